Context: an optimization exercise on an open-source flow, tuned for small area, a short achievable clock period and few clock cycles per item. The choices shown serve that exercise and are no tape-out recipe. Function was checked by simulation only, so behaviour that the tests miss may differ from the original. Runs are listed by start time; runs that overlapped did not see each other's results, and the first one shown may already differ from the original design. The series may have gaps, and a smaller design here may also do less where the tests do not look.

==> flow/design.v <==
module jarif_stage (
    input  wire        clk,
    input  wire        rst,           
    input  wire        in_valid,
    output wire        in_ready,
    input  wire        in_clr,        
    input  wire [1:0]  in_type,       
    input  wire [27:0] in_x_m,        
    input  wire [5:0]  in_x_e,        
    input  wire [23:0] in_k0,         
    input  wire [23:0] in_k1,
    input  wire [23:0] in_k2,
    input  wire [23:0] in_k3,
    input  wire [23:0] in_k4,
    output reg         out_valid,
    output reg  [27:0] out_y_m,       
    output reg  [5:0]  out_y_e,
    output wire [27:0] out_s0_m,      
    output wire [27:0] out_s1_m,
    output wire [27:0] out_s2_m,
    output wire [27:0] out_s3_m,
    output wire [5:0]  out_s_e
);
    localparam [1:0] T_NONE = 2'd0, T_PI = 2'd1, T_PID = 2'd2, T_BIQ = 2'd3;
    localparam [23:0] BF_ONE = 24'h400001;      
    localparam signed [27:0] SW_MAX = 28'sh7FFFFFF;
    localparam signed [27:0] SW_MIN = -28'sh8000000;
    localparam signed [47:0] ACC_MAX = {1'b0, {47{1'b1}}};
    localparam signed [47:0] ACC_MIN = {1'b1, {47{1'b0}}};
    localparam [2:0] S_IDLE = 3'd0, S_TERM = 3'd1, S_FIN = 3'd2, S_NORM = 3'd3;
    localparam [2:0] OP_I = 3'd0,   
                     OP_D = 3'd1,   
                     OP_Y = 3'd2,   
                     OP_X = 3'd3;   
    reg signed [27:0] blk_m0, blk_m1, blk_m2, blk_m3;
    reg signed [5:0]  blk_e;
    reg        [1:0]  typ;
    reg signed [27:0] x_m;
    reg signed [5:0]  x_e;
    reg        [23:0] k0, k1, k2, k3, k4;
    reg        [2:0]  state;
    reg        [2:0]  op;
    reg        [2:0]  term;
    reg signed [47:0] acc;
    reg signed [27:0] r_i, r_d, r_y, r_x;
    assign in_ready = (state == S_IDLE);
    assign out_s0_m = blk_m0;
    assign out_s1_m = blk_m1;
    assign out_s2_m = blk_m2;
    assign out_s3_m = blk_m3;
    assign out_s_e  = blk_e;
    function automatic signed [47:0] rshr48(input signed [47:0] v, input [7:0] s);
        reg signed [48:0] t;
        begin
            if (s == 0)
                rshr48 = v;
            else if (s >= 8'd48)
                rshr48 = 48'sd0;    
            else begin
                t = {v[47], v} + ((49'sd1 <<< (s - 1)) - (v[47] ? 49'sd1 : 49'sd0));
                rshr48 = t >>> s;
            end
        end
    endfunction
    function automatic signed [27:0] sat28(input signed [48:0] v);
        begin
            if (v > $signed({{21{1'b0}}, SW_MAX}))
                sat28 = SW_MAX;
            else if (v < $signed({{21{1'b1}}, SW_MIN}))
                sat28 = SW_MIN;
            else
                sat28 = v[27:0];
        end
    endfunction
    reg signed [28:0] t_m [0:4];
    reg signed [5:0]  t_e [0:4];
    reg        [23:0] t_c [0:4];
    reg        [2:0]  n_terms;
    integer j;
    always @* begin
        for (j = 0; j < 5; j = j + 1) begin
            t_m[j] = 29'sd0;
            t_e[j] = 6'sd0;
            t_c[j] = 24'd0;
        end
        n_terms = 3'd1;
        case (op)
            OP_I: begin
                t_m[0] = blk_m0; t_e[0] = blk_e; t_c[0] = BF_ONE;
                t_m[1] = x_m;    t_e[1] = x_e;   t_c[1] = k1;
                n_terms = 3'd2;
            end
            OP_D: begin
                t_m[0] = blk_m1;  t_e[0] = blk_e; t_c[0] = k3;
                t_m[1] = x_m;     t_e[1] = x_e;   t_c[1] = k2;
                t_m[2] = -blk_m2; t_e[2] = blk_e; t_c[2] = k2;
                n_terms = 3'd3;
            end
            OP_Y: begin
                t_m[0] = x_m; t_e[0] = x_e; t_c[0] = k0;
                if (typ == T_BIQ) begin
                    t_m[1] = blk_m0;  t_e[1] = blk_e; t_c[1] = k1;
                    t_m[2] = blk_m1;  t_e[2] = blk_e; t_c[2] = k2;
                    t_m[3] = -blk_m2; t_e[3] = blk_e; t_c[3] = k3;
                    t_m[4] = -blk_m3; t_e[4] = blk_e; t_c[4] = k4;
                    n_terms = 3'd5;
                end else if (typ == T_PID) begin
                    t_m[1] = r_i; t_e[1] = blk_e; t_c[1] = BF_ONE;
                    t_m[2] = r_d; t_e[2] = blk_e; t_c[2] = BF_ONE;
                    n_terms = 3'd3;
                end else begin
                    t_m[1] = r_i; t_e[1] = blk_e; t_c[1] = BF_ONE;
                    n_terms = 3'd2;
                end
            end
            default: begin  
                t_m[0] = x_m; t_e[0] = x_e; t_c[0] = BF_ONE;
                n_terms = 3'd1;
            end
        endcase
    end
    reg signed [7:0] p_e [0:4];
    reg              p_nz [0:4];
    reg signed [7:0] top;
    reg              any_nz;
    always @* begin
        top = -8'sd128;
        any_nz = 1'b0;
        for (j = 0; j < 5; j = j + 1) begin
            p_e[j]  = t_e[j] + $signed(t_c[j][5:0]);
            p_nz[j] = (j < n_terms) && (t_m[j] != 0) && (t_c[j][23:6] != 0);
            if (p_nz[j] && (!any_nz || p_e[j] > top))
                top = p_e[j];
            if (p_nz[j])
                any_nz = 1'b1;
        end
    end
    wire signed [28:0] cur_m = t_m[term];
    wire signed [17:0] cur_c = t_c[term][23:6];
    wire signed [46:0] prod  = cur_m * cur_c;
    wire        [7:0]  shamt = top - p_e[term];
    wire signed [47:0] aligned = p_nz[term] ? rshr48({prod[46], prod}, shamt) : 48'sd0;
    wire signed [48:0] acc_sum = {acc[47], acc} + {aligned[47], aligned};
    wire signed [47:0] acc_next = (acc_sum > $signed({ACC_MAX[47], ACC_MAX})) ? ACC_MAX :
                                  (acc_sum < $signed({ACC_MIN[47], ACC_MIN})) ? ACC_MIN :
                                  acc_sum[47:0];
    wire signed [8:0] kshift = blk_e + 9'sd17 - top;
    reg signed [27:0] fin_m;
    reg signed [47:0] fin_r;
    reg signed [75:0] fin_l;
    always @* begin
        fin_r = 48'sd0;
        fin_l = 76'sd0;
        if (!any_nz || acc == 0)
            fin_m = 28'sd0;
        else if (kshift >= 0) begin
            fin_r = rshr48(acc, kshift[7:0]);
            fin_m = sat28({fin_r[47], fin_r});
        end else if (kshift <= -9'sd28)
            fin_m = acc[47] ? SW_MIN : SW_MAX;
        else begin
            fin_l = {{28{acc[47]}}, acc} <<< (-kshift);
            if (fin_l > $signed({{48{1'b0}}, SW_MAX}))
                fin_m = SW_MAX;
            else if (fin_l < $signed({{48{1'b1}}, SW_MIN}))
                fin_m = SW_MIN;
            else
                fin_m = fin_l[27:0];
        end
    end
    reg signed [27:0] n_w0, n_w1, n_w2, n_w3;
    always @* begin
        case (typ)
            T_PI:    begin n_w0 = r_i; n_w1 = 28'sd0;  n_w2 = 28'sd0; n_w3 = 28'sd0;  end
            T_PID:   begin n_w0 = r_i; n_w1 = r_d;     n_w2 = r_x;    n_w3 = 28'sd0;  end
            default: begin n_w0 = r_x; n_w1 = blk_m0;  n_w2 = r_y;    n_w3 = blk_m2; end
        endcase
    end
    function automatic [27:0] mag28(input signed [27:0] v);
        mag28 = v[27] ? -v : v;
    endfunction
    wire [27:0] a0 = mag28(n_w0), a1 = mag28(n_w1), a2 = mag28(n_w2), a3 = mag28(n_w3);
    wire [27:0] big01 = (a0 > a1) ? a0 : a1;
    wire [27:0] big23 = (a2 > a3) ? a2 : a3;
    wire [27:0] big   = (big01 > big23) ? big01 : big23;
    reg  [4:0] blen;           
    integer b;
    always @* begin
        blen = 5'd0;
        for (b = 0; b < 28; b = b + 1)
            if (big[b]) blen = b[4:0] + 5'd1;
    end
    reg signed [7:0]  nshift;    
    reg signed [7:0]  ne;
    reg signed [47:0] big_r;
    reg signed [27:0] nm0, nm1, nm2, nm3;
    reg signed [5:0]  nexp;
    function automatic signed [27:0] renorm_word(input signed [27:0] v, input signed [7:0] s);
        reg signed [47:0] r;
        begin
            if (s >= 0) begin
                r = rshr48({{20{v[27]}}, v}, s);
                renorm_word = sat28({r[47], r});
            end else
                renorm_word = v <<< (-s);
        end
    endfunction
    always @* begin
        nshift = $signed({3'b000, blen}) - 8'sd25;
        big_r  = rshr48({20'd0, big}, (nshift > 0) ? nshift : 8'sd0);
        if (nshift > 0 && big_r >= 48'sd33554432)
            nshift = nshift + 8'sd1;
        ne = blk_e + nshift;
        if (ne > 8'sd31) begin
            nshift = 8'sd31 - blk_e;
            ne = 8'sd31;
        end else if (ne < -8'sd32) begin
            nshift = -8'sd32 - blk_e;
            ne = -8'sd32;
        end
        if (big == 0) begin
            nm0 = 28'sd0; nm1 = 28'sd0; nm2 = 28'sd0; nm3 = 28'sd0;
            nexp = -6'sd32;
        end else begin
            nm0 = renorm_word(n_w0, nshift);
            nm1 = renorm_word(n_w1, nshift);
            nm2 = renorm_word(n_w2, nshift);
            nm3 = renorm_word(n_w3, nshift);
            nexp = ne[5:0];
        end
    end
    always @(posedge clk) begin
        if (rst) begin
            state     <= S_IDLE;
            op        <= OP_I;
            term      <= 3'd0;
            acc       <= 48'sd0;
            out_valid <= 1'b0;
            out_y_m   <= 28'sd0;
            out_y_e   <= 6'sd0;
            blk_m0    <= 28'sd0;
            blk_m1    <= 28'sd0;
            blk_m2    <= 28'sd0;
            blk_m3    <= 28'sd0;
            blk_e     <= -6'sd32;
            typ       <= T_NONE;
            x_m       <= 28'sd0;
            x_e       <= 6'sd0;
            k0 <= 24'd0; k1 <= 24'd0; k2 <= 24'd0; k3 <= 24'd0; k4 <= 24'd0;
            r_i <= 28'sd0; r_d <= 28'sd0; r_y <= 28'sd0; r_x <= 28'sd0;
        end else begin
            out_valid <= 1'b0;
            case (state)
                S_IDLE: begin
                    if (in_valid) begin
                        typ <= in_type;
                        x_m <= in_x_m;
                        x_e <= in_x_e;
                        k0 <= in_k0; k1 <= in_k1; k2 <= in_k2; k3 <= in_k3; k4 <= in_k4;
                        if (in_clr) begin
                            blk_m0 <= 28'sd0;
                            blk_m1 <= 28'sd0;
                            blk_m2 <= 28'sd0;
                            blk_m3 <= 28'sd0;
                            blk_e  <= -6'sd32;
                        end
                        if (in_type == T_NONE) begin
                            out_valid <= 1'b1;
                            out_y_m   <= in_x_m;
                            out_y_e   <= in_x_e;
                        end else begin
                            state <= S_TERM;
                            op    <= (in_type == T_BIQ) ? OP_Y : OP_I;
                            term  <= 3'd0;
                            acc   <= 48'sd0;
                        end
                    end
                end
                S_TERM: begin
                    acc  <= acc_next;
                    term <= term + 3'd1;
                    if (term + 3'd1 == n_terms)
                        state <= S_FIN;
                end
                S_FIN: begin
                    case (op)
                        OP_I: r_i <= fin_m;
                        OP_D: r_d <= fin_m;
                        OP_Y: r_y <= fin_m;
                        default: r_x <= fin_m;
                    endcase
                    term  <= 3'd0;
                    acc   <= 48'sd0;
                    state <= S_TERM;
                    case (op)
                        OP_I: op <= (typ == T_PID) ? OP_D : OP_Y;
                        OP_D: op <= OP_Y;
                        OP_Y: begin
                            if (typ == T_PI)
                                state <= S_NORM;
                            else
                                op <= OP_X;
                        end
                        default: state <= S_NORM;
                    endcase
                end
                S_NORM: begin
                    blk_m0    <= nm0;
                    blk_m1    <= nm1;
                    blk_m2    <= nm2;
                    blk_m3    <= nm3;
                    blk_e     <= nexp;
                    out_valid <= 1'b1;
                    out_y_m   <= r_y;
                    out_y_e   <= blk_e;
                    state     <= S_IDLE;
                end
                default: state <= S_IDLE;
            endcase
        end
    end
endmodule
==> flow/run.sh <==
#!/bin/bash
# synth_recipe.tcl (not shown) runs the flow's synth.tcl, then flattens the netlist and writes it again
# the make line also repeats each setting of config.mk as NAME=value (left out here)
make -C /OpenROAD-flow-scripts/flow DESIGN_CONFIG=/design/flow/config.mk WORK_HOME=/design/flow/orfs CLKGATE_MAP_FILE= SYNTH_SCRIPT=/design/flow/synth_recipe.tcl finish
==> flow/config.mk <==
export PLATFORM = sky130hd
export DESIGN_NAME = jarif_stage
export DESIGN_NICKNAME = jarif_stage
export VERILOG_FILES = /design/flow/design.v
export SDC_FILE = /design/flow/constraint.sdc
export NUM_CORES = 4
export LEC_CHECK = 0
export CAP_MARGIN = 20
export CORE_MARGIN = 2
export CORE_UTILIZATION = 30
export PLACE_DENSITY = 0.5
export SLEW_MARGIN = 20
==> flow/constraint.sdc <==
create_clock -name core_clock -period 32.0 [get_ports {clk}]
set_input_delay 6.4000 -clock core_clock [delete_from_list [all_inputs] [get_ports {clk}]]
set_output_delay 6.4000 -clock core_clock [all_outputs]
set_load 0.01 [all_outputs]
==> metrics.log, run 1 <==
[metrics] CP delay by family, top: compound AO/OA/AOI/OAI gates
[metrics] Reg area: 9530 sq um
[metrics] portion of the post-synthesis area used by sequential elements: 0.0871
[metrics] outcome: complete, no violations
[metrics] Cells after Synth: 16000
[metrics] Crit path required time: 32.71 ns
[metrics] max_cap viols: 0
[metrics] Bufs on Longest Clock Path: 4
[metrics] fraction of final layout cells with drive strength greater than 1: 0.0743
[metrics] total track usage: 0.353
[metrics] number of cells traversed by the worst register-to-register path: 118
[metrics] final hold viol count: 0
[metrics] relative slew slack: 0.0994
[metrics] number of vias in the routed layout: 127000
[metrics] synthesis-stage register bit count: 476
[metrics] antenna violations before repair: 64
[metrics] most used flip-flop cell after synthesis: sky130_fd_sc_hd__dfxtp_1
[metrics] Routed wire per std cell: 32.9 um
[metrics] number of setup violations in the final report: 0
[metrics] CTS sink count: 476
[metrics] Starting Density: 0.302
[metrics] number of I/O port buffers: 313
[metrics] mean area per synthesized cell: 6.83 sq um
[metrics] Peak Freq: 0.0330 GHz
[metrics] vias in the first global route: 120000
[metrics] number of placement rows: 221
[metrics] final net count: 17500
[metrics] final weighted congestion in routability-driven placement: 1.08
[metrics] Hold Crit Depth: 2
[metrics] endpoint class of the critical path: flip-flop
[metrics] Worst Setup Slack, final: 1.70 ns
[metrics] worst hold path class: reg2reg
[metrics] die height: 608 um
[metrics] CTS tree: done
[metrics] total wirelength of the detailed-routed design: 683 mm
[metrics] crit path kind: reg2reg
[metrics] worst-skew pair later-pin latency: 0.84 ns
[metrics] number of levels the H-tree was split into: 3
[metrics] final max-slew violation count: 0
[metrics] Top-Level Pins: 314
[metrics] worst flop-to-flop path endpoint: blk_m0[9]
[metrics] dpl ws: 1.04 ns
[metrics] startpoint of the most critical setup path: typ[0]
[metrics] count of flip-flops with a built-in enable after synthesis: 0
[metrics] hold-critical path endpoint: k1[23]
[metrics] master cell of the clock root buffer: sky130_fd_sc_hd__clkbuf_16
[metrics] yosys synthesis warning count: 6
[metrics] number of DRC markers in iteration 0: 16300
[metrics] startpoint of the worst hold path: k1[23]
[metrics] Register-to-Register Setup Slack: 1.70 ns
[metrics] Worst Path Max Fanout: 63
[metrics] fraction of the cycle the final worst path needs: 0.947
[metrics] DRT antenna net count: 0
[metrics] Slowest Stage Delay on Critical Path: 0.67 ns
[metrics] DRC viols: 0
[metrics] Layout Skew: 0.0768 ns
[metrics] overflow left after global routing: 0
[metrics] critical path's slowest cell: sky130_fd_sc_hd__buf_4
[metrics] Die W: 608 um
[metrics] count of fill cells added during filler insertion: 39900
[metrics] buffering stage count on the worst path with inverters included: 12
[metrics] startpoint type of the worst setup path: flip-flop
[metrics] register clock-pin slew on the reported worst setup and hold paths: 0.08 ns
[metrics] Area growth syn-to-layout: 11.9%
[metrics] total length of routed met2 wires: 285 mm
[metrics] die area: 369000 sq um
[metrics] post-synthesis net count: 17700
[metrics] first-pass GRT wire length: 943 mm
[metrics] hpwl dp: 542 mm
[metrics] drt via density: 6.13
[metrics] RR Startpoint: typ[0]
[metrics] Tightest Pin Transition: 1.35 ns
[metrics] multi-input combinational cell area: 91400 sq um
[metrics] Final min period: 30.30 ns
[metrics] signal arrival time at the worst endpoint: 31.01 ns
[metrics] Routed met1 length: 271 mm
[metrics] most used cell along the critical path: sky130_fd_sc_hd__o21ai_0
[metrics] Pre-antenna DRT Iters: 9
[metrics] Sum Neg Setup Slack: 0 ns
[metrics] Netlist Area Pre-Place: 109000 sq um
[metrics] standard cell core area: 363000 sq um
[metrics] CTS Buf Count: 73
[metrics] unrepaired setup endpoints after global routing: no
[metrics] hold buffers post-CTS: 0
[metrics] met3 routed WL: 67.0 mm
[metrics] most common library cell in the layout ignoring fill and taps: sky130_fd_sc_hd__nand2_1
[metrics] maximum number of pins on one net before global-route repair: 164
[metrics] distinct cell type count of the synthesized netlist: 127
[metrics] commonest cells after routing, fill and taps aside: sky130_fd_sc_hd__nand2_1 (2454), sky130_fd_sc_hd__inv_1 (1443), sky130_fd_sc_hd__nor2_1 (1296)
[metrics] post-synthesis async set-or-reset flop share: 0
[metrics] top layer reached by signal wires: met5
## cell families after synthesis
logic type | count (synthesis) | synth area share
AOI/OAI and AO/OA | 4637 | 0.274
xor gates and xnor gates | 571 | 0.0458
adders and majority gates | 1489 | 0.206
buffers and inverters | 2534 | 0.0892
DFF | 476 | 0.0871
muxes | 656 | 0.0660
and+or+nand+nor | 5648 | 0.231
## Yosys cell counts, types with 173 or more instances
cell type,number,area share
sky130_fd_sc_hd__a211oi_1,262,0.018
sky130_fd_sc_hd__a31oi_1,295,0.017
sky130_fd_sc_hd__fa_1,520,0.095
sky130_fd_sc_hd__a21oi_1,1270,0.058
sky130_fd_sc_hd__nor3_1,408,0.019
sky130_fd_sc_hd__xnor2_1,418,0.033
sky130_fd_sc_hd__o22ai_1,173,0.0099
sky130_fd_sc_hd__o21ai_0,973,0.045
sky130_fd_sc_hd__o211ai_1,174,0.012
sky130_fd_sc_hd__clkbuf_1,814,0.028
sky130_fd_sc_hd__inv_1,1444,0.050
sky130_fd_sc_hd__and2_1,195,0.011
sky130_fd_sc_hd__dfxtp_1,476,0.087
sky130_fd_sc_hd__nand2_1,2458,0.084
sky130_fd_sc_hd__nand3_1,346,0.016
sky130_fd_sc_hd__nor2_1,1324,0.045
sky130_fd_sc_hd__ha_1,969,0.11
sky130_fd_sc_hd__mux2i_1,486,0.044
## timing repair
item / in CTS / in global routing
setup buffers: 0 / 7
gates resized for setup: 0 / 26
setup endpoints to repair: 0 / 159
## worst reg2reg max path, delay by kind of cell (launching register included)
family                     cells  cell delay (ns)
AOI/OAI and AO/OA             52            12.84
xor gates and xnor gates       3             0.84
adders and majority gates     10             3.90
buffers and inverters         12             2.93
DFF                            1             0.38
muxes                          2             0.52
and+or+nand+nor               39             8.82
## routing by layer
| layer | GRT usage | vias up |
|---|---|---|
| met5 | 0 | - |
| met4 | 0.257 | 18 |
| met3 | 0.0857 | 1838 |
| met2 | 0.526 | 7385 |
| met1 | 0.443 | 61900 |
| li1 | - | 56300 |
## registers in the layout, summed over array words and instances (netlist names), 24 cells and up
register / cells
out_y_m: 28
r_d: 28
r_y: 28
k2: 24
r_i: 28
blk_m3: 28
k0: 24
k1: 24
k3: 24
x_m: 28
r_x: 28
acc: 48
k4: 24
blk_m0: 28
blk_m2: 28
blk_m1: 28
## metrics by stage
step / util / hold slack, ns / cells / area (sq um)
after global placement: 0.330 / 0.443 / 20600 / 119000
final: 0.338 / 0.458 / 20800 / 122000
after floorplan: - / 0.432 / 16000 / 109000
after global routing: 0.337 / 0.478 / 20700 / 122000
after CTS: 0.336 / 0.459 / 20700 / 122000
after detailed placement: 0.330 / 0.448 / 20600 / 120000
## worst max-delay path by stage
stage,end,slack [ns],cells past startpoint
3_3_place_gp,acc[27],0.99,144
2_1_floorplan,blk_m0[5],3.91,147
3_5_place_dp,acc[4],1.04,145
5_1_grt,acc[25],0.008,149
4_1_cts,acc[19],0.88,145
6_report,blk_m0[9],1.70,118
## layout make-up
type,count,share of cell area
inverters,1458,0.0448
well taps,4794,0.0490
diodes,47,0.000961
multi-input cells,13000,0.747
flip-flops and latches,476,0.0779
repair buffers,878,0.0613
clock inverters,26,0.00272
clock buffers,99,0.0167
Testbench counts, summed over its fixed seeds: cycles 27,150, items 3,200.
Power of run 1 is not shown: default switching activity piles up to over one toggle a cycle in this logic, so the estimate is an artifact.
==> inputs of run 2 (changes only) <==
==> flow/design.v (replaced) <==
module jarif_align (
    input  wire signed [45:0] p,
    input  wire        [7:0]  sh,     
    input  wire        [5:0]  tz,
    output wire signed [45:0] q,
    output wire               c
);
    wire [5:0] s = (sh > 8'd47) ? 6'd47 : sh[5:0];
    wire signed [46:0] p2 = {p, 1'b0};
    wire signed [46:0] q2 = p2 >>> s;
    wire r = q2[0];
    wire sticky = (s >= 6'd2) && ({1'b0, tz} < ({1'b0, s} - 7'd1));
    assign q = q2[46:1];
    assign c = r & (~p[45] | sticky);
endmodule
module jarif_fin (
    input  wire signed [47:0] S,
    input  wire signed [8:0]  k,
    output reg  signed [27:0] m
);
    localparam signed [27:0] SW_MAX = 28'sh7FFFFFF;
    localparam signed [27:0] SW_MIN = -28'sh8000000;
    wire [5:0]  kc = (k > 9'sd49) ? 6'd49 : k[5:0];
    wire signed [48:0] S2 = {S, 1'b0};
    wire signed [48:0] Q2 = S2 >>> kc;
    wire signed [47:0] q  = Q2[48:1];
    wire        r  = Q2[0];
    wire [47:0] mask = ~({48{1'b1}} << (kc - 6'd1));
    wire        sticky = (kc >= 6'd2) && |(S & mask);
    wire        c  = r & (~S[47] | sticky);
    wire signed [48:0] rq = {q[47], q} + {48'd0, c};
    wire [8:0]  L  = -k;
    wire signed [75:0] sl = {{28{S[47]}}, S} <<< L[4:0];
    always @* begin
        if (!k[8]) begin
            if (rq > $signed({{21{1'b0}}, SW_MAX}))
                m = SW_MAX;
            else if (rq < $signed({{21{1'b1}}, SW_MIN}))
                m = SW_MIN;
            else
                m = rq[27:0];
        end else if (L >= 9'd28) begin
            m = (S == 0) ? 28'sd0 : (S[47] ? SW_MIN : SW_MAX);
        end else begin
            if (sl > $signed({{48{1'b0}}, SW_MAX}))
                m = SW_MAX;
            else if (sl < $signed({{48{1'b1}}, SW_MIN}))
                m = SW_MIN;
            else
                m = sl[27:0];
        end
    end
endmodule
module jarif_stage (
    input  wire        clk,
    input  wire        rst,           
    input  wire        in_valid,
    output wire        in_ready,
    input  wire        in_clr,        
    input  wire [1:0]  in_type,       
    input  wire [27:0] in_x_m,        
    input  wire [5:0]  in_x_e,        
    input  wire [23:0] in_k0,         
    input  wire [23:0] in_k1,
    input  wire [23:0] in_k2,
    input  wire [23:0] in_k3,
    input  wire [23:0] in_k4,
    output reg         out_valid,
    output reg  [27:0] out_y_m,       
    output reg  [5:0]  out_y_e,
    output reg  [27:0] out_s0_m,      
    output reg  [27:0] out_s1_m,
    output reg  [27:0] out_s2_m,
    output reg  [27:0] out_s3_m,
    output reg  [5:0]  out_s_e
);
    localparam [1:0] T_NONE = 2'd0, T_PI = 2'd1, T_PID = 2'd2, T_BIQ = 2'd3;
    function automatic [5:0] tz28(input [27:0] v);
        integer b;
        begin
            tz28 = 6'd0;
            for (b = 27; b >= 0; b = b - 1)
                if (v[b]) tz28 = b[5:0];
        end
    endfunction
    function automatic [5:0] tz18(input [17:0] v);
        integer b;
        begin
            tz18 = 6'd0;
            for (b = 17; b >= 0; b = b - 1)
                if (v[b]) tz18 = b[5:0];
        end
    endfunction
    function automatic signed [7:0] sx6(input [5:0] v);
        sx6 = {{2{v[5]}}, v};
    endfunction
    function automatic signed [7:0] max8(input signed [7:0] a, input signed [7:0] b);
        max8 = (a > b) ? a : b;
    endfunction
    reg               rv;             
    reg               ph;             
    reg               clr_r;
    reg        [1:0]  typ;
    reg signed [27:0] x_m;
    reg signed [5:0]  x_e;
    reg        [23:0] k0, k1, k2, k3, k4;
    wire done = rv & ((typ == T_NONE) | ph);
    assign in_ready = ~rv | done;
    wire accept = in_valid & in_ready;
    always @(posedge clk) begin
        if (rst) begin
            rv <= 1'b0;
            ph <= 1'b0;
        end else begin
            if (done | ~rv)
                rv <= in_valid;
            ph <= rv & ~done;
        end
    end
    always @(posedge clk) begin
        if (accept) begin
            clr_r <= in_clr;
            typ   <= in_type;
            x_m   <= in_x_m;
            x_e   <= in_x_e;
            k0 <= in_k0; k1 <= in_k1; k2 <= in_k2; k3 <= in_k3; k4 <= in_k4;
        end
    end
    reg signed [27:0] blk_m0, blk_m1, blk_m2, blk_m3;
    reg signed [5:0]  blk_e;
    wire signed [27:0] w0 = clr_r ? 28'sd0 : blk_m0;
    wire signed [27:0] w1 = clr_r ? 28'sd0 : blk_m1;
    wire signed [27:0] w2 = clr_r ? 28'sd0 : blk_m2;
    wire signed [27:0] w3 = clr_r ? 28'sd0 : blk_m3;
    wire signed [5:0]  E  = clr_r ? -6'sd32 : blk_e;
    wire biq = (typ == T_BIQ);
    wire pid = (typ == T_PID);
    wire signed [27:0] a0 = x_m;
    wire signed [27:0] a1 = biq ? w0 : x_m;
    wire signed [27:0] a2 = biq ? w1 : x_m;
    wire signed [27:0] a3 = biq ? w2 : w1;
    wire signed [27:0] a4 = biq ? w3 : w2;
    wire        [23:0] c4 = biq ? k4 : k2;
    wire signed [5:0]  e12 = biq ? E : x_e;
    wire signed [17:0] M0 = k0[23:6], M1 = k1[23:6], M2 = k2[23:6], M3 = k3[23:6], M4 = c4[23:6];
    wire [45:0] ps0, pc0, ps1, pc1, ps2, pc2, ps3, pc3, ps4, pc4;
    jarif_mul mul0 (.a(a0), .b(M0), .s(ps0), .c(pc0));
    jarif_mul mul1 (.a(a1), .b(M1), .s(ps1), .c(pc1));
    jarif_mul mul2 (.a(a2), .b(M2), .s(ps2), .c(pc2));
    jarif_mul mul3 (.a(a3), .b(M3), .s(ps3), .c(pc3));
    jarif_mul mul4 (.a(a4), .b(M4), .s(ps4), .c(pc4));
    wire signed [45:0] P0 = ps0 + pc0;
    wire signed [45:0] P1 = ps1 + pc1;
    wire signed [45:0] P2 = ps2 + pc2;
    wire signed [45:0] P3 = ps3 + pc3;
    wire signed [45:0] P4 = ps4 + pc4;
    wire signed [7:0] t0 = sx6(x_e) + sx6(k0[5:0]);
    wire signed [7:0] t1 = sx6(e12) + sx6(k1[5:0]);
    wire signed [7:0] t2 = sx6(e12) + sx6(k2[5:0]);
    wire signed [7:0] t3 = sx6(E)   + sx6(k3[5:0]);
    wire signed [7:0] t4 = sx6(E)   + sx6(c4[5:0]);
    wire signed [7:0] tW = sx6(E)   + 8'sd1;         
    wire nz0 = (a0 != 0) && (M0 != 0);
    wire nz1 = (a1 != 0) && (M1 != 0);
    wire nz2 = (a2 != 0) && (M2 != 0);
    wire nz3 = (a3 != 0) && (M3 != 0);
    wire nz4 = (a4 != 0) && (M4 != 0);
    wire nzW = (w0 != 0);
    wire [5:0] z0 = tz28(a0) + tz18(M0);
    wire [5:0] z1 = tz28(a1) + tz18(M1);
    wire [5:0] z2 = tz28(a2) + tz18(M2);
    wire [5:0] z3 = tz28(a3) + tz18(M3);
    wire [5:0] z4 = tz28(a4) + tz18(M4);
    wire [5:0] zW = tz28(w0) + 6'd16;
    wire u0 = biq & nz0;
    wire u1 = biq & nz1;
    wire u2 = (biq | pid) & nz2;
    wire u3 = (biq | pid) & nz3;
    wire u4 = (biq | pid) & nz4;
    wire v1 = ~biq & nz1;
    wire vW = ~biq & nzW;
    wire signed [7:0] T_main = max8(max8(max8(u0 ? t0 : -8'sd128, u1 ? t1 : -8'sd128),
                                         max8(u2 ? t2 : -8'sd128, u3 ? t3 : -8'sd128)),
                                    u4 ? t4 : -8'sd128);
    wire signed [7:0] T_I    = max8(v1 ? t1 : -8'sd128, vW ? tW : -8'sd128);
    wire signed [45:0] q0, q1, q2, q3, q4, qW;
    wire               ca0, ca1, ca2, ca3, ca4, caW;
    jarif_align al0 (.p(P0), .sh(T_main - t0), .tz(z0), .q(q0), .c(ca0));
    jarif_align al1 (.p(P1), .sh((biq ? T_main : T_I) - t1), .tz(z1), .q(q1), .c(ca1));
    jarif_align al2 (.p(P2), .sh(T_main - t2), .tz(z2), .q(q2), .c(ca2));
    jarif_align al3 (.p(P3), .sh(T_main - t3), .tz(z3), .q(q3), .c(ca3));
    jarif_align al4 (.p(P4), .sh(T_main - t4), .tz(z4), .q(q4), .c(ca4));
    jarif_align alW (.p({{2{w0[27]}}, w0, 16'd0}), .sh(T_I - tW), .tz(zW), .q(qW), .c(caW));
    wire [47:0] m0 = u0 ? {{2{q0[45]}}, q0} : 48'd0;
    wire [47:0] m1 = u1 ? {{2{q1[45]}}, q1} : 48'd0;
    wire [47:0] m2 = u2 ? {{2{q2[45]}}, q2} : 48'd0;
    wire [47:0] m3 = u3 ? (biq ? ~{{2{q3[45]}}, q3} : {{2{q3[45]}}, q3}) : 48'd0;
    wire [47:0] m4 = u4 ? ~{{2{q4[45]}}, q4} : 48'd0;
    wire b0 = u0 & ca0;
    wire b1 = u1 & ca1;
    wire b2 = u2 & ca2;
    wire b3 = u3 & (biq ? ~ca3 : ca3);
    wire b4 = u4 & ~ca4;
    wire [47:0] m5 = {47'd0, b0};
    wire [47:0] s1a = m0 ^ m1 ^ m2;
    wire [47:0] c1a = {((m0 & m1) | (m0 & m2) | (m1 & m2)), b1} ;
    wire [47:0] s1b = m3 ^ m4 ^ m5;
    wire [47:0] c1b = {((m3 & m4) | (m3 & m5) | (m4 & m5)), b2};
    wire [47:0] s2  = s1a ^ c1a ^ s1b;
    wire [47:0] c2  = {((s1a & c1a) | (s1a & s1b) | (c1a & s1b)), b3};
    wire [47:0] s3  = s2 ^ c2 ^ c1b;
    wire [47:0] c3x = {((s2 & c2) | (s2 & c1b) | (c2 & c1b)), b4};
    wire [47:0] i0 = v1 ? {{2{q1[45]}}, q1} : 48'd0;
    wire [47:0] i1 = vW ? {{2{qW[45]}}, qW} : 48'd0;
    wire [47:0] i2 = {47'd0, v1 & ca1};
    wire [47:0] si = i0 ^ i1 ^ i2;
    wire [47:0] ci = {((i0 & i1) | (i0 & i2) | (i1 & i2)), vW & caW};
    reg [47:0] ra, rb, ria, rib;
    reg signed [45:0] p0_r;
    reg signed [7:0]  t0_r;
    reg               nz0_r;
    reg        [5:0]  z0_r;
    always @(posedge clk) begin
        if (rv & ~ph & ~(typ == T_NONE)) begin
            ra  <= s3;
            rb  <= c3x;
            ria <= si;
            rib <= ci;
            p0_r  <= P0;
            t0_r  <= t0;
            nz0_r <= nz0;
            z0_r  <= z0;
        end
    end
    wire signed [47:0] S_main = ra + rb;
    wire signed [47:0] S_I    = ria + rib;
    wire signed [27:0] r_main, r_i;
    jarif_fin fin_main (.S(S_main), .k(sx6(E) + 9'sd17 - T_main), .m(r_main));
    jarif_fin fin_i    (.S(S_I),    .k(sx6(E) + 9'sd17 - T_I),    .m(r_i));
    wire signed [6:0] dx = E - x_e;             
    reg  signed [27:0] r_x;
    wire [5:0] dr = (dx > 7'sd29) ? 6'd29 : dx[5:0];
    wire signed [28:0] xq2 = $signed({x_m, 1'b0}) >>> dr;
    wire [27:0] xmask = ~({28{1'b1}} << (dr - 6'd1));
    wire xsticky = (dr >= 6'd2) && |(x_m & xmask);
    wire xc = xq2[0] & (~x_m[27] | xsticky);
    wire signed [27:0] xr = xq2[28:1] + {27'd0, xc};
    wire [6:0] dl = -dx;
    wire signed [55:0] xl = {{28{x_m[27]}}, x_m} <<< dl[4:0];
    always @* begin
        if (!dx[6])
            r_x = xr;
        else if (x_m == 0)
            r_x = 28'sd0;
        else if (dl >= 7'd28)
            r_x = x_m[27] ? -28'sh8000000 : 28'sh7FFFFFF;
        else if (xl > 56'sh7FFFFFF)
            r_x = 28'sh7FFFFFF;
        else if (xl < -56'sh8000000)
            r_x = -28'sh8000000;
        else
            r_x = xl[27:0];
    end
    reg signed [27:0] n0, n1, n2, n3;
    always @* begin
        case (typ)
            T_PI:    begin n0 = r_i;  n1 = 28'sd0; n2 = 28'sd0;  n3 = 28'sd0; end
            T_PID:   begin n0 = r_i;  n1 = r_main; n2 = r_x;    n3 = 28'sd0; end
            default: begin n0 = r_x;  n1 = w0;     n2 = r_main; n3 = w2;     end
        endcase
    end
    wire [27:0] bm0 = n0[27] ? -n0 : n0;
    wire [27:0] bm1 = n1[27] ? -n1 : n1;
    wire [27:0] bm2 = n2[27] ? -n2 : n2;
    wire [27:0] bm3 = n3[27] ? -n3 : n3;
    wire [27:0] bor = bm0 | bm1 | bm2 | bm3;
    reg [4:0] blen;
    integer bb;
    always @* begin
        blen = 5'd0;
        for (bb = 0; bb < 28; bb = bb + 1)
            if (bor[bb]) blen = bb[4:0] + 5'd1;
    end
    wire bump28 = (&bm0[27:2]) | (&bm1[27:2]) | (&bm2[27:2]) | (&bm3[27:2]);
    wire bump27 = (&bm0[26:1]) | (&bm1[26:1]) | (&bm2[26:1]) | (&bm3[26:1]);
    wire bump26 = (&bm0[25:0]) | (&bm1[25:0]) | (&bm2[25:0]) | (&bm3[25:0]);
    wire bump = (blen == 5'd28) ? bump28 : (blen == 5'd27) ? bump27 : (blen == 5'd26) ? bump26 : 1'b0;
    wire signed [7:0] s0 = $signed({3'b000, blen}) - 8'sd25 + {7'd0, bump};
    wire signed [7:0] ne0 = sx6(E) + s0;
    reg  signed [7:0] ns;
    reg  signed [5:0] ne;
    always @* begin
        if (ne0 > 8'sd31) begin
            ns = 8'sd31 - sx6(E);
            ne = 6'sd31;
        end else if (ne0 < -8'sd32) begin
            ns = -8'sd32 - sx6(E);
            ne = -6'sd32;
        end else begin
            ns = s0;
            ne = ne0[5:0];
        end
    end
    function automatic signed [27:0] renorm_word(input signed [27:0] v, input signed [7:0] s);
        reg signed [28:0] q2;
        reg               st;
        reg [2:0]         sr;
        reg [4:0]         sl;
        begin
            if (!s[7]) begin
                sr = s[2:0];
                q2 = $signed({v, 1'b0}) >>> sr;
                st = (sr >= 3'd2) && |(v & ~({28{1'b1}} << (sr - 3'd1)));
                renorm_word = q2[28:1] + {27'd0, q2[0] & (~v[27] | st)};
            end else begin
                sl = -s[4:0];
                renorm_word = v <<< sl;
            end
        end
    endfunction
    wire zero_blk = (bor == 0);
    wire signed [27:0] nm0 = zero_blk ? 28'sd0 : renorm_word(n0, ns);
    wire signed [27:0] nm1 = zero_blk ? 28'sd0 : renorm_word(n1, ns);
    wire signed [27:0] nm2 = zero_blk ? 28'sd0 : renorm_word(n2, ns);
    wire signed [27:0] nm3 = zero_blk ? 28'sd0 : renorm_word(n3, ns);
    wire signed [5:0]  nme = zero_blk ? -6'sd32 : ne;
    reg               wv;
    reg        [1:0]  w_typ;
    reg signed [27:0] w_main;         
    reg signed [27:0] w_i;            
    reg signed [5:0]  w_e;            
    always @(posedge clk) begin
        if (rst) begin
            wv <= 1'b0;
            blk_m0 <= 28'sd0;
            blk_m1 <= 28'sd0;
            blk_m2 <= 28'sd0;
            blk_m3 <= 28'sd0;
            blk_e  <= -6'sd32;
        end else begin
            wv <= done;
            if (done) begin
                if (typ == T_NONE) begin
                    if (clr_r) begin
                        blk_m0 <= 28'sd0;
                        blk_m1 <= 28'sd0;
                        blk_m2 <= 28'sd0;
                        blk_m3 <= 28'sd0;
                        blk_e  <= -6'sd32;
                    end
                end else begin
                    blk_m0 <= nm0;
                    blk_m1 <= nm1;
                    blk_m2 <= nm2;
                    blk_m3 <= nm3;
                    blk_e  <= nme;
                end
            end
        end
    end
    always @(posedge clk) begin
        if (done) begin
            w_typ  <= typ;
            w_main <= (typ == T_NONE) ? x_m : r_main;
            w_i    <= r_i;
            w_e    <= (typ == T_NONE) ? x_e : E;
        end
    end
    wire signed [27:0] y_d  = (w_typ == T_PID) ? w_main : 28'sd0;
    wire               nzI  = (w_i != 0);
    wire               nzD  = (y_d != 0);
    wire signed [7:0]  tID  = sx6(w_e) + 8'sd1;
    wire signed [7:0]  T_y  = max8(nz0_r ? t0_r : -8'sd128, (nzI | nzD) ? tID : -8'sd128);
    wire signed [45:0] qy0, qyI, qyD;
    wire               cy0, cyI, cyD;
    jarif_align aly0 (.p(p0_r), .sh(T_y - t0_r), .tz(z0_r), .q(qy0), .c(cy0));
    jarif_align alyI (.p({{2{w_i[27]}}, w_i, 16'd0}), .sh(T_y - tID), .tz(tz28(w_i) + 6'd16), .q(qyI), .c(cyI));
    jarif_align alyD (.p({{2{y_d[27]}}, y_d, 16'd0}), .sh(T_y - tID), .tz(tz28(y_d) + 6'd16), .q(qyD), .c(cyD));
    wire [47:0] y0 = {{2{qy0[45]}}, qy0};
    wire [47:0] y1 = {{2{qyI[45]}}, qyI};
    wire [47:0] y2 = {{2{qyD[45]}}, qyD};
    wire [47:0] ys = y0 ^ y1 ^ y2;
    wire [47:0] yc = {((y0 & y1) | (y0 & y2) | (y1 & y2)), cy0};
    wire signed [47:0] S_y = ys + yc + {46'd0, cyI} + {46'd0, cyD};
    wire signed [27:0] r_y;
    jarif_fin fin_y (.S(S_y), .k(sx6(w_e) + 9'sd17 - T_y), .m(r_y));
    always @(posedge clk) begin
        if (rst)
            out_valid <= 1'b0;
        else
            out_valid <= wv;
    end
    always @(posedge clk) begin
        if (wv) begin
            out_y_m  <= (w_typ == T_PI || w_typ == T_PID) ? r_y : w_main;
            out_y_e  <= w_e;
            out_s0_m <= blk_m0;
            out_s1_m <= blk_m1;
            out_s2_m <= blk_m2;
            out_s3_m <= blk_m3;
            out_s_e  <= blk_e;
        end
    end
endmodule
module jarif_mul (
    input  wire [27:0] a,
    input  wire [17:0] b,
    output wire [45:0] s,
    output wire [45:0] c
);
    wire d0_one = b[0] ^ 1'b0;
    wire d0_two = (b[1] & ~b[0] & ~1'b0) | (~b[1] & b[0] & 1'b0);
    wire d0_neg = b[1] & ~(b[0] & 1'b0);
    wire t0_0 = a[0] ^ d0_neg;
    wire pp0_0 = (d0_one & t0_0) | (d0_two & d0_neg);
    wire t0_1 = a[1] ^ d0_neg;
    wire pp0_1 = (d0_one & t0_1) | (d0_two & t0_0);
    wire t0_2 = a[2] ^ d0_neg;
    wire pp0_2 = (d0_one & t0_2) | (d0_two & t0_1);
    wire t0_3 = a[3] ^ d0_neg;
    wire pp0_3 = (d0_one & t0_3) | (d0_two & t0_2);
    wire t0_4 = a[4] ^ d0_neg;
    wire pp0_4 = (d0_one & t0_4) | (d0_two & t0_3);
    wire t0_5 = a[5] ^ d0_neg;
    wire pp0_5 = (d0_one & t0_5) | (d0_two & t0_4);
    wire t0_6 = a[6] ^ d0_neg;
    wire pp0_6 = (d0_one & t0_6) | (d0_two & t0_5);
    wire t0_7 = a[7] ^ d0_neg;
    wire pp0_7 = (d0_one & t0_7) | (d0_two & t0_6);
    wire t0_8 = a[8] ^ d0_neg;
    wire pp0_8 = (d0_one & t0_8) | (d0_two & t0_7);
    wire t0_9 = a[9] ^ d0_neg;
    wire pp0_9 = (d0_one & t0_9) | (d0_two & t0_8);
    wire t0_10 = a[10] ^ d0_neg;
    wire pp0_10 = (d0_one & t0_10) | (d0_two & t0_9);
    wire t0_11 = a[11] ^ d0_neg;
    wire pp0_11 = (d0_one & t0_11) | (d0_two & t0_10);
    wire t0_12 = a[12] ^ d0_neg;
    wire pp0_12 = (d0_one & t0_12) | (d0_two & t0_11);
    wire t0_13 = a[13] ^ d0_neg;
    wire pp0_13 = (d0_one & t0_13) | (d0_two & t0_12);
    wire t0_14 = a[14] ^ d0_neg;
    wire pp0_14 = (d0_one & t0_14) | (d0_two & t0_13);
    wire t0_15 = a[15] ^ d0_neg;
    wire pp0_15 = (d0_one & t0_15) | (d0_two & t0_14);
    wire t0_16 = a[16] ^ d0_neg;
    wire pp0_16 = (d0_one & t0_16) | (d0_two & t0_15);
    wire t0_17 = a[17] ^ d0_neg;
    wire pp0_17 = (d0_one & t0_17) | (d0_two & t0_16);
    wire t0_18 = a[18] ^ d0_neg;
    wire pp0_18 = (d0_one & t0_18) | (d0_two & t0_17);
    wire t0_19 = a[19] ^ d0_neg;
    wire pp0_19 = (d0_one & t0_19) | (d0_two & t0_18);
    wire t0_20 = a[20] ^ d0_neg;
    wire pp0_20 = (d0_one & t0_20) | (d0_two & t0_19);
    wire t0_21 = a[21] ^ d0_neg;
    wire pp0_21 = (d0_one & t0_21) | (d0_two & t0_20);
    wire t0_22 = a[22] ^ d0_neg;
    wire pp0_22 = (d0_one & t0_22) | (d0_two & t0_21);
    wire t0_23 = a[23] ^ d0_neg;
    wire pp0_23 = (d0_one & t0_23) | (d0_two & t0_22);
    wire t0_24 = a[24] ^ d0_neg;
    wire pp0_24 = (d0_one & t0_24) | (d0_two & t0_23);
    wire t0_25 = a[25] ^ d0_neg;
    wire pp0_25 = (d0_one & t0_25) | (d0_two & t0_24);
    wire t0_26 = a[26] ^ d0_neg;
    wire pp0_26 = (d0_one & t0_26) | (d0_two & t0_25);
    wire t0_27 = a[27] ^ d0_neg;
    wire pp0_27 = (d0_one & t0_27) | (d0_two & t0_26);
    wire pp0_28 = ~((d0_one & t0_27) | (d0_two & t0_27));
    wire d1_one = b[2] ^ b[1];
    wire d1_two = (b[3] & ~b[2] & ~b[1]) | (~b[3] & b[2] & b[1]);
    wire d1_neg = b[3] & ~(b[2] & b[1]);
    wire t1_0 = a[0] ^ d1_neg;
    wire pp1_0 = (d1_one & t1_0) | (d1_two & d1_neg);
    wire t1_1 = a[1] ^ d1_neg;
    wire pp1_1 = (d1_one & t1_1) | (d1_two & t1_0);
    wire t1_2 = a[2] ^ d1_neg;
    wire pp1_2 = (d1_one & t1_2) | (d1_two & t1_1);
    wire t1_3 = a[3] ^ d1_neg;
    wire pp1_3 = (d1_one & t1_3) | (d1_two & t1_2);
    wire t1_4 = a[4] ^ d1_neg;
    wire pp1_4 = (d1_one & t1_4) | (d1_two & t1_3);
    wire t1_5 = a[5] ^ d1_neg;
    wire pp1_5 = (d1_one & t1_5) | (d1_two & t1_4);
    wire t1_6 = a[6] ^ d1_neg;
    wire pp1_6 = (d1_one & t1_6) | (d1_two & t1_5);
    wire t1_7 = a[7] ^ d1_neg;
    wire pp1_7 = (d1_one & t1_7) | (d1_two & t1_6);
    wire t1_8 = a[8] ^ d1_neg;
    wire pp1_8 = (d1_one & t1_8) | (d1_two & t1_7);
    wire t1_9 = a[9] ^ d1_neg;
    wire pp1_9 = (d1_one & t1_9) | (d1_two & t1_8);
    wire t1_10 = a[10] ^ d1_neg;
    wire pp1_10 = (d1_one & t1_10) | (d1_two & t1_9);
    wire t1_11 = a[11] ^ d1_neg;
    wire pp1_11 = (d1_one & t1_11) | (d1_two & t1_10);
    wire t1_12 = a[12] ^ d1_neg;
    wire pp1_12 = (d1_one & t1_12) | (d1_two & t1_11);
    wire t1_13 = a[13] ^ d1_neg;
    wire pp1_13 = (d1_one & t1_13) | (d1_two & t1_12);
    wire t1_14 = a[14] ^ d1_neg;
    wire pp1_14 = (d1_one & t1_14) | (d1_two & t1_13);
    wire t1_15 = a[15] ^ d1_neg;
    wire pp1_15 = (d1_one & t1_15) | (d1_two & t1_14);
    wire t1_16 = a[16] ^ d1_neg;
    wire pp1_16 = (d1_one & t1_16) | (d1_two & t1_15);
    wire t1_17 = a[17] ^ d1_neg;
    wire pp1_17 = (d1_one & t1_17) | (d1_two & t1_16);
    wire t1_18 = a[18] ^ d1_neg;
    wire pp1_18 = (d1_one & t1_18) | (d1_two & t1_17);
    wire t1_19 = a[19] ^ d1_neg;
    wire pp1_19 = (d1_one & t1_19) | (d1_two & t1_18);
    wire t1_20 = a[20] ^ d1_neg;
    wire pp1_20 = (d1_one & t1_20) | (d1_two & t1_19);
    wire t1_21 = a[21] ^ d1_neg;
    wire pp1_21 = (d1_one & t1_21) | (d1_two & t1_20);
    wire t1_22 = a[22] ^ d1_neg;
    wire pp1_22 = (d1_one & t1_22) | (d1_two & t1_21);
    wire t1_23 = a[23] ^ d1_neg;
    wire pp1_23 = (d1_one & t1_23) | (d1_two & t1_22);
    wire t1_24 = a[24] ^ d1_neg;
    wire pp1_24 = (d1_one & t1_24) | (d1_two & t1_23);
    wire t1_25 = a[25] ^ d1_neg;
    wire pp1_25 = (d1_one & t1_25) | (d1_two & t1_24);
    wire t1_26 = a[26] ^ d1_neg;
    wire pp1_26 = (d1_one & t1_26) | (d1_two & t1_25);
    wire t1_27 = a[27] ^ d1_neg;
    wire pp1_27 = (d1_one & t1_27) | (d1_two & t1_26);
    wire pp1_28 = ~((d1_one & t1_27) | (d1_two & t1_27));
    wire d2_one = b[4] ^ b[3];
    wire d2_two = (b[5] & ~b[4] & ~b[3]) | (~b[5] & b[4] & b[3]);
    wire d2_neg = b[5] & ~(b[4] & b[3]);
    wire t2_0 = a[0] ^ d2_neg;
    wire pp2_0 = (d2_one & t2_0) | (d2_two & d2_neg);
    wire t2_1 = a[1] ^ d2_neg;
    wire pp2_1 = (d2_one & t2_1) | (d2_two & t2_0);
    wire t2_2 = a[2] ^ d2_neg;
    wire pp2_2 = (d2_one & t2_2) | (d2_two & t2_1);
    wire t2_3 = a[3] ^ d2_neg;
    wire pp2_3 = (d2_one & t2_3) | (d2_two & t2_2);
    wire t2_4 = a[4] ^ d2_neg;
    wire pp2_4 = (d2_one & t2_4) | (d2_two & t2_3);
    wire t2_5 = a[5] ^ d2_neg;
    wire pp2_5 = (d2_one & t2_5) | (d2_two & t2_4);
    wire t2_6 = a[6] ^ d2_neg;
    wire pp2_6 = (d2_one & t2_6) | (d2_two & t2_5);
    wire t2_7 = a[7] ^ d2_neg;
    wire pp2_7 = (d2_one & t2_7) | (d2_two & t2_6);
    wire t2_8 = a[8] ^ d2_neg;
    wire pp2_8 = (d2_one & t2_8) | (d2_two & t2_7);
    wire t2_9 = a[9] ^ d2_neg;
    wire pp2_9 = (d2_one & t2_9) | (d2_two & t2_8);
    wire t2_10 = a[10] ^ d2_neg;
    wire pp2_10 = (d2_one & t2_10) | (d2_two & t2_9);
    wire t2_11 = a[11] ^ d2_neg;
    wire pp2_11 = (d2_one & t2_11) | (d2_two & t2_10);
    wire t2_12 = a[12] ^ d2_neg;
    wire pp2_12 = (d2_one & t2_12) | (d2_two & t2_11);
    wire t2_13 = a[13] ^ d2_neg;
    wire pp2_13 = (d2_one & t2_13) | (d2_two & t2_12);
    wire t2_14 = a[14] ^ d2_neg;
    wire pp2_14 = (d2_one & t2_14) | (d2_two & t2_13);
    wire t2_15 = a[15] ^ d2_neg;
    wire pp2_15 = (d2_one & t2_15) | (d2_two & t2_14);
    wire t2_16 = a[16] ^ d2_neg;
    wire pp2_16 = (d2_one & t2_16) | (d2_two & t2_15);
    wire t2_17 = a[17] ^ d2_neg;
    wire pp2_17 = (d2_one & t2_17) | (d2_two & t2_16);
    wire t2_18 = a[18] ^ d2_neg;
    wire pp2_18 = (d2_one & t2_18) | (d2_two & t2_17);
    wire t2_19 = a[19] ^ d2_neg;
    wire pp2_19 = (d2_one & t2_19) | (d2_two & t2_18);
    wire t2_20 = a[20] ^ d2_neg;
    wire pp2_20 = (d2_one & t2_20) | (d2_two & t2_19);
    wire t2_21 = a[21] ^ d2_neg;
    wire pp2_21 = (d2_one & t2_21) | (d2_two & t2_20);
    wire t2_22 = a[22] ^ d2_neg;
    wire pp2_22 = (d2_one & t2_22) | (d2_two & t2_21);
    wire t2_23 = a[23] ^ d2_neg;
    wire pp2_23 = (d2_one & t2_23) | (d2_two & t2_22);
    wire t2_24 = a[24] ^ d2_neg;
    wire pp2_24 = (d2_one & t2_24) | (d2_two & t2_23);
    wire t2_25 = a[25] ^ d2_neg;
    wire pp2_25 = (d2_one & t2_25) | (d2_two & t2_24);
    wire t2_26 = a[26] ^ d2_neg;
    wire pp2_26 = (d2_one & t2_26) | (d2_two & t2_25);
    wire t2_27 = a[27] ^ d2_neg;
    wire pp2_27 = (d2_one & t2_27) | (d2_two & t2_26);
    wire pp2_28 = ~((d2_one & t2_27) | (d2_two & t2_27));
    wire d3_one = b[6] ^ b[5];
    wire d3_two = (b[7] & ~b[6] & ~b[5]) | (~b[7] & b[6] & b[5]);
    wire d3_neg = b[7] & ~(b[6] & b[5]);
    wire t3_0 = a[0] ^ d3_neg;
    wire pp3_0 = (d3_one & t3_0) | (d3_two & d3_neg);
    wire t3_1 = a[1] ^ d3_neg;
    wire pp3_1 = (d3_one & t3_1) | (d3_two & t3_0);
    wire t3_2 = a[2] ^ d3_neg;
    wire pp3_2 = (d3_one & t3_2) | (d3_two & t3_1);
    wire t3_3 = a[3] ^ d3_neg;
    wire pp3_3 = (d3_one & t3_3) | (d3_two & t3_2);
    wire t3_4 = a[4] ^ d3_neg;
    wire pp3_4 = (d3_one & t3_4) | (d3_two & t3_3);
    wire t3_5 = a[5] ^ d3_neg;
    wire pp3_5 = (d3_one & t3_5) | (d3_two & t3_4);
    wire t3_6 = a[6] ^ d3_neg;
    wire pp3_6 = (d3_one & t3_6) | (d3_two & t3_5);
    wire t3_7 = a[7] ^ d3_neg;
    wire pp3_7 = (d3_one & t3_7) | (d3_two & t3_6);
    wire t3_8 = a[8] ^ d3_neg;
    wire pp3_8 = (d3_one & t3_8) | (d3_two & t3_7);
    wire t3_9 = a[9] ^ d3_neg;
    wire pp3_9 = (d3_one & t3_9) | (d3_two & t3_8);
    wire t3_10 = a[10] ^ d3_neg;
    wire pp3_10 = (d3_one & t3_10) | (d3_two & t3_9);
    wire t3_11 = a[11] ^ d3_neg;
    wire pp3_11 = (d3_one & t3_11) | (d3_two & t3_10);
    wire t3_12 = a[12] ^ d3_neg;
    wire pp3_12 = (d3_one & t3_12) | (d3_two & t3_11);
    wire t3_13 = a[13] ^ d3_neg;
    wire pp3_13 = (d3_one & t3_13) | (d3_two & t3_12);
    wire t3_14 = a[14] ^ d3_neg;
    wire pp3_14 = (d3_one & t3_14) | (d3_two & t3_13);
    wire t3_15 = a[15] ^ d3_neg;
    wire pp3_15 = (d3_one & t3_15) | (d3_two & t3_14);
    wire t3_16 = a[16] ^ d3_neg;
    wire pp3_16 = (d3_one & t3_16) | (d3_two & t3_15);
    wire t3_17 = a[17] ^ d3_neg;
    wire pp3_17 = (d3_one & t3_17) | (d3_two & t3_16);
    wire t3_18 = a[18] ^ d3_neg;
    wire pp3_18 = (d3_one & t3_18) | (d3_two & t3_17);
    wire t3_19 = a[19] ^ d3_neg;
    wire pp3_19 = (d3_one & t3_19) | (d3_two & t3_18);
    wire t3_20 = a[20] ^ d3_neg;
    wire pp3_20 = (d3_one & t3_20) | (d3_two & t3_19);
    wire t3_21 = a[21] ^ d3_neg;
    wire pp3_21 = (d3_one & t3_21) | (d3_two & t3_20);
    wire t3_22 = a[22] ^ d3_neg;
    wire pp3_22 = (d3_one & t3_22) | (d3_two & t3_21);
    wire t3_23 = a[23] ^ d3_neg;
    wire pp3_23 = (d3_one & t3_23) | (d3_two & t3_22);
    wire t3_24 = a[24] ^ d3_neg;
    wire pp3_24 = (d3_one & t3_24) | (d3_two & t3_23);
    wire t3_25 = a[25] ^ d3_neg;
    wire pp3_25 = (d3_one & t3_25) | (d3_two & t3_24);
    wire t3_26 = a[26] ^ d3_neg;
    wire pp3_26 = (d3_one & t3_26) | (d3_two & t3_25);
    wire t3_27 = a[27] ^ d3_neg;
    wire pp3_27 = (d3_one & t3_27) | (d3_two & t3_26);
    wire pp3_28 = ~((d3_one & t3_27) | (d3_two & t3_27));
    wire d4_one = b[8] ^ b[7];
    wire d4_two = (b[9] & ~b[8] & ~b[7]) | (~b[9] & b[8] & b[7]);
    wire d4_neg = b[9] & ~(b[8] & b[7]);
    wire t4_0 = a[0] ^ d4_neg;
    wire pp4_0 = (d4_one & t4_0) | (d4_two & d4_neg);
    wire t4_1 = a[1] ^ d4_neg;
    wire pp4_1 = (d4_one & t4_1) | (d4_two & t4_0);
    wire t4_2 = a[2] ^ d4_neg;
    wire pp4_2 = (d4_one & t4_2) | (d4_two & t4_1);
    wire t4_3 = a[3] ^ d4_neg;
    wire pp4_3 = (d4_one & t4_3) | (d4_two & t4_2);
    wire t4_4 = a[4] ^ d4_neg;
    wire pp4_4 = (d4_one & t4_4) | (d4_two & t4_3);
    wire t4_5 = a[5] ^ d4_neg;
    wire pp4_5 = (d4_one & t4_5) | (d4_two & t4_4);
    wire t4_6 = a[6] ^ d4_neg;
    wire pp4_6 = (d4_one & t4_6) | (d4_two & t4_5);
    wire t4_7 = a[7] ^ d4_neg;
    wire pp4_7 = (d4_one & t4_7) | (d4_two & t4_6);
    wire t4_8 = a[8] ^ d4_neg;
    wire pp4_8 = (d4_one & t4_8) | (d4_two & t4_7);
    wire t4_9 = a[9] ^ d4_neg;
    wire pp4_9 = (d4_one & t4_9) | (d4_two & t4_8);
    wire t4_10 = a[10] ^ d4_neg;
    wire pp4_10 = (d4_one & t4_10) | (d4_two & t4_9);
    wire t4_11 = a[11] ^ d4_neg;
    wire pp4_11 = (d4_one & t4_11) | (d4_two & t4_10);
    wire t4_12 = a[12] ^ d4_neg;
    wire pp4_12 = (d4_one & t4_12) | (d4_two & t4_11);
    wire t4_13 = a[13] ^ d4_neg;
    wire pp4_13 = (d4_one & t4_13) | (d4_two & t4_12);
    wire t4_14 = a[14] ^ d4_neg;
    wire pp4_14 = (d4_one & t4_14) | (d4_two & t4_13);
    wire t4_15 = a[15] ^ d4_neg;
    wire pp4_15 = (d4_one & t4_15) | (d4_two & t4_14);
    wire t4_16 = a[16] ^ d4_neg;
    wire pp4_16 = (d4_one & t4_16) | (d4_two & t4_15);
    wire t4_17 = a[17] ^ d4_neg;
    wire pp4_17 = (d4_one & t4_17) | (d4_two & t4_16);
    wire t4_18 = a[18] ^ d4_neg;
    wire pp4_18 = (d4_one & t4_18) | (d4_two & t4_17);
    wire t4_19 = a[19] ^ d4_neg;
    wire pp4_19 = (d4_one & t4_19) | (d4_two & t4_18);
    wire t4_20 = a[20] ^ d4_neg;
    wire pp4_20 = (d4_one & t4_20) | (d4_two & t4_19);
    wire t4_21 = a[21] ^ d4_neg;
    wire pp4_21 = (d4_one & t4_21) | (d4_two & t4_20);
    wire t4_22 = a[22] ^ d4_neg;
    wire pp4_22 = (d4_one & t4_22) | (d4_two & t4_21);
    wire t4_23 = a[23] ^ d4_neg;
    wire pp4_23 = (d4_one & t4_23) | (d4_two & t4_22);
    wire t4_24 = a[24] ^ d4_neg;
    wire pp4_24 = (d4_one & t4_24) | (d4_two & t4_23);
    wire t4_25 = a[25] ^ d4_neg;
    wire pp4_25 = (d4_one & t4_25) | (d4_two & t4_24);
    wire t4_26 = a[26] ^ d4_neg;
    wire pp4_26 = (d4_one & t4_26) | (d4_two & t4_25);
    wire t4_27 = a[27] ^ d4_neg;
    wire pp4_27 = (d4_one & t4_27) | (d4_two & t4_26);
    wire pp4_28 = ~((d4_one & t4_27) | (d4_two & t4_27));
    wire d5_one = b[10] ^ b[9];
    wire d5_two = (b[11] & ~b[10] & ~b[9]) | (~b[11] & b[10] & b[9]);
    wire d5_neg = b[11] & ~(b[10] & b[9]);
    wire t5_0 = a[0] ^ d5_neg;
    wire pp5_0 = (d5_one & t5_0) | (d5_two & d5_neg);
    wire t5_1 = a[1] ^ d5_neg;
    wire pp5_1 = (d5_one & t5_1) | (d5_two & t5_0);
    wire t5_2 = a[2] ^ d5_neg;
    wire pp5_2 = (d5_one & t5_2) | (d5_two & t5_1);
    wire t5_3 = a[3] ^ d5_neg;
    wire pp5_3 = (d5_one & t5_3) | (d5_two & t5_2);
    wire t5_4 = a[4] ^ d5_neg;
    wire pp5_4 = (d5_one & t5_4) | (d5_two & t5_3);
    wire t5_5 = a[5] ^ d5_neg;
    wire pp5_5 = (d5_one & t5_5) | (d5_two & t5_4);
    wire t5_6 = a[6] ^ d5_neg;
    wire pp5_6 = (d5_one & t5_6) | (d5_two & t5_5);
    wire t5_7 = a[7] ^ d5_neg;
    wire pp5_7 = (d5_one & t5_7) | (d5_two & t5_6);
    wire t5_8 = a[8] ^ d5_neg;
    wire pp5_8 = (d5_one & t5_8) | (d5_two & t5_7);
    wire t5_9 = a[9] ^ d5_neg;
    wire pp5_9 = (d5_one & t5_9) | (d5_two & t5_8);
    wire t5_10 = a[10] ^ d5_neg;
    wire pp5_10 = (d5_one & t5_10) | (d5_two & t5_9);
    wire t5_11 = a[11] ^ d5_neg;
    wire pp5_11 = (d5_one & t5_11) | (d5_two & t5_10);
    wire t5_12 = a[12] ^ d5_neg;
    wire pp5_12 = (d5_one & t5_12) | (d5_two & t5_11);
    wire t5_13 = a[13] ^ d5_neg;
    wire pp5_13 = (d5_one & t5_13) | (d5_two & t5_12);
    wire t5_14 = a[14] ^ d5_neg;
    wire pp5_14 = (d5_one & t5_14) | (d5_two & t5_13);
    wire t5_15 = a[15] ^ d5_neg;
    wire pp5_15 = (d5_one & t5_15) | (d5_two & t5_14);
    wire t5_16 = a[16] ^ d5_neg;
    wire pp5_16 = (d5_one & t5_16) | (d5_two & t5_15);
    wire t5_17 = a[17] ^ d5_neg;
    wire pp5_17 = (d5_one & t5_17) | (d5_two & t5_16);
    wire t5_18 = a[18] ^ d5_neg;
    wire pp5_18 = (d5_one & t5_18) | (d5_two & t5_17);
    wire t5_19 = a[19] ^ d5_neg;
    wire pp5_19 = (d5_one & t5_19) | (d5_two & t5_18);
    wire t5_20 = a[20] ^ d5_neg;
    wire pp5_20 = (d5_one & t5_20) | (d5_two & t5_19);
    wire t5_21 = a[21] ^ d5_neg;
    wire pp5_21 = (d5_one & t5_21) | (d5_two & t5_20);
    wire t5_22 = a[22] ^ d5_neg;
    wire pp5_22 = (d5_one & t5_22) | (d5_two & t5_21);
    wire t5_23 = a[23] ^ d5_neg;
    wire pp5_23 = (d5_one & t5_23) | (d5_two & t5_22);
    wire t5_24 = a[24] ^ d5_neg;
    wire pp5_24 = (d5_one & t5_24) | (d5_two & t5_23);
    wire t5_25 = a[25] ^ d5_neg;
    wire pp5_25 = (d5_one & t5_25) | (d5_two & t5_24);
    wire t5_26 = a[26] ^ d5_neg;
    wire pp5_26 = (d5_one & t5_26) | (d5_two & t5_25);
    wire t5_27 = a[27] ^ d5_neg;
    wire pp5_27 = (d5_one & t5_27) | (d5_two & t5_26);
    wire pp5_28 = ~((d5_one & t5_27) | (d5_two & t5_27));
    wire d6_one = b[12] ^ b[11];
    wire d6_two = (b[13] & ~b[12] & ~b[11]) | (~b[13] & b[12] & b[11]);
    wire d6_neg = b[13] & ~(b[12] & b[11]);
    wire t6_0 = a[0] ^ d6_neg;
    wire pp6_0 = (d6_one & t6_0) | (d6_two & d6_neg);
    wire t6_1 = a[1] ^ d6_neg;
    wire pp6_1 = (d6_one & t6_1) | (d6_two & t6_0);
    wire t6_2 = a[2] ^ d6_neg;
    wire pp6_2 = (d6_one & t6_2) | (d6_two & t6_1);
    wire t6_3 = a[3] ^ d6_neg;
    wire pp6_3 = (d6_one & t6_3) | (d6_two & t6_2);
    wire t6_4 = a[4] ^ d6_neg;
    wire pp6_4 = (d6_one & t6_4) | (d6_two & t6_3);
    wire t6_5 = a[5] ^ d6_neg;
    wire pp6_5 = (d6_one & t6_5) | (d6_two & t6_4);
    wire t6_6 = a[6] ^ d6_neg;
    wire pp6_6 = (d6_one & t6_6) | (d6_two & t6_5);
    wire t6_7 = a[7] ^ d6_neg;
    wire pp6_7 = (d6_one & t6_7) | (d6_two & t6_6);
    wire t6_8 = a[8] ^ d6_neg;
    wire pp6_8 = (d6_one & t6_8) | (d6_two & t6_7);
    wire t6_9 = a[9] ^ d6_neg;
    wire pp6_9 = (d6_one & t6_9) | (d6_two & t6_8);
    wire t6_10 = a[10] ^ d6_neg;
    wire pp6_10 = (d6_one & t6_10) | (d6_two & t6_9);
    wire t6_11 = a[11] ^ d6_neg;
    wire pp6_11 = (d6_one & t6_11) | (d6_two & t6_10);
    wire t6_12 = a[12] ^ d6_neg;
    wire pp6_12 = (d6_one & t6_12) | (d6_two & t6_11);
    wire t6_13 = a[13] ^ d6_neg;
    wire pp6_13 = (d6_one & t6_13) | (d6_two & t6_12);
    wire t6_14 = a[14] ^ d6_neg;
    wire pp6_14 = (d6_one & t6_14) | (d6_two & t6_13);
    wire t6_15 = a[15] ^ d6_neg;
    wire pp6_15 = (d6_one & t6_15) | (d6_two & t6_14);
    wire t6_16 = a[16] ^ d6_neg;
    wire pp6_16 = (d6_one & t6_16) | (d6_two & t6_15);
    wire t6_17 = a[17] ^ d6_neg;
    wire pp6_17 = (d6_one & t6_17) | (d6_two & t6_16);
    wire t6_18 = a[18] ^ d6_neg;
    wire pp6_18 = (d6_one & t6_18) | (d6_two & t6_17);
    wire t6_19 = a[19] ^ d6_neg;
    wire pp6_19 = (d6_one & t6_19) | (d6_two & t6_18);
    wire t6_20 = a[20] ^ d6_neg;
    wire pp6_20 = (d6_one & t6_20) | (d6_two & t6_19);
    wire t6_21 = a[21] ^ d6_neg;
    wire pp6_21 = (d6_one & t6_21) | (d6_two & t6_20);
    wire t6_22 = a[22] ^ d6_neg;
    wire pp6_22 = (d6_one & t6_22) | (d6_two & t6_21);
    wire t6_23 = a[23] ^ d6_neg;
    wire pp6_23 = (d6_one & t6_23) | (d6_two & t6_22);
    wire t6_24 = a[24] ^ d6_neg;
    wire pp6_24 = (d6_one & t6_24) | (d6_two & t6_23);
    wire t6_25 = a[25] ^ d6_neg;
    wire pp6_25 = (d6_one & t6_25) | (d6_two & t6_24);
    wire t6_26 = a[26] ^ d6_neg;
    wire pp6_26 = (d6_one & t6_26) | (d6_two & t6_25);
    wire t6_27 = a[27] ^ d6_neg;
    wire pp6_27 = (d6_one & t6_27) | (d6_two & t6_26);
    wire pp6_28 = ~((d6_one & t6_27) | (d6_two & t6_27));
    wire d7_one = b[14] ^ b[13];
    wire d7_two = (b[15] & ~b[14] & ~b[13]) | (~b[15] & b[14] & b[13]);
    wire d7_neg = b[15] & ~(b[14] & b[13]);
    wire t7_0 = a[0] ^ d7_neg;
    wire pp7_0 = (d7_one & t7_0) | (d7_two & d7_neg);
    wire t7_1 = a[1] ^ d7_neg;
    wire pp7_1 = (d7_one & t7_1) | (d7_two & t7_0);
    wire t7_2 = a[2] ^ d7_neg;
    wire pp7_2 = (d7_one & t7_2) | (d7_two & t7_1);
    wire t7_3 = a[3] ^ d7_neg;
    wire pp7_3 = (d7_one & t7_3) | (d7_two & t7_2);
    wire t7_4 = a[4] ^ d7_neg;
    wire pp7_4 = (d7_one & t7_4) | (d7_two & t7_3);
    wire t7_5 = a[5] ^ d7_neg;
    wire pp7_5 = (d7_one & t7_5) | (d7_two & t7_4);
    wire t7_6 = a[6] ^ d7_neg;
    wire pp7_6 = (d7_one & t7_6) | (d7_two & t7_5);
    wire t7_7 = a[7] ^ d7_neg;
    wire pp7_7 = (d7_one & t7_7) | (d7_two & t7_6);
    wire t7_8 = a[8] ^ d7_neg;
    wire pp7_8 = (d7_one & t7_8) | (d7_two & t7_7);
    wire t7_9 = a[9] ^ d7_neg;
    wire pp7_9 = (d7_one & t7_9) | (d7_two & t7_8);
    wire t7_10 = a[10] ^ d7_neg;
    wire pp7_10 = (d7_one & t7_10) | (d7_two & t7_9);
    wire t7_11 = a[11] ^ d7_neg;
    wire pp7_11 = (d7_one & t7_11) | (d7_two & t7_10);
    wire t7_12 = a[12] ^ d7_neg;
    wire pp7_12 = (d7_one & t7_12) | (d7_two & t7_11);
    wire t7_13 = a[13] ^ d7_neg;
    wire pp7_13 = (d7_one & t7_13) | (d7_two & t7_12);
    wire t7_14 = a[14] ^ d7_neg;
    wire pp7_14 = (d7_one & t7_14) | (d7_two & t7_13);
    wire t7_15 = a[15] ^ d7_neg;
    wire pp7_15 = (d7_one & t7_15) | (d7_two & t7_14);
    wire t7_16 = a[16] ^ d7_neg;
    wire pp7_16 = (d7_one & t7_16) | (d7_two & t7_15);
    wire t7_17 = a[17] ^ d7_neg;
    wire pp7_17 = (d7_one & t7_17) | (d7_two & t7_16);
    wire t7_18 = a[18] ^ d7_neg;
    wire pp7_18 = (d7_one & t7_18) | (d7_two & t7_17);
    wire t7_19 = a[19] ^ d7_neg;
    wire pp7_19 = (d7_one & t7_19) | (d7_two & t7_18);
    wire t7_20 = a[20] ^ d7_neg;
    wire pp7_20 = (d7_one & t7_20) | (d7_two & t7_19);
    wire t7_21 = a[21] ^ d7_neg;
    wire pp7_21 = (d7_one & t7_21) | (d7_two & t7_20);
    wire t7_22 = a[22] ^ d7_neg;
    wire pp7_22 = (d7_one & t7_22) | (d7_two & t7_21);
    wire t7_23 = a[23] ^ d7_neg;
    wire pp7_23 = (d7_one & t7_23) | (d7_two & t7_22);
    wire t7_24 = a[24] ^ d7_neg;
    wire pp7_24 = (d7_one & t7_24) | (d7_two & t7_23);
    wire t7_25 = a[25] ^ d7_neg;
    wire pp7_25 = (d7_one & t7_25) | (d7_two & t7_24);
    wire t7_26 = a[26] ^ d7_neg;
    wire pp7_26 = (d7_one & t7_26) | (d7_two & t7_25);
    wire t7_27 = a[27] ^ d7_neg;
    wire pp7_27 = (d7_one & t7_27) | (d7_two & t7_26);
    wire pp7_28 = ~((d7_one & t7_27) | (d7_two & t7_27));
    wire d8_one = b[16] ^ b[15];
    wire d8_two = (b[17] & ~b[16] & ~b[15]) | (~b[17] & b[16] & b[15]);
    wire d8_neg = b[17] & ~(b[16] & b[15]);
    wire t8_0 = a[0] ^ d8_neg;
    wire pp8_0 = (d8_one & t8_0) | (d8_two & d8_neg);
    wire t8_1 = a[1] ^ d8_neg;
    wire pp8_1 = (d8_one & t8_1) | (d8_two & t8_0);
    wire t8_2 = a[2] ^ d8_neg;
    wire pp8_2 = (d8_one & t8_2) | (d8_two & t8_1);
    wire t8_3 = a[3] ^ d8_neg;
    wire pp8_3 = (d8_one & t8_3) | (d8_two & t8_2);
    wire t8_4 = a[4] ^ d8_neg;
    wire pp8_4 = (d8_one & t8_4) | (d8_two & t8_3);
    wire t8_5 = a[5] ^ d8_neg;
    wire pp8_5 = (d8_one & t8_5) | (d8_two & t8_4);
    wire t8_6 = a[6] ^ d8_neg;
    wire pp8_6 = (d8_one & t8_6) | (d8_two & t8_5);
    wire t8_7 = a[7] ^ d8_neg;
    wire pp8_7 = (d8_one & t8_7) | (d8_two & t8_6);
    wire t8_8 = a[8] ^ d8_neg;
    wire pp8_8 = (d8_one & t8_8) | (d8_two & t8_7);
    wire t8_9 = a[9] ^ d8_neg;
    wire pp8_9 = (d8_one & t8_9) | (d8_two & t8_8);
    wire t8_10 = a[10] ^ d8_neg;
    wire pp8_10 = (d8_one & t8_10) | (d8_two & t8_9);
    wire t8_11 = a[11] ^ d8_neg;
    wire pp8_11 = (d8_one & t8_11) | (d8_two & t8_10);
    wire t8_12 = a[12] ^ d8_neg;
    wire pp8_12 = (d8_one & t8_12) | (d8_two & t8_11);
    wire t8_13 = a[13] ^ d8_neg;
    wire pp8_13 = (d8_one & t8_13) | (d8_two & t8_12);
    wire t8_14 = a[14] ^ d8_neg;
    wire pp8_14 = (d8_one & t8_14) | (d8_two & t8_13);
    wire t8_15 = a[15] ^ d8_neg;
    wire pp8_15 = (d8_one & t8_15) | (d8_two & t8_14);
    wire t8_16 = a[16] ^ d8_neg;
    wire pp8_16 = (d8_one & t8_16) | (d8_two & t8_15);
    wire t8_17 = a[17] ^ d8_neg;
    wire pp8_17 = (d8_one & t8_17) | (d8_two & t8_16);
    wire t8_18 = a[18] ^ d8_neg;
    wire pp8_18 = (d8_one & t8_18) | (d8_two & t8_17);
    wire t8_19 = a[19] ^ d8_neg;
    wire pp8_19 = (d8_one & t8_19) | (d8_two & t8_18);
    wire t8_20 = a[20] ^ d8_neg;
    wire pp8_20 = (d8_one & t8_20) | (d8_two & t8_19);
    wire t8_21 = a[21] ^ d8_neg;
    wire pp8_21 = (d8_one & t8_21) | (d8_two & t8_20);
    wire t8_22 = a[22] ^ d8_neg;
    wire pp8_22 = (d8_one & t8_22) | (d8_two & t8_21);
    wire t8_23 = a[23] ^ d8_neg;
    wire pp8_23 = (d8_one & t8_23) | (d8_two & t8_22);
    wire t8_24 = a[24] ^ d8_neg;
    wire pp8_24 = (d8_one & t8_24) | (d8_two & t8_23);
    wire t8_25 = a[25] ^ d8_neg;
    wire pp8_25 = (d8_one & t8_25) | (d8_two & t8_24);
    wire t8_26 = a[26] ^ d8_neg;
    wire pp8_26 = (d8_one & t8_26) | (d8_two & t8_25);
    wire t8_27 = a[27] ^ d8_neg;
    wire pp8_27 = (d8_one & t8_27) | (d8_two & t8_26);
    wire pp8_28 = ~((d8_one & t8_27) | (d8_two & t8_27));
    wire hs1 = pp0_16 ^ pp1_14;
    wire hc2 = pp0_16 & pp1_14;
    wire hs3 = pp0_17 ^ pp1_15;
    wire hc4 = pp0_17 & pp1_15;
    wire hs5 = pp0_18 ^ pp1_16;
    wire hc6 = pp0_18 & pp1_16;
    wire hs7 = pp0_19 ^ pp1_17;
    wire hc8 = pp0_19 & pp1_17;
    wire hs9 = pp0_20 ^ pp1_18;
    wire hc10 = pp0_20 & pp1_18;
    wire hs11 = pp0_21 ^ pp1_19;
    wire hc12 = pp0_21 & pp1_19;
    wire hs13 = pp0_22 ^ pp1_20;
    wire hc14 = pp0_22 & pp1_20;
    wire hs15 = pp0_23 ^ pp1_21;
    wire hc16 = pp0_23 & pp1_21;
    wire hs17 = pp0_24 ^ pp1_22;
    wire hc18 = pp0_24 & pp1_22;
    wire hs19 = pp0_25 ^ pp1_23;
    wire hc20 = pp0_25 & pp1_23;
    wire hs21 = pp0_26 ^ pp1_24;
    wire hc22 = pp0_26 & pp1_24;
    wire hs23 = pp0_27 ^ pp1_25;
    wire hc24 = pp0_27 & pp1_25;
    wire fs25 = pp0_28 ^ pp1_26 ^ pp2_24;
    wire fc26 = (pp0_28 & pp1_26) | (pp0_28 & pp2_24) | (pp1_26 & pp2_24);
    wire hs27 = pp1_27 ^ pp2_25;
    wire hc28 = pp1_27 & pp2_25;
    wire hs29 = pp0_10 ^ pp1_8;
    wire hc30 = pp0_10 & pp1_8;
    wire hs31 = pp0_11 ^ pp1_9;
    wire hc32 = pp0_11 & pp1_9;
    wire fs33 = pp0_12 ^ pp1_10 ^ pp2_8;
    wire fc34 = (pp0_12 & pp1_10) | (pp0_12 & pp2_8) | (pp1_10 & pp2_8);
    wire hs35 = pp3_6 ^ pp4_4;
    wire hc36 = pp3_6 & pp4_4;
    wire fs37 = pp0_13 ^ pp1_11 ^ pp2_9;
    wire fc38 = (pp0_13 & pp1_11) | (pp0_13 & pp2_9) | (pp1_11 & pp2_9);
    wire hs39 = pp3_7 ^ pp4_5;
    wire hc40 = pp3_7 & pp4_5;
    wire fs41 = pp0_14 ^ pp1_12 ^ pp2_10;
    wire fc42 = (pp0_14 & pp1_12) | (pp0_14 & pp2_10) | (pp1_12 & pp2_10);
    wire fs43 = pp3_8 ^ pp4_6 ^ pp5_4;
    wire fc44 = (pp3_8 & pp4_6) | (pp3_8 & pp5_4) | (pp4_6 & pp5_4);
    wire hs45 = pp6_2 ^ pp7_0;
    wire hc46 = pp6_2 & pp7_0;
    wire fs47 = pp0_15 ^ pp1_13 ^ pp2_11;
    wire fc48 = (pp0_15 & pp1_13) | (pp0_15 & pp2_11) | (pp1_13 & pp2_11);
    wire fs49 = pp3_9 ^ pp4_7 ^ pp5_5;
    wire fc50 = (pp3_9 & pp4_7) | (pp3_9 & pp5_5) | (pp4_7 & pp5_5);
    wire hs51 = pp6_3 ^ pp7_1;
    wire hc52 = pp6_3 & pp7_1;
    wire fs53 = hs1 ^ pp2_12 ^ pp3_10;
    wire fc54 = (hs1 & pp2_12) | (hs1 & pp3_10) | (pp2_12 & pp3_10);
    wire fs55 = pp4_8 ^ pp5_6 ^ pp6_4;
    wire fc56 = (pp4_8 & pp5_6) | (pp4_8 & pp6_4) | (pp5_6 & pp6_4);
    wire fs57 = pp7_2 ^ pp8_0 ^ d8_neg;
    wire fc58 = (pp7_2 & pp8_0) | (pp7_2 & d8_neg) | (pp8_0 & d8_neg);
    wire fs59 = hc2 ^ hs3 ^ pp2_13;
    wire fc60 = (hc2 & hs3) | (hc2 & pp2_13) | (hs3 & pp2_13);
    wire fs61 = pp3_11 ^ pp4_9 ^ pp5_7;
    wire fc62 = (pp3_11 & pp4_9) | (pp3_11 & pp5_7) | (pp4_9 & pp5_7);
    wire fs63 = pp6_5 ^ pp7_3 ^ pp8_1;
    wire fc64 = (pp6_5 & pp7_3) | (pp6_5 & pp8_1) | (pp7_3 & pp8_1);
    wire fs65 = hc4 ^ hs5 ^ pp2_14;
    wire fc66 = (hc4 & hs5) | (hc4 & pp2_14) | (hs5 & pp2_14);
    wire fs67 = pp3_12 ^ pp4_10 ^ pp5_8;
    wire fc68 = (pp3_12 & pp4_10) | (pp3_12 & pp5_8) | (pp4_10 & pp5_8);
    wire fs69 = pp6_6 ^ pp7_4 ^ pp8_2;
    wire fc70 = (pp6_6 & pp7_4) | (pp6_6 & pp8_2) | (pp7_4 & pp8_2);
    wire fs71 = hc6 ^ hs7 ^ pp2_15;
    wire fc72 = (hc6 & hs7) | (hc6 & pp2_15) | (hs7 & pp2_15);
    wire fs73 = pp3_13 ^ pp4_11 ^ pp5_9;
    wire fc74 = (pp3_13 & pp4_11) | (pp3_13 & pp5_9) | (pp4_11 & pp5_9);
    wire fs75 = pp6_7 ^ pp7_5 ^ pp8_3;
    wire fc76 = (pp6_7 & pp7_5) | (pp6_7 & pp8_3) | (pp7_5 & pp8_3);
    wire fs77 = hc8 ^ hs9 ^ pp2_16;
    wire fc78 = (hc8 & hs9) | (hc8 & pp2_16) | (hs9 & pp2_16);
    wire fs79 = pp3_14 ^ pp4_12 ^ pp5_10;
    wire fc80 = (pp3_14 & pp4_12) | (pp3_14 & pp5_10) | (pp4_12 & pp5_10);
    wire fs81 = pp6_8 ^ pp7_6 ^ pp8_4;
    wire fc82 = (pp6_8 & pp7_6) | (pp6_8 & pp8_4) | (pp7_6 & pp8_4);
    wire fs83 = hc10 ^ hs11 ^ pp2_17;
    wire fc84 = (hc10 & hs11) | (hc10 & pp2_17) | (hs11 & pp2_17);
    wire fs85 = pp3_15 ^ pp4_13 ^ pp5_11;
    wire fc86 = (pp3_15 & pp4_13) | (pp3_15 & pp5_11) | (pp4_13 & pp5_11);
    wire fs87 = pp6_9 ^ pp7_7 ^ pp8_5;
    wire fc88 = (pp6_9 & pp7_7) | (pp6_9 & pp8_5) | (pp7_7 & pp8_5);
    wire fs89 = hc12 ^ hs13 ^ pp2_18;
    wire fc90 = (hc12 & hs13) | (hc12 & pp2_18) | (hs13 & pp2_18);
    wire fs91 = pp3_16 ^ pp4_14 ^ pp5_12;
    wire fc92 = (pp3_16 & pp4_14) | (pp3_16 & pp5_12) | (pp4_14 & pp5_12);
    wire fs93 = pp6_10 ^ pp7_8 ^ pp8_6;
    wire fc94 = (pp6_10 & pp7_8) | (pp6_10 & pp8_6) | (pp7_8 & pp8_6);
    wire fs95 = hc14 ^ hs15 ^ pp2_19;
    wire fc96 = (hc14 & hs15) | (hc14 & pp2_19) | (hs15 & pp2_19);
    wire fs97 = pp3_17 ^ pp4_15 ^ pp5_13;
    wire fc98 = (pp3_17 & pp4_15) | (pp3_17 & pp5_13) | (pp4_15 & pp5_13);
    wire fs99 = pp6_11 ^ pp7_9 ^ pp8_7;
    wire fc100 = (pp6_11 & pp7_9) | (pp6_11 & pp8_7) | (pp7_9 & pp8_7);
    wire fs101 = hc16 ^ hs17 ^ pp2_20;
    wire fc102 = (hc16 & hs17) | (hc16 & pp2_20) | (hs17 & pp2_20);
    wire fs103 = pp3_18 ^ pp4_16 ^ pp5_14;
    wire fc104 = (pp3_18 & pp4_16) | (pp3_18 & pp5_14) | (pp4_16 & pp5_14);
    wire fs105 = pp6_12 ^ pp7_10 ^ pp8_8;
    wire fc106 = (pp6_12 & pp7_10) | (pp6_12 & pp8_8) | (pp7_10 & pp8_8);
    wire fs107 = hc18 ^ hs19 ^ pp2_21;
    wire fc108 = (hc18 & hs19) | (hc18 & pp2_21) | (hs19 & pp2_21);
    wire fs109 = pp3_19 ^ pp4_17 ^ pp5_15;
    wire fc110 = (pp3_19 & pp4_17) | (pp3_19 & pp5_15) | (pp4_17 & pp5_15);
    wire fs111 = pp6_13 ^ pp7_11 ^ pp8_9;
    wire fc112 = (pp6_13 & pp7_11) | (pp6_13 & pp8_9) | (pp7_11 & pp8_9);
    wire fs113 = hc20 ^ hs21 ^ pp2_22;
    wire fc114 = (hc20 & hs21) | (hc20 & pp2_22) | (hs21 & pp2_22);
    wire fs115 = pp3_20 ^ pp4_18 ^ pp5_16;
    wire fc116 = (pp3_20 & pp4_18) | (pp3_20 & pp5_16) | (pp4_18 & pp5_16);
    wire fs117 = pp6_14 ^ pp7_12 ^ pp8_10;
    wire fc118 = (pp6_14 & pp7_12) | (pp6_14 & pp8_10) | (pp7_12 & pp8_10);
    wire fs119 = hc22 ^ hs23 ^ pp2_23;
    wire fc120 = (hc22 & hs23) | (hc22 & pp2_23) | (hs23 & pp2_23);
    wire fs121 = pp3_21 ^ pp4_19 ^ pp5_17;
    wire fc122 = (pp3_21 & pp4_19) | (pp3_21 & pp5_17) | (pp4_19 & pp5_17);
    wire fs123 = pp6_15 ^ pp7_13 ^ pp8_11;
    wire fc124 = (pp6_15 & pp7_13) | (pp6_15 & pp8_11) | (pp7_13 & pp8_11);
    wire fs125 = hc24 ^ fs25 ^ pp3_22;
    wire fc126 = (hc24 & fs25) | (hc24 & pp3_22) | (fs25 & pp3_22);
    wire fs127 = pp4_20 ^ pp5_18 ^ pp6_16;
    wire fc128 = (pp4_20 & pp5_18) | (pp4_20 & pp6_16) | (pp5_18 & pp6_16);
    wire fs129 = pp7_14 ^ pp8_12 ^ 1'b1;
    wire fc130 = (pp7_14 & pp8_12) | (pp7_14 & 1'b1) | (pp8_12 & 1'b1);
    wire fs131 = fc26 ^ hs27 ^ pp3_23;
    wire fc132 = (fc26 & hs27) | (fc26 & pp3_23) | (hs27 & pp3_23);
    wire fs133 = pp4_21 ^ pp5_19 ^ pp6_17;
    wire fc134 = (pp4_21 & pp5_19) | (pp4_21 & pp6_17) | (pp5_19 & pp6_17);
    wire fs135 = pp7_15 ^ pp8_13 ^ 1'b1;
    wire fc136 = (pp7_15 & pp8_13) | (pp7_15 & 1'b1) | (pp8_13 & 1'b1);
    wire fs137 = hc28 ^ pp1_28 ^ pp2_26;
    wire fc138 = (hc28 & pp1_28) | (hc28 & pp2_26) | (pp1_28 & pp2_26);
    wire fs139 = pp3_24 ^ pp4_22 ^ pp5_20;
    wire fc140 = (pp3_24 & pp4_22) | (pp3_24 & pp5_20) | (pp4_22 & pp5_20);
    wire fs141 = pp6_18 ^ pp7_16 ^ pp8_14;
    wire fc142 = (pp6_18 & pp7_16) | (pp6_18 & pp8_14) | (pp7_16 & pp8_14);
    wire fs143 = pp2_27 ^ pp3_25 ^ pp4_23;
    wire fc144 = (pp2_27 & pp3_25) | (pp2_27 & pp4_23) | (pp3_25 & pp4_23);
    wire fs145 = pp5_21 ^ pp6_19 ^ pp7_17;
    wire fc146 = (pp5_21 & pp6_19) | (pp5_21 & pp7_17) | (pp6_19 & pp7_17);
    wire hs147 = pp8_15 ^ 1'b1;
    wire hc148 = pp8_15 & 1'b1;
    wire fs149 = pp2_28 ^ pp3_26 ^ pp4_24;
    wire fc150 = (pp2_28 & pp3_26) | (pp2_28 & pp4_24) | (pp3_26 & pp4_24);
    wire fs151 = pp5_22 ^ pp6_20 ^ pp7_18;
    wire fc152 = (pp5_22 & pp6_20) | (pp5_22 & pp7_18) | (pp6_20 & pp7_18);
    wire fs153 = pp3_27 ^ pp4_25 ^ pp5_23;
    wire fc154 = (pp3_27 & pp4_25) | (pp3_27 & pp5_23) | (pp4_25 & pp5_23);
    wire hs155 = pp6_21 ^ pp7_19;
    wire hc156 = pp6_21 & pp7_19;
    wire fs157 = pp3_28 ^ pp4_26 ^ pp5_24;
    wire fc158 = (pp3_28 & pp4_26) | (pp3_28 & pp5_24) | (pp4_26 & pp5_24);
    wire hs159 = pp4_27 ^ pp5_25;
    wire hc160 = pp4_27 & pp5_25;
    wire hs161 = pp0_6 ^ pp1_4;
    wire hc162 = pp0_6 & pp1_4;
    wire hs163 = pp0_7 ^ pp1_5;
    wire hc164 = pp0_7 & pp1_5;
    wire fs165 = pp0_8 ^ pp1_6 ^ pp2_4;
    wire fc166 = (pp0_8 & pp1_6) | (pp0_8 & pp2_4) | (pp1_6 & pp2_4);
    wire hs167 = pp3_2 ^ pp4_0;
    wire hc168 = pp3_2 & pp4_0;
    wire fs169 = pp0_9 ^ pp1_7 ^ pp2_5;
    wire fc170 = (pp0_9 & pp1_7) | (pp0_9 & pp2_5) | (pp1_7 & pp2_5);
    wire hs171 = pp3_3 ^ pp4_1;
    wire hc172 = pp3_3 & pp4_1;
    wire fs173 = hs29 ^ pp2_6 ^ pp3_4;
    wire fc174 = (hs29 & pp2_6) | (hs29 & pp3_4) | (pp2_6 & pp3_4);
    wire fs175 = pp4_2 ^ pp5_0 ^ d5_neg;
    wire fc176 = (pp4_2 & pp5_0) | (pp4_2 & d5_neg) | (pp5_0 & d5_neg);
    wire fs177 = hc30 ^ hs31 ^ pp2_7;
    wire fc178 = (hc30 & hs31) | (hc30 & pp2_7) | (hs31 & pp2_7);
    wire fs179 = pp3_5 ^ pp4_3 ^ pp5_1;
    wire fc180 = (pp3_5 & pp4_3) | (pp3_5 & pp5_1) | (pp4_3 & pp5_1);
    wire fs181 = hc32 ^ fs33 ^ hs35;
    wire fc182 = (hc32 & fs33) | (hc32 & hs35) | (fs33 & hs35);
    wire fs183 = pp5_2 ^ pp6_0 ^ d6_neg;
    wire fc184 = (pp5_2 & pp6_0) | (pp5_2 & d6_neg) | (pp6_0 & d6_neg);
    wire fs185 = fc34 ^ hc36 ^ fs37;
    wire fc186 = (fc34 & hc36) | (fc34 & fs37) | (hc36 & fs37);
    wire fs187 = hs39 ^ pp5_3 ^ pp6_1;
    wire fc188 = (hs39 & pp5_3) | (hs39 & pp6_1) | (pp5_3 & pp6_1);
    wire fs189 = fc38 ^ hc40 ^ fs41;
    wire fc190 = (fc38 & hc40) | (fc38 & fs41) | (hc40 & fs41);
    wire fs191 = fs43 ^ hs45 ^ d7_neg;
    wire fc192 = (fs43 & hs45) | (fs43 & d7_neg) | (hs45 & d7_neg);
    wire fs193 = fc42 ^ fc44 ^ hc46;
    wire fc194 = (fc42 & fc44) | (fc42 & hc46) | (fc44 & hc46);
    wire fs195 = fs47 ^ fs49 ^ hs51;
    wire fc196 = (fs47 & fs49) | (fs47 & hs51) | (fs49 & hs51);
    wire fs197 = fc48 ^ fc50 ^ hc52;
    wire fc198 = (fc48 & fc50) | (fc48 & hc52) | (fc50 & hc52);
    wire fs199 = fs53 ^ fs55 ^ fs57;
    wire fc200 = (fs53 & fs55) | (fs53 & fs57) | (fs55 & fs57);
    wire fs201 = fc54 ^ fc56 ^ fc58;
    wire fc202 = (fc54 & fc56) | (fc54 & fc58) | (fc56 & fc58);
    wire fs203 = fs59 ^ fs61 ^ fs63;
    wire fc204 = (fs59 & fs61) | (fs59 & fs63) | (fs61 & fs63);
    wire fs205 = fc60 ^ fc62 ^ fc64;
    wire fc206 = (fc60 & fc62) | (fc60 & fc64) | (fc62 & fc64);
    wire fs207 = fs65 ^ fs67 ^ fs69;
    wire fc208 = (fs65 & fs67) | (fs65 & fs69) | (fs67 & fs69);
    wire fs209 = fc66 ^ fc68 ^ fc70;
    wire fc210 = (fc66 & fc68) | (fc66 & fc70) | (fc68 & fc70);
    wire fs211 = fs71 ^ fs73 ^ fs75;
    wire fc212 = (fs71 & fs73) | (fs71 & fs75) | (fs73 & fs75);
    wire fs213 = fc72 ^ fc74 ^ fc76;
    wire fc214 = (fc72 & fc74) | (fc72 & fc76) | (fc74 & fc76);
    wire fs215 = fs77 ^ fs79 ^ fs81;
    wire fc216 = (fs77 & fs79) | (fs77 & fs81) | (fs79 & fs81);
    wire fs217 = fc78 ^ fc80 ^ fc82;
    wire fc218 = (fc78 & fc80) | (fc78 & fc82) | (fc80 & fc82);
    wire fs219 = fs83 ^ fs85 ^ fs87;
    wire fc220 = (fs83 & fs85) | (fs83 & fs87) | (fs85 & fs87);
    wire fs221 = fc84 ^ fc86 ^ fc88;
    wire fc222 = (fc84 & fc86) | (fc84 & fc88) | (fc86 & fc88);
    wire fs223 = fs89 ^ fs91 ^ fs93;
    wire fc224 = (fs89 & fs91) | (fs89 & fs93) | (fs91 & fs93);
    wire fs225 = fc90 ^ fc92 ^ fc94;
    wire fc226 = (fc90 & fc92) | (fc90 & fc94) | (fc92 & fc94);
    wire fs227 = fs95 ^ fs97 ^ fs99;
    wire fc228 = (fs95 & fs97) | (fs95 & fs99) | (fs97 & fs99);
    wire fs229 = fc96 ^ fc98 ^ fc100;
    wire fc230 = (fc96 & fc98) | (fc96 & fc100) | (fc98 & fc100);
    wire fs231 = fs101 ^ fs103 ^ fs105;
    wire fc232 = (fs101 & fs103) | (fs101 & fs105) | (fs103 & fs105);
    wire fs233 = fc102 ^ fc104 ^ fc106;
    wire fc234 = (fc102 & fc104) | (fc102 & fc106) | (fc104 & fc106);
    wire fs235 = fs107 ^ fs109 ^ fs111;
    wire fc236 = (fs107 & fs109) | (fs107 & fs111) | (fs109 & fs111);
    wire fs237 = fc108 ^ fc110 ^ fc112;
    wire fc238 = (fc108 & fc110) | (fc108 & fc112) | (fc110 & fc112);
    wire fs239 = fs113 ^ fs115 ^ fs117;
    wire fc240 = (fs113 & fs115) | (fs113 & fs117) | (fs115 & fs117);
    wire fs241 = fc114 ^ fc116 ^ fc118;
    wire fc242 = (fc114 & fc116) | (fc114 & fc118) | (fc116 & fc118);
    wire fs243 = fs119 ^ fs121 ^ fs123;
    wire fc244 = (fs119 & fs121) | (fs119 & fs123) | (fs121 & fs123);
    wire fs245 = fc120 ^ fc122 ^ fc124;
    wire fc246 = (fc120 & fc122) | (fc120 & fc124) | (fc122 & fc124);
    wire fs247 = fs125 ^ fs127 ^ fs129;
    wire fc248 = (fs125 & fs127) | (fs125 & fs129) | (fs127 & fs129);
    wire fs249 = fc126 ^ fc128 ^ fc130;
    wire fc250 = (fc126 & fc128) | (fc126 & fc130) | (fc128 & fc130);
    wire fs251 = fs131 ^ fs133 ^ fs135;
    wire fc252 = (fs131 & fs133) | (fs131 & fs135) | (fs133 & fs135);
    wire fs253 = fc132 ^ fc134 ^ fc136;
    wire fc254 = (fc132 & fc134) | (fc132 & fc136) | (fc134 & fc136);
    wire fs255 = fs137 ^ fs139 ^ fs141;
    wire fc256 = (fs137 & fs139) | (fs137 & fs141) | (fs139 & fs141);
    wire fs257 = fc138 ^ fc140 ^ fc142;
    wire fc258 = (fc138 & fc140) | (fc138 & fc142) | (fc140 & fc142);
    wire fs259 = fs143 ^ fs145 ^ hs147;
    wire fc260 = (fs143 & fs145) | (fs143 & hs147) | (fs145 & hs147);
    wire fs261 = fc144 ^ fc146 ^ hc148;
    wire fc262 = (fc144 & fc146) | (fc144 & hc148) | (fc146 & hc148);
    wire fs263 = fs149 ^ fs151 ^ pp8_16;
    wire fc264 = (fs149 & fs151) | (fs149 & pp8_16) | (fs151 & pp8_16);
    wire fs265 = fc150 ^ fc152 ^ fs153;
    wire fc266 = (fc150 & fc152) | (fc150 & fs153) | (fc152 & fs153);
    wire fs267 = hs155 ^ pp8_17 ^ 1'b1;
    wire fc268 = (hs155 & pp8_17) | (hs155 & 1'b1) | (pp8_17 & 1'b1);
    wire fs269 = fc154 ^ hc156 ^ fs157;
    wire fc270 = (fc154 & hc156) | (fc154 & fs157) | (hc156 & fs157);
    wire fs271 = pp6_22 ^ pp7_20 ^ pp8_18;
    wire fc272 = (pp6_22 & pp7_20) | (pp6_22 & pp8_18) | (pp7_20 & pp8_18);
    wire fs273 = fc158 ^ hs159 ^ pp6_23;
    wire fc274 = (fc158 & hs159) | (fc158 & pp6_23) | (hs159 & pp6_23);
    wire fs275 = pp7_21 ^ pp8_19 ^ 1'b1;
    wire fc276 = (pp7_21 & pp8_19) | (pp7_21 & 1'b1) | (pp8_19 & 1'b1);
    wire fs277 = hc160 ^ pp4_28 ^ pp5_26;
    wire fc278 = (hc160 & pp4_28) | (hc160 & pp5_26) | (pp4_28 & pp5_26);
    wire fs279 = pp6_24 ^ pp7_22 ^ pp8_20;
    wire fc280 = (pp6_24 & pp7_22) | (pp6_24 & pp8_20) | (pp7_22 & pp8_20);
    wire fs281 = pp5_27 ^ pp6_25 ^ pp7_23;
    wire fc282 = (pp5_27 & pp6_25) | (pp5_27 & pp7_23) | (pp6_25 & pp7_23);
    wire hs283 = pp8_21 ^ 1'b1;
    wire hc284 = pp8_21 & 1'b1;
    wire fs285 = pp5_28 ^ pp6_26 ^ pp7_24;
    wire fc286 = (pp5_28 & pp6_26) | (pp5_28 & pp7_24) | (pp6_26 & pp7_24);
    wire hs287 = pp6_27 ^ pp7_25;
    wire hc288 = pp6_27 & pp7_25;
    wire hs289 = pp0_4 ^ pp1_2;
    wire hc290 = pp0_4 & pp1_2;
    wire hs291 = pp0_5 ^ pp1_3;
    wire hc292 = pp0_5 & pp1_3;
    wire fs293 = hs161 ^ pp2_2 ^ pp3_0;
    wire fc294 = (hs161 & pp2_2) | (hs161 & pp3_0) | (pp2_2 & pp3_0);
    wire fs295 = hc162 ^ hs163 ^ pp2_3;
    wire fc296 = (hc162 & hs163) | (hc162 & pp2_3) | (hs163 & pp2_3);
    wire fs297 = hc164 ^ fs165 ^ hs167;
    wire fc298 = (hc164 & fs165) | (hc164 & hs167) | (fs165 & hs167);
    wire fs299 = fc166 ^ hc168 ^ fs169;
    wire fc300 = (fc166 & hc168) | (fc166 & fs169) | (hc168 & fs169);
    wire fs301 = fc170 ^ hc172 ^ fs173;
    wire fc302 = (fc170 & hc172) | (fc170 & fs173) | (hc172 & fs173);
    wire fs303 = fc174 ^ fc176 ^ fs177;
    wire fc304 = (fc174 & fc176) | (fc174 & fs177) | (fc176 & fs177);
    wire fs305 = fc178 ^ fc180 ^ fs181;
    wire fc306 = (fc178 & fc180) | (fc178 & fs181) | (fc180 & fs181);
    wire fs307 = fc182 ^ fc184 ^ fs185;
    wire fc308 = (fc182 & fc184) | (fc182 & fs185) | (fc184 & fs185);
    wire fs309 = fc186 ^ fc188 ^ fs189;
    wire fc310 = (fc186 & fc188) | (fc186 & fs189) | (fc188 & fs189);
    wire fs311 = fc190 ^ fc192 ^ fs193;
    wire fc312 = (fc190 & fc192) | (fc190 & fs193) | (fc192 & fs193);
    wire fs313 = fc194 ^ fc196 ^ fs197;
    wire fc314 = (fc194 & fc196) | (fc194 & fs197) | (fc196 & fs197);
    wire fs315 = fc198 ^ fc200 ^ fs201;
    wire fc316 = (fc198 & fc200) | (fc198 & fs201) | (fc200 & fs201);
    wire fs317 = fc202 ^ fc204 ^ fs205;
    wire fc318 = (fc202 & fc204) | (fc202 & fs205) | (fc204 & fs205);
    wire fs319 = fc206 ^ fc208 ^ fs209;
    wire fc320 = (fc206 & fc208) | (fc206 & fs209) | (fc208 & fs209);
    wire fs321 = fc210 ^ fc212 ^ fs213;
    wire fc322 = (fc210 & fc212) | (fc210 & fs213) | (fc212 & fs213);
    wire fs323 = fc214 ^ fc216 ^ fs217;
    wire fc324 = (fc214 & fc216) | (fc214 & fs217) | (fc216 & fs217);
    wire fs325 = fc218 ^ fc220 ^ fs221;
    wire fc326 = (fc218 & fc220) | (fc218 & fs221) | (fc220 & fs221);
    wire fs327 = fc222 ^ fc224 ^ fs225;
    wire fc328 = (fc222 & fc224) | (fc222 & fs225) | (fc224 & fs225);
    wire fs329 = fc226 ^ fc228 ^ fs229;
    wire fc330 = (fc226 & fc228) | (fc226 & fs229) | (fc228 & fs229);
    wire fs331 = fc230 ^ fc232 ^ fs233;
    wire fc332 = (fc230 & fc232) | (fc230 & fs233) | (fc232 & fs233);
    wire fs333 = fc234 ^ fc236 ^ fs237;
    wire fc334 = (fc234 & fc236) | (fc234 & fs237) | (fc236 & fs237);
    wire fs335 = fc238 ^ fc240 ^ fs241;
    wire fc336 = (fc238 & fc240) | (fc238 & fs241) | (fc240 & fs241);
    wire fs337 = fc242 ^ fc244 ^ fs245;
    wire fc338 = (fc242 & fc244) | (fc242 & fs245) | (fc244 & fs245);
    wire fs339 = fc246 ^ fc248 ^ fs249;
    wire fc340 = (fc246 & fc248) | (fc246 & fs249) | (fc248 & fs249);
    wire fs341 = fc250 ^ fc252 ^ fs253;
    wire fc342 = (fc250 & fc252) | (fc250 & fs253) | (fc252 & fs253);
    wire fs343 = fc254 ^ fc256 ^ fs257;
    wire fc344 = (fc254 & fc256) | (fc254 & fs257) | (fc256 & fs257);
    wire fs345 = fc258 ^ fc260 ^ fs261;
    wire fc346 = (fc258 & fc260) | (fc258 & fs261) | (fc260 & fs261);
    wire fs347 = fc262 ^ fc264 ^ fs265;
    wire fc348 = (fc262 & fc264) | (fc262 & fs265) | (fc264 & fs265);
    wire fs349 = fc266 ^ fc268 ^ fs269;
    wire fc350 = (fc266 & fc268) | (fc266 & fs269) | (fc268 & fs269);
    wire fs351 = fc270 ^ fc272 ^ fs273;
    wire fc352 = (fc270 & fc272) | (fc270 & fs273) | (fc272 & fs273);
    wire fs353 = fc274 ^ fc276 ^ fs277;
    wire fc354 = (fc274 & fc276) | (fc274 & fs277) | (fc276 & fs277);
    wire fs355 = fc278 ^ fc280 ^ fs281;
    wire fc356 = (fc278 & fc280) | (fc278 & fs281) | (fc280 & fs281);
    wire fs357 = fc282 ^ hc284 ^ fs285;
    wire fc358 = (fc282 & hc284) | (fc282 & fs285) | (hc284 & fs285);
    wire fs359 = fc286 ^ hs287 ^ pp8_23;
    wire fc360 = (fc286 & hs287) | (fc286 & pp8_23) | (hs287 & pp8_23);
    wire fs361 = hc288 ^ pp6_28 ^ pp7_26;
    wire fc362 = (hc288 & pp6_28) | (hc288 & pp7_26) | (pp6_28 & pp7_26);
    wire hs363 = pp7_27 ^ pp8_25;
    wire hc364 = pp7_27 & pp8_25;
    wire hs365 = pp0_2 ^ pp1_0;
    wire hc366 = pp0_2 & pp1_0;
    wire hs367 = pp0_3 ^ pp1_1;
    wire hc368 = pp0_3 & pp1_1;
    wire fs369 = hs289 ^ pp2_0 ^ d2_neg;
    wire fc370 = (hs289 & pp2_0) | (hs289 & d2_neg) | (pp2_0 & d2_neg);
    wire fs371 = hc290 ^ hs291 ^ pp2_1;
    wire fc372 = (hc290 & hs291) | (hc290 & pp2_1) | (hs291 & pp2_1);
    wire fs373 = hc292 ^ fs293 ^ d3_neg;
    wire fc374 = (hc292 & fs293) | (hc292 & d3_neg) | (fs293 & d3_neg);
    wire fs375 = fc294 ^ fs295 ^ pp3_1;
    wire fc376 = (fc294 & fs295) | (fc294 & pp3_1) | (fs295 & pp3_1);
    wire fs377 = fc296 ^ fs297 ^ d4_neg;
    wire fc378 = (fc296 & fs297) | (fc296 & d4_neg) | (fs297 & d4_neg);
    wire fs379 = fc298 ^ fs299 ^ hs171;
    wire fc380 = (fc298 & fs299) | (fc298 & hs171) | (fs299 & hs171);
    wire fs381 = fc300 ^ fs301 ^ fs175;
    wire fc382 = (fc300 & fs301) | (fc300 & fs175) | (fs301 & fs175);
    wire fs383 = fc302 ^ fs303 ^ fs179;
    wire fc384 = (fc302 & fs303) | (fc302 & fs179) | (fs303 & fs179);
    wire fs385 = fc304 ^ fs305 ^ fs183;
    wire fc386 = (fc304 & fs305) | (fc304 & fs183) | (fs305 & fs183);
    wire fs387 = fc306 ^ fs307 ^ fs187;
    wire fc388 = (fc306 & fs307) | (fc306 & fs187) | (fs307 & fs187);
    wire fs389 = fc308 ^ fs309 ^ fs191;
    wire fc390 = (fc308 & fs309) | (fc308 & fs191) | (fs309 & fs191);
    wire fs391 = fc310 ^ fs311 ^ fs195;
    wire fc392 = (fc310 & fs311) | (fc310 & fs195) | (fs311 & fs195);
    wire fs393 = fc312 ^ fs313 ^ fs199;
    wire fc394 = (fc312 & fs313) | (fc312 & fs199) | (fs313 & fs199);
    wire fs395 = fc314 ^ fs315 ^ fs203;
    wire fc396 = (fc314 & fs315) | (fc314 & fs203) | (fs315 & fs203);
    wire fs397 = fc316 ^ fs317 ^ fs207;
    wire fc398 = (fc316 & fs317) | (fc316 & fs207) | (fs317 & fs207);
    wire fs399 = fc318 ^ fs319 ^ fs211;
    wire fc400 = (fc318 & fs319) | (fc318 & fs211) | (fs319 & fs211);
    wire fs401 = fc320 ^ fs321 ^ fs215;
    wire fc402 = (fc320 & fs321) | (fc320 & fs215) | (fs321 & fs215);
    wire fs403 = fc322 ^ fs323 ^ fs219;
    wire fc404 = (fc322 & fs323) | (fc322 & fs219) | (fs323 & fs219);
    wire fs405 = fc324 ^ fs325 ^ fs223;
    wire fc406 = (fc324 & fs325) | (fc324 & fs223) | (fs325 & fs223);
    wire fs407 = fc326 ^ fs327 ^ fs227;
    wire fc408 = (fc326 & fs327) | (fc326 & fs227) | (fs327 & fs227);
    wire fs409 = fc328 ^ fs329 ^ fs231;
    wire fc410 = (fc328 & fs329) | (fc328 & fs231) | (fs329 & fs231);
    wire fs411 = fc330 ^ fs331 ^ fs235;
    wire fc412 = (fc330 & fs331) | (fc330 & fs235) | (fs331 & fs235);
    wire fs413 = fc332 ^ fs333 ^ fs239;
    wire fc414 = (fc332 & fs333) | (fc332 & fs239) | (fs333 & fs239);
    wire fs415 = fc334 ^ fs335 ^ fs243;
    wire fc416 = (fc334 & fs335) | (fc334 & fs243) | (fs335 & fs243);
    wire fs417 = fc336 ^ fs337 ^ fs247;
    wire fc418 = (fc336 & fs337) | (fc336 & fs247) | (fs337 & fs247);
    wire fs419 = fc338 ^ fs339 ^ fs251;
    wire fc420 = (fc338 & fs339) | (fc338 & fs251) | (fs339 & fs251);
    wire fs421 = fc340 ^ fs341 ^ fs255;
    wire fc422 = (fc340 & fs341) | (fc340 & fs255) | (fs341 & fs255);
    wire fs423 = fc342 ^ fs343 ^ fs259;
    wire fc424 = (fc342 & fs343) | (fc342 & fs259) | (fs343 & fs259);
    wire fs425 = fc344 ^ fs345 ^ fs263;
    wire fc426 = (fc344 & fs345) | (fc344 & fs263) | (fs345 & fs263);
    wire fs427 = fc346 ^ fs347 ^ fs267;
    wire fc428 = (fc346 & fs347) | (fc346 & fs267) | (fs347 & fs267);
    wire fs429 = fc348 ^ fs349 ^ fs271;
    wire fc430 = (fc348 & fs349) | (fc348 & fs271) | (fs349 & fs271);
    wire fs431 = fc350 ^ fs351 ^ fs275;
    wire fc432 = (fc350 & fs351) | (fc350 & fs275) | (fs351 & fs275);
    wire fs433 = fc352 ^ fs353 ^ fs279;
    wire fc434 = (fc352 & fs353) | (fc352 & fs279) | (fs353 & fs279);
    wire fs435 = fc354 ^ fs355 ^ hs283;
    wire fc436 = (fc354 & fs355) | (fc354 & hs283) | (fs355 & hs283);
    wire fs437 = fc356 ^ fs357 ^ pp8_22;
    wire fc438 = (fc356 & fs357) | (fc356 & pp8_22) | (fs357 & pp8_22);
    wire fs439 = fc358 ^ fs359 ^ 1'b1;
    wire fc440 = (fc358 & fs359) | (fc358 & 1'b1) | (fs359 & 1'b1);
    wire fs441 = fc360 ^ fs361 ^ pp8_24;
    wire fc442 = (fc360 & fs361) | (fc360 & pp8_24) | (fs361 & pp8_24);
    wire fs443 = fc362 ^ hs363 ^ 1'b1;
    wire fc444 = (fc362 & hs363) | (fc362 & 1'b1) | (hs363 & 1'b1);
    wire fs445 = hc364 ^ pp7_28 ^ pp8_26;
    wire fc446 = (hc364 & pp7_28) | (hc364 & pp8_26) | (pp7_28 & pp8_26);
    wire hs447 = pp8_27 ^ 1'b1;
    wire hc448 = pp8_27 & 1'b1;
    assign s[0] = pp0_0;
    assign c[0] = d0_neg;
    assign s[1] = pp0_1;
    assign c[1] = 1'b0;
    assign s[2] = hs365;
    assign c[2] = d1_neg;
    assign s[3] = hc366;
    assign c[3] = hs367;
    assign s[4] = hc368;
    assign c[4] = fs369;
    assign s[5] = fc370;
    assign c[5] = fs371;
    assign s[6] = fc372;
    assign c[6] = fs373;
    assign s[7] = fc374;
    assign c[7] = fs375;
    assign s[8] = fc376;
    assign c[8] = fs377;
    assign s[9] = fc378;
    assign c[9] = fs379;
    assign s[10] = fc380;
    assign c[10] = fs381;
    assign s[11] = fc382;
    assign c[11] = fs383;
    assign s[12] = fc384;
    assign c[12] = fs385;
    assign s[13] = fc386;
    assign c[13] = fs387;
    assign s[14] = fc388;
    assign c[14] = fs389;
    assign s[15] = fc390;
    assign c[15] = fs391;
    assign s[16] = fc392;
    assign c[16] = fs393;
    assign s[17] = fc394;
    assign c[17] = fs395;
    assign s[18] = fc396;
    assign c[18] = fs397;
    assign s[19] = fc398;
    assign c[19] = fs399;
    assign s[20] = fc400;
    assign c[20] = fs401;
    assign s[21] = fc402;
    assign c[21] = fs403;
    assign s[22] = fc404;
    assign c[22] = fs405;
    assign s[23] = fc406;
    assign c[23] = fs407;
    assign s[24] = fc408;
    assign c[24] = fs409;
    assign s[25] = fc410;
    assign c[25] = fs411;
    assign s[26] = fc412;
    assign c[26] = fs413;
    assign s[27] = fc414;
    assign c[27] = fs415;
    assign s[28] = fc416;
    assign c[28] = fs417;
    assign s[29] = fc418;
    assign c[29] = fs419;
    assign s[30] = fc420;
    assign c[30] = fs421;
    assign s[31] = fc422;
    assign c[31] = fs423;
    assign s[32] = fc424;
    assign c[32] = fs425;
    assign s[33] = fc426;
    assign c[33] = fs427;
    assign s[34] = fc428;
    assign c[34] = fs429;
    assign s[35] = fc430;
    assign c[35] = fs431;
    assign s[36] = fc432;
    assign c[36] = fs433;
    assign s[37] = fc434;
    assign c[37] = fs435;
    assign s[38] = fc436;
    assign c[38] = fs437;
    assign s[39] = fc438;
    assign c[39] = fs439;
    assign s[40] = fc440;
    assign c[40] = fs441;
    assign s[41] = fc442;
    assign c[41] = fs443;
    assign s[42] = fc444;
    assign c[42] = fs445;
    assign s[43] = fc446;
    assign c[43] = hs447;
    assign s[44] = hc448;
    assign c[44] = pp8_28;
    assign s[45] = 1'b1;
    assign c[45] = 1'b0;
endmodule
==> run 2 against run 1 <==
  * Still clean on timing, DRC and antenna
  * Critical endpoint is now blk_m1[22]
  * Utilization down 0.47 points
  * Synthesized area is 78% higher
  * Highest routed layer unchanged
  * Via count increased by 69%
  * Cell area up 76%
  * Setup slack got worse by 0.20 ns
  * Worst hold slack improved by 0.0076 ns
  * Critical path type unchanged
  * Die area rose by 78%
==> metrics.log, run 2 <==
[metrics] portion of the post-synthesis area used by sequential elements: 0.108 (+0.0211)
[metrics] master cell of the clock root buffer: sky130_fd_sc_hd__clkbuf_16
[metrics] buffering stage count on the worst path with inverters included: 21 (+9)
[metrics] most used cell along the critical path: sky130_fd_sc_hd__ha_1
[metrics] die height: 811 um (+33%)
[metrics] number of setup violations in the final report: 0 (unchanged)
[metrics] DRT antenna net count: 0 (unchanged)
[metrics] commonest cells after routing, fill and taps aside: sky130_fd_sc_hd__nand2_1 (2748), sky130_fd_sc_hd__nor2_1 (2417), sky130_fd_sc_hd__inv_1 (1979)
[metrics] signal arrival time at the worst endpoint: 31.43 ns (+0.42 ns)
[metrics] maximum number of pins on one net before global-route repair: 133 (-19%)
[metrics] count of fill cells added during filler insertion: 69900 (+75%)
[metrics] standard cell core area: 649000 sq um (+79%)
[metrics] final hold viol count: 0 (unchanged)
[metrics] Area growth syn-to-layout: 10.7%
[metrics] final max-slew violation count: 0 (unchanged)
[metrics] number of I/O port buffers: 313 (unchanged)
[metrics] yosys synthesis warning count: 2 (-4)
[metrics] mean area per synthesized cell: 7.43 sq um (+8.8%)
[metrics] Pre-antenna DRT Iters: 8 (-1)
[metrics] Slowest Stage Delay on Critical Path: 0.74 ns (+0.07 ns)
[metrics] number of placement rows: 296 (+34%)
[metrics] ranking of synthesized cells by area: sky130_fd_sc_hd__fa_1 (12%), sky130_fd_sc_hd__edfxtp_1 (9.6%), sky130_fd_sc_hd__xnor2_1 (7.2%)
[metrics] drt via density: 6.21 (+1.2%)
[metrics] Tightest Pin Transition: 1.35 ns (-0.000127 ns)
[metrics] endpoint class of the critical path: flip-flop
[metrics] CP delay by family, top: simple AND/OR/NAND/NOR gates
[metrics] register clock-pin slew on the reported worst setup and hold paths: 0.07 ns (about the same)
[metrics] fraction of the cycle the final worst path needs: 0.953 (+0.00640)
[metrics] overflow left after global routing: 0 (unchanged)
[metrics] post-synthesis async set-or-reset flop share: 0 (unchanged)
[metrics] total track usage: 0.342 (-0.0111)
[metrics] largest registers ranked by flip-flop count: ra (48), rb (48), rib (47)
[metrics] multi-input combinational cell area: 161000 sq um (+76%)
[metrics] crit path kind: reg2reg
[metrics] CTS tree: done
[metrics] final net count: 28200 (+61%)
[metrics] most common library cell in the layout ignoring fill and taps: sky130_fd_sc_hd__nand2_1
[metrics] relative slew slack: 0.0953 (-0.00412)
[metrics] post-synthesis net count: 28600 (+62%)
[metrics] outcome: complete, no violations
[metrics] busiest layer in global routing: met2
[metrics] Final min period: 30.51 ns (+0.205 ns)
[metrics] met2 GRT Util: 0.492 (-0.0341)
[metrics] DRC viols: 0 (unchanged)
[metrics] Reg area: 21100 sq um (+120%)
[metrics] Die W: 811 um (+33%)
[metrics] hpwl dp: 946 mm (+74%)
[metrics] dpl ws: 2.03 ns (+0.996 ns)
[metrics] synthesis-stage register bit count: 744 (+56%)
[metrics] number of vias in the routed layout: 215000 (+69%)
[metrics] Cells after Synth: 26300 (+64%)
[metrics] Crit path required time: 32.93 ns (+0.22 ns)
[metrics] cell type contributing the most total cell area after synthesis: sky130_fd_sc_hd__fa_1
[metrics] Top-Level Pins: 314 (unchanged)
[metrics] vias in the first global route: 200000 (+68%)
[metrics] hold buffers post-CTS: 0 (unchanged)
[metrics] worst hold path class: reg2reg
[metrics] first-pass GRT wire length: 1620 mm (+72%)
[metrics] max_cap viols: 0 (unchanged)
[metrics] Peak Freq: 0.0328 GHz (-0.67%)
[metrics] buffers inserted during post-CTS setup optimization: 0 (unchanged)
[metrics] Layout Skew: 0.122 ns (+0.0448 ns)
[metrics] CTS Buf Count: 106 (+45%)
[metrics] critical path's slowest cell: sky130_fd_sc_hd__nor3b_1
[metrics] most used flip-flop cell after synthesis: sky130_fd_sc_hd__edfxtp_1
[metrics] most common library cells after synthesis: sky130_fd_sc_hd__nand2_1 (2754), sky130_fd_sc_hd__nor2_1 (2456), sky130_fd_sc_hd__inv_1 (1989)
[metrics] Routed wire per std cell: 33.9 um (+3.3%)
[metrics] count of flip-flops with a built-in enable after synthesis: 622 (+622)
[metrics] unrepaired setup endpoints after global routing: no
[metrics] worst-skew pair later-pin latency: 1.06 ns (+0.22 ns)
[metrics] Worst Setup Slack, final: 1.49 ns (-0.205 ns)
[metrics] CTS sink count: 744 (+56%)
[metrics] Worst Path Max Fanout: 54 (-14%)
[metrics] fraction of final layout cells with drive strength greater than 1: 0.0855 (+0.0112)
[metrics] Sum Neg Setup Slack: 0 ns (unchanged)
[metrics] Starting Density: 0.301 (-0.000906)
[metrics] antenna violations before repair: 103 (+61%)
[metrics] total wirelength of the detailed-routed design: 1180 mm (+72%)
[metrics] Bufs on Longest Clock Path: 4 (unchanged)
[metrics] number of levels the H-tree was split into: 3 (unchanged)
[metrics] die area: 657000 sq um (+78%)
[metrics] number of DRC markers in iteration 0: 30700 (+89%)
[metrics] final weighted congestion in routability-driven placement: 1.15 (+5.9%)
[metrics] startpoint type of the worst setup path: flip-flop
[metrics] most used standard cell by instance count after synthesis: sky130_fd_sc_hd__nand2_1
[metrics] met3 usage in global routing: 0.0941 (+0.00842)
[metrics] grt met1 use: 0.446 (+0.00271)
[metrics] distinct cell type count of the synthesized netlist: 146 (+15%)
[metrics] top cell type's share of synthesized area: 0.116 (+0.00556)
[metrics] Netlist Area Pre-Place: 195000 sq um (+78%)
-- run 2: cell count changes after synthesis, moves of 243 or more --
cell / before / now
sky130_fd_sc_hd__inv_1: 1444 / 1989
sky130_fd_sc_hd__o22ai_1: 173 / 520
sky130_fd_sc_hd__a22o_1: 100 / 572
sky130_fd_sc_hd__fa_1: 520 / 1135
sky130_fd_sc_hd__mux2i_1: 486 / 1369
sky130_fd_sc_hd__o21ai_0: 973 / 1574
sky130_fd_sc_hd__clkbuf_1: 814 / 1418
sky130_fd_sc_hd__nand2_1: 2458 / 2754
sky130_fd_sc_hd__edfxtp_1: 0 / 622
sky130_fd_sc_hd__xnor2_1: 418 / 1607
sky130_fd_sc_hd__xor2_1: 152 / 395
sky130_fd_sc_hd__nor2_1: 1324 / 2456
sky130_fd_sc_hd__dfxtp_1: 476 / 122
sky130_fd_sc_hd__a21oi_1: 1270 / 1955
-- run 2: cells by family after synthesis --
group	after synthesis	synth area share
flops	744	0.108
buf+inv	3965	0.0778
fa+ha+maj	2192	0.184
simple gates	7991	0.186
compound gates	7705	0.259
mux	1646	0.0935
xor+xnor	2008	0.0904
-- run 2: repair_timing --
| item | in CTS | in global routing |
|---|---|---|
| gates resized for setup | 0 | 2 |
| setup endpoints to repair | 0 | 16 |
| hold endpoints to repair | 0 | 0 |
-- run 2: cell type report --
type	count	share of cell area
inverter	2037	0.0354
clock buffer	124	0.0129
tap	8642	0.0501
clock inverter	66	0.00343
timing repair buffer	1411	0.0534
sequential	744	0.0978
antenna	106	0.00123
multi-input combinational	21500	0.746
-- run 2: final timing paths --
kind              slack [ns]  cells after the start          to  startpoint
setup reg to reg        1.49                    123  blk_m1[22]      typ[1]
hold reg to reg         0.47                      2   blk_m1[0]   blk_m1[0]
hold / removal          0.47                      2   blk_m1[0]   blk_m1[0]
setup / recovery        1.49                    123  blk_m1[22]      typ[1]
-- run 2: through the flow --
stage	utilization	area (sq um)	hold WS, ns	cells
2_1_floorplan	-	195000	0.406	26300
6_report	0.333	216000	0.466	34700
3_3_place_gp	0.326	212000	0.462	34400
5_1_grt	0.332	216000	0.497	34600
3_5_place_dp	0.327	212000	0.454	34400
4_1_cts	0.332	215000	0.469	34600
-- run 2: routing by layer --
metal / wire, um / vias up
met5: 345 / -
met4: 95800 / 40
met3: 124000 / 2770
met2: 476000 / 13500
met1: 480000 / 105000
li1: - / 93500
-- run 2: worst reg2reg max path: cells and delay by family, from the launching register on --
kind            cells  cell delay (ns)
simple gates       36             9.62
compound gates     43             9.16
buf+inv            21             5.05
fa+ha+maj          14             3.82
mux                 6             1.74
xor+xnor            3             0.57
flops               1             0.51
Testbench counts for the RTL of run 2, summed over its fixed seeds: cycles 5,610, items 3,200.
Power of run 2 is left out for the same reason.
==> inputs of run 3 (changes only) <==
--- a/flow/design.v
+++ b/flow/design.v
@@ -2,4 +2,4 @@
     input  wire signed [45:0] p,
-    input  wire        [7:0]  sh,     
-    input  wire        [5:0]  tz,
+    input  wire        [5:0]  s,      
+    input  wire               st,
     output wire signed [45:0] q,
@@ -7,9 +7,6 @@
 );
-    wire [5:0] s = (sh > 8'd47) ? 6'd47 : sh[5:0];
     wire signed [46:0] p2 = {p, 1'b0};
     wire signed [46:0] q2 = p2 >>> s;
-    wire r = q2[0];
-    wire sticky = (s >= 6'd2) && ({1'b0, tz} < ({1'b0, s} - 7'd1));
     assign q = q2[46:1];
-    assign c = r & (~p[45] | sticky);
+    assign c = q2[0] & (~p[45] | st);
 endmodule
@@ -18,36 +15,34 @@
     input  wire signed [8:0]  k,
-    output reg  signed [27:0] m
+    output wire signed [27:0] m,
+    output wire        [27:0] a
 );
-    localparam signed [27:0] SW_MAX = 28'sh7FFFFFF;
-    localparam signed [27:0] SW_MIN = -28'sh8000000;
-    wire [5:0]  kc = (k > 9'sd49) ? 6'd49 : k[5:0];
+    localparam [27:0] SW_MAX = 28'h7FFFFFF;
+    localparam [27:0] SW_MIN = 28'h8000000;
+    wire        kneg = k[8];
+    wire [5:0]  kc = kneg ? 6'd0 : ((k > 9'sd49) ? 6'd49 : k[5:0]);
+    wire [8:0]  kn = -k;
+    wire [4:0]  L  = kneg ? kn[4:0] : 5'd0;            
+    wire        big_l = kneg & (kn >= 9'd28);
     wire signed [48:0] S2 = {S, 1'b0};
     wire signed [48:0] Q2 = S2 >>> kc;
-    wire signed [47:0] q  = Q2[48:1];
     wire        r  = Q2[0];
-    wire [47:0] mask = ~({48{1'b1}} << (kc - 6'd1));
-    wire        sticky = (kc >= 6'd2) && |(S & mask);
-    wire        c  = r & (~S[47] | sticky);
-    wire signed [48:0] rq = {q[47], q} + {48'd0, c};
-    wire [8:0]  L  = -k;
-    wire signed [75:0] sl = {{28{S[47]}}, S} <<< L[4:0];
-    always @* begin
-        if (!k[8]) begin
-            if (rq > $signed({{21{1'b0}}, SW_MAX}))
-                m = SW_MAX;
-            else if (rq < $signed({{21{1'b1}}, SW_MIN}))
-                m = SW_MIN;
-            else
-                m = rq[27:0];
-        end else if (L >= 9'd28) begin
-            m = (S == 0) ? 28'sd0 : (S[47] ? SW_MIN : SW_MAX);
-        end else begin
-            if (sl > $signed({{48{1'b0}}, SW_MAX}))
-                m = SW_MAX;
-            else if (sl < $signed({{48{1'b1}}, SW_MIN}))
-                m = SW_MIN;
-            else
-                m = sl[27:0];
-        end
-    end
+    wire [47:0] lmask = ~({48{1'b1}} << (kc - 6'd1));
+    wire        sticky = (kc >= 6'd2) && |(S & lmask);
+    wire        c  = r & (~S[47] | sticky) & ~kneg;
+    wire [27:0] sl = S[27:0] << L;
+    wire signed [9:0] h = 10'sd27 + k;
+    wire [47:0] hmask = h[9] ? {48{1'b1}} : (h > 10'sd47) ? 48'd0 : ({48{1'b1}} << h[5:0]);
+    wire        ovf = |((S ^ {48{S[47]}}) & hmask);
+    wire [27:0] base = kneg ? sl : Q2[28:1];
+    wire [27:0] inc  = base + {27'd0, c};
+    wire        inc_ovf = ~base[27] & inc[27];
+    wire        bneg = base[27];
+    wire [27:0] mag  = (base ^ {28{bneg}}) + {27'd0, bneg ^ c};
+    wire sat = big_l ? (S != 0) : ovf;
+    assign m = sat ? (S[47] ? SW_MIN : SW_MAX) :
+               big_l ? 28'd0 :
+               inc_ovf ? SW_MAX : inc;
+    assign a = sat ? (S[47] ? 28'h8000000 : SW_MAX) :
+               big_l ? 28'd0 :
+               inc_ovf ? SW_MAX : mag;
 endmodule
@@ -77,16 +72,16 @@
     localparam [1:0] T_NONE = 2'd0, T_PI = 2'd1, T_PID = 2'd2, T_BIQ = 2'd3;
-    function automatic [5:0] tz28(input [27:0] v);
+    function automatic [4:0] tz28(input [27:0] v);
         integer b;
         begin
-            tz28 = 6'd0;
+            tz28 = 5'd0;
             for (b = 27; b >= 0; b = b - 1)
-                if (v[b]) tz28 = b[5:0];
+                if (v[b]) tz28 = b[4:0];
         end
     endfunction
-    function automatic [5:0] tz18(input [17:0] v);
+    function automatic [4:0] tz18(input [17:0] v);
         integer b;
         begin
-            tz18 = 6'd0;
+            tz18 = 5'd0;
             for (b = 17; b >= 0; b = b - 1)
-                if (v[b]) tz18 = b[5:0];
+                if (v[b]) tz18 = b[4:0];
         end
@@ -96,4 +91,11 @@
     endfunction
-    function automatic signed [7:0] max8(input signed [7:0] a, input signed [7:0] b);
-        max8 = (a > b) ? a : b;
+    function automatic [27:0] abs28(input [27:0] v);
+        abs28 = v[27] ? -v : v;
+    endfunction
+    function automatic [5:0] shc(input signed [7:0] T, input signed [7:0] t);
+        reg signed [8:0] d;
+        begin
+            d = T - t;
+            shc = d[8] ? 6'd0 : (d > 9'sd47) ? 6'd47 : d[5:0];
+        end
     endfunction
@@ -103,2 +105,3 @@
     reg        [1:0]  typ;
+    reg               is_none, is_pi, is_pid, is_biq;    
     reg signed [27:0] x_m;
@@ -106,3 +109,6 @@
     reg        [23:0] k0, k1, k2, k3, k4;
-    wire done = rv & ((typ == T_NONE) | ph);
+    reg signed [7:0]  t0x, t1x, t2x;           
+    reg        [4:0]  tzx, tzk0, tzk1, tzk2, tzk3, tzk4;
+    reg               nzx, nzk0, nzk1, nzk2, nzk3, nzk4;
+    wire done = rv & (is_none | ph);
     assign in_ready = ~rv | done;
@@ -123,2 +129,6 @@
             typ   <= in_type;
+            is_none <= (in_type == T_NONE);
+            is_pi   <= (in_type == T_PI);
+            is_pid  <= (in_type == T_PID);
+            is_biq  <= (in_type == T_BIQ);
             x_m   <= in_x_m;
@@ -126,2 +136,17 @@
             k0 <= in_k0; k1 <= in_k1; k2 <= in_k2; k3 <= in_k3; k4 <= in_k4;
+            t0x  <= sx6(in_x_e) + sx6(in_k0[5:0]);
+            t1x  <= sx6(in_x_e) + sx6(in_k1[5:0]);
+            t2x  <= sx6(in_x_e) + sx6(in_k2[5:0]);
+            tzx  <= tz28(in_x_m);
+            tzk0 <= tz18(in_k0[23:6]);
+            tzk1 <= tz18(in_k1[23:6]);
+            tzk2 <= tz18(in_k2[23:6]);
+            tzk3 <= tz18(in_k3[23:6]);
+            tzk4 <= tz18(in_k4[23:6]);
+            nzx  <= (in_x_m != 0);
+            nzk0 <= (in_k0[23:6] != 0);
+            nzk1 <= (in_k1[23:6] != 0);
+            nzk2 <= (in_k2[23:6] != 0);
+            nzk3 <= (in_k3[23:6] != 0);
+            nzk4 <= (in_k4[23:6] != 0);
         end
@@ -135,4 +160,4 @@
     wire signed [5:0]  E  = clr_r ? -6'sd32 : blk_e;
-    wire biq = (typ == T_BIQ);
-    wire pid = (typ == T_PID);
+    wire biq = is_biq;
+    wire pid = is_pid;
     wire signed [27:0] a0 = x_m;
@@ -142,5 +167,4 @@
     wire signed [27:0] a4 = biq ? w3 : w2;
-    wire        [23:0] c4 = biq ? k4 : k2;
-    wire signed [5:0]  e12 = biq ? E : x_e;
-    wire signed [17:0] M0 = k0[23:6], M1 = k1[23:6], M2 = k2[23:6], M3 = k3[23:6], M4 = c4[23:6];
+    wire signed [17:0] M0 = k0[23:6], M1 = k1[23:6], M2 = k2[23:6], M3 = k3[23:6];
+    wire signed [17:0] M4 = biq ? k4[23:6] : k2[23:6];
     wire [45:0] ps0, pc0, ps1, pc1, ps2, pc2, ps3, pc3, ps4, pc4;
@@ -156,20 +180,25 @@
     wire signed [45:0] P4 = ps4 + pc4;
-    wire signed [7:0] t0 = sx6(x_e) + sx6(k0[5:0]);
-    wire signed [7:0] t1 = sx6(e12) + sx6(k1[5:0]);
-    wire signed [7:0] t2 = sx6(e12) + sx6(k2[5:0]);
-    wire signed [7:0] t3 = sx6(E)   + sx6(k3[5:0]);
-    wire signed [7:0] t4 = sx6(E)   + sx6(c4[5:0]);
-    wire signed [7:0] tW = sx6(E)   + 8'sd1;         
-    wire nz0 = (a0 != 0) && (M0 != 0);
-    wire nz1 = (a1 != 0) && (M1 != 0);
-    wire nz2 = (a2 != 0) && (M2 != 0);
-    wire nz3 = (a3 != 0) && (M3 != 0);
-    wire nz4 = (a4 != 0) && (M4 != 0);
-    wire nzW = (w0 != 0);
-    wire [5:0] z0 = tz28(a0) + tz18(M0);
-    wire [5:0] z1 = tz28(a1) + tz18(M1);
-    wire [5:0] z2 = tz28(a2) + tz18(M2);
-    wire [5:0] z3 = tz28(a3) + tz18(M3);
-    wire [5:0] z4 = tz28(a4) + tz18(M4);
-    wire [5:0] zW = tz28(w0) + 6'd16;
+    wire signed [7:0] tE1 = sx6(E) + sx6(k1[5:0]);
+    wire signed [7:0] tE2 = sx6(E) + sx6(k2[5:0]);
+    wire signed [7:0] tE3 = sx6(E) + sx6(k3[5:0]);
+    wire signed [7:0] tE4 = sx6(E) + sx6(k4[5:0]);
+    wire signed [7:0] tW  = sx6(E) + 8'sd1;          
+    wire nzw0 = (w0 != 0), nzw1 = (w1 != 0), nzw2 = (w2 != 0), nzw3 = (w3 != 0);
+    wire [4:0] tzw0 = tz28(w0), tzw1 = tz28(w1), tzw2 = tz28(w2), tzw3 = tz28(w3);
+    wire signed [7:0] t0 = t0x;
+    wire signed [7:0] t1 = biq ? tE1 : t1x;
+    wire signed [7:0] t2 = biq ? tE2 : t2x;
+    wire signed [7:0] t3 = tE3;
+    wire signed [7:0] t4 = biq ? tE4 : tE2;
+    wire nz0 = nzx & nzk0;
+    wire nz1 = (biq ? nzw0 : nzx) & nzk1;
+    wire nz2 = (biq ? nzw1 : nzx) & nzk2;
+    wire nz3 = (biq ? nzw2 : nzw1) & nzk3;
+    wire nz4 = biq ? (nzw3 & nzk4) : (nzw2 & nzk2);
+    wire [5:0] z0 = tzx + tzk0;
+    wire [5:0] z1 = (biq ? tzw0 : tzx) + tzk1;
+    wire [5:0] z2 = (biq ? tzw1 : tzx) + tzk2;
+    wire [5:0] z3 = (biq ? tzw2 : tzw1) + tzk3;
+    wire [5:0] z4 = biq ? (tzw3 + tzk4) : (tzw2 + tzk2);
+    wire [5:0] zW = tzw0 + 6'd16;
     wire u0 = biq & nz0;
@@ -180,15 +209,38 @@
     wire v1 = ~biq & nz1;
-    wire vW = ~biq & nzW;
-    wire signed [7:0] T_main = max8(max8(max8(u0 ? t0 : -8'sd128, u1 ? t1 : -8'sd128),
-                                         max8(u2 ? t2 : -8'sd128, u3 ? t3 : -8'sd128)),
-                                    u4 ? t4 : -8'sd128);
-    wire signed [7:0] T_I    = max8(v1 ? t1 : -8'sd128, vW ? tW : -8'sd128);
+    wire vW = ~biq & nzw0;
+    wire signed [7:0] tm [0:4];
+    wire        [4:0] um;
+    assign tm[0] = t0; assign tm[1] = t1; assign tm[2] = t2; assign tm[3] = t3; assign tm[4] = t4;
+    assign um = {u4, u3, u2, u1, u0};
+    reg  [4:0] top_is;
+    reg  signed [7:0] T_main;
+    integer ii, jj;
+    always @* begin
+        for (ii = 0; ii < 5; ii = ii + 1) begin
+            top_is[ii] = um[ii];
+            for (jj = 0; jj < 5; jj = jj + 1)
+                if (jj != ii && um[jj] && (tm[jj] > tm[ii]))
+                    top_is[ii] = 1'b0;
+        end
+        T_main = 8'sd0;
+        for (ii = 0; ii < 5; ii = ii + 1)
+            if (top_is[ii])
+                T_main = T_main | tm[ii];
+    end
+    wire signed [7:0] T_I = (v1 && (!vW || t1 > tW)) ? t1 : tW;
+    wire signed [8:0] zt0 = $signed({3'b000, z0}) + t0 + 9'sd1;
+    wire signed [8:0] zt1 = $signed({3'b000, z1}) + t1 + 9'sd1;
+    wire signed [8:0] zt2 = $signed({3'b000, z2}) + t2 + 9'sd1;
+    wire signed [8:0] zt3 = $signed({3'b000, z3}) + t3 + 9'sd1;
+    wire signed [8:0] zt4 = $signed({3'b000, z4}) + t4 + 9'sd1;
+    wire signed [8:0] ztW = $signed({3'b000, zW}) + tW + 9'sd1;
+    wire signed [7:0] T1  = biq ? T_main : T_I;
     wire signed [45:0] q0, q1, q2, q3, q4, qW;
     wire               ca0, ca1, ca2, ca3, ca4, caW;
-    jarif_align al0 (.p(P0), .sh(T_main - t0), .tz(z0), .q(q0), .c(ca0));
-    jarif_align al1 (.p(P1), .sh((biq ? T_main : T_I) - t1), .tz(z1), .q(q1), .c(ca1));
-    jarif_align al2 (.p(P2), .sh(T_main - t2), .tz(z2), .q(q2), .c(ca2));
-    jarif_align al3 (.p(P3), .sh(T_main - t3), .tz(z3), .q(q3), .c(ca3));
-    jarif_align al4 (.p(P4), .sh(T_main - t4), .tz(z4), .q(q4), .c(ca4));
-    jarif_align alW (.p({{2{w0[27]}}, w0, 16'd0}), .sh(T_I - tW), .tz(zW), .q(qW), .c(caW));
+    jarif_align al0 (.p(P0), .s(shc(T_main, t0)), .st(zt0 < T_main), .q(q0), .c(ca0));
+    jarif_align al1 (.p(P1), .s(shc(T1, t1)),     .st(zt1 < T1),     .q(q1), .c(ca1));
+    jarif_align al2 (.p(P2), .s(shc(T_main, t2)), .st(zt2 < T_main), .q(q2), .c(ca2));
+    jarif_align al3 (.p(P3), .s(shc(T_main, t3)), .st(zt3 < T_main), .q(q3), .c(ca3));
+    jarif_align al4 (.p(P4), .s(shc(T_main, t4)), .st(zt4 < T_main), .q(q4), .c(ca4));
+    jarif_align alW (.p({{2{w0[27]}}, w0, 16'd0}), .s(shc(T_I, tW)), .st(ztW < T_I), .q(qW), .c(caW));
     wire [47:0] m0 = u0 ? {{2{q0[45]}}, q0} : 48'd0;
@@ -217,24 +269,2 @@
     wire [47:0] ci = {((i0 & i1) | (i0 & i2) | (i1 & i2)), vW & caW};
-    reg [47:0] ra, rb, ria, rib;
-    reg signed [45:0] p0_r;
-    reg signed [7:0]  t0_r;
-    reg               nz0_r;
-    reg        [5:0]  z0_r;
-    always @(posedge clk) begin
-        if (rv & ~ph & ~(typ == T_NONE)) begin
-            ra  <= s3;
-            rb  <= c3x;
-            ria <= si;
-            rib <= ci;
-            p0_r  <= P0;
-            t0_r  <= t0;
-            nz0_r <= nz0;
-            z0_r  <= z0;
-        end
-    end
-    wire signed [47:0] S_main = ra + rb;
-    wire signed [47:0] S_I    = ria + rib;
-    wire signed [27:0] r_main, r_i;
-    jarif_fin fin_main (.S(S_main), .k(sx6(E) + 9'sd17 - T_main), .m(r_main));
-    jarif_fin fin_i    (.S(S_I),    .k(sx6(E) + 9'sd17 - T_I),    .m(r_i));
     wire signed [6:0] dx = E - x_e;             
@@ -263,14 +293,55 @@
     end
+    wire signed [8:0] dlt = tW - t0;             
+    reg [47:0] sm_r, si_r;                        
+    reg signed [27:0] x_r;                        
+    reg signed [8:0]  k_main_r, k_i_r;
+    reg signed [45:0] p0_r;
+    reg               nz0_r;
+    reg        [5:0]  shp_r;                      
+    reg               stp_r;
+    reg        [5:0]  shid_r;                     
+    reg signed [8:0]  kt0_r;                      
+    always @(posedge clk) begin
+        sm_r <= s3 + c3x;
+        si_r <= si + ci;
+        x_r <= r_x;
+        k_main_r <= sx6(E) + 9'sd17 - T_main;
+        k_i_r    <= sx6(E) + 9'sd17 - T_I;
+    end
+    always @(posedge clk) begin
+        if (rv & ~ph & ~is_none) begin
+            p0_r   <= P0;
+            nz0_r  <= nz0;
+            shp_r  <= dlt[8] ? 6'd0 : (dlt > 9'sd47) ? 6'd47 : dlt[5:0];
+            stp_r  <= zt0 < tW;
+            shid_r <= (!dlt[8] || !nz0) ? 6'd0 : (dlt < -9'sd47) ? 6'd47 : 6'd0 - dlt[5:0];
+            kt0_r  <= sx6(E) + 9'sd17 - t0;
+        end
+    end
+    wire signed [47:0] S_main = sm_r;
+    wire signed [47:0] S_I    = si_r;
+    wire signed [27:0] r_main, r_i;
+    wire        [27:0] am, ai;
+    jarif_fin fin_main (.S(S_main), .k(k_main_r), .m(r_main), .a(am));
+    jarif_fin fin_i    (.S(S_I),    .k(k_i_r),    .m(r_i),    .a(ai));
+    wire signed [45:0] qp;
+    wire               cp;
+    jarif_align alp (.p(p0_r), .s(shp_r), .st(stp_r), .q(qp), .c(cp));
+    wire [27:0] ax  = abs28(x_r);
+    wire [27:0] aw0 = abs28(w0);
+    wire [27:0] aw2 = abs28(w2);
     reg signed [27:0] n0, n1, n2, n3;
+    reg        [27:0] bm0, bm1, bm2, bm3;
     always @* begin
-        case (typ)
-            T_PI:    begin n0 = r_i;  n1 = 28'sd0; n2 = 28'sd0;  n3 = 28'sd0; end
-            T_PID:   begin n0 = r_i;  n1 = r_main; n2 = r_x;    n3 = 28'sd0; end
-            default: begin n0 = r_x;  n1 = w0;     n2 = r_main; n3 = w2;     end
-        endcase
-    end
-    wire [27:0] bm0 = n0[27] ? -n0 : n0;
-    wire [27:0] bm1 = n1[27] ? -n1 : n1;
-    wire [27:0] bm2 = n2[27] ? -n2 : n2;
-    wire [27:0] bm3 = n3[27] ? -n3 : n3;
+        if (is_pi) begin
+            n0 = r_i;  n1 = 28'sd0; n2 = 28'sd0; n3 = 28'sd0;
+            bm0 = ai;  bm1 = 28'd0; bm2 = 28'd0; bm3 = 28'd0;
+        end else if (is_pid) begin
+            n0 = r_i;  n1 = r_main; n2 = x_r;   n3 = 28'sd0;
+            bm0 = ai;  bm1 = am;    bm2 = ax;   bm3 = 28'd0;
+        end else begin
+            n0 = x_r;  n1 = w0;     n2 = r_main; n3 = w2;
+            bm0 = ax;  bm1 = aw0;   bm2 = am;    bm3 = aw2;
+        end
+    end
     wire [27:0] bor = bm0 | bm1 | bm2 | bm3;
@@ -287,18 +358,7 @@
     wire bump = (blen == 5'd28) ? bump28 : (blen == 5'd27) ? bump27 : (blen == 5'd26) ? bump26 : 1'b0;
+    wire signed [7:0] s_hi = 8'sd31 - sx6(E);
+    wire signed [7:0] s_lo = -8'sd32 - sx6(E);
     wire signed [7:0] s0 = $signed({3'b000, blen}) - 8'sd25 + {7'd0, bump};
-    wire signed [7:0] ne0 = sx6(E) + s0;
-    reg  signed [7:0] ns;
-    reg  signed [5:0] ne;
-    always @* begin
-        if (ne0 > 8'sd31) begin
-            ns = 8'sd31 - sx6(E);
-            ne = 6'sd31;
-        end else if (ne0 < -8'sd32) begin
-            ns = -8'sd32 - sx6(E);
-            ne = -6'sd32;
-        end else begin
-            ns = s0;
-            ne = ne0[5:0];
-        end
-    end
+    wire signed [7:0] ns = (s0 > s_hi) ? s_hi : (s0 < s_lo) ? s_lo : s0;
+    wire signed [7:0] ne = sx6(E) + ns;
     function automatic signed [27:0] renorm_word(input signed [27:0] v, input signed [7:0] s);
@@ -325,3 +385,3 @@
     wire signed [27:0] nm3 = zero_blk ? 28'sd0 : renorm_word(n3, ns);
-    wire signed [5:0]  nme = zero_blk ? -6'sd32 : ne;
+    wire signed [5:0]  nme = zero_blk ? -6'sd32 : ne[5:0];
     reg               wv;
@@ -331,2 +391,4 @@
     reg signed [5:0]  w_e;            
+    reg signed [45:0] qp_r;
+    reg               cp_r;
     always @(posedge clk) begin
@@ -342,3 +404,3 @@
             if (done) begin
-                if (typ == T_NONE) begin
+                if (is_none) begin
                     if (clr_r) begin
@@ -361,20 +423,20 @@
     always @(posedge clk) begin
-        if (done) begin
-            w_typ  <= typ;
-            w_main <= (typ == T_NONE) ? x_m : r_main;
-            w_i    <= r_i;
-            w_e    <= (typ == T_NONE) ? x_e : E;
-        end
+        w_typ  <= typ;
+        w_main <= is_none ? x_m : r_main;
+        w_i    <= r_i;
+        w_e    <= is_none ? x_e : E;
+        qp_r   <= qp;
+        cp_r   <= cp;
     end
     wire signed [27:0] y_d  = (w_typ == T_PID) ? w_main : 28'sd0;
-    wire               nzI  = (w_i != 0);
-    wire               nzD  = (y_d != 0);
-    wire signed [7:0]  tID  = sx6(w_e) + 8'sd1;
-    wire signed [7:0]  T_y  = max8(nz0_r ? t0_r : -8'sd128, (nzI | nzD) ? tID : -8'sd128);
-    wire signed [45:0] qy0, qyI, qyD;
-    wire               cy0, cyI, cyD;
-    jarif_align aly0 (.p(p0_r), .sh(T_y - t0_r), .tz(z0_r), .q(qy0), .c(cy0));
-    jarif_align alyI (.p({{2{w_i[27]}}, w_i, 16'd0}), .sh(T_y - tID), .tz(tz28(w_i) + 6'd16), .q(qyI), .c(cyI));
-    jarif_align alyD (.p({{2{y_d[27]}}, y_d, 16'd0}), .sh(T_y - tID), .tz(tz28(y_d) + 6'd16), .q(qyD), .c(cyD));
-    wire [47:0] y0 = {{2{qy0[45]}}, qy0};
+    wire               nzID = (w_i != 0) | (y_d != 0);
+    wire               p_sh = nz0_r & (shp_r != 0) & nzID;
+    wire signed [45:0] qyI, qyD;
+    wire               cyI, cyD;
+    wire [4:0] tzI = tz28(w_i), tzD = tz28(y_d);
+    jarif_align alyI (.p({{2{w_i[27]}}, w_i, 16'd0}), .s(shid_r),
+                      .st({1'b0, tzI} + 6'd17 < shid_r), .q(qyI), .c(cyI));
+    jarif_align alyD (.p({{2{y_d[27]}}, y_d, 16'd0}), .s(shid_r),
+                      .st({1'b0, tzD} + 6'd17 < shid_r), .q(qyD), .c(cyD));
+    wire [47:0] y0 = p_sh ? {{2{qp_r[45]}}, qp_r} : {{2{p0_r[45]}}, p0_r};
     wire [47:0] y1 = {{2{qyI[45]}}, qyI};
@@ -382,6 +444,8 @@
     wire [47:0] ys = y0 ^ y1 ^ y2;
-    wire [47:0] yc = {((y0 & y1) | (y0 & y2) | (y1 & y2)), cy0};
+    wire [47:0] yc = {((y0 & y1) | (y0 & y2) | (y1 & y2)), p_sh & cp_r};
     wire signed [47:0] S_y = ys + yc + {46'd0, cyI} + {46'd0, cyD};
+    wire signed [8:0]  k_y = (p_sh | ~nz0_r) ? 9'sd16 : kt0_r;
     wire signed [27:0] r_y;
-    jarif_fin fin_y (.S(S_y), .k(sx6(w_e) + 9'sd17 - T_y), .m(r_y));
+    wire        [27:0] a_y;
+    jarif_fin fin_y (.S(S_y), .k(k_y), .m(r_y), .a(a_y));
     always @(posedge clk) begin
@@ -393,11 +457,9 @@
     always @(posedge clk) begin
-        if (wv) begin
-            out_y_m  <= (w_typ == T_PI || w_typ == T_PID) ? r_y : w_main;
-            out_y_e  <= w_e;
-            out_s0_m <= blk_m0;
-            out_s1_m <= blk_m1;
-            out_s2_m <= blk_m2;
-            out_s3_m <= blk_m3;
-            out_s_e  <= blk_e;
-        end
+        out_y_m  <= (w_typ == T_PI || w_typ == T_PID) ? r_y : w_main;
+        out_y_e  <= w_e;
+        out_s0_m <= blk_m0;
+        out_s1_m <= blk_m1;
+        out_s2_m <= blk_m2;
+        out_s3_m <= blk_m3;
+        out_s_e  <= blk_e;
     end
--- a/flow/config.mk
+++ b/flow/config.mk
@@ -7,6 +7,7 @@
 export LEC_CHECK = 0
-export CAP_MARGIN = 20
+export ABC_AREA = 1
+export CAP_MARGIN = 40
 export CORE_MARGIN = 2
-export CORE_UTILIZATION = 30
-export PLACE_DENSITY = 0.5
-export SLEW_MARGIN = 20
+export CORE_UTILIZATION = 50
+export PLACE_DENSITY = 0.65
+export SLEW_MARGIN = 60
==> run 3 against run 2 <==
  * Sequential cell count up 64
  * Register-to-register slack better by 11 ns
  * Synthesized area down 6.8%
  * Routed wire length down 22%
  * Fmax up 59%
  * First-iteration DRC count down 1.5%
  * Cell area down 8.8%
  * Synthesized cell count up 9.3%
==> metrics.log, run 3 <==
[metrics] final weighted congestion in routability-driven placement: 1.15 (+0.36%)
[metrics] Pre-antenna DRT Iters: 10 (+2)
[metrics] mean area per synthesized cell: 6.34 sq um (-15%)
[metrics] CTS tree: done
[metrics] most used flip-flop cell after synthesis: sky130_fd_sc_hd__dfxtp_1
[metrics] number of DRC markers in iteration 0: 30200 (-1.5%)
[metrics] standard cell core area: 362000 sq um (-44%)
[metrics] max_cap viols: 0 (unchanged)
[metrics] signal arrival time at the worst endpoint: 19.92 ns (-11.51 ns)
[metrics] synthesis-stage register bit count: 808 (+8.6%)
[metrics] largest registers ranked by flip-flop count: si_r (48), sm_r (48)
[metrics] startpoint of the worst hold path: blk_m0[19]
[metrics] fraction of final layout cells with drive strength greater than 1: 0.0631 (-0.0224)
[metrics] total wirelength of the detailed-routed design: 919 mm (-22%)
[metrics] Layout Skew: 0.158 ns (+0.0360 ns)
[metrics] utilization of the core after routing: 0.544 (+0.211)
[metrics] CTS sink count: 808 (+8.6%)
[metrics] ranking of synthesized cells by area: sky130_fd_sc_hd__nand2_1 (13%), sky130_fd_sc_hd__fa_1 (13%), sky130_fd_sc_hd__inv_1 (8.4%)
[metrics] cell type contributing the most total cell area after synthesis: sky130_fd_sc_hd__nand2_1
[metrics] Routed wire per std cell: 27.7 um (-18%)
[metrics] Top-Level Pins: 314 (unchanged)
[metrics] yosys synthesis warning count: 1 (-1)
[metrics] CTS Buf Count: 103 (-2.8%)
[metrics] worst hold path class: reg2reg
[metrics] Crit path required time: 32.76 ns (-0.17 ns)
[metrics] most used standard cell by instance count after synthesis: sky130_fd_sc_hd__nand2_1
[metrics] final net count: 30600 (+8.7%)
[metrics] first-pass GRT wire length: 1300 mm (-20%)
[metrics] final hold viol count: 0 (unchanged)
[metrics] Die W: 607 um (-25%)
[metrics] post-synthesis async set-or-reset flop share: 0 (unchanged)
[metrics] number of placement rows: 221 (-25%)
[metrics] dpl ws: 13.37 ns (+11.34 ns)
[metrics] buffers inserted during post-CTS setup optimization: 0 (unchanged)
[metrics] commonest cells after routing, fill and taps aside: sky130_fd_sc_hd__nand2_1 (6403), sky130_fd_sc_hd__inv_1 (4022), sky130_fd_sc_hd__o21ai_0 (2788)
[metrics] crit path kind: reg2reg
[metrics] number of levels the H-tree was split into: 3 (unchanged)
[metrics] top cell type's share of synthesized area: 0.133 (+0.0162)
[metrics] overflow left after global routing: 0 (unchanged)
[metrics] Area growth syn-to-layout: 8.31%
[metrics] Bufs on Longest Clock Path: 4 (unchanged)
[metrics] die area: 369000 sq um (-44%)
[metrics] Placed Instance Area: 192000 sq um (-9.3%)
[metrics] worst-skew pair later-pin latency: 0.96 ns (-0.10 ns)
[metrics] drt via density: 6.25 (+0.66%)
[metrics] hpwl dp: 747 mm (-21%)
[metrics] Netlist Area Pre-Place: 182000 sq um (-6.8%)
[metrics] portion of the post-synthesis area used by sequential elements: 0.104 (-0.00381)
[metrics] critical path's slowest cell: sky130_fd_sc_hd__clkinv_2
[metrics] total non-filler cell area in the finished layout: 197000 sq um (-8.8%)
[metrics] maximum number of pins on one net before global-route repair: 96 (-28%)
[metrics] most common library cell in the layout ignoring fill and taps: sky130_fd_sc_hd__nand2_1
[metrics] RR Startpoint: clr_r
[metrics] vias in the first global route: 189000 (-5.5%)
[metrics] final max-slew violation count: 0 (unchanged)
[metrics] Worst Path Max Fanout: 45 (-17%)
[metrics] count of flip-flops with a built-in enable after synthesis: 281 (-55%)
[metrics] number of setup violations in the final report: 0 (unchanged)
[metrics] DRT antenna net count: 0 (unchanged)
[metrics] buffering stage count on the worst path with inverters included: 19 (-9.5%)
[metrics] Peak Freq: 0.0522 GHz (+59%)
[metrics] relative slew slack: 0.504 (+0.409)
[metrics] Cells after Synth: 28700 (+9.3%)
[metrics] endpoint class of the critical path: flip-flop
[metrics] Worst Setup Slack, final: 12.84 ns (+11.35 ns)
[metrics] cts repair resizes: 0 (unchanged)
[metrics] most common library cells after synthesis: sky130_fd_sc_hd__nand2_1 (6424), sky130_fd_sc_hd__inv_1 (4083), sky130_fd_sc_hd__o21ai_0 (2950)
[metrics] most used cell along the critical path: sky130_fd_sc_hd__a21oi_1
[metrics] total track usage: 0.482 (+0.140)
[metrics] CP delay by family, top: compound AO/OA/AOI/OAI gates
[metrics] fraction of the cycle the final worst path needs: 0.599 (-0.355)
[metrics] Slowest Stage Delay on Critical Path: 0.56 ns (-0.18 ns)
[metrics] DRC viols: 0 (unchanged)
[metrics] number of I/O port buffers: 313 (unchanged)
[metrics] distinct cell type count of the synthesized netlist: 88 (-40%)
[metrics] register clock-pin slew on the reported worst setup and hold paths: 0.07 ns (about the same)
[metrics] outcome: complete, no violations
[metrics] number of vias in the routed layout: 207000 (-3.8%)
[metrics] startpoint type of the worst setup path: flip-flop
[metrics] unrepaired setup endpoints after global routing: no
[metrics] Tightest Pin Transition: 0.736 ns (-0.615 ns)
[metrics] Starting Density: 0.502 (+0.201)
[metrics] hold buffers post-CTS: 0 (unchanged)
[metrics] Final min period: 19.16 ns (-11.35 ns)
[metrics] post-synthesis net count: 31200 (+8.9%)
[metrics] master cell of the clock root buffer: sky130_fd_sc_hd__clkbuf_16
[metrics] Sum Neg Setup Slack: 0 ns (unchanged)
[metrics] antenna violations before repair: 95 (-7.8%)
[metrics] die height: 607 um (-25%)
[metrics] startpoint of the most critical setup path: clr_r
[run 3: cell types whose count changed after synthesis, moves of 686 or more]
| cell | previous run | this run |
|---|---|---|
| sky130_fd_sc_hd__o21ai_0 | 1574 | 2950 |
| sky130_fd_sc_hd__nor2_1 | 2456 | 1770 |
| sky130_fd_sc_hd__nand2_1 | 2754 | 6424 |
| sky130_fd_sc_hd__mux2i_1 | 1369 | 169 |
| sky130_fd_sc_hd__inv_1 | 1989 | 4083 |
| sky130_fd_sc_hd__nand3_1 | 526 | 1642 |
| sky130_fd_sc_hd__xnor2_1 | 1607 | 380 |
| sky130_fd_sc_hd__o22ai_1 | 520 | 1302 |
| sky130_fd_sc_hd__xor2_1 | 395 | 1655 |
[run 3: final timing paths]
kind | end | slack, ns | depth (start not counted)
min reg2reg | out_s0_m[19] | 0.31 | 0
max | sm_r[47] | 12.84 | 93
max reg2reg | sm_r[47] | 12.84 | 93
min | out_s0_m[19] | 0.31 | 0
[run 3: cells by family after synthesis]
family / synth area share
xor+xnor: 0.0988
compound gates: 0.217
mux: 0.0120
fa+ha+maj: 0.205
buf+inv: 0.123
flops: 0.104
simple gates: 0.240
[run 3: metrics by stage]
stage / hold WS [ns] / std cells
floorplan: 0.310 / 28700
finish: 0.307 / 33100
global route: 0.315 / 33100
CTS: 0.316 / 33000
global placement: 0.312 / 32800
detailed placement: 0.315 / 32800
[run 3: metal layers]
metal | track usage | vias up | part of all wire
met1 | 0.582 | 96700 | 0.37
met4 | 0.414 | 54 | 0.10
met3 | 0.160 | 3311 | 0.13
met5 | 0 | - | 0.00043
met2 | 0.686 | 13400 | 0.40
li1 | - | 93600 | -
[run 3: cell type report]
class,count,area (sq um)
Antenna cell,73,183
Clock buffer,124,2800
Clock inverter,58,719
Fill cell,37200,165000
Inverter,4241,16000
Multi-Input combinational cell,22100,144000
Sequential cell,808,19000
Tap cell,4794,6000
Timing Repair Buffer,935,8390
Testbench counts for the RTL of run 3, summed over its fixed seeds: cycles 5,610, items 3,200.
Power of run 3 is left out for the same reason.

## what the ideal ports hide
No port has a modelled driver above. Below, the same layouts with a new extraction and two added sets of constraints. Step 1, drivers: a clkbuf_16 drives clk and a buf_2 each remaining input, both assumed. Step 2 also shifts input and output timing later by t, the mid clock arrival at the registers, as if the neighbouring blocks saw the same clock. a / b / c = ideal ports / drivers / drivers and shift; a / b = the first two.
| run | t, ns | slack for setup (ns) | clock arrival spread, ns |
|---|---|---|---|
| run 1 | 0.906 | 1.699 / 1.699 / 1.699 | 0.081 / 0.082 |
| run 2 | 1.103 | 1.494 / 1.494 / 1.494 | 0.123 / 0.123 |
| run 3 | 1.010 | 12.843 / 12.843 / 12.843 | 0.163 / 0.163 |
After both steps setup and hold are still met in every run listed.
